This design comes from an exercise in tuning for small area on the open sky130 flow, not from production work.
At most, simulation tests tie the RTL to the original design; equivalence was not proved.
Runs are listed by start time; runs that overlapped did not see each other's results, and the first one shown may already differ from the original design.
Some runs may be left out. An edit can pass the tests and still lose a function that they never use.
Only the layout flow was run in runs 2 to 5 and 8; the RTL was not checked for function there.
Power figures rest on the tool's default switching activity, not on a simulated workload.

`flow/design.v`:
```
module cis_ecc (
    input  wire        clk,
    input  wire        rst_n,
    input  wire        wr_valid,
    input  wire [63:0] wr_data,
    input  wire        wr_poison,
    input  wire [15:0] wr_inj,
    output reg         wc_valid,
    output reg  [15:0] wc_check,
    input  wire        rd_valid,
    input  wire [63:0] rd_data,
    input  wire [15:0] rd_check,
    output reg         rr_valid,
    output reg  [63:0] rr_data,
    output reg         rr_ce,
    output reg         rr_ue,
    output reg  [4:0]  rr_sym
);
    localparam [15:0] POISON_PAT = 16'h0011;
    function [3:0] gf_mul;
        input [3:0] a;
        input [3:0] b;
        reg   [6:0] p;
        integer k;
        begin
            p = 7'd0;
            for (k = 0; k < 4; k = k + 1)
                if (b[k]) p = p ^ ({3'd0, a} << k);
            for (k = 6; k >= 4; k = k - 1)
                if (p[k]) p = p ^ (7'h13 << (k - 4));
            gf_mul = p[3:0];
        end
    endfunction
    function [15:0] hcol;
        input integer j;
        begin
            case (j)
                0:  hcol = {4'd15, 4'd9,  4'd4,  4'd1};
                1:  hcol = {4'd6,  4'd6,  4'd13, 4'd1};
                2:  hcol = {4'd1,  4'd12, 4'd3,  4'd1};
                3:  hcol = {4'd8,  4'd14, 4'd10, 4'd1};
                4:  hcol = {4'd14, 4'd9,  4'd7,  4'd1};
                5:  hcol = {4'd14, 4'd10, 4'd5,  4'd1};
                6:  hcol = {4'd4,  4'd2,  4'd3,  4'd1};
                7:  hcol = {4'd15, 4'd0,  4'd9,  4'd1};
                8:  hcol = {4'd13, 4'd6,  4'd4,  4'd1};
                9:  hcol = {4'd7,  4'd5,  4'd5,  4'd1};
                10: hcol = {4'd0,  4'd2,  4'd12, 4'd1};
                11: hcol = {4'd10, 4'd2,  4'd8,  4'd1};
                12: hcol = {4'd5,  4'd7,  4'd15, 4'd1};
                13: hcol = {4'd5,  4'd14, 4'd7,  4'd1};
                14: hcol = {4'd8,  4'd8,  4'd1,  4'd1};
                15: hcol = {4'd14, 4'd4,  4'd2,  4'd1};
                default: hcol = 16'd0;
            endcase
        end
    endfunction
    function [15:0] encode;
        input [63:0] d;
        integer j, i;
        reg [15:0] h;
        begin
            encode = 16'd0;
            for (j = 0; j < 16; j = j + 1) begin
                h = hcol(j);
                for (i = 0; i < 4; i = i + 1)
                    encode[4*i +: 4] = encode[4*i +: 4]
                                     ^ gf_mul(h[4*i +: 4], d[4*j +: 4]);
            end
        end
    endfunction
    reg        w1_valid;
    reg [63:0] w1_data;
    reg        w1_poison;
    reg [15:0] w1_inj;
    always @(posedge clk) begin
        if (!rst_n) begin
            w1_valid <= 1'b0;
            wc_valid <= 1'b0;
        end else begin
            w1_valid <= wr_valid;
            wc_valid <= w1_valid;
        end
        w1_data   <= wr_data;
        w1_poison <= wr_poison;
        w1_inj    <= wr_inj;
        wc_check  <= encode(w1_data) ^ w1_inj
                   ^ (w1_poison ? POISON_PAT : 16'd0);
    end
    reg        r1_valid;
    reg [63:0] r1_data;
    reg [15:0] r1_check;
    always @(posedge clk) begin
        if (!rst_n)
            r1_valid <= 1'b0;
        else
            r1_valid <= rd_valid;
        r1_data  <= rd_data;
        r1_check <= rd_check;
    end
    wire [15:0] syn = encode(r1_data) ^ r1_check;
    reg [79:0] err_val;
    reg [19:0] match;
    reg [15:0] hj;
    reg [15:0] expect_syn;
    integer    s, g;
    always @(*) begin
        for (s = 0; s < 20; s = s + 1) begin
            if (s < 16) begin
                hj         = hcol(s);
                err_val[4*s +: 4] = syn[3:0];
            end else begin
                hj         = (16'h1 << (4 * (s - 16)));
                err_val[4*s +: 4] = syn[4*(s-16) +: 4];
            end
            for (g = 0; g < 4; g = g + 1)
                expect_syn[4*g +: 4] = gf_mul(hj[4*g +: 4], err_val[4*s +: 4]);
            match[s] = (err_val[4*s +: 4] != 4'd0) && (expect_syn == syn);
        end
    end
    wire syn_zero = (syn == 16'd0);
    wire ce       = !syn_zero && (match != 20'd0);
    wire ue       = !syn_zero && (match == 20'd0);
    reg [63:0] corrected;
    reg [4:0]  sym;
    integer    t;
    always @(*) begin
        corrected = r1_data;
        sym       = 5'd0;
        for (t = 0; t < 20; t = t + 1) begin
            if (match[t]) begin
                sym = t[4:0];
                if (t < 16)
                    corrected[4*t +: 4] = r1_data[4*t +: 4] ^ err_val[4*t +: 4];
            end
        end
    end
    always @(posedge clk) begin
        if (!rst_n)
            rr_valid <= 1'b0;
        else
            rr_valid <= r1_valid;
        rr_data <= corrected;
        rr_ce   <= ce;
        rr_ue   <= ue;
        rr_sym  <= sym;
    end
endmodule
```
`flow/config.mk`:
```
export PLATFORM = sky130hd
export DESIGN_NAME = cis_ecc
export DESIGN_NICKNAME = cis_ecc
export VERILOG_FILES = /design/flow/design.v
export SDC_FILE = /design/flow/constraint.sdc
export NUM_CORES = 4
export LEC_CHECK = 0
export CAP_MARGIN = 20
export CORE_MARGIN = 2
export CORE_UTILIZATION = 40
export SLEW_MARGIN = 20
```
`flow/constraint.sdc`:
```
create_clock -name core_clock -period 5.5 [get_ports {clk}]
set_input_delay 1.1000 -clock core_clock [delete_from_list [all_inputs] [get_ports {clk}]]
set_output_delay 1.1000 -clock core_clock [all_outputs]
set_load 0.01 [all_outputs]
```
`flow/run.sh`:
```
#!/bin/bash
# synth_recipe.tcl (not shown) runs the flow's synth.tcl, then flattens the netlist and writes it again
# the make line also repeats each setting of config.mk as NAME=value (left out here)
make -C /OpenROAD-flow-scripts/flow DESIGN_CONFIG=/design/flow/config.mk WORK_HOME=/design/flow/orfs CLKGATE_MAP_FILE= SYNTH_SCRIPT=/design/flow/synth_recipe.tcl finish
```
==> notes.md, run 1 <==
outcome=no timing/DRC/antenna violations; minimum clock period=5230 ps; clock-pin transition on the worst setup and hold timing paths=60 ps; critical path arrival=5670 ps; Mapped Cells=1222; Slowest cell on crit path=xnor3_1; share of the synthesized area in the top cell type=0.367; synth unique cells=75; Mean Syn Cell Area=11.2 µm²; post-CTS resize count=0; cts bufs inserted=27; count leader, synth=xnor2_1; Mapped Nets=about 1400; final hold viol count=0; largest net degree at the start of global routing=29; Final setup viols=0; number of antenna diodes=0; Critical Path Fanout Max=11; Worst Setup Start Kind=register; Yosys warnings=1; Routed WL=45200 µm; worst min path class=reg2reg; detail-routed via count per cell=4.90; Sink Count=252; CTS tree=done; Period Utilization, post-route=0.951; Detailed Place HPWL=35600 µm; crit end category=register; gpl congestion=0.980; Iter 0 DRT Violations=647; H-tree depth=1; NumNets Final=1641; synthesized area=0.0137 mm²; cell taking the most area after synthesis=dfxtp_1; fillers=between 3000 and 4000; vias=9520; max incr delay on CP=920 ps; #FFs+latches synth=252; reg-to-reg startpoint=r1_data[13]; Skew-Pair Late Insertion Delay=560 ps; share of layout cells above drive strength 1=0.0849; die area=roughly 0.036 mm²; Final Max Slew Viols=0; GRT Total Usage=0.248; R2R depth=11; asr flop ratio synth=0; setup bufs post-CTS=0; area grow syn2layout=29.1%; Worst slew margin=0.290; WS Path Type=reg2reg; fmax=around 190 MHz; Post-route DRC=0; antenna viol nets, final=0; die width=189 µm; Max Cap Viol=0; # IOs=254; first-pass GRT wire length=64900 µm; Die Ht=189 µm; Root Buffer=clkbuf_16; crit path from=r1_data[13]; worst r2r dst=rr_ue; Synth Flop Type=dfxtp_1; critical-path cell list=xor2_1 -> xor3_1 -> xnor3_1 -> buf_4 -> xnor2_1 -> or3_1 -> a22oi_1 -> nand3_1 -> and3_1 -> o2111a_1 -> and4_1; Buffers on Ports=between 200 and 300; Post-synth EDFFs=0; Post-synth top cells=xnor2_1 (391), dfxtp_1 (252), xor2_1 (103); clock skew after layout=12.9 ps; multi-input logic area=0.00843 mm²; RSZ-0062 raised after global routing=no; r2r setup slk=270 ps; hold buffers post-CTS=0; register area=0.00504 mm²; drt first pass iters=5; clock buffer depth=3; Starting Density=0.408; routed len/inst=approximately 23 µm; Row Count=67; Worst-Margin Slew=about 1100 ps; initial antenna violation count=0; end point of the critical path=rr_ue; vias in the first global route=9708; sequential area share after synthesis=0.367; WP data required=5940 ps; synth top area cells=dfxtp_1 (37%), xnor2_1 (25%), xnor3_1 (9.7%); setup tns final=0 ps; Core ar.=about 0.034 mm²; grt ovf=0
## area by class of cell
class | instances | area share
multi-input cells | 916 | 0.475
flip-flops and latches | 252 | 0.284
repair buffers | 279 | 0.154
well taps | 448 | 0.0316
clock buffers | 37 | 0.0447
clock inverters | 12 | 0.0104
## layer usage
metal  share of wire  wire length (µm)  up-vias  GRT usage
met3           0.059              2680       69     0.0347
met2            0.49             22000      394      0.435
met5               0                 0        -          0
met4           0.033              1500        0     0.0787
met1            0.42             19000     4542      0.315
li1                -                 -     4515          -
## layout by cell type, fill, tap and decap left out, drive strengths merged, types with 11 or more instances in the layout
master and count:
a21oi 11, and3 16, buf 26, clkbuf 37
clkdlybuf4s50 253, dfxtp 252, nand2 70, nand3 25
nor2 48, nor3 25, o21ai 11, xnor2 411
xnor3 65, xor2 105, xor3 11
## kinds of logic after synthesis
| logic type | Yosys count | share of synthesized area |
|---|---|---|
| mux | 10 | 0.00747 |
| buf+inv | 54 | 0.0196 |
| flops | 252 | 0.367 |
| fa+ha+maj | 1 | 0.000728 |
| compound gates | 68 | 0.0388 |
| xor+xnor | 592 | 0.473 |
| simple gates | 245 | 0.0932 |
## metrics by stage
step	setup WS, ps	std cells	hold WS, ps	utilization	instance area, µm²
after global routing	156	1944	475	0.526	17700
after floorplan	1830	1222	412	-	13700
final	270	1944	432	0.526	17700
after global placement	270	1895	423	0.497	16800
after CTS	261	1944	437	0.526	17700
after detailed placement	310	1895	420	0.497	16800
## critical path, delay by kind of cell, from the launching register on
family	cells	cell delay, ps
AOI/OAI and AO/OA	2	470
and+or+nand+nor	4	1540
DFF	1	600
buffers and inverters	1	330
xor gates and xnor gates	4	2150
## how the worst min path moves through the flow
stage,start,end,slack (ps),depth (start not counted)
after floorplan,r1_valid,rr_valid,410,1
after global placement,w1_valid,wc_valid,420,1
after detailed placement,r1_valid,rr_valid,420,1
after CTS,r1_valid,rr_valid,440,1
after global routing,r1_valid,rr_valid,470,1
final,r1_valid,rr_valid,430,1
## sequential cells by signal (all words and copies together), names as in the netlist, 5 cells and up
register,flops
r1_data,64
rr_data,64
w1_data,64
r1_check,16
w1_inj,16
wc_check,16
rr_sym,5
Power of run 1 is not shown: the default activity estimate is doubtful for this run.
==> run 2: changes to the inputs <==
==> flow/design.v (replaced) <==
module cis_ecc (
    input  wire        clk,
    input  wire        rst_n,
    input  wire        wr_valid,
    input  wire [63:0] wr_data,
    input  wire        wr_poison,
    input  wire [15:0] wr_inj,
    output wire         wc_valid,
    output wire  [15:0] wc_check,
    input  wire        rd_valid,
    input  wire [63:0] rd_data,
    input  wire [15:0] rd_check,
    output reg          rr_valid,
    output reg   [63:0] rr_data,
    output reg          rr_ce,
    output reg          rr_ue,
    output reg   [4:0]  rr_sym
);
    wire we_0 = wr_data[50] ^ wr_data[54];
    wire we_1 = wr_data[23] ^ wr_data[39];
    wire we_2 = wr_data[22] ^ wr_data[38];
    wire we_3 = wr_data[17] ^ wr_data[21];
    wire we_4 = wr_data[15] ^ wr_data[55];
    wire we_5 = wr_data[13] ^ wr_data[53];
    wire we_6 = wr_data[48] ^ wr_data[52];
    wire we_7 = wr_data[18] ^ we_2;
    wire we_8 = wr_data[16] ^ wr_data[20];
    wire we_9 = wr_data[9] ^ we_5;
    wire we_10 = wr_data[14] ^ we_0;
    wire we_11 = wr_data[6] ^ wr_data[34];
    wire we_12 = wr_data[5] ^ wr_data[49];
    wire we_13 = wr_data[0] ^ wr_data[36];
    wire we_14 = wr_data[47] ^ wr_data[62];
    wire we_15 = wr_data[12] ^ we_1;
    wire we_16 = wr_data[51] ^ we_4;
    wire we_17 = wr_data[32] ^ we_6;
    wire we_18 = wr_data[37] ^ we_3;
    wire we_19 = wr_data[2] ^ we_7;
    wire we_20 = wr_data[11] ^ wr_data[27];
    wire we_21 = wr_data[4] ^ wr_data[58];
    wire we_22 = wr_data[46] ^ wr_data[61];
    wire we_23 = wr_data[19] ^ wr_data[63];
    wire we_24 = we_8 ^ we_22;
    wire we_25 = wr_data[1] ^ we_14;
    wire we_26 = wr_data[33] ^ we_12;
    wire we_27 = wr_data[57] ^ we_9;
    wire we_28 = wr_data[10] ^ we_10;
    wire we_29 = wr_data[8] ^ wr_data[45];
    wire we_30 = wr_data[7] ^ wr_data[35];
    wire we_31 = wr_data[28] ^ wr_data[60];
    wire we_32 = wr_data[43] ^ we_20;
    wire we_33 = wr_data[59] ^ we_26;
    wire we_34 = we_13 ^ we_17;
    wire we_35 = wr_data[30] ^ we_19;
    wire we_36 = we_15 ^ we_33;
    wire we_37 = wr_data[40] ^ wr_data[44];
    wire we_38 = wr_data[3] ^ wr_data[25];
    wire we_39 = wr_data[26] ^ wr_data[42];
    wire we_40 = wr_data[29] ^ we_23;
    wire we_41 = wr_data[49] ^ we_21;
    wire we_42 = wr_data[41] ^ we_29;
    wire we_43 = wr_data[31] ^ we_1;
    wire we_44 = we_18 ^ we_25;
    wire we_45 = we_11 ^ we_16;
    wire we_46 = we_24 ^ we_31;
    wire we_47 = we_18 ^ we_27;
    wire we_48 = wr_data[11] ^ wr_data[56];
    wire we_49 = wr_data[4] ^ wr_data[56];
    wire we_50 = wr_data[13] ^ wr_data[28];
    wire we_51 = wr_data[24] ^ wr_data[63];
    wire we_52 = wr_data[6] ^ wr_data[44];
    wire we_53 = wr_data[27] ^ wr_data[38];
    wire we_54 = wr_data[29] ^ wr_data[45];
    wire we_55 = wr_data[35] ^ wr_data[47];
    wire we_56 = wr_data[14] ^ wr_data[54];
    wire we_57 = we_13 ^ we_53;
    wire we_58 = wr_data[24] ^ we_49;
    wire we_59 = wr_data[0] ^ we_48;
    wire we_60 = we_30 ^ we_38;
    wire we_61 = we_0 ^ we_50;
    wire we_62 = wr_data[19] ^ we_4;
    wire we_63 = we_24 ^ we_39;
    wire we_64 = wr_data[59] ^ we_16;
    wire we_65 = we_32 ^ we_51;
    wire we_66 = wr_data[60] ^ we_60;
    wire we_67 = we_41 ^ we_55;
    wire we_68 = we_40 ^ we_61;
    wire we_69 = wr_data[3] ^ we_43;
    wire we_70 = we_6 ^ we_42;
    wire we_71 = we_8 ^ we_58;
    wire we_72 = we_3 ^ we_25;
    wire we_73 = wr_data[21] ^ we_17;
    wire we_74 = we_15 ^ we_65;
    wire we_75 = we_28 ^ we_44;
    wire we_76 = we_46 ^ we_52;
    wire we_77 = we_7 ^ we_34;
    wire we_78 = we_9 ^ we_63;
    wire we_79 = we_11 ^ we_35;
    wire we_80 = wr_data[53] ^ we_36;
    wire we_81 = wr_data[8] ^ wr_data[12];
    wire we_82 = we_31 ^ we_37;
    wire we_83 = we_81 ^ we_82;
    wire we_84 = we_71 ^ we_34;
    wire we_85 = we_83 ^ we_84;
    wire we_86 = wr_data[1] ^ wr_data[25];
    wire we_87 = wr_data[41] ^ wr_data[61];
    wire we_88 = we_54 ^ we_86;
    wire we_89 = we_87 ^ we_26;
    wire we_90 = we_88 ^ we_89;
    wire we_91 = we_47 ^ we_90;
    wire we_92 = wr_data[46] ^ wr_data[58];
    wire we_93 = wr_data[62] ^ we_39;
    wire we_94 = we_92 ^ we_93;
    wire we_95 = we_28 ^ we_94;
    wire we_96 = we_95 ^ we_79;
    wire we_97 = wr_data[47] ^ we_23;
    wire we_98 = we_30 ^ we_32;
    wire we_99 = we_97 ^ we_64;
    wire we_100 = we_69 ^ we_98;
    wire we_101 = we_99 ^ we_100;
    wire we_102 = wr_data[36] ^ wr_data[42];
    wire we_103 = we_12 ^ we_20;
    wire we_104 = we_102 ^ we_103;
    wire we_105 = we_68 ^ we_70;
    wire we_106 = we_71 ^ we_19;
    wire we_107 = we_45 ^ we_104;
    wire we_108 = we_105 ^ we_106;
    wire we_109 = we_107 ^ we_108;
    wire we_110 = wr_data[15] ^ wr_data[16];
    wire we_111 = wr_data[34] ^ wr_data[46];
    wire we_112 = we_56 ^ we_110;
    wire we_113 = we_111 ^ we_112;
    wire we_114 = we_66 ^ we_70;
    wire we_115 = we_113 ^ we_74;
    wire we_116 = we_35 ^ we_47;
    wire we_117 = we_114 ^ we_115;
    wire we_118 = we_116 ^ we_117;
    wire we_119 = wr_data[10] ^ wr_data[17];
    wire we_120 = wr_data[40] ^ we_38;
    wire we_121 = we_56 ^ we_119;
    wire we_122 = we_43 ^ we_62;
    wire we_123 = we_120 ^ we_121;
    wire we_124 = we_67 ^ we_122;
    wire we_125 = we_123 ^ we_78;
    wire we_126 = we_77 ^ we_124;
    wire we_127 = we_125 ^ we_126;
    wire we_128 = wr_data[4] ^ wr_data[18];
    wire we_129 = wr_data[26] ^ wr_data[28];
    wire we_130 = wr_data[41] ^ wr_data[48];
    wire we_131 = we_37 ^ we_128;
    wire we_132 = we_129 ^ we_130;
    wire we_133 = we_32 ^ we_62;
    wire we_134 = we_131 ^ we_132;
    wire we_135 = we_133 ^ we_134;
    wire we_136 = we_75 ^ we_135;
    wire we_137 = we_80 ^ we_136;
    wire we_138 = wr_data[16] ^ wr_data[23];
    wire we_139 = wr_data[43] ^ wr_data[48];
    wire we_140 = we_30 ^ we_138;
    wire we_141 = we_139 ^ we_57;
    wire we_142 = we_140 ^ we_72;
    wire we_143 = we_27 ^ we_28;
    wire we_144 = we_45 ^ we_141;
    wire we_145 = we_142 ^ we_143;
    wire we_146 = we_144 ^ we_145;
    wire we_147 = wr_data[20] ^ wr_data[37];
    wire we_148 = wr_data[50] ^ we_11;
    wire we_149 = we_14 ^ we_37;
    wire we_150 = we_147 ^ we_41;
    wire we_151 = we_148 ^ we_149;
    wire we_152 = we_73 ^ we_19;
    wire we_153 = we_27 ^ we_150;
    wire we_154 = we_151 ^ we_74;
    wire we_155 = we_152 ^ we_153;
    wire we_156 = we_154 ^ we_155;
    wire we_157 = wr_data[36] ^ wr_data[51];
    wire we_158 = we_2 ^ we_5;
    wire we_159 = we_21 ^ we_23;
    wire we_160 = we_157 ^ we_42;
    wire we_161 = we_158 ^ we_159;
    wire we_162 = we_66 ^ we_73;
    wire we_163 = we_28 ^ we_160;
    wire we_164 = we_161 ^ we_36;
    wire we_165 = we_162 ^ we_163;
    wire we_166 = we_164 ^ we_165;
    wire we_167 = wr_data[8] ^ wr_data[22];
    wire we_168 = wr_data[37] ^ wr_data[52];
    wire we_169 = we_167 ^ we_168;
    wire we_170 = we_10 ^ we_59;
    wire we_171 = we_169 ^ we_45;
    wire we_172 = we_170 ^ we_78;
    wire we_173 = we_36 ^ we_171;
    wire we_174 = we_172 ^ we_173;
    wire we_175 = wr_data[7] ^ wr_data[26];
    wire we_176 = wr_data[33] ^ wr_data[57];
    wire we_177 = wr_data[61] ^ we_29;
    wire we_178 = we_175 ^ we_176;
    wire we_179 = we_177 ^ we_178;
    wire we_180 = we_68 ^ we_69;
    wire we_181 = we_72 ^ we_34;
    wire we_182 = we_179 ^ we_180;
    wire we_183 = we_181 ^ we_79;
    wire we_184 = we_182 ^ we_183;
    wire we_185 = wr_data[26] ^ wr_data[45];
    wire we_186 = wr_data[51] ^ wr_data[55];
    wire we_187 = we_185 ^ we_186;
    wire we_188 = we_10 ^ we_57;
    wire we_189 = we_187 ^ we_67;
    wire we_190 = we_188 ^ we_76;
    wire we_191 = we_47 ^ we_189;
    wire we_192 = we_190 ^ we_191;
    wire we_193 = wr_data[5] ^ wr_data[7];
    wire we_194 = wr_data[24] ^ wr_data[27];
    wire we_195 = wr_data[39] ^ we_21;
    wire we_196 = we_54 ^ we_193;
    wire we_197 = we_194 ^ we_195;
    wire we_198 = we_196 ^ we_64;
    wire we_199 = we_46 ^ we_197;
    wire we_200 = we_75 ^ we_77;
    wire we_201 = we_198 ^ we_199;
    wire we_202 = we_200 ^ we_201;
    wire we_203 = wr_data[25] ^ wr_data[32];
    wire we_204 = we_203 ^ we_16;
    wire we_205 = we_40 ^ we_59;
    wire we_206 = we_44 ^ we_204;
    wire we_207 = we_205 ^ we_76;
    wire we_208 = we_35 ^ we_206;
    wire we_209 = we_80 ^ we_207;
    wire we_210 = we_208 ^ we_209;
    wire [15:0] w_enc = {we_210, we_202, we_192, we_184, we_174, we_166, we_156, we_146, we_137, we_127, we_118, we_109, we_101, we_96, we_91, we_85};
    wire [15:0] w_chk = w_enc ^ wr_inj ^ {11'd0, wr_poison, 3'd0, wr_poison};
    assign wc_valid = wr_valid & rst_n;
    assign wc_check = w_chk;
    wire rs_0 = rd_data[50] ^ rd_data[54];
    wire rs_1 = rd_data[23] ^ rd_data[39];
    wire rs_2 = rd_data[22] ^ rd_data[38];
    wire rs_3 = rd_data[17] ^ rd_data[21];
    wire rs_4 = rd_data[15] ^ rd_data[55];
    wire rs_5 = rd_data[13] ^ rd_data[53];
    wire rs_6 = rd_data[48] ^ rd_data[52];
    wire rs_7 = rd_data[18] ^ rs_2;
    wire rs_8 = rd_data[16] ^ rd_data[20];
    wire rs_9 = rd_data[9] ^ rs_5;
    wire rs_10 = rd_data[14] ^ rs_0;
    wire rs_11 = rd_data[6] ^ rd_data[34];
    wire rs_12 = rd_data[5] ^ rd_data[49];
    wire rs_13 = rd_data[0] ^ rd_data[36];
    wire rs_14 = rd_data[47] ^ rd_data[62];
    wire rs_15 = rd_data[12] ^ rs_1;
    wire rs_16 = rd_data[51] ^ rs_4;
    wire rs_17 = rd_data[32] ^ rs_6;
    wire rs_18 = rd_data[37] ^ rs_3;
    wire rs_19 = rd_data[2] ^ rs_7;
    wire rs_20 = rd_data[11] ^ rd_data[27];
    wire rs_21 = rd_data[4] ^ rd_data[58];
    wire rs_22 = rd_data[46] ^ rd_data[61];
    wire rs_23 = rd_data[19] ^ rd_data[63];
    wire rs_24 = rs_8 ^ rs_22;
    wire rs_25 = rd_data[1] ^ rs_14;
    wire rs_26 = rd_data[33] ^ rs_12;
    wire rs_27 = rd_data[57] ^ rs_9;
    wire rs_28 = rd_data[10] ^ rs_10;
    wire rs_29 = rd_data[8] ^ rd_data[45];
    wire rs_30 = rd_data[7] ^ rd_data[35];
    wire rs_31 = rd_data[28] ^ rd_data[60];
    wire rs_32 = rd_data[43] ^ rs_20;
    wire rs_33 = rd_data[59] ^ rs_26;
    wire rs_34 = rs_13 ^ rs_17;
    wire rs_35 = rd_data[30] ^ rs_19;
    wire rs_36 = rs_15 ^ rs_33;
    wire rs_37 = rd_data[40] ^ rd_data[44];
    wire rs_38 = rd_data[3] ^ rd_data[25];
    wire rs_39 = rd_data[26] ^ rd_data[42];
    wire rs_40 = rd_data[29] ^ rs_23;
    wire rs_41 = rd_data[49] ^ rs_21;
    wire rs_42 = rd_data[41] ^ rs_29;
    wire rs_43 = rd_data[31] ^ rs_1;
    wire rs_44 = rs_18 ^ rs_25;
    wire rs_45 = rs_11 ^ rs_16;
    wire rs_46 = rs_24 ^ rs_31;
    wire rs_47 = rs_18 ^ rs_27;
    wire rs_48 = rd_data[11] ^ rd_data[56];
    wire rs_49 = rd_data[4] ^ rd_data[56];
    wire rs_50 = rd_data[13] ^ rd_data[28];
    wire rs_51 = rd_data[24] ^ rd_data[63];
    wire rs_52 = rd_data[6] ^ rd_data[44];
    wire rs_53 = rd_data[27] ^ rd_data[38];
    wire rs_54 = rd_data[29] ^ rd_data[45];
    wire rs_55 = rd_data[35] ^ rd_data[47];
    wire rs_56 = rd_data[14] ^ rd_data[54];
    wire rs_57 = rs_13 ^ rs_53;
    wire rs_58 = rd_data[24] ^ rs_49;
    wire rs_59 = rd_data[0] ^ rs_48;
    wire rs_60 = rs_30 ^ rs_38;
    wire rs_61 = rs_0 ^ rs_50;
    wire rs_62 = rd_data[19] ^ rs_4;
    wire rs_63 = rs_24 ^ rs_39;
    wire rs_64 = rd_data[59] ^ rs_16;
    wire rs_65 = rs_32 ^ rs_51;
    wire rs_66 = rd_data[60] ^ rs_60;
    wire rs_67 = rs_41 ^ rs_55;
    wire rs_68 = rs_40 ^ rs_61;
    wire rs_69 = rd_data[3] ^ rs_43;
    wire rs_70 = rs_6 ^ rs_42;
    wire rs_71 = rs_8 ^ rs_58;
    wire rs_72 = rs_3 ^ rs_25;
    wire rs_73 = rd_data[21] ^ rs_17;
    wire rs_74 = rs_15 ^ rs_65;
    wire rs_75 = rs_28 ^ rs_44;
    wire rs_76 = rs_46 ^ rs_52;
    wire rs_77 = rs_7 ^ rs_34;
    wire rs_78 = rs_9 ^ rs_63;
    wire rs_79 = rs_11 ^ rs_35;
    wire rs_80 = rd_data[53] ^ rs_36;
    wire rs_81 = rd_check[0] ^ rd_data[8];
    wire rs_82 = rd_data[12] ^ rs_31;
    wire rs_83 = rs_37 ^ rs_81;
    wire rs_84 = rs_82 ^ rs_83;
    wire rs_85 = rs_71 ^ rs_34;
    wire rs_86 = rs_84 ^ rs_85;
    wire rs_87 = rd_data[1] ^ rd_check[1];
    wire rs_88 = rd_data[25] ^ rd_data[41];
    wire rs_89 = rd_data[61] ^ rs_54;
    wire rs_90 = rs_87 ^ rs_88;
    wire rs_91 = rs_26 ^ rs_89;
    wire rs_92 = rs_90 ^ rs_91;
    wire rs_93 = rs_47 ^ rs_92;
    wire rs_94 = rd_check[2] ^ rd_data[46];
    wire rs_95 = rd_data[58] ^ rd_data[62];
    wire rs_96 = rs_39 ^ rs_94;
    wire rs_97 = rs_95 ^ rs_96;
    wire rs_98 = rs_28 ^ rs_97;
    wire rs_99 = rs_98 ^ rs_79;
    wire rs_100 = rd_check[3] ^ rd_data[47];
    wire rs_101 = rs_23 ^ rs_30;
    wire rs_102 = rs_100 ^ rs_32;
    wire rs_103 = rs_101 ^ rs_64;
    wire rs_104 = rs_69 ^ rs_102;
    wire rs_105 = rs_103 ^ rs_104;
    wire rs_106 = rd_data[36] ^ rd_data[42];
    wire rs_107 = rd_check[4] ^ rs_12;
    wire rs_108 = rs_20 ^ rs_106;
    wire rs_109 = rs_107 ^ rs_108;
    wire rs_110 = rs_68 ^ rs_70;
    wire rs_111 = rs_71 ^ rs_19;
    wire rs_112 = rs_45 ^ rs_109;
    wire rs_113 = rs_110 ^ rs_111;
    wire rs_114 = rs_112 ^ rs_113;
    wire rs_115 = rd_data[15] ^ rd_data[16];
    wire rs_116 = rd_data[34] ^ rd_data[46];
    wire rs_117 = rd_check[5] ^ rs_56;
    wire rs_118 = rs_115 ^ rs_116;
    wire rs_119 = rs_117 ^ rs_118;
    wire rs_120 = rs_66 ^ rs_70;
    wire rs_121 = rs_119 ^ rs_74;
    wire rs_122 = rs_35 ^ rs_47;
    wire rs_123 = rs_120 ^ rs_121;
    wire rs_124 = rs_122 ^ rs_123;
    wire rs_125 = rd_data[10] ^ rd_data[17];
    wire rs_126 = rd_data[40] ^ rd_check[6];
    wire rs_127 = rs_56 ^ rs_38;
    wire rs_128 = rs_125 ^ rs_126;
    wire rs_129 = rs_62 ^ rs_43;
    wire rs_130 = rs_127 ^ rs_128;
    wire rs_131 = rs_67 ^ rs_129;
    wire rs_132 = rs_130 ^ rs_77;
    wire rs_133 = rs_78 ^ rs_131;
    wire rs_134 = rs_132 ^ rs_133;
    wire rs_135 = rd_data[4] ^ rd_data[18];
    wire rs_136 = rd_data[26] ^ rd_data[28];
    wire rs_137 = rd_data[41] ^ rd_data[48];
    wire rs_138 = rd_check[7] ^ rs_37;
    wire rs_139 = rs_135 ^ rs_136;
    wire rs_140 = rs_137 ^ rs_62;
    wire rs_141 = rs_32 ^ rs_138;
    wire rs_142 = rs_139 ^ rs_140;
    wire rs_143 = rs_141 ^ rs_75;
    wire rs_144 = rs_142 ^ rs_80;
    wire rs_145 = rs_143 ^ rs_144;
    wire rs_146 = rd_data[16] ^ rd_data[23];
    wire rs_147 = rd_data[43] ^ rd_data[48];
    wire rs_148 = rd_check[8] ^ rs_30;
    wire rs_149 = rs_146 ^ rs_147;
    wire rs_150 = rs_57 ^ rs_148;
    wire rs_151 = rs_149 ^ rs_72;
    wire rs_152 = rs_27 ^ rs_28;
    wire rs_153 = rs_45 ^ rs_150;
    wire rs_154 = rs_151 ^ rs_152;
    wire rs_155 = rs_153 ^ rs_154;
    wire rs_156 = rd_data[20] ^ rd_data[37];
    wire rs_157 = rd_data[50] ^ rd_check[9];
    wire rs_158 = rs_11 ^ rs_14;
    wire rs_159 = rs_37 ^ rs_156;
    wire rs_160 = rs_157 ^ rs_41;
    wire rs_161 = rs_158 ^ rs_159;
    wire rs_162 = rs_73 ^ rs_19;
    wire rs_163 = rs_27 ^ rs_160;
    wire rs_164 = rs_161 ^ rs_74;
    wire rs_165 = rs_162 ^ rs_163;
    wire rs_166 = rs_164 ^ rs_165;
    wire rs_167 = rd_data[36] ^ rd_data[51];
    wire rs_168 = rd_check[10] ^ rs_2;
    wire rs_169 = rs_5 ^ rs_21;
    wire rs_170 = rs_23 ^ rs_167;
    wire rs_171 = rs_42 ^ rs_168;
    wire rs_172 = rs_169 ^ rs_170;
    wire rs_173 = rs_66 ^ rs_73;
    wire rs_174 = rs_28 ^ rs_171;
    wire rs_175 = rs_172 ^ rs_36;
    wire rs_176 = rs_173 ^ rs_174;
    wire rs_177 = rs_175 ^ rs_176;
    wire rs_178 = rd_data[8] ^ rd_data[22];
    wire rs_179 = rd_data[37] ^ rd_data[52];
    wire rs_180 = rd_check[11] ^ rs_178;
    wire rs_181 = rs_179 ^ rs_59;
    wire rs_182 = rs_10 ^ rs_180;
    wire rs_183 = rs_45 ^ rs_181;
    wire rs_184 = rs_182 ^ rs_78;
    wire rs_185 = rs_36 ^ rs_183;
    wire rs_186 = rs_184 ^ rs_185;
    wire rs_187 = rd_data[7] ^ rd_data[26];
    wire rs_188 = rd_data[33] ^ rd_data[57];
    wire rs_189 = rd_data[61] ^ rd_check[12];
    wire rs_190 = rs_29 ^ rs_187;
    wire rs_191 = rs_188 ^ rs_189;
    wire rs_192 = rs_190 ^ rs_191;
    wire rs_193 = rs_68 ^ rs_69;
    wire rs_194 = rs_72 ^ rs_34;
    wire rs_195 = rs_192 ^ rs_193;
    wire rs_196 = rs_194 ^ rs_79;
    wire rs_197 = rs_195 ^ rs_196;
    wire rs_198 = rd_data[26] ^ rd_data[45];
    wire rs_199 = rd_data[51] ^ rd_data[55];
    wire rs_200 = rd_check[13] ^ rs_198;
    wire rs_201 = rs_199 ^ rs_57;
    wire rs_202 = rs_10 ^ rs_200;
    wire rs_203 = rs_67 ^ rs_201;
    wire rs_204 = rs_202 ^ rs_76;
    wire rs_205 = rs_47 ^ rs_203;
    wire rs_206 = rs_204 ^ rs_205;
    wire rs_207 = rd_data[5] ^ rd_data[7];
    wire rs_208 = rd_data[24] ^ rd_data[27];
    wire rs_209 = rd_data[39] ^ rd_check[14];
    wire rs_210 = rs_54 ^ rs_21;
    wire rs_211 = rs_207 ^ rs_208;
    wire rs_212 = rs_209 ^ rs_210;
    wire rs_213 = rs_211 ^ rs_64;
    wire rs_214 = rs_46 ^ rs_212;
    wire rs_215 = rs_75 ^ rs_77;
    wire rs_216 = rs_213 ^ rs_214;
    wire rs_217 = rs_215 ^ rs_216;
    wire rs_218 = rd_data[25] ^ rd_data[32];
    wire rs_219 = rd_check[15] ^ rs_218;
    wire rs_220 = rs_59 ^ rs_16;
    wire rs_221 = rs_40 ^ rs_219;
    wire rs_222 = rs_44 ^ rs_220;
    wire rs_223 = rs_221 ^ rs_76;
    wire rs_224 = rs_35 ^ rs_222;
    wire rs_225 = rs_80 ^ rs_223;
    wire rs_226 = rs_224 ^ rs_225;
    wire [15:0] syn = {rs_226, rs_217, rs_206, rs_197, rs_186, rs_177, rs_166, rs_155, rs_145, rs_134, rs_124, rs_114, rs_105, rs_99, rs_93, rs_86};
    wire [3:0] s0 = syn[3:0], s1 = syn[7:4], s2 = syn[11:8], s3 = syn[15:12];
    wire nz0 = |s0, nz1 = |s1, nz2 = |s2, nz3 = |s3;
    wire l1 = s0[0];
    wire l2 = s0[1];
    wire l3 = s0[0] ^ s0[1];
    wire l4 = s0[2];
    wire l5 = s0[0] ^ s0[2];
    wire l6 = s0[1] ^ s0[2];
    wire l7 = s0[0] ^ s0[1] ^ s0[2];
    wire l8 = s0[3];
    wire l9 = s0[0] ^ s0[3];
    wire l10 = s0[1] ^ s0[3];
    wire l11 = s0[0] ^ s0[1] ^ s0[3];
    wire l12 = s0[2] ^ s0[3];
    wire l13 = s0[0] ^ s0[2] ^ s0[3];
    wire l14 = s0[1] ^ s0[2] ^ s0[3];
    wire l15 = s0[0] ^ s0[1] ^ s0[2] ^ s0[3];
    wire eq1_1 = (s1 == {l8, l4, l2, l1});
    wire eq1_2 = (s1 == {l4, l2, l9, l8});
    wire eq1_3 = (s1 == {l12, l6, l11, l9});
    wire eq1_4 = (s1 == {l2, l9, l12, l4});
    wire eq1_5 = (s1 == {l10, l13, l14, l5});
    wire eq1_7 = (s1 == {l14, l15, l7, l13});
    wire eq1_8 = (s1 == {l9, l12, l6, l2});
    wire eq1_9 = (s1 == {l1, l8, l4, l3});
    wire eq1_10 = (s1 == {l13, l14, l15, l10});
    wire eq1_12 = (s1 == {l11, l5, l10, l6});
    wire eq1_13 = (s1 == {l3, l1, l8, l7});
    wire eq1_15 = (s1 == {l7, l3, l1, l15});
    wire eq2_0 = ~nz2;
    wire eq2_2 = (s2 == {l4, l2, l9, l8});
    wire eq2_4 = (s2 == {l2, l9, l12, l4});
    wire eq2_5 = (s2 == {l10, l13, l14, l5});
    wire eq2_6 = (s2 == {l6, l11, l5, l12});
    wire eq2_7 = (s2 == {l14, l15, l7, l13});
    wire eq2_8 = (s2 == {l9, l12, l6, l2});
    wire eq2_9 = (s2 == {l1, l8, l4, l3});
    wire eq2_10 = (s2 == {l13, l14, l15, l10});
    wire eq2_12 = (s2 == {l11, l5, l10, l6});
    wire eq2_14 = (s2 == {l15, l7, l3, l14});
    wire eq3_0 = ~nz3;
    wire eq3_1 = (s3 == {l8, l4, l2, l1});
    wire eq3_4 = (s3 == {l2, l9, l12, l4});
    wire eq3_5 = (s3 == {l10, l13, l14, l5});
    wire eq3_6 = (s3 == {l6, l11, l5, l12});
    wire eq3_7 = (s3 == {l14, l15, l7, l13});
    wire eq3_8 = (s3 == {l9, l12, l6, l2});
    wire eq3_10 = (s3 == {l13, l14, l15, l10});
    wire eq3_13 = (s3 == {l3, l1, l8, l7});
    wire eq3_14 = (s3 == {l15, l7, l3, l14});
    wire eq3_15 = (s3 == {l7, l3, l1, l15});
    wire m0 = nz0 & eq1_4 & eq2_9 & eq3_15;
    wire m1 = nz0 & eq1_13 & eq2_6 & eq3_6;
    wire m2 = nz0 & eq1_3 & eq2_12 & eq3_1;
    wire m3 = nz0 & eq1_10 & eq2_14 & eq3_8;
    wire m4 = nz0 & eq1_7 & eq2_9 & eq3_14;
    wire m5 = nz0 & eq1_5 & eq2_10 & eq3_14;
    wire m6 = nz0 & eq1_3 & eq2_2 & eq3_4;
    wire m7 = nz0 & eq1_9 & eq2_0 & eq3_15;
    wire m8 = nz0 & eq1_4 & eq2_6 & eq3_13;
    wire m9 = nz0 & eq1_5 & eq2_5 & eq3_7;
    wire m10 = nz0 & eq1_12 & eq2_2 & eq3_0;
    wire m11 = nz0 & eq1_8 & eq2_2 & eq3_10;
    wire m12 = nz0 & eq1_15 & eq2_7 & eq3_5;
    wire m13 = nz0 & eq1_7 & eq2_14 & eq3_5;
    wire m14 = nz0 & eq1_1 & eq2_8 & eq3_8;
    wire m15 = nz0 & eq1_2 & eq2_4 & eq3_14;
    wire m16 = nz0 & ~nz1 & ~nz2 & ~nz3;
    wire m17 = ~nz0 & nz1 & ~nz2 & ~nz3;
    wire m18 = ~nz0 & ~nz1 & nz2 & ~nz3;
    wire m19 = ~nz0 & ~nz1 & ~nz2 & nz3;
    wire [19:0] match = {m19, m18, m17, m16, m15, m14, m13, m12, m11, m10, m9, m8, m7, m6, m5, m4, m3, m2, m1, m0};
    wire ce = |match;
    wire ue = (nz0 | nz1 | nz2 | nz3) & ~ce;
    wire sy0 = m1 | m3 | m5 | m7 | m9 | m11 | m13 | m15 | m17 | m19;
    wire sy1 = m2 | m3 | m6 | m7 | m10 | m11 | m14 | m15 | m18 | m19;
    wire sy2 = m4 | m5 | m6 | m7 | m12 | m13 | m14 | m15;
    wire sy3 = m8 | m9 | m10 | m11 | m12 | m13 | m14 | m15;
    wire sy4 = m16 | m17 | m18 | m19;
    wire [63:0] fix = {{4{m15}} & s0, {4{m14}} & s0, {4{m13}} & s0, {4{m12}} & s0, {4{m11}} & s0, {4{m10}} & s0, {4{m9}} & s0, {4{m8}} & s0, {4{m7}} & s0, {4{m6}} & s0, {4{m5}} & s0, {4{m4}} & s0, {4{m3}} & s0, {4{m2}} & s0, {4{m1}} & s0, {4{m0}} & s0};
    wire [63:0] cor = rd_data ^ fix;
    always @(posedge clk) begin
        if (!rst_n) rr_valid <= 1'b0;
        else        rr_valid <= rd_valid;
        rr_data <= cor;
        rr_ce   <= ce;
        rr_ue   <= ue;
        rr_sym  <= {sy4, sy3, sy2, sy1, sy0};
    end
endmodule
==> notes.md, run 2 <==
drt first pass iters=5 (unchanged); setup bufs post-CTS=0 (unchanged); Routed WL=35800 µm (-21%); setup tns final=0 ps (unchanged); fmax=191 MHz (-0.28%); post-synthesis simple-gate area fraction=0.119 (+0.0259); cts bufs inserted=9 (-67%); outcome=no timing/DRC/antenna violations; detail-routed via count per cell=5.01 (+2.2%); antenna viol nets, final=0 (unchanged); die area=0.0245 mm² (-32%); Detailed Place HPWL=30400 µm (-15%); post-synthesis compound-gate area fraction=0.0329 (-0.00591); Top delay family on crit path=XOR/XNOR gates; first-pass GRT wire length=51500 µm (-21%); Root Buffer=clkbuf_16; Slowest cell on crit path=clkdlybuf4s50_1; Synth Flop Type=dfxtp_1; synth unique cells=63 (-16%); Critical Path Fanout Max=5 (-6); Post-synth top cells=xnor2_1 (367), xor2_1 (102), nand2_1 (73); CTS tree=done; Iter 0 DRT Violations=475 (-27%); sequential area share after synthesis=0.155 (-0.212); number of antenna diodes=0 (unchanged); largest net degree at the start of global routing=19 (-34%); Worst Setup Start Kind=input port; Period Utilization, post-route=0.954 (+0.00267); hold buffers post-CTS=0 (unchanged); Buf/Inv on CP=1 (unchanged); dpl cell area=0.0130 mm² (-22%); Starting Density=0.409 (+0.00115); Sink Count=72 (-71%); max incr delay on CP=670 ps (-250 ps); post-CTS resize count=0 (unchanged); grt ovf=0 (unchanged); critical-path cell list=clkdlybuf4s50_1 -> xor3_1 -> xnor3_1 -> xor2_1 -> xnor3_1 -> xnor2_1 -> nor4b_1 -> nand3_1 -> or4_1 -> and2b_1 -> nand4b_1 -> and4b_1; share of the synthesized area in the top cell type=0.346 (-0.0210); cell taking the most area after synthesis=xnor2_1; synth top area cells=xnor2_1 (35%), dfxtp_1 (16%), xnor3_1 (15%); vias in the first global route=8055 (-17%); Buffers on Ports=253 (unchanged); area grow syn2layout=43.2%; Mapped Cells=944 (-23%); NumNets Final=1461 (-11%); commonest cells after routing, fill and taps aside=xnor2_1 (367), clkdlybuf4s50_1 (253), buf_4 (125), xor2_1 (102), nand2_1 (73); Core ar.=0.0227 mm² (-33%); Final setup viols=0 (unchanged); commonest non-fill, non-tap cell in the layout=xnor2_1; hold path depth=2 (+1); Row Count=55 (-18%); Post-synth EDFFs=0 (unchanged); clock buffer depth=2 (-1); # IOs=254 (unchanged); mux share of post-synthesis cell area=0.00862 (+0.00116); vias=7931 (-17%); Mean Syn Cell Area=9.84 µm² (-13%); share of layout cells above drive strength 1=0.136 (+0.0514); synthesized area=0.00929 mm² (-32%); minimum clock period=5240 ps (+14.7 ps); post-synthesis adder-cell area fraction=0.00269 (+0.00197); Crit path top cell by count=xnor3_1; clock-pin transition on the worst setup and hold timing paths=60 ps (about the same); WS Path Type=in2reg; final hold viol count=0 (unchanged); Worst-Margin Slew=592 ps (-471 ps); H-tree depth=3 (+2); post-route insts no fill=1584 (-19%); Final Max Slew Viols=0 (unchanged); Yosys warnings=1 (unchanged); Final Cell Area=0.0133 mm² (-25%); GRT Total Usage=0.292 (+0.0443); crit end category=register; max FFs per register=64; utilization after layout=0.586 (+0.0591); gpl congestion=0.990 (+1.1%); placed cells=1568 (-17%); Worst slew margin=0.602 (+0.311); xor/xnor share of the synthesized area=0.656 (+0.183); routed len/inst=22.6 µm (-2.8%); WP data required=5740 ps (-200 ps); hold path start=rst_n; initial antenna violation count=0 (unchanged); #FFs+latches synth=72 (-71%); asr flop ratio synth=0 (unchanged); Mapped Nets=1111 (-20%); worst min path class=in2reg; Post-route DRC=0 (unchanged); RSZ-0062 raised after global routing=no; Max Cap Viol=0 (unchanged); worst hold endpoint=rr_valid; largest family of logic cells by synthesized area=XOR/XNOR gates; critical path arrival=5480 ps (-190 ps); Largest Register=rr_data; fillers=2039 (-33%); count leader, synth=xnor2_1; die width=156 µm (-17%); Die Ht=156 µm (-17%)
-- run 2: cell count changes after synthesis, moves of 6 or more --
cell,change
buf_2,-10
nor2_1,-9
dfxtp_1,-180
xnor2_1,-24
nor3_1,-6
and3_1,-7
nand3_1,-13
or3_1,-6
-- run 2: logic make-up after synthesis --
| group | Yosys count |
|---|---|
| XOR/XNOR | 559 |
| AND/OR/NAND/NOR | 215 |
| flip-flops | 72 |
| buffers and inverters | 49 |
| AO/OA/AOI/OAI | 39 |
| multiplexers | 8 |
| adder cells (fa/ha/maj) | 2 |
-- run 2: how the worst max path moves through the flow --
stage           startpoint    end  slack [ps]  depth (start not counted)
2_1_floorplan  rd_data[48]  rr_ue         130                         16
3_3_place_gp   rd_data[12]  rr_ue         -20                         12
3_5_place_dp   rd_data[12]  rr_ce         -30                         14
4_1_cts        rd_data[12]  rr_ce         320                         14
5_1_grt        rd_data[52]  rr_ue          80                         14
6_report       rd_data[12]  rr_ue         260                         12
-- run 2: final cells by class --
class                   instances  area [µm²]  share of cell area
flip-flops and latches         72        1440               0.108
well taps                     285         357              0.0268
multi-input cells             823        7610               0.573
repair buffers                383        3570               0.269
clock inverters                 7        68.8             0.00518
inverters                       5        21.3             0.00160
clock buffers                   9         225              0.0169
-- run 2: routing by layer --
metal / routed length, µm / track usage / vias up
li1: - / - / 3802
met1: 14100 / 0.341 / 3657
met2: 17400 / 0.522 / 413
met3: 3190 / 0.0709 / 59
met4: 1170 / 0.104 / 0
met5: 0 / 0 / -
-- run 2: stage by stage --
stage                     hold slack [ps]  worst slack (ps)
after global placement               1700             -23.7
final                                1380               255
after global routing                 1380              78.2
after detailed placement             1700             -29.6
after floorplan                      1200               132
after CTS                            1370               322
Power of run 2 is not shown: the default activity estimate is doubtful for this run.
==> run 3: changes to the inputs <==
--- a/flow/design.v
+++ b/flow/design.v
@@ -462,69 +462,56 @@
     wire [3:0] s0 = syn[3:0], s1 = syn[7:4], s2 = syn[11:8], s3 = syn[15:12];
     wire nz0 = |s0, nz1 = |s1, nz2 = |s2, nz3 = |s3;
-    wire l1 = s0[0];
-    wire l2 = s0[1];
-    wire l3 = s0[0] ^ s0[1];
-    wire l4 = s0[2];
-    wire l5 = s0[0] ^ s0[2];
-    wire l6 = s0[1] ^ s0[2];
-    wire l7 = s0[0] ^ s0[1] ^ s0[2];
-    wire l8 = s0[3];
-    wire l9 = s0[0] ^ s0[3];
-    wire l10 = s0[1] ^ s0[3];
-    wire l11 = s0[0] ^ s0[1] ^ s0[3];
-    wire l12 = s0[2] ^ s0[3];
-    wire l13 = s0[0] ^ s0[2] ^ s0[3];
-    wire l14 = s0[1] ^ s0[2] ^ s0[3];
-    wire l15 = s0[0] ^ s0[1] ^ s0[2] ^ s0[3];
-    wire eq1_1 = (s1 == {l8, l4, l2, l1});
-    wire eq1_2 = (s1 == {l4, l2, l9, l8});
-    wire eq1_3 = (s1 == {l12, l6, l11, l9});
-    wire eq1_4 = (s1 == {l2, l9, l12, l4});
-    wire eq1_5 = (s1 == {l10, l13, l14, l5});
-    wire eq1_7 = (s1 == {l14, l15, l7, l13});
-    wire eq1_8 = (s1 == {l9, l12, l6, l2});
-    wire eq1_9 = (s1 == {l1, l8, l4, l3});
-    wire eq1_10 = (s1 == {l13, l14, l15, l10});
-    wire eq1_12 = (s1 == {l11, l5, l10, l6});
-    wire eq1_13 = (s1 == {l3, l1, l8, l7});
-    wire eq1_15 = (s1 == {l7, l3, l1, l15});
-    wire eq2_0 = ~nz2;
-    wire eq2_2 = (s2 == {l4, l2, l9, l8});
-    wire eq2_4 = (s2 == {l2, l9, l12, l4});
-    wire eq2_5 = (s2 == {l10, l13, l14, l5});
-    wire eq2_6 = (s2 == {l6, l11, l5, l12});
-    wire eq2_7 = (s2 == {l14, l15, l7, l13});
-    wire eq2_8 = (s2 == {l9, l12, l6, l2});
-    wire eq2_9 = (s2 == {l1, l8, l4, l3});
-    wire eq2_10 = (s2 == {l13, l14, l15, l10});
-    wire eq2_12 = (s2 == {l11, l5, l10, l6});
-    wire eq2_14 = (s2 == {l15, l7, l3, l14});
-    wire eq3_0 = ~nz3;
-    wire eq3_1 = (s3 == {l8, l4, l2, l1});
-    wire eq3_4 = (s3 == {l2, l9, l12, l4});
-    wire eq3_5 = (s3 == {l10, l13, l14, l5});
-    wire eq3_6 = (s3 == {l6, l11, l5, l12});
-    wire eq3_7 = (s3 == {l14, l15, l7, l13});
-    wire eq3_8 = (s3 == {l9, l12, l6, l2});
-    wire eq3_10 = (s3 == {l13, l14, l15, l10});
-    wire eq3_13 = (s3 == {l3, l1, l8, l7});
-    wire eq3_14 = (s3 == {l15, l7, l3, l14});
-    wire eq3_15 = (s3 == {l7, l3, l1, l15});
-    wire m0 = nz0 & eq1_4 & eq2_9 & eq3_15;
-    wire m1 = nz0 & eq1_13 & eq2_6 & eq3_6;
-    wire m2 = nz0 & eq1_3 & eq2_12 & eq3_1;
-    wire m3 = nz0 & eq1_10 & eq2_14 & eq3_8;
-    wire m4 = nz0 & eq1_7 & eq2_9 & eq3_14;
-    wire m5 = nz0 & eq1_5 & eq2_10 & eq3_14;
-    wire m6 = nz0 & eq1_3 & eq2_2 & eq3_4;
-    wire m7 = nz0 & eq1_9 & eq2_0 & eq3_15;
-    wire m8 = nz0 & eq1_4 & eq2_6 & eq3_13;
-    wire m9 = nz0 & eq1_5 & eq2_5 & eq3_7;
-    wire m10 = nz0 & eq1_12 & eq2_2 & eq3_0;
-    wire m11 = nz0 & eq1_8 & eq2_2 & eq3_10;
-    wire m12 = nz0 & eq1_15 & eq2_7 & eq3_5;
-    wire m13 = nz0 & eq1_7 & eq2_14 & eq3_5;
-    wire m14 = nz0 & eq1_1 & eq2_8 & eq3_8;
-    wire m15 = nz0 & eq1_2 & eq2_4 & eq3_14;
+    reg [3:0] s0i;
+    always @(*) begin
+        case (s0)
+            4'd0: s0i = 4'd0;
+            4'd1: s0i = 4'd1;
+            4'd2: s0i = 4'd9;
+            4'd3: s0i = 4'd14;
+            4'd4: s0i = 4'd13;
+            4'd5: s0i = 4'd11;
+            4'd6: s0i = 4'd7;
+            4'd7: s0i = 4'd6;
+            4'd8: s0i = 4'd15;
+            4'd9: s0i = 4'd2;
+            4'd10: s0i = 4'd12;
+            4'd11: s0i = 4'd5;
+            4'd12: s0i = 4'd10;
+            4'd13: s0i = 4'd4;
+            4'd14: s0i = 4'd3;
+            4'd15: s0i = 4'd8;
+        endcase
+    end
+    wire r1_0 = (s1[0] & s0i[0]) ^ (s1[1] & s0i[3]) ^ (s1[2] & s0i[2]) ^ (s1[3] & s0i[1]);
+    wire r1_1 = (s1[0] & s0i[1]) ^ (s1[1] & s0i[0]) ^ (s1[1] & s0i[3]) ^ (s1[2] & s0i[2]) ^ (s1[2] & s0i[3]) ^ (s1[3] & s0i[1]) ^ (s1[3] & s0i[2]);
+    wire r1_2 = (s1[0] & s0i[2]) ^ (s1[1] & s0i[1]) ^ (s1[2] & s0i[0]) ^ (s1[2] & s0i[3]) ^ (s1[3] & s0i[2]) ^ (s1[3] & s0i[3]);
+    wire r1_3 = (s1[0] & s0i[3]) ^ (s1[1] & s0i[2]) ^ (s1[2] & s0i[1]) ^ (s1[3] & s0i[0]) ^ (s1[3] & s0i[3]);
+    wire [3:0] r1 = {r1_3, r1_2, r1_1, r1_0};
+    wire r2_0 = (s2[0] & s0i[0]) ^ (s2[1] & s0i[3]) ^ (s2[2] & s0i[2]) ^ (s2[3] & s0i[1]);
+    wire r2_1 = (s2[0] & s0i[1]) ^ (s2[1] & s0i[0]) ^ (s2[1] & s0i[3]) ^ (s2[2] & s0i[2]) ^ (s2[2] & s0i[3]) ^ (s2[3] & s0i[1]) ^ (s2[3] & s0i[2]);
+    wire r2_2 = (s2[0] & s0i[2]) ^ (s2[1] & s0i[1]) ^ (s2[2] & s0i[0]) ^ (s2[2] & s0i[3]) ^ (s2[3] & s0i[2]) ^ (s2[3] & s0i[3]);
+    wire r2_3 = (s2[0] & s0i[3]) ^ (s2[1] & s0i[2]) ^ (s2[2] & s0i[1]) ^ (s2[3] & s0i[0]) ^ (s2[3] & s0i[3]);
+    wire [3:0] r2 = {r2_3, r2_2, r2_1, r2_0};
+    wire r3_0 = (s3[0] & s0i[0]) ^ (s3[1] & s0i[3]) ^ (s3[2] & s0i[2]) ^ (s3[3] & s0i[1]);
+    wire r3_1 = (s3[0] & s0i[1]) ^ (s3[1] & s0i[0]) ^ (s3[1] & s0i[3]) ^ (s3[2] & s0i[2]) ^ (s3[2] & s0i[3]) ^ (s3[3] & s0i[1]) ^ (s3[3] & s0i[2]);
+    wire r3_2 = (s3[0] & s0i[2]) ^ (s3[1] & s0i[1]) ^ (s3[2] & s0i[0]) ^ (s3[2] & s0i[3]) ^ (s3[3] & s0i[2]) ^ (s3[3] & s0i[3]);
+    wire r3_3 = (s3[0] & s0i[3]) ^ (s3[1] & s0i[2]) ^ (s3[2] & s0i[1]) ^ (s3[3] & s0i[0]) ^ (s3[3] & s0i[3]);
+    wire [3:0] r3 = {r3_3, r3_2, r3_1, r3_0};
+    wire m0 = nz0 & (r1 == 4'd4) & (r2 == 4'd9) & (r3 == 4'd15);
+    wire m1 = nz0 & (r1 == 4'd13) & (r2 == 4'd6) & (r3 == 4'd6);
+    wire m2 = nz0 & (r1 == 4'd3) & (r2 == 4'd12) & (r3 == 4'd1);
+    wire m3 = nz0 & (r1 == 4'd10) & (r2 == 4'd14) & (r3 == 4'd8);
+    wire m4 = nz0 & (r1 == 4'd7) & (r2 == 4'd9) & (r3 == 4'd14);
+    wire m5 = nz0 & (r1 == 4'd5) & (r2 == 4'd10) & (r3 == 4'd14);
+    wire m6 = nz0 & (r1 == 4'd3) & (r2 == 4'd2) & (r3 == 4'd4);
+    wire m7 = nz0 & (r1 == 4'd9) & (r2 == 4'd0) & (r3 == 4'd15);
+    wire m8 = nz0 & (r1 == 4'd4) & (r2 == 4'd6) & (r3 == 4'd13);
+    wire m9 = nz0 & (r1 == 4'd5) & (r2 == 4'd5) & (r3 == 4'd7);
+    wire m10 = nz0 & (r1 == 4'd12) & (r2 == 4'd2) & (r3 == 4'd0);
+    wire m11 = nz0 & (r1 == 4'd8) & (r2 == 4'd2) & (r3 == 4'd10);
+    wire m12 = nz0 & (r1 == 4'd15) & (r2 == 4'd7) & (r3 == 4'd5);
+    wire m13 = nz0 & (r1 == 4'd7) & (r2 == 4'd14) & (r3 == 4'd5);
+    wire m14 = nz0 & (r1 == 4'd1) & (r2 == 4'd8) & (r3 == 4'd8);
+    wire m15 = nz0 & (r1 == 4'd2) & (r2 == 4'd4) & (r3 == 4'd14);
     wire m16 = nz0 & ~nz1 & ~nz2 & ~nz3;
     wire m17 = ~nz0 & nz1 & ~nz2 & ~nz3;
==> notes.md, run 3 <==
outcome=no timing/DRC/antenna violations; critical-path cell list=buf_6 -> buf_6 -> xor3_1 -> xnor3_1 -> xor3_2 -> buf_6 -> buf_4 -> mux2i_4 -> mux2i_4 -> buf_6 -> xnor2_4 -> buf_4 -> nor4_4 -> o21ai_2 -> a211oi_2 -> or2_4 -> o211ai_1 -> buf_4 -> nor4_4 -> buf_6 -> nand2_4 -> xnor2_2; max FFs per register=64 (unchanged); Starting Density=0.411 (+0.00238); Post-route DRC=0 (unchanged); post-synthesis compound-gate area fraction=0.0467 (+0.0139); Core ar.=0.0212 mm² (-6.8%); Root Buffer=clkbuf_16; Buffers on Ports=253 (unchanged); commonest non-fill, non-tap cell in the layout=xnor2_1; final hold viol count=0 (unchanged); Die Ht=151 µm (-3.1%); Row Count=53 (-3.6%); Post-synth top cells=xnor2_1 (357), xor2_1 (101), dfxtp_1 (72), nand2_1 (72), nor2_1 (55); count leader, synth=xnor2_1; WS Path Type=in2reg; Largest Register=rr_data; vias in the first global route=8815 (+9.4%); max incr delay on CP=500 ps (-170 ps); RSZ-0062 raised after global routing=yes; drt first pass iters=5 (unchanged); Worst slew margin=0.627 (+0.0255); critical path arrival=5680 ps (+200 ps); post-synthesis adder-cell area fraction=0.00719 (+0.00450); cell taking the most area after synthesis=xnor2_1; Synth Flop Type=dfxtp_1; xor/xnor share of the synthesized area=0.608 (-0.0480); synth unique cells=68 (+7.9%); Top delay family on crit path=XOR/XNOR gates; die area=0.0229 mm² (-6.2%); initial antenna violation count=0 (unchanged); clock buffer depth=2 (unchanged); detail-routed via count per cell=4.94 (-1.4%); fillers=1647 (-19%); Mapped Cells=923 (-2.2%); Sink Count=72 (unchanged); crit end category=register; Final Max Slew Viols=0 (unchanged); minimum clock period=5440 ps (+197 ps); commonest cells after routing, fill and taps aside=xnor2_1 (336), buf_4 (295), clkdlybuf4s50_1 (214), xor2_1 (93), dfxtp_1 (72); synth top area cells=xnor2_1 (36%), dfxtp_1 (17%), xnor3_1 (12%); CTS tree=done; die width=151 µm (-3.1%); asr flop ratio synth=0 (unchanged); Mean Syn Cell Area=9.43 µm² (-4.2%); Post-synth EDFFs=0 (unchanged); sequential area share after synthesis=0.166 (+0.0104); routed len/inst=20.0 µm (-11%); area grow syn2layout=75.4%; H-tree depth=3 (unchanged); Final setup viols=0 (unchanged); fmax=184 MHz (-3.6%); Yosys warnings=1 (unchanged); Routed WL=35300 µm (-1.5%); #FFs+latches synth=72 (unchanged); Detailed Place HPWL=28800 µm (-5.0%); vias=8701 (+9.7%); Max Cap Viol=0 (unchanged); post-route insts no fill=1763 (+11%); first-pass GRT wire length=50200 µm (-2.7%); hold buffers post-CTS=0 (unchanged); Crit path top cell by count=buf_6; # IOs=254 (unchanged); worst min path class=in2reg; Buf/Inv on CP=8 (+7); synthesized area=0.00870 mm² (-6.3%); Iter 0 DRT Violations=444 (-6.5%); Worst Setup Start Kind=input port; WP data required=5740 ps (about the same); GRT Total Usage=0.298 (+0.00529); Period Utilization, post-route=0.989 (+0.0358); Mapped Nets=1093 (-1.6%); antenna viol nets, final=0 (unchanged); Critical Path Fanout Max=5 (unchanged); number of antenna diodes=0 (unchanged); share of layout cells above drive strength 1=0.338 (+0.202); largest net degree at the start of global routing=15 (-4); Slowest cell on crit path=xor3_2; grt ovf=0 (unchanged); gpl congestion=0.916 (-7.5%); NumNets Final=1654 (+13%); placed cells=1691 (+7.8%); share of the synthesized area in the top cell type=0.359 (+0.0132); cts bufs inserted=9 (unchanged); mux share of post-synthesis cell area=0.0315 (+0.0229); largest family of logic cells by synthesized area=XOR/XNOR gates; clock-pin transition on the worst setup and hold timing paths=60 ps (about the same); Worst-Margin Slew=555 ps (-36.9 ps); post-synthesis simple-gate area fraction=0.125 (+0.00586)
==> run 3: cell types whose count changed after synthesis, moves of 10 or more <==
cell	delta
xnor2_1	-10
nor3_1	-11
xnor3_1	-14
nor2_1	+16
buf_2	-12
inv_1	+10
==> run 3: cell type report <==
| cell class | instances | area, µm² | area share |
|---|---|---|---|
| Multi-Input combinational cell | 818 | 8090 | 0.530 |
| Timing Repair Buffer | 571 | 5070 | 0.333 |
| Sequential cell | 72 | 1440 | 0.0945 |
| Tap cell | 275 | 344 | 0.0226 |
| Clock buffer | 11 | 233 | 0.0153 |
| Inverter | 12 | 50.0 | 0.00328 |
| Clock inverter | 4 | 22.5 | 0.00148 |
==> run 3: worst min-delay path, stage by stage <==
cell,delay [ps]
buf_6,70
buf_4,110
xnor2_1,60
==> run 3: logic make-up (layout without fill, tap and decap cells) <==
| logic type | count (synthesis) | after routing |
|---|---|---|
| muxes | 23 | 23 |
| AOI/OAI and AO/OA | 57 | 57 |
| and+or+nand+nor | 217 | 217 |
| DFF | 72 | 72 |
| xor gates and xnor gates | 516 | 516 |
| adders and majority gates | 5 | 5 |
| buffers and inverters | 33 | 598 |
==> run 3: path summary, 6_finish.rpt <==
kind / start / end / slack [ps] / cells past startpoint
worst min-delay path: rd_data[32] / rr_data[32] / 1050 / 3
worst max-delay path: rd_data[43] / rr_data[27] / 60 / 22
==> run 3: timing repair <==
item | 4_1_cts | 5_1_grt
gates resized for setup | 85 | 167
setup endpoints to repair | 70 | 70
setup buffers | 27 | 31
pin swaps | 46 | 72
==> run 3: through the flow <==
step | instance area [µm²] | hold WS, ps | util | worst slack (ps) | setup TNS [ps]
2_1_floorplan | 8740 | 1200 | - | -12.4 | -12.4
3_3_place_gp | 13500 | 1700 | 0.640 | -813 | -37570
3_5_place_dp | 13500 | 1710 | 0.640 | -878 | -43020
4_1_cts | 14300 | 1220 | 0.675 | -3.18 | -3.18
5_1_grt | 15300 | 1050 | 0.721 | -78.0 | -1070
6_report | 15300 | 1050 | 0.721 | 58.5 | 0
==> run 3: metal layers <==
layer	routed length, µm	up-vias	track usage
met5	0	-	0
met4	1400	0	0.108
met3	2150	70	0.0416
met2	17400	317	0.527
met1	14400	4160	0.368
li1	-	4154	-
Power of run 3 is left out: the tool's default activity adds up to more than one toggle a clock period on the data nets, which glitch-free logic cannot reach.
==> run 4: changes to the inputs <==
==> flow/design.v: back to that of run 2 <==
==> flow/flow/run.sh (new file) <==
#!/bin/bash
# The standard layout, with buf_1 cells as the port buffers (the standard
# flow's default choice, a delay buffer, is larger and slower).
set -euo pipefail
bash standard.sh "BUFFER_PORTS_ARGS=-buffer_cell sky130_fd_sc_hd__buf_1" finish > standard_flow.log 2>&1
==> flow/standard.sh (new file) <==
#!/bin/bash
# synth_recipe.tcl (not shown) runs the flow's synth.tcl, then flattens the netlist and writes it again
# the make line also repeats each setting of config.mk as NAME=value (left out here)
make -C /OpenROAD-flow-scripts/flow DESIGN_CONFIG=/design/flow/config.mk WORK_HOME=/design/flow/orfs CLKGATE_MAP_FILE= SYNTH_SCRIPT=/design/flow/synth_recipe.tcl "${@:-finish}"
removed: flow/run.sh
==> notes.md, run 4 <==
Mapped Cells=944 (+2.3%); largest family of logic cells by synthesized area=XOR/XNOR gates; Row Count=55 (+3.8%); max FFs per register=64 (unchanged); die area=0.0245 mm² (+6.6%); Sink Count=72 (unchanged); Iter 0 DRT Violations=489 (+10%); grt ovf=0 (unchanged); Post-synth EDFFs=0 (unchanged); fmax=189 MHz (+2.8%); Core ar.=0.0227 mm² (+7.4%); clock buffer depth=2 (unchanged); CTS tree=done; Root Buffer=clkbuf_16; Post-route DRC=0 (unchanged); share of layout cells above drive strength 1=0.0981 (-0.240); antenna viol nets, final=0 (unchanged); Synth Flop Type=dfxtp_1; minimum clock period=5290 ps (-148 ps); xor/xnor share of the synthesized area=0.656 (+0.0480); initial antenna violation count=0 (unchanged); post-synthesis adder-cell area fraction=0.00269 (-0.00450); Die Ht=156 µm (+3.2%); vias in the first global route=7734 (-12%); Routed WL=32300 µm (-8.4%); commonest cells after routing, fill and taps aside=xnor2_1 (366), buf_1 (253), xor2_1 (102), buf_4 (74), nand2_1 (73); gpl congestion=0.964 (+5.2%); # IOs=254 (unchanged); number of antenna diodes=0 (unchanged); detail-routed via count per cell=5.06 (+2.6%); DP Worst Slack=-85.8 ps (+792 ps); Setup WS post-layout=206 ps (+148 ps); commonest non-fill, non-tap cell in the layout=xnor2_1; Final Max Slew Viols=0 (unchanged); routed len/inst=21.2 µm (+5.7%); Detailed Place HPWL=27300 µm (-5.4%); post-synthesis simple-gate area fraction=0.119 (-0.00586); outcome=no timing/DRC/antenna violations; WP data required=5730 ps (about the same); mux share of post-synthesis cell area=0.00862 (-0.0229); Yosys warnings=1 (unchanged); WS Path Type=in2reg; Mean Syn Cell Area=9.84 µm² (+4.4%); post-CTS resize count=0 (-100%); die width=156 µm (+3.2%); Max Cap Viol=0 (unchanged); placed cells=1512 (-11%); Period Utilization, post-route=0.963 (-0.0269); Worst slew margin=0.455 (-0.172); Buffers on Ports=253 (unchanged); final hold viol count=0 (unchanged); post-synthesis compound-gate area fraction=0.0329 (-0.0139); synth unique cells=63 (-7.4%); Worst-Margin Slew=815 ps (+260 ps); H-tree depth=3 (unchanged); fillers=2226 (+35%); GRT Total Usage=0.261 (-0.0364); Mapped Nets=1111 (+1.6%); sequential area share after synthesis=0.155 (-0.0104); clock-pin transition on the worst setup and hold timing paths=60 ps (about the same); first-pass GRT wire length=46900 µm (-6.5%); area grow syn2layout=21.4%; share of the synthesized area in the top cell type=0.346 (-0.0132); setup bufs post-CTS=0 (-100%); #FFs+latches synth=72 (unchanged); Largest Register=rr_data; largest net degree at the start of global routing=22 (+7); asr flop ratio synth=0 (unchanged); Post-synth top cells=xnor2_1 (367), xor2_1 (102), nand2_1 (73); Critical Path Fanout Max=11 (+6); synth top area cells=xnor2_1 (35%), dfxtp_1 (16%), xnor3_1 (15%); NumNets Final=1405 (-15%); Starting Density=0.409 (-0.00238); cell taking the most area after synthesis=xnor2_1; cts bufs inserted=9 (unchanged); count leader, synth=xnor2_1; synthesized area=0.00929 mm² (+6.7%); Final setup viols=0 (unchanged); Worst Setup Start Kind=input port; worst min path class=in2reg; vias=7736 (-11%); crit end category=register; drt first pass iters=5 (unchanged); critical path arrival=5520 ps (-160 ps); post-route insts no fill=1528 (-13%); hold buffers post-CTS=0 (unchanged); RSZ-0062 raised after global routing=no
-- run 4: changes by cell type after synthesis, sizes merged, moves of 10 or more --
cell / previous run / this run
xnor2: 361 / 378
nor3: 8 / 18
nor4: 18 / 7
nor2: 55 / 39
xnor3: 49 / 66
buf: 8 / 29
-- run 4: layer usage --
layer	vias to the layer above	GRT usage	wire, µm
li1	3685	-	-
met1	3580	0.321	13200
met2	403	0.455	15400
met3	68	0.0371	2400
met4	0	0.118	1360
met5	-	0	0
-- run 4: layout make-up --
class	count	area, µm²	area share
Multi-Input combinational cell	823	7620	0.676
Clock inverter	7	101	0.00899
Tap cell	285	357	0.0316
Timing Repair Buffer	327	1510	0.134
Inverter	5	21.3	0.00189
Clock buffer	9	225	0.0200
Sequential cell	72	1440	0.128
-- run 4: worst paths after layout --
check / start / to / cells past startpoint / slack (ps)
hold / removal: rd_valid / rr_valid / 2 / 960
setup / recovery: rd_data[55] / rr_data[55] / 12 / 210
-- run 4: metrics by stage --
step	area [µm²]	hold slack (ps)	TNS [ps]	util
floorplan	9290	1200	0	-
global placement	10900	1310	-1300	0.482
detailed placement	10900	1300	-280	0.482
CTS	11300	953	0	0.496
global route	11300	974	0	0.496
finish	11300	960	0	0.496
-- run 4: cells by family after synthesis --
logic type,count (synthesis)
flip-flops,72
adder cells (fa/ha/maj),2
AND/OR/NAND/NOR,215
AO/OA/AOI/OAI,39
XOR/XNOR,559
multiplexers,8
buffers and inverters,49
-- run 4: worst max-delay path, cell delays in order --
cell and delay [ps]:
buf_1 230, xnor3_2 510, xnor2_1 310, xnor3_1 400, xnor3_1 670, xnor2_1 290, or3b_2 490, a22oi_1 320
nor3b_1 720, buf_4 260, nand2_1 80, xnor2_1 130
Power of run 4 is not shown: the default activity estimate is doubtful for this run.
==> run 5: changes to the inputs <==
--- a/flow/design.v
+++ b/flow/design.v
@@ -12,8 +12,8 @@
     input  wire [15:0] rd_check,
     output reg          rr_valid,
-    output reg   [63:0] rr_data,
-    output reg          rr_ce,
-    output reg          rr_ue,
-    output reg   [4:0]  rr_sym
+    output wire  [63:0] rr_data,
+    output wire         rr_ce,
+    output wire         rr_ue,
+    output wire  [4:0]  rr_sym
 );
     wire we_0 = wr_data[50] ^ wr_data[54];
@@ -459,72 +459,67 @@
     wire rs_225 = rs_80 ^ rs_223;
     wire rs_226 = rs_224 ^ rs_225;
-    wire [15:0] syn = {rs_226, rs_217, rs_206, rs_197, rs_186, rs_177, rs_166, rs_155, rs_145, rs_134, rs_124, rs_114, rs_105, rs_99, rs_93, rs_86};
+    wire [15:0] syn_in = {rs_226, rs_217, rs_206, rs_197, rs_186, rs_177, rs_166, rs_155, rs_145, rs_134, rs_124, rs_114, rs_105, rs_99, rs_93, rs_86};
+    reg [15:0] syn;
+    reg [63:0] r1_data;
+    always @(posedge clk) begin
+        if (!rst_n) rr_valid <= 1'b0;
+        else        rr_valid <= rd_valid;
+        r1_data <= rd_data;
+        syn     <= syn_in;
+    end
     wire [3:0] s0 = syn[3:0], s1 = syn[7:4], s2 = syn[11:8], s3 = syn[15:12];
     wire nz0 = |s0, nz1 = |s1, nz2 = |s2, nz3 = |s3;
-    wire l1 = s0[0];
-    wire l2 = s0[1];
-    wire l3 = s0[0] ^ s0[1];
-    wire l4 = s0[2];
-    wire l5 = s0[0] ^ s0[2];
-    wire l6 = s0[1] ^ s0[2];
-    wire l7 = s0[0] ^ s0[1] ^ s0[2];
-    wire l8 = s0[3];
-    wire l9 = s0[0] ^ s0[3];
-    wire l10 = s0[1] ^ s0[3];
-    wire l11 = s0[0] ^ s0[1] ^ s0[3];
-    wire l12 = s0[2] ^ s0[3];
-    wire l13 = s0[0] ^ s0[2] ^ s0[3];
-    wire l14 = s0[1] ^ s0[2] ^ s0[3];
-    wire l15 = s0[0] ^ s0[1] ^ s0[2] ^ s0[3];
-    wire eq1_1 = (s1 == {l8, l4, l2, l1});
-    wire eq1_2 = (s1 == {l4, l2, l9, l8});
-    wire eq1_3 = (s1 == {l12, l6, l11, l9});
-    wire eq1_4 = (s1 == {l2, l9, l12, l4});
-    wire eq1_5 = (s1 == {l10, l13, l14, l5});
-    wire eq1_7 = (s1 == {l14, l15, l7, l13});
-    wire eq1_8 = (s1 == {l9, l12, l6, l2});
-    wire eq1_9 = (s1 == {l1, l8, l4, l3});
-    wire eq1_10 = (s1 == {l13, l14, l15, l10});
-    wire eq1_12 = (s1 == {l11, l5, l10, l6});
-    wire eq1_13 = (s1 == {l3, l1, l8, l7});
-    wire eq1_15 = (s1 == {l7, l3, l1, l15});
-    wire eq2_0 = ~nz2;
-    wire eq2_2 = (s2 == {l4, l2, l9, l8});
-    wire eq2_4 = (s2 == {l2, l9, l12, l4});
-    wire eq2_5 = (s2 == {l10, l13, l14, l5});
-    wire eq2_6 = (s2 == {l6, l11, l5, l12});
-    wire eq2_7 = (s2 == {l14, l15, l7, l13});
-    wire eq2_8 = (s2 == {l9, l12, l6, l2});
-    wire eq2_9 = (s2 == {l1, l8, l4, l3});
-    wire eq2_10 = (s2 == {l13, l14, l15, l10});
-    wire eq2_12 = (s2 == {l11, l5, l10, l6});
-    wire eq2_14 = (s2 == {l15, l7, l3, l14});
-    wire eq3_0 = ~nz3;
-    wire eq3_1 = (s3 == {l8, l4, l2, l1});
-    wire eq3_4 = (s3 == {l2, l9, l12, l4});
-    wire eq3_5 = (s3 == {l10, l13, l14, l5});
-    wire eq3_6 = (s3 == {l6, l11, l5, l12});
-    wire eq3_7 = (s3 == {l14, l15, l7, l13});
-    wire eq3_8 = (s3 == {l9, l12, l6, l2});
-    wire eq3_10 = (s3 == {l13, l14, l15, l10});
-    wire eq3_13 = (s3 == {l3, l1, l8, l7});
-    wire eq3_14 = (s3 == {l15, l7, l3, l14});
-    wire eq3_15 = (s3 == {l7, l3, l1, l15});
-    wire m0 = nz0 & eq1_4 & eq2_9 & eq3_15;
-    wire m1 = nz0 & eq1_13 & eq2_6 & eq3_6;
-    wire m2 = nz0 & eq1_3 & eq2_12 & eq3_1;
-    wire m3 = nz0 & eq1_10 & eq2_14 & eq3_8;
-    wire m4 = nz0 & eq1_7 & eq2_9 & eq3_14;
-    wire m5 = nz0 & eq1_5 & eq2_10 & eq3_14;
-    wire m6 = nz0 & eq1_3 & eq2_2 & eq3_4;
-    wire m7 = nz0 & eq1_9 & eq2_0 & eq3_15;
-    wire m8 = nz0 & eq1_4 & eq2_6 & eq3_13;
-    wire m9 = nz0 & eq1_5 & eq2_5 & eq3_7;
-    wire m10 = nz0 & eq1_12 & eq2_2 & eq3_0;
-    wire m11 = nz0 & eq1_8 & eq2_2 & eq3_10;
-    wire m12 = nz0 & eq1_15 & eq2_7 & eq3_5;
-    wire m13 = nz0 & eq1_7 & eq2_14 & eq3_5;
-    wire m14 = nz0 & eq1_1 & eq2_8 & eq3_8;
-    wire m15 = nz0 & eq1_2 & eq2_4 & eq3_14;
+    reg [3:0] s0i;
+    always @(*) begin
+        case (s0)
+            4'd0: s0i = 4'd0;
+            4'd1: s0i = 4'd1;
+            4'd2: s0i = 4'd9;
+            4'd3: s0i = 4'd14;
+            4'd4: s0i = 4'd13;
+            4'd5: s0i = 4'd11;
+            4'd6: s0i = 4'd7;
+            4'd7: s0i = 4'd6;
+            4'd8: s0i = 4'd15;
+            4'd9: s0i = 4'd2;
+            4'd10: s0i = 4'd12;
+            4'd11: s0i = 4'd5;
+            4'd12: s0i = 4'd10;
+            4'd13: s0i = 4'd4;
+            4'd14: s0i = 4'd3;
+            4'd15: s0i = 4'd8;
+        endcase
+    end
+    wire r1_0 = (s1[0] & s0i[0]) ^ (s1[1] & s0i[3]) ^ (s1[2] & s0i[2]) ^ (s1[3] & s0i[1]);
+    wire r1_1 = (s1[0] & s0i[1]) ^ (s1[1] & s0i[0]) ^ (s1[1] & s0i[3]) ^ (s1[2] & s0i[2]) ^ (s1[2] & s0i[3]) ^ (s1[3] & s0i[1]) ^ (s1[3] & s0i[2]);
+    wire r1_2 = (s1[0] & s0i[2]) ^ (s1[1] & s0i[1]) ^ (s1[2] & s0i[0]) ^ (s1[2] & s0i[3]) ^ (s1[3] & s0i[2]) ^ (s1[3] & s0i[3]);
+    wire r1_3 = (s1[0] & s0i[3]) ^ (s1[1] & s0i[2]) ^ (s1[2] & s0i[1]) ^ (s1[3] & s0i[0]) ^ (s1[3] & s0i[3]);
+    wire [3:0] r1 = {r1_3, r1_2, r1_1, r1_0};
+    wire r2_0 = (s2[0] & s0i[0]) ^ (s2[1] & s0i[3]) ^ (s2[2] & s0i[2]) ^ (s2[3] & s0i[1]);
+    wire r2_1 = (s2[0] & s0i[1]) ^ (s2[1] & s0i[0]) ^ (s2[1] & s0i[3]) ^ (s2[2] & s0i[2]) ^ (s2[2] & s0i[3]) ^ (s2[3] & s0i[1]) ^ (s2[3] & s0i[2]);
+    wire r2_2 = (s2[0] & s0i[2]) ^ (s2[1] & s0i[1]) ^ (s2[2] & s0i[0]) ^ (s2[2] & s0i[3]) ^ (s2[3] & s0i[2]) ^ (s2[3] & s0i[3]);
+    wire r2_3 = (s2[0] & s0i[3]) ^ (s2[1] & s0i[2]) ^ (s2[2] & s0i[1]) ^ (s2[3] & s0i[0]) ^ (s2[3] & s0i[3]);
+    wire [3:0] r2 = {r2_3, r2_2, r2_1, r2_0};
+    wire r3_0 = (s3[0] & s0i[0]) ^ (s3[1] & s0i[3]) ^ (s3[2] & s0i[2]) ^ (s3[3] & s0i[1]);
+    wire r3_1 = (s3[0] & s0i[1]) ^ (s3[1] & s0i[0]) ^ (s3[1] & s0i[3]) ^ (s3[2] & s0i[2]) ^ (s3[2] & s0i[3]) ^ (s3[3] & s0i[1]) ^ (s3[3] & s0i[2]);
+    wire r3_2 = (s3[0] & s0i[2]) ^ (s3[1] & s0i[1]) ^ (s3[2] & s0i[0]) ^ (s3[2] & s0i[3]) ^ (s3[3] & s0i[2]) ^ (s3[3] & s0i[3]);
+    wire r3_3 = (s3[0] & s0i[3]) ^ (s3[1] & s0i[2]) ^ (s3[2] & s0i[1]) ^ (s3[3] & s0i[0]) ^ (s3[3] & s0i[3]);
+    wire [3:0] r3 = {r3_3, r3_2, r3_1, r3_0};
+    wire m0 = nz0 & (r1 == 4'd4) & (r2 == 4'd9) & (r3 == 4'd15);
+    wire m1 = nz0 & (r1 == 4'd13) & (r2 == 4'd6) & (r3 == 4'd6);
+    wire m2 = nz0 & (r1 == 4'd3) & (r2 == 4'd12) & (r3 == 4'd1);
+    wire m3 = nz0 & (r1 == 4'd10) & (r2 == 4'd14) & (r3 == 4'd8);
+    wire m4 = nz0 & (r1 == 4'd7) & (r2 == 4'd9) & (r3 == 4'd14);
+    wire m5 = nz0 & (r1 == 4'd5) & (r2 == 4'd10) & (r3 == 4'd14);
+    wire m6 = nz0 & (r1 == 4'd3) & (r2 == 4'd2) & (r3 == 4'd4);
+    wire m7 = nz0 & (r1 == 4'd9) & (r2 == 4'd0) & (r3 == 4'd15);
+    wire m8 = nz0 & (r1 == 4'd4) & (r2 == 4'd6) & (r3 == 4'd13);
+    wire m9 = nz0 & (r1 == 4'd5) & (r2 == 4'd5) & (r3 == 4'd7);
+    wire m10 = nz0 & (r1 == 4'd12) & (r2 == 4'd2) & (r3 == 4'd0);
+    wire m11 = nz0 & (r1 == 4'd8) & (r2 == 4'd2) & (r3 == 4'd10);
+    wire m12 = nz0 & (r1 == 4'd15) & (r2 == 4'd7) & (r3 == 4'd5);
+    wire m13 = nz0 & (r1 == 4'd7) & (r2 == 4'd14) & (r3 == 4'd5);
+    wire m14 = nz0 & (r1 == 4'd1) & (r2 == 4'd8) & (r3 == 4'd8);
+    wire m15 = nz0 & (r1 == 4'd2) & (r2 == 4'd4) & (r3 == 4'd14);
     wire m16 = nz0 & ~nz1 & ~nz2 & ~nz3;
     wire m17 = ~nz0 & nz1 & ~nz2 & ~nz3;
@@ -534,18 +529,15 @@
     wire ce = |match;
     wire ue = (nz0 | nz1 | nz2 | nz3) & ~ce;
-    wire sy0 = m1 | m3 | m5 | m7 | m9 | m11 | m13 | m15 | m17 | m19;
-    wire sy1 = m2 | m3 | m6 | m7 | m10 | m11 | m14 | m15 | m18 | m19;
-    wire sy2 = m4 | m5 | m6 | m7 | m12 | m13 | m14 | m15;
-    wire sy3 = m8 | m9 | m10 | m11 | m12 | m13 | m14 | m15;
-    wire sy4 = m16 | m17 | m18 | m19;
+    wire [4:0] sy;
+    assign sy[0] = m1 | m3 | m5 | m7 | m9 | m11 | m13 | m15 | m17 | m19;
+    assign sy[1] = m2 | m3 | m6 | m7 | m10 | m11 | m14 | m15 | m18 | m19;
+    assign sy[2] = m4 | m5 | m6 | m7 | m12 | m13 | m14 | m15;
+    assign sy[3] = m8 | m9 | m10 | m11 | m12 | m13 | m14 | m15;
+    assign sy[4] = m16 | m17 | m18 | m19;
     wire [63:0] fix = {{4{m15}} & s0, {4{m14}} & s0, {4{m13}} & s0, {4{m12}} & s0, {4{m11}} & s0, {4{m10}} & s0, {4{m9}} & s0, {4{m8}} & s0, {4{m7}} & s0, {4{m6}} & s0, {4{m5}} & s0, {4{m4}} & s0, {4{m3}} & s0, {4{m2}} & s0, {4{m1}} & s0, {4{m0}} & s0};
-    wire [63:0] cor = rd_data ^ fix;
-    always @(posedge clk) begin
-        if (!rst_n) rr_valid <= 1'b0;
-        else        rr_valid <= rd_valid;
-        rr_data <= cor;
-        rr_ce   <= ce;
-        rr_ue   <= ue;
-        rr_sym  <= {sy4, sy3, sy2, sy1, sy0};
-    end
+    wire [63:0] cor = r1_data ^ fix;
+    assign rr_data  = cor;
+    assign rr_ce    = ce;
+    assign rr_ue    = ue;
+    assign rr_sym   = sy;
 endmodule
==> notes.md, run 5 <==
outcome=no timing/DRC/antenna violations; die area=0.0233 mm² (-4.7%); WP data required=4400 ps (-1330 ps); WS Path Type=reg2out; minimum clock period=4940 ps (-358 ps); Max IR drop VDD=0.000253 V; H-tree depth=3 (unchanged); placed cells=1539 (+1.8%); detail-routed via count per cell=4.99 (-1.5%); cts bufs inserted=9 (unchanged); RSZ-0062 raised after global routing=no; first-pass GRT wire length=43000 µm (-8.4%); Net Sw Power=3.12 mW; Final setup viols=0 (unchanged); drt first pass iters=4 (-1); final hold viol count=0 (unchanged); Yosys warnings=1 (unchanged); Post-route DRC=0 (unchanged); clock power share=0.116; setup tns final=0 ps (unchanged); vias in the first global route=8029 (+3.8%); NumNets Final=1442 (+2.6%); cell taking the most area after synthesis=xnor2_1; setup bufs post-CTS=0 (unchanged); grt ovf=0 (unchanged); fmax=203 MHz (+7.3%); Post-synth top cells=xnor2_1 (432), nand2_1 (108), xor2_1 (95); Routed WL=28100 µm (-13%); initial antenna violation count=0 (unchanged); Sink Count=85 (+18%); Pwr per Cell Area=594 mW/mm²; synth top area cells=xnor2_1 (43%), dfxtp_1 (19%), xor2_1 (9.4%); antenna viol nets, final=0 (unchanged); Core ar.=0.0218 mm² (-4.2%); clock-pin transition on the worst setup and hold timing paths=70 ps (about the same); Period Utilization, post-route=0.897 (-0.0651); Worst-Margin Slew=1040 ps (+224 ps); synthesized area=0.00884 mm² (-4.9%); synth unique cells=68 (+7.9%); Synth Flop Type=dfxtp_1; Post-synth EDFFs=0 (unchanged); leakage=3.49 nW; internal power=3.13 mW; count leader, synth=xnor2_1; post-route insts no fill=1555 (+1.8%); sequential area share after synthesis=0.193 (+0.0374); hold buffers post-CTS=0 (unchanged); Mapped Nets=1181 (+6.3%); Flop pwr share=0.153; #FFs+latches synth=85 (+18%); Mapped Cells=1009 (+6.9%); Detailed Place HPWL=23700 µm (-13%); fillers=2185 (-1.8%); Worst Setup Start Kind=register; Mean Syn Cell Area=8.76 µm² (-11%); max FFs per register=64 (unchanged); die width=153 µm (-2.4%); Row Count=54 (-1.8%); routed len/inst=18.1 µm (-15%); gpl congestion=0.964 (about the same); critical path arrival=3840 ps (-1680 ps); Die Ht=153 µm (-2.4%); commonest cells after routing, fill and taps aside=xnor2_1 (432), buf_1 (253), nand2_1 (108), xor2_1 (95), dfxtp_1 (85); largest net degree at the start of global routing=20 (-9.1%); clock buffer depth=2 (unchanged); Largest Register=r1_data; Root Buffer=clkbuf_16; Final Max Slew Viols=0 (unchanged); hold path depth=1 (-1); asr flop ratio synth=0 (unchanged); crit end category=output port; number of antenna diodes=0 (unchanged); Worst slew margin=0.302 (-0.153); share of the synthesized area in the top cell type=0.428 (+0.0821); vias=7756 (+0.26%); Starting Density=0.406 (-0.00278); commonest non-fill, non-tap cell in the layout=xnor2_1; Max Cap Viol=0 (unchanged); switching share of power=0.500; # IOs=254 (unchanged); share of layout cells above drive strength 1=0.0502 (-0.0480); Combinational Power Share=0.730; worst min path class=in2reg; Critical Path Fanout Max=15 (+4); GRT Total Usage=0.237 (-0.0248); post-CTS resize count=0 (unchanged); Iter 0 DRT Violations=434 (-11%); area grow syn2layout=19.2%; Buffers on Ports=253 (unchanged); CTS tree=done
run 5: cell count changes in the layout (fill, tap and decap cells not counted), moves of 9 or more:
cell	delta
buf_4	-50
dfxtp_1	+13
nand2_1	+35
nor2_1	-9
nor2b_1	+11
nor4_1	+9
o21ai_0	+13
xnor2_1	+66
xnor3_1	-51
xor3_1	-9
run 5: power groups by stage:
| stage | sequential, mW | combinational [mW] | clock, mW |
|---|---|---|---|
| 3_3_place_gp | 0.966 | 4.51 | 0 |
| 5_1_grt | 0.981 | 4.94 | 0.761 |
| 4_1_cts | 0.953 | 4.54 | 0.733 |
| 3_5_place_dp | 0.967 | 4.52 | 0 |
| 6_report | 0.958 | 4.57 | 0.727 |
| 2_1_floorplan | 0.806 | 3.62 | 0 |
run 5: kinds of logic after synthesis:
kind of cell | synth area share
XOR/XNOR | 0.557
AND/OR/NAND/NOR | 0.139
AO/OA/AOI/OAI | 0.0701
flip-flops | 0.193
buffers and inverters | 0.0181
multiplexers | 0.0136
adder cells (fa/ha/maj) | 0.00991
run 5: worst max-delay path, stage by stage (launching register included):
cell	delay, ps
dfxtp_1	650
buf_4	260
mux2_2	350
a221oi_2	240
xnor2_1	150
nor2_2	220
nand2_1	110
or3_1	460
nor2_1	550
nand2_1	150
xnor2_1	170
buf_1	170
run 5: layout make-up:
type,instances,area (µm²),share of cell area
sequential,85,1700,0.162
timing repair buffer,277,1130,0.107
tap,280,350,0.0333
multi-input combinational,891,6970,0.662
clock inverter,7,128,0.0121
inverter,6,22.5,0.00214
clock buffer,9,225,0.0214
run 5: per-stage QoR:
| step | utilization | setup slack, ps | power (mW) | instance area, µm² | hold WS, ps |
|---|---|---|---|---|---|
| 3_3_place_gp | 0.468 | 997 | 5.48 | 10200 | 1250 |
| 5_1_grt | 0.484 | 239 | 6.69 | 10500 | 882 |
| 4_1_cts | 0.484 | 569 | 6.22 | 10500 | 885 |
| 6_report | 0.484 | 564 | 6.25 | 10500 | 894 |
| 3_5_place_dp | 0.468 | 955 | 5.49 | 10200 | 1250 |
| 2_1_floorplan | - | 1580 | 4.43 | 8840 | 1130 |
run 5: final timing paths:
path / from / end / slack (ps)
setup / recovery: s0i[3] / rr_data[22] / 560
hold / removal: rd_data[31] / r1_data[31] / 890
run 5: layer usage:
layer  track usage  share of wire
met3        0.0472          0.071
met5             0              0
met1         0.281           0.41
met4         0.114          0.046
met2         0.408           0.47
==> run 6: changes to the inputs <==
--- a/flow/design.v
+++ b/flow/design.v
@@ -470,56 +470,69 @@
     wire [3:0] s0 = syn[3:0], s1 = syn[7:4], s2 = syn[11:8], s3 = syn[15:12];
     wire nz0 = |s0, nz1 = |s1, nz2 = |s2, nz3 = |s3;
-    reg [3:0] s0i;
-    always @(*) begin
-        case (s0)
-            4'd0: s0i = 4'd0;
-            4'd1: s0i = 4'd1;
-            4'd2: s0i = 4'd9;
-            4'd3: s0i = 4'd14;
-            4'd4: s0i = 4'd13;
-            4'd5: s0i = 4'd11;
-            4'd6: s0i = 4'd7;
-            4'd7: s0i = 4'd6;
-            4'd8: s0i = 4'd15;
-            4'd9: s0i = 4'd2;
-            4'd10: s0i = 4'd12;
-            4'd11: s0i = 4'd5;
-            4'd12: s0i = 4'd10;
-            4'd13: s0i = 4'd4;
-            4'd14: s0i = 4'd3;
-            4'd15: s0i = 4'd8;
-        endcase
-    end
-    wire r1_0 = (s1[0] & s0i[0]) ^ (s1[1] & s0i[3]) ^ (s1[2] & s0i[2]) ^ (s1[3] & s0i[1]);
-    wire r1_1 = (s1[0] & s0i[1]) ^ (s1[1] & s0i[0]) ^ (s1[1] & s0i[3]) ^ (s1[2] & s0i[2]) ^ (s1[2] & s0i[3]) ^ (s1[3] & s0i[1]) ^ (s1[3] & s0i[2]);
-    wire r1_2 = (s1[0] & s0i[2]) ^ (s1[1] & s0i[1]) ^ (s1[2] & s0i[0]) ^ (s1[2] & s0i[3]) ^ (s1[3] & s0i[2]) ^ (s1[3] & s0i[3]);
-    wire r1_3 = (s1[0] & s0i[3]) ^ (s1[1] & s0i[2]) ^ (s1[2] & s0i[1]) ^ (s1[3] & s0i[0]) ^ (s1[3] & s0i[3]);
-    wire [3:0] r1 = {r1_3, r1_2, r1_1, r1_0};
-    wire r2_0 = (s2[0] & s0i[0]) ^ (s2[1] & s0i[3]) ^ (s2[2] & s0i[2]) ^ (s2[3] & s0i[1]);
-    wire r2_1 = (s2[0] & s0i[1]) ^ (s2[1] & s0i[0]) ^ (s2[1] & s0i[3]) ^ (s2[2] & s0i[2]) ^ (s2[2] & s0i[3]) ^ (s2[3] & s0i[1]) ^ (s2[3] & s0i[2]);
-    wire r2_2 = (s2[0] & s0i[2]) ^ (s2[1] & s0i[1]) ^ (s2[2] & s0i[0]) ^ (s2[2] & s0i[3]) ^ (s2[3] & s0i[2]) ^ (s2[3] & s0i[3]);
-    wire r2_3 = (s2[0] & s0i[3]) ^ (s2[1] & s0i[2]) ^ (s2[2] & s0i[1]) ^ (s2[3] & s0i[0]) ^ (s2[3] & s0i[3]);
-    wire [3:0] r2 = {r2_3, r2_2, r2_1, r2_0};
-    wire r3_0 = (s3[0] & s0i[0]) ^ (s3[1] & s0i[3]) ^ (s3[2] & s0i[2]) ^ (s3[3] & s0i[1]);
-    wire r3_1 = (s3[0] & s0i[1]) ^ (s3[1] & s0i[0]) ^ (s3[1] & s0i[3]) ^ (s3[2] & s0i[2]) ^ (s3[2] & s0i[3]) ^ (s3[3] & s0i[1]) ^ (s3[3] & s0i[2]);
-    wire r3_2 = (s3[0] & s0i[2]) ^ (s3[1] & s0i[1]) ^ (s3[2] & s0i[0]) ^ (s3[2] & s0i[3]) ^ (s3[3] & s0i[2]) ^ (s3[3] & s0i[3]);
-    wire r3_3 = (s3[0] & s0i[3]) ^ (s3[1] & s0i[2]) ^ (s3[2] & s0i[1]) ^ (s3[3] & s0i[0]) ^ (s3[3] & s0i[3]);
-    wire [3:0] r3 = {r3_3, r3_2, r3_1, r3_0};
-    wire m0 = nz0 & (r1 == 4'd4) & (r2 == 4'd9) & (r3 == 4'd15);
-    wire m1 = nz0 & (r1 == 4'd13) & (r2 == 4'd6) & (r3 == 4'd6);
-    wire m2 = nz0 & (r1 == 4'd3) & (r2 == 4'd12) & (r3 == 4'd1);
-    wire m3 = nz0 & (r1 == 4'd10) & (r2 == 4'd14) & (r3 == 4'd8);
-    wire m4 = nz0 & (r1 == 4'd7) & (r2 == 4'd9) & (r3 == 4'd14);
-    wire m5 = nz0 & (r1 == 4'd5) & (r2 == 4'd10) & (r3 == 4'd14);
-    wire m6 = nz0 & (r1 == 4'd3) & (r2 == 4'd2) & (r3 == 4'd4);
-    wire m7 = nz0 & (r1 == 4'd9) & (r2 == 4'd0) & (r3 == 4'd15);
-    wire m8 = nz0 & (r1 == 4'd4) & (r2 == 4'd6) & (r3 == 4'd13);
-    wire m9 = nz0 & (r1 == 4'd5) & (r2 == 4'd5) & (r3 == 4'd7);
-    wire m10 = nz0 & (r1 == 4'd12) & (r2 == 4'd2) & (r3 == 4'd0);
-    wire m11 = nz0 & (r1 == 4'd8) & (r2 == 4'd2) & (r3 == 4'd10);
-    wire m12 = nz0 & (r1 == 4'd15) & (r2 == 4'd7) & (r3 == 4'd5);
-    wire m13 = nz0 & (r1 == 4'd7) & (r2 == 4'd14) & (r3 == 4'd5);
-    wire m14 = nz0 & (r1 == 4'd1) & (r2 == 4'd8) & (r3 == 4'd8);
-    wire m15 = nz0 & (r1 == 4'd2) & (r2 == 4'd4) & (r3 == 4'd14);
+    wire l1 = s0[0];
+    wire l2 = s0[1];
+    wire l3 = s0[0] ^ s0[1];
+    wire l4 = s0[2];
+    wire l5 = s0[0] ^ s0[2];
+    wire l6 = s0[1] ^ s0[2];
+    wire l7 = s0[0] ^ s0[1] ^ s0[2];
+    wire l8 = s0[3];
+    wire l9 = s0[0] ^ s0[3];
+    wire l10 = s0[1] ^ s0[3];
+    wire l11 = s0[0] ^ s0[1] ^ s0[3];
+    wire l12 = s0[2] ^ s0[3];
+    wire l13 = s0[0] ^ s0[2] ^ s0[3];
+    wire l14 = s0[1] ^ s0[2] ^ s0[3];
+    wire l15 = s0[0] ^ s0[1] ^ s0[2] ^ s0[3];
+    wire eq1_1 = (s1 == {l8, l4, l2, l1});
+    wire eq1_2 = (s1 == {l4, l2, l9, l8});
+    wire eq1_3 = (s1 == {l12, l6, l11, l9});
+    wire eq1_4 = (s1 == {l2, l9, l12, l4});
+    wire eq1_5 = (s1 == {l10, l13, l14, l5});
+    wire eq1_7 = (s1 == {l14, l15, l7, l13});
+    wire eq1_8 = (s1 == {l9, l12, l6, l2});
+    wire eq1_9 = (s1 == {l1, l8, l4, l3});
+    wire eq1_10 = (s1 == {l13, l14, l15, l10});
+    wire eq1_12 = (s1 == {l11, l5, l10, l6});
+    wire eq1_13 = (s1 == {l3, l1, l8, l7});
+    wire eq1_15 = (s1 == {l7, l3, l1, l15});
+    wire eq2_0 = ~nz2;
+    wire eq2_2 = (s2 == {l4, l2, l9, l8});
+    wire eq2_4 = (s2 == {l2, l9, l12, l4});
+    wire eq2_5 = (s2 == {l10, l13, l14, l5});
+    wire eq2_6 = (s2 == {l6, l11, l5, l12});
+    wire eq2_7 = (s2 == {l14, l15, l7, l13});
+    wire eq2_8 = (s2 == {l9, l12, l6, l2});
+    wire eq2_9 = (s2 == {l1, l8, l4, l3});
+    wire eq2_10 = (s2 == {l13, l14, l15, l10});
+    wire eq2_12 = (s2 == {l11, l5, l10, l6});
+    wire eq2_14 = (s2 == {l15, l7, l3, l14});
+    wire eq3_0 = ~nz3;
+    wire eq3_1 = (s3 == {l8, l4, l2, l1});
+    wire eq3_4 = (s3 == {l2, l9, l12, l4});
+    wire eq3_5 = (s3 == {l10, l13, l14, l5});
+    wire eq3_6 = (s3 == {l6, l11, l5, l12});
+    wire eq3_7 = (s3 == {l14, l15, l7, l13});
+    wire eq3_8 = (s3 == {l9, l12, l6, l2});
+    wire eq3_10 = (s3 == {l13, l14, l15, l10});
+    wire eq3_13 = (s3 == {l3, l1, l8, l7});
+    wire eq3_14 = (s3 == {l15, l7, l3, l14});
+    wire eq3_15 = (s3 == {l7, l3, l1, l15});
+    wire m0 = nz0 & eq1_4 & eq2_9 & eq3_15;
+    wire m1 = nz0 & eq1_13 & eq2_6 & eq3_6;
+    wire m2 = nz0 & eq1_3 & eq2_12 & eq3_1;
+    wire m3 = nz0 & eq1_10 & eq2_14 & eq3_8;
+    wire m4 = nz0 & eq1_7 & eq2_9 & eq3_14;
+    wire m5 = nz0 & eq1_5 & eq2_10 & eq3_14;
+    wire m6 = nz0 & eq1_3 & eq2_2 & eq3_4;
+    wire m7 = nz0 & eq1_9 & eq2_0 & eq3_15;
+    wire m8 = nz0 & eq1_4 & eq2_6 & eq3_13;
+    wire m9 = nz0 & eq1_5 & eq2_5 & eq3_7;
+    wire m10 = nz0 & eq1_12 & eq2_2 & eq3_0;
+    wire m11 = nz0 & eq1_8 & eq2_2 & eq3_10;
+    wire m12 = nz0 & eq1_15 & eq2_7 & eq3_5;
+    wire m13 = nz0 & eq1_7 & eq2_14 & eq3_5;
+    wire m14 = nz0 & eq1_1 & eq2_8 & eq3_8;
+    wire m15 = nz0 & eq1_2 & eq2_4 & eq3_14;
     wire m16 = nz0 & ~nz1 & ~nz2 & ~nz3;
     wire m17 = ~nz0 & nz1 & ~nz2 & ~nz3;
==> notes.md, run 6 <==
Largest Register=r1_data; Setup WS post-layout=639 ps (+74.6 ps); H-tree depth=3 (unchanged); Post-synth EDFFs=0 (unchanged); synth unique cells=61 (-10%); Post-route DRC=0 (unchanged); Detailed Place HPWL=23400 µm (-1.3%); Buffers on Ports=253 (unchanged); Worst slew margin=0.344 (+0.0421); cell taking the most area after synthesis=xnor2_1; Worst Setup Start Kind=register; critical path arrival=3760 ps (-80 ps); Mean Syn Cell Area=9.20 µm² (+5.1%); Flop pwr share=0.165 (+0.012); Buf/Inv on CP=2 (unchanged); antenna viol nets, final=0 (unchanged); Iter 0 DRT Violations=429 (-1.2%); synthesized area=0.00906 mm² (+2.6%); hold path depth=1 (unchanged); sequential area share after synthesis=0.179 (-0.0136); Core ar.=0.0224 mm² (+3.1%); drt first pass iters=6 (+2); Pwr per Cell Area=559 mW/mm² (-5.9%); Net Sw Power=2.94 mW (-6.0%); max incr delay on CP=850 ps (+200 ps); WP data required=4400 ps (about the same); DP Worst Slack=986 ps (+31.0 ps); Period Utilization, post-route=0.884 (-0.0136); grt ovf=0 (unchanged); clock buffer depth=2 (unchanged); #FFs+latches synth=81 (-4.7%); switching share of power=0.504 (+0.00448); cts bufs inserted=9 (unchanged); commonest cells after routing, fill and taps aside=xnor2_1 (455), buf_1 (253), xor2_1 (128), dfxtp_1 (78), nand2_1 (72); Sink Count=81 (-4.7%); NumNets Final=1379 (-4.4%); vias in the first global route=7366 (-8.3%); Mapped Nets=1152 (-2.5%); share of layout cells above drive strength 1=0.0617 (+0.0115); Final setup viols=0 (unchanged); fmax=206 MHz (+1.5%); initial antenna violation count=0 (unchanged); worst min path class=in2reg; hold buffers post-CTS=0 (unchanged); gpl congestion=0.946 (-1.9%); crit path from=syn[3]; WS Path Type=reg2out; Max IR drop VDD=0.000319 V (+26%); Row Count=55 (+1.9%); hold path start=rd_data[14]; Slowest cell on crit path=nor4_2; worst hold endpoint=r1_data[14]; detail-routed via count per cell=4.84 (-2.9%); Die Ht=155 µm (+1.2%); setup tns final=0 ps (unchanged); Combinational Power Share=0.733 (+0.003); largest net degree at the start of global routing=42 (+110%); post-CTS resize count=0 (unchanged); Worst-Margin Slew=975 ps (-64.6 ps); asr flop ratio synth=0 (unchanged); final hold viol count=0 (unchanged); commonest non-fill, non-tap cell in the layout=xnor2_1; Post-synth top cells=xnor2_1 (455), xor2_1 (128), dfxtp_1 (81); Yosys warnings=1 (unchanged); Root Buffer=clkbuf_16; die width=155 µm (+1.2%); leakage=3.31 nW (-5.4%); Mapped Cells=985 (-2.4%); share of the synthesized area in the top cell type=0.440 (+0.0115); Final Max Slew Viols=0 (unchanged); placed cells=1486 (-3.4%); Top delay family on crit path=simple AND/OR/NAND/NOR gates; Max Cap Viol=0 (unchanged); Routed WL=28300 µm (+0.72%); Synth Flop Type=dfxtp_1; minimum clock period=4860 ps (-74.6 ps); # IOs=254 (unchanged); internal power=2.89 mW (-7.6%); Starting Density=0.404 (-0.00218); number of antenna diodes=0 (unchanged); max FFs per register=64 (unchanged); RSZ-0062 raised after global routing=no; first-pass GRT wire length=43100 µm (+0.18%); vias=7271 (-6.3%); Critical Path Fanout Max=19 (+4); outcome=no timing/DRC/antenna violations; routed len/inst=18.9 µm (+4.3%); GRT Total Usage=0.235 (-0.00120); WP depth=10 (-1); clock-pin transition on the worst setup and hold timing paths=60 ps (about the same); area grow syn2layout=15.1%; post-route insts no fill=1501 (-3.5%); count leader, synth=xnor2_1; crit end category=output port; clock power share=0.103 (-0.013); critical-path cell list=inv_1 -> ha_1 -> xnor2_1 -> nand3_1 -> nand3b_1 -> nor4_2 -> nor4_1 -> nand4_2 -> a41oi_2 -> buf_1; synth top area cells=xnor2_1 (44%), dfxtp_1 (18%), xor2_1 (12%); setup bufs post-CTS=0 (unchanged); CTS tree=done; die area=0.0239 mm² (+2.5%)
run 6: cell types whose count changed after synthesis, moves of 11 or more:
cell,change
nor2b_1,-11
xnor2_1,+23
nor2_1,-18
nand2_1,-36
a21oi_1,-13
buf_2,+11
xor2_1,+33
o21ai_0,-14
run 6: cell families after synthesis:
group / count (synthesis) / synth area share
buf+inv: 54 / 0.0377
fa+ha+maj: 2 / 0.00276
xor+xnor: 602 / 0.603
simple gates: 201 / 0.131
compound gates: 43 / 0.0435
mux: 2 / 0.00359
flops: 81 / 0.179
run 6: final cells by class:
cell class / count / area, µm²
tap: 285 / 357
multi-input combinational: 850 / 7100
sequential: 81 / 1630
inverter: 6 / 22.5
clock inverter: 4 / 52.6
clock buffer: 11 / 243
timing repair buffer: 264 / 1030
fill: 2274 / 12000
run 6: how the worst max path moves through the flow:
stage	end	slack (ps)
2_1_floorplan	rr_ue	1150
3_3_place_gp	rr_ue	980
3_5_place_dp	rr_ue	990
4_1_cts	rr_ue	630
5_1_grt	rr_data[13]	270
6_report	rr_ue	640
run 6: through the flow:
| stage | util | instance area, µm² | total power [mW] | hold WS (ps) |
|---|---|---|---|---|
| after detailed placement | 0.452 | 10100 | 5.23 | 1250 |
| after global routing | 0.465 | 10400 | 6.24 | 898 |
| after CTS | 0.465 | 10400 | 5.84 | 897 |
| after floorplan | - | 9060 | 4.42 | 1130 |
| final | 0.465 | 10400 | 5.83 | 902 |
| after global placement | 0.452 | 10100 | 5.21 | 1250 |
run 6: power by group through the flow:
stage | Combinational (mW) | Clock (mW) | Sequential [mW]
finish | 4.27 | 0.598 | 0.960
detailed placement | 4.26 | 0 | 0.969
CTS | 4.28 | 0.606 | 0.956
global placement | 4.24 | 0 | 0.971
floorplan | 3.68 | 0 | 0.737
global route | 4.63 | 0.630 | 0.979
run 6: metal layers:
layer / share of wire / GRT usage
met3: 0.047 / 0.0280
met4: 0.029 / 0.0842
met2: 0.50 / 0.416
met1: 0.43 / 0.295
met5: 0 / 0
==> run 7: changes to the inputs <==
==> flow/flow/run.sh (replaced) <==
#!/bin/bash
# The standard layout with two changes:
#  - synthesis is the standard flow's own script (synth_recipe.tcl, run unchanged), except
#    that its ABC mapping step uses flow/area.abc, an area-oriented mapping;
#  - buf_1 cells as the port buffers (the default pick is a larger, slower
#    delay buffer).
set -euo pipefail
work=$PWD
{
  echo "# synth_recipe.tcl with its abc call pointed at flow/area.abc"
  echo "proc abc {args} {"
  echo "  set i [lsearch -exact \$args -script]"
  echo "  if {\$i >= 0} { lset args [expr {\$i + 1}] $work/flow/area.abc }"
  echo "  yosys abc {*}\$args"
  echo "}"
  cat "$work/synth_recipe.tcl"
} > "$work/own_synth.tcl"
bash standard.sh "SYNTH_SCRIPT=$work/own_synth.tcl" \
  "BUFFER_PORTS_ARGS=-buffer_cell sky130_fd_sc_hd__buf_1" finish > standard_flow.log 2>&1
==> flow/flow/area.abc (new file) <==
&get -n
&st
&synch2
&nf -R 1000 -p
&put
==> notes.md, run 7 <==
Post-synth EDFFs=0 (unchanged); die area=0.0214 mm² (-10%); leakage=3.17 nW (-4.3%); critical path arrival=4030 ps (+270 ps); initial antenna violation count=0 (unchanged); # IOs=254 (unchanged); Starting Density=0.404 (about the same); CTS tree=done; synth unique cells=25 (-59%); Final setup viols=0 (unchanged); Mapped Cells=899 (-8.7%); synth top area cells=xnor2_1 (51%), dfxtp_1 (20%), xor2_1 (18%); setup bufs post-CTS=0 (unchanged); Final Cell Area=0.00985 mm² (-5.6%); worst min path class=in2reg; Max IR drop VDD=0.000310 V (-2.9%); Synth Flop Type=dfxtp_1; #FFs+latches synth=81 (unchanged); largest family of logic cells by synthesized area=XOR/XNOR gates; total power draw=5.66 mW (-2.9%); grt ovf=0 (unchanged); Worst slew margin=0.213 (-0.131); share of the synthesized area in the top cell type=0.514 (+0.0744); final hold viol count=0 (unchanged); number of antenna diodes=0 (unchanged); Largest Register=r1_data; post-synthesis compound-gate area fraction=0.00912 (-0.0344); RSZ-0062 raised after global routing=no; mux share of post-synthesis cell area=0 (-0.00359); post-synthesis simple-gate area fraction=0.0960 (-0.0349); setup tns final=0 ps (unchanged); synthesized area=0.00809 mm² (-11%); Buffers on Ports=253 (unchanged); drt first pass iters=7 (+1); asr flop ratio synth=0 (unchanged); crit end category=output port; Iter 0 DRT Violations=569 (+33%); Detailed Place HPWL=22400 µm (-4.2%); commonest non-fill, non-tap cell in the layout=xnor2_1; sequential area share after synthesis=0.200 (+0.0215); count leader, synth=xnor2_1; commonest cells after routing, fill and taps aside=xnor2_1 (474), buf_1 (253), xor2_1 (162), dfxtp_1 (81), nand2_1 (73); xor/xnor share of the synthesized area=0.690 (+0.0868); H-tree depth=3 (unchanged); dpl cell area=0.00956 mm² (-5.7%); clock buffer depth=2 (unchanged); cts bufs inserted=9 (unchanged); Max Cap Viol=0 (unchanged); area grow syn2layout=21.7%; Hold Slack=898 ps (-3.79 ps); detail-routed via count per cell=4.88 (+0.83%); largest net degree at the start of global routing=30 (-29%); WS Path Type=reg2out; Final Max Slew Viols=0 (unchanged); Core ar.=0.0200 mm² (-11%); Sink Count=81 (unchanged); clock-pin transition on the worst setup and hold timing paths=70 ps (about the same); WP data required=4400 ps (about the same); Critical Path Fanout Max=10 (-9); vias=7131 (-1.9%); fmax=195 MHz (-5.2%); Root Buffer=clkbuf_16; NumNets Final=1352 (-2.0%); Mean Syn Cell Area=9.00 µm² (-2.2%); Post-synth top cells=xnor2_1 (475), xor2_1 (162), dfxtp_1 (81); Die Ht=146 µm (-5.4%); Worst-Margin Slew=1170 ps (+197 ps); Period Utilization, post-route=0.932 (+0.0484); first-pass GRT wire length=41100 µm (-4.6%); cell taking the most area after synthesis=xnor2_1; routed len/inst=18.6 µm (-1.3%); die width=146 µm (-5.4%); max FFs per register=64 (unchanged); Pwr per Cell Area=575 mW/mm² (+2.9%); gpl congestion=0.935 (-1.2%); antenna viol nets, final=0 (unchanged); post-synthesis adder-cell area fraction=0.00309 (+0.000331); Routed WL=27200 µm (-4.0%); Worst Setup Start Kind=register; share of layout cells above drive strength 1=0.0336 (-0.0281); Row Count=52 (-5.5%); Mapped Nets=1066 (-7.5%); vias in the first global route=7220 (-2.0%); hold buffers post-CTS=0 (unchanged); Post-route DRC=0 (unchanged); Yosys warnings=1 (unchanged); GRT Total Usage=0.250 (+0.0142); outcome=no timing/DRC/antenna violations; minimum clock period=5130 ps (+266 ps); post-CTS resize count=0 (unchanged)
==> run 7: final cells by class <==
| type | count | area [µm²] |
|---|---|---|
| sequential | 81 | 1620 |
| clock inverter | 7 | 62.6 |
| tap | 270 | 338 |
| inverter | 4 | 15.0 |
| clock buffer | 9 | 225 |
| timing repair buffer | 275 | 1110 |
| multi-input combinational | 814 | 6470 |
| fill | 2008 | 10200 |
==> run 7: per-layer routing <==
layer  up-vias  track usage  share of wire
li1       3415            -              -
met1      3333        0.328           0.43
met2       323        0.415           0.47
met3        60       0.0472          0.073
met4         0       0.0777          0.027
met5         -            0              0
==> run 7: kinds of logic after synthesis <==
| family | Yosys count |
|---|---|
| compound gates | 11 |
| xor+xnor | 637 |
| fa+ha+maj | 2 |
| buf+inv | 4 |
| flops | 81 |
| simple gates | 164 |
==> run 7: worst max-delay path, cell delays in order, from the launching register on <==
cell	delay, ps
dfxtp_1	480
clkinv_1	110
ha_1	300
buf_4	200
xnor2_2	140
buf_4	190
xnor2_1	130
buf_4	190
xnor2_1	130
nor3_1	200
nand3_1	120
nor3_1	950
nor2_1	130
nand3_1	110
or3_1	120
a31oi_1	50
buf_1	130
==> run 7: metrics by stage <==
step	setup WS [ps]	std cells	util
after floorplan	110	899	-
after global placement	615	1444	0.477
after detailed placement	844	1444	0.477
after CTS	420	1460	0.491
after global routing	195	1460	0.491
final	372	1460	0.491
==> run 7: final timing paths <==
path,startpoint,end,depth (start not counted)
worst max-delay path,syn[0],rr_ue,16
worst min-delay path,rd_data[9],r1_data[9],1
==> run 7: report_power, final <==
group / switching [mW] / leakage, nW / total (mW) / internal (mW)
Combinational: 2.25 / 2.35 / 4.07 / 1.82
Clock: 0.273 / 0.136 / 0.587 / 0.314
Sequential: 0.311 / 0.683 / 1.00 / 0.689
Total: 2.83 / 3.17 / 5.66 / 2.83
==> run 8: changes to the inputs <==
--- a/flow/design.v
+++ b/flow/design.v
@@ -460,5 +460,40 @@
     wire rs_226 = rs_224 ^ rs_225;
     wire [15:0] syn_in = {rs_226, rs_217, rs_206, rs_197, rs_186, rs_177, rs_166, rs_155, rs_145, rs_134, rs_124, rs_114, rs_105, rs_99, rs_93, rs_86};
-    reg [15:0] syn;
+    wire [3:0] a0 = syn_in[3:0], a1 = syn_in[7:4], a2 = syn_in[11:8], a3 = syn_in[15:12];
+    wire a0i_0 = (a0 == 4'd1) | (a0 == 4'd2) | (a0 == 4'd4) | (a0 == 4'd5) | (a0 == 4'd6) | (a0 == 4'd8) | (a0 == 4'd11) | (a0 == 4'd14);
+    wire a0i_1 = (a0 == 4'd3) | (a0 == 4'd5) | (a0 == 4'd6) | (a0 == 4'd7) | (a0 == 4'd8) | (a0 == 4'd9) | (a0 == 4'd12) | (a0 == 4'd14);
+    wire a0i_2 = (a0 == 4'd3) | (a0 == 4'd4) | (a0 == 4'd6) | (a0 == 4'd7) | (a0 == 4'd8) | (a0 == 4'd10) | (a0 == 4'd11) | (a0 == 4'd13);
+    wire a0i_3 = (a0 == 4'd2) | (a0 == 4'd3) | (a0 == 4'd4) | (a0 == 4'd5) | (a0 == 4'd8) | (a0 == 4'd10) | (a0 == 4'd12) | (a0 == 4'd15);
+    wire [3:0] a0i = {a0i_3, a0i_2, a0i_1, a0i_0};
+    wire q0_0 = a0i[0];
+    wire q1_0 = a0i[1];
+    wire q2_0 = a0i[2];
+    wire q3_0 = a0i[3];
+    wire q0_1 = a0i[3];
+    wire q1_1 = a0i[0] ^ a0i[3];
+    wire q2_1 = a0i[1];
+    wire q3_1 = a0i[2];
+    wire q0_2 = a0i[2];
+    wire q1_2 = a0i[2] ^ a0i[3];
+    wire q2_2 = a0i[0] ^ a0i[3];
+    wire q3_2 = a0i[1];
+    wire q0_3 = a0i[1];
+    wire q1_3 = a0i[1] ^ a0i[2];
+    wire q2_3 = a0i[2] ^ a0i[3];
+    wire q3_3 = a0i[0] ^ a0i[3];
+    wire ri1_0 = (q0_0 & a1[0]) ^ (q0_1 & a1[1]) ^ (q0_2 & a1[2]) ^ (q0_3 & a1[3]);
+    wire ri1_1 = (q1_0 & a1[0]) ^ (q1_1 & a1[1]) ^ (q1_2 & a1[2]) ^ (q1_3 & a1[3]);
+    wire ri1_2 = (q2_0 & a1[0]) ^ (q2_1 & a1[1]) ^ (q2_2 & a1[2]) ^ (q2_3 & a1[3]);
+    wire ri1_3 = (q3_0 & a1[0]) ^ (q3_1 & a1[1]) ^ (q3_2 & a1[2]) ^ (q3_3 & a1[3]);
+    wire ri2_0 = (q0_0 & a2[0]) ^ (q0_1 & a2[1]) ^ (q0_2 & a2[2]) ^ (q0_3 & a2[3]);
+    wire ri2_1 = (q1_0 & a2[0]) ^ (q1_1 & a2[1]) ^ (q1_2 & a2[2]) ^ (q1_3 & a2[3]);
+    wire ri2_2 = (q2_0 & a2[0]) ^ (q2_1 & a2[1]) ^ (q2_2 & a2[2]) ^ (q2_3 & a2[3]);
+    wire ri2_3 = (q3_0 & a2[0]) ^ (q3_1 & a2[1]) ^ (q3_2 & a2[2]) ^ (q3_3 & a2[3]);
+    wire ri3_0 = (q0_0 & a3[0]) ^ (q0_1 & a3[1]) ^ (q0_2 & a3[2]) ^ (q0_3 & a3[3]);
+    wire ri3_1 = (q1_0 & a3[0]) ^ (q1_1 & a3[1]) ^ (q1_2 & a3[2]) ^ (q1_3 & a3[3]);
+    wire ri3_2 = (q2_0 & a3[0]) ^ (q2_1 & a3[1]) ^ (q2_2 & a3[2]) ^ (q2_3 & a3[3]);
+    wire ri3_3 = (q3_0 & a3[0]) ^ (q3_1 & a3[1]) ^ (q3_2 & a3[2]) ^ (q3_3 & a3[3]);
+    reg [3:0] s0, r1, r2, r3;
+    reg nz1, nz2, nz3;
     reg [63:0] r1_data;
     always @(posedge clk) begin
@@ -466,73 +501,29 @@
         else        rr_valid <= rd_valid;
         r1_data <= rd_data;
-        syn     <= syn_in;
+        s0  <= a0;
+        r1  <= {ri1_3, ri1_2, ri1_1, ri1_0};
+        r2  <= {ri2_3, ri2_2, ri2_1, ri2_0};
+        r3  <= {ri3_3, ri3_2, ri3_1, ri3_0};
+        nz1 <= |a1;
+        nz2 <= |a2;
+        nz3 <= |a3;
     end
-    wire [3:0] s0 = syn[3:0], s1 = syn[7:4], s2 = syn[11:8], s3 = syn[15:12];
-    wire nz0 = |s0, nz1 = |s1, nz2 = |s2, nz3 = |s3;
-    wire l1 = s0[0];
-    wire l2 = s0[1];
-    wire l3 = s0[0] ^ s0[1];
-    wire l4 = s0[2];
-    wire l5 = s0[0] ^ s0[2];
-    wire l6 = s0[1] ^ s0[2];
-    wire l7 = s0[0] ^ s0[1] ^ s0[2];
-    wire l8 = s0[3];
-    wire l9 = s0[0] ^ s0[3];
-    wire l10 = s0[1] ^ s0[3];
-    wire l11 = s0[0] ^ s0[1] ^ s0[3];
-    wire l12 = s0[2] ^ s0[3];
-    wire l13 = s0[0] ^ s0[2] ^ s0[3];
-    wire l14 = s0[1] ^ s0[2] ^ s0[3];
-    wire l15 = s0[0] ^ s0[1] ^ s0[2] ^ s0[3];
-    wire eq1_1 = (s1 == {l8, l4, l2, l1});
-    wire eq1_2 = (s1 == {l4, l2, l9, l8});
-    wire eq1_3 = (s1 == {l12, l6, l11, l9});
-    wire eq1_4 = (s1 == {l2, l9, l12, l4});
-    wire eq1_5 = (s1 == {l10, l13, l14, l5});
-    wire eq1_7 = (s1 == {l14, l15, l7, l13});
-    wire eq1_8 = (s1 == {l9, l12, l6, l2});
-    wire eq1_9 = (s1 == {l1, l8, l4, l3});
-    wire eq1_10 = (s1 == {l13, l14, l15, l10});
-    wire eq1_12 = (s1 == {l11, l5, l10, l6});
-    wire eq1_13 = (s1 == {l3, l1, l8, l7});
-    wire eq1_15 = (s1 == {l7, l3, l1, l15});
-    wire eq2_0 = ~nz2;
-    wire eq2_2 = (s2 == {l4, l2, l9, l8});
-    wire eq2_4 = (s2 == {l2, l9, l12, l4});
-    wire eq2_5 = (s2 == {l10, l13, l14, l5});
-    wire eq2_6 = (s2 == {l6, l11, l5, l12});
-    wire eq2_7 = (s2 == {l14, l15, l7, l13});
-    wire eq2_8 = (s2 == {l9, l12, l6, l2});
-    wire eq2_9 = (s2 == {l1, l8, l4, l3});
-    wire eq2_10 = (s2 == {l13, l14, l15, l10});
-    wire eq2_12 = (s2 == {l11, l5, l10, l6});
-    wire eq2_14 = (s2 == {l15, l7, l3, l14});
-    wire eq3_0 = ~nz3;
-    wire eq3_1 = (s3 == {l8, l4, l2, l1});
-    wire eq3_4 = (s3 == {l2, l9, l12, l4});
-    wire eq3_5 = (s3 == {l10, l13, l14, l5});
-    wire eq3_6 = (s3 == {l6, l11, l5, l12});
-    wire eq3_7 = (s3 == {l14, l15, l7, l13});
-    wire eq3_8 = (s3 == {l9, l12, l6, l2});
-    wire eq3_10 = (s3 == {l13, l14, l15, l10});
-    wire eq3_13 = (s3 == {l3, l1, l8, l7});
-    wire eq3_14 = (s3 == {l15, l7, l3, l14});
-    wire eq3_15 = (s3 == {l7, l3, l1, l15});
-    wire m0 = nz0 & eq1_4 & eq2_9 & eq3_15;
-    wire m1 = nz0 & eq1_13 & eq2_6 & eq3_6;
-    wire m2 = nz0 & eq1_3 & eq2_12 & eq3_1;
-    wire m3 = nz0 & eq1_10 & eq2_14 & eq3_8;
-    wire m4 = nz0 & eq1_7 & eq2_9 & eq3_14;
-    wire m5 = nz0 & eq1_5 & eq2_10 & eq3_14;
-    wire m6 = nz0 & eq1_3 & eq2_2 & eq3_4;
-    wire m7 = nz0 & eq1_9 & eq2_0 & eq3_15;
-    wire m8 = nz0 & eq1_4 & eq2_6 & eq3_13;
-    wire m9 = nz0 & eq1_5 & eq2_5 & eq3_7;
-    wire m10 = nz0 & eq1_12 & eq2_2 & eq3_0;
-    wire m11 = nz0 & eq1_8 & eq2_2 & eq3_10;
-    wire m12 = nz0 & eq1_15 & eq2_7 & eq3_5;
-    wire m13 = nz0 & eq1_7 & eq2_14 & eq3_5;
-    wire m14 = nz0 & eq1_1 & eq2_8 & eq3_8;
-    wire m15 = nz0 & eq1_2 & eq2_4 & eq3_14;
+    wire nz0 = |s0;
+    wire m0 = nz0 & (r1 == 4'd4) & (r2 == 4'd9) & (r3 == 4'd15);
+    wire m1 = nz0 & (r1 == 4'd13) & (r2 == 4'd6) & (r3 == 4'd6);
+    wire m2 = nz0 & (r1 == 4'd3) & (r2 == 4'd12) & (r3 == 4'd1);
+    wire m3 = nz0 & (r1 == 4'd10) & (r2 == 4'd14) & (r3 == 4'd8);
+    wire m4 = nz0 & (r1 == 4'd7) & (r2 == 4'd9) & (r3 == 4'd14);
+    wire m5 = nz0 & (r1 == 4'd5) & (r2 == 4'd10) & (r3 == 4'd14);
+    wire m6 = nz0 & (r1 == 4'd3) & (r2 == 4'd2) & (r3 == 4'd4);
+    wire m7 = nz0 & (r1 == 4'd9) & (r2 == 4'd0) & (r3 == 4'd15);
+    wire m8 = nz0 & (r1 == 4'd4) & (r2 == 4'd6) & (r3 == 4'd13);
+    wire m9 = nz0 & (r1 == 4'd5) & (r2 == 4'd5) & (r3 == 4'd7);
+    wire m10 = nz0 & (r1 == 4'd12) & (r2 == 4'd2) & (r3 == 4'd0);
+    wire m11 = nz0 & (r1 == 4'd8) & (r2 == 4'd2) & (r3 == 4'd10);
+    wire m12 = nz0 & (r1 == 4'd15) & (r2 == 4'd7) & (r3 == 4'd5);
+    wire m13 = nz0 & (r1 == 4'd7) & (r2 == 4'd14) & (r3 == 4'd5);
+    wire m14 = nz0 & (r1 == 4'd1) & (r2 == 4'd8) & (r3 == 4'd8);
+    wire m15 = nz0 & (r1 == 4'd2) & (r2 == 4'd4) & (r3 == 4'd14);
     wire m16 = nz0 & ~nz1 & ~nz2 & ~nz3;
     wire m17 = ~nz0 & nz1 & ~nz2 & ~nz3;
==> notes.md, run 8 <==
cell taking the most area after synthesis=xnor2_1; clock buffer depth=2 (unchanged); initial antenna violation count=1 (+1); crit end category=output port; Mean Syn Cell Area=8.70 µm² (-3.3%); outcome=no timing/DRC/antenna violations; Iter 0 DRT Violations=576 (+1.2%); internal power=3.15 mW (+11%); Setup WS post-layout=609 ps (+237 ps); placed cells=1436 (-0.55%); #FFs+latches synth=84 (+3.7%); Worst slew margin=0.377 (+0.164); leakage=3.03 nW (-4.2%); grt ovf=0 (unchanged); utilization after layout=0.495 (+0.00347); GRT Total Usage=0.254 (+0.00421); Sink Count=84 (+3.7%); largest family of logic cells by synthesized area=XOR/XNOR gates; drt first pass iters=5 (-2); gpl congestion=0.952 (+1.8%); antenna viol nets, final=0 (unchanged); Net Sw Power=2.89 mW (+2.0%); sequential area share after synthesis=0.214 (+0.0138); die width=144 µm (-1.5%); number of antenna diodes=0 (unchanged); Max IR drop VDD=0.000345 V (+11%); synth top area cells=xnor2_1 (51%), dfxtp_1 (21%), xor2_1 (10%); hold buffers post-CTS=0 (unchanged); minimum clock period=4890 ps (-237 ps); post-route insts no fill=1452 (-0.55%); vias=7086 (-0.63%); WS Path Type=reg2out; Detailed Place HPWL=22300 µm (-0.22%); area grow syn2layout=21.9%; RSZ-0062 raised after global routing=no; Flop pwr share=0.163 (-0.014); # IOs=254 (unchanged); Mapped Cells=902 (+0.33%); post-synthesis adder-cell area fraction=0 (-0.00309); NumNets Final=1347 (-0.37%); Critical Path Fanout Max=18 (+8); Core ar.=0.0193 mm² (-3.5%); Max Cap Viol=0 (unchanged); Combinational Power Share=0.736 (+0.017); commonest cells after routing, fill and taps aside=xnor2_1 (456), buf_1 (253), nand2_1 (108), xor2_1 (92), dfxtp_1 (84); asr flop ratio synth=0 (unchanged); Starting Density=0.406 (+0.00222); switching share of power=0.478 (-0.0221); DP Worst Slack=1040 ps (+198 ps); routed len/inst=18.4 µm (-1.0%); Root Buffer=clkbuf_16; final hold viol count=0 (unchanged); Synth Flop Type=dfxtp_1; die area=0.0208 mm² (-2.9%); Worst-Margin Slew=933 ps (-239 ps); Hold Slack=893 ps (-4.52 ps); worst min path class=in2reg; max FFs per register=64 (unchanged); post-synthesis simple-gate area fraction=0.158 (+0.0624); setup bufs post-CTS=0 (unchanged); WP data required=4400 ps (about the same); Buffers on Ports=253 (unchanged); synth unique cells=30 (+20%); share of layout cells above drive strength 1=0.0295 (-0.00413); post-synthesis compound-gate area fraction=0.00909 (-0.0000381); clock-pin transition on the worst setup and hold timing paths=70 ps (about the same); setup tns final=0 ps (unchanged); Routed WL=26800 µm (-1.6%); count leader, synth=xnor2_1; Die Ht=144 µm (-1.5%); synthesized area=0.00785 mm² (-3.0%); mux share of post-synthesis cell area=0.00255 (+0.00255); Mapped Nets=1067 (+0.094%); Post-synth top cells=xnor2_1 (456), nand2_1 (108), xor2_1 (92); Pwr per Cell Area=631 mW/mm² (+9.8%); critical path arrival=3790 ps (-240 ps); post-CTS resize count=0 (unchanged); CTS tree=done; fillers=1954 (-2.7%); xor/xnor share of the synthesized area=0.614 (-0.0752); fmax=204 MHz (+4.8%); Post-route DRC=0 (unchanged); detail-routed via count per cell=4.88 (about the same); first-pass GRT wire length=39200 µm (-4.6%); vias in the first global route=7104 (-1.6%); Period Utilization, post-route=0.889 (-0.0430); Final Max Slew Viols=0 (unchanged); largest net degree at the start of global routing=19 (-37%); Worst Setup Start Kind=register; Largest Register=r1_data; Post-synth EDFFs=0 (unchanged); Row Count=51 (-1.9%); cts bufs inserted=9 (unchanged); clock power share=0.101 (-0.003); share of the synthesized area in the top cell type=0.509 (-0.00538); H-tree depth=3 (unchanged); commonest non-fill, non-tap cell in the layout=xnor2_1; Yosys warnings=1 (unchanged); Final setup viols=0 (unchanged)
run 8: layout make-up:
cell class              instances  area, µm²  area share
multi-input cells             815       6180       0.646
flip-flops and latches         84       1680       0.176
repair buffers                269       1070       0.112
well taps                     265        332      0.0347
clock buffers                  11        253      0.0264
clock inverters                 5       43.8     0.00458
inverters                       3       11.3     0.00118
run 8: kinds of logic (layout without fill, tap and decap cells):
group	after synthesis	count (layout)
XOR/XNOR	549	549
AND/OR/NAND/NOR	252	252
flip-flops	84	84
AO/OA/AOI/OAI	12	12
buffers and inverters	3	288
multiplexers	2	2
run 8: metrics by stage:
step	power [mW]	cell area (µm²)
detailed placement	5.42	9260
global route	6.51	9570
CTS	6.05	9550
floorplan	4.41	7850
global placement	5.39	9250
finish	6.04	9570
run 8: path summary, 6_finish.rpt:
kind	startpoint	to	slack, ps	depth (start not counted)
max	s0[2]	rr_ue	610	8
min	rd_data[9]	r1_data[9]	890	1
run 8: routing by layer:
layer | track usage | vias up | share of wire
met5 | 0 | - | 0
met4 | 0.101 | 0 | 0.036
met3 | 0.0573 | 67 | 0.074
met2 | 0.439 | 310 | 0.48
met1 | 0.305 | 3270 | 0.41
li1 | - | 3439 | -
run 8: power groups by stage:
stage          Clock (mW)  Sequential [mW]  Combinational (mW)
6_report            0.612            0.984                4.44
5_1_grt             0.645            0.997                4.87
4_1_cts             0.622            0.975                4.45
3_5_place_dp            0            0.990                4.43
3_3_place_gp            0            0.995                4.39
2_1_floorplan           0            0.898                3.51
run 8: worst max-delay path: stages, from the launching register on:
cell,delay [ps]
dfxtp_1,620
or4_1,930
nand4_1,210
and4b_1,350
nor4_1,310
nand2_1,110
or3_1,390
a21oi_1,320
buf_1,190
==> run 9: changes to the inputs <==
==> flow/design.v (replaced) <==
module cis_ecc (
    input  wire        clk,
    input  wire        rst_n,
    input  wire        wr_valid,
    input  wire [63:0] wr_data,
    input  wire        wr_poison,
    input  wire [15:0] wr_inj,
    output wire         wc_valid,
    output wire  [15:0] wc_check,
    input  wire        rd_valid,
    input  wire [63:0] rd_data,
    input  wire [15:0] rd_check,
    output reg          rr_valid,
    output wire  [63:0] rr_data,
    output wire         rr_ce,
    output wire         rr_ue,
    output wire  [4:0]  rr_sym
);
    wire we_0 = wr_data[22] ^ wr_data[38];
    wire we_1 = wr_data[23] ^ wr_data[39];
    wire we_2 = wr_data[14] ^ wr_data[54];
    wire we_3 = wr_data[48] ^ wr_data[52];
    wire we_4 = wr_data[15] ^ wr_data[55];
    wire we_5 = wr_data[21] ^ wr_data[53];
    wire we_6 = wr_data[18] ^ we_0;
    wire we_7 = wr_data[9] ^ wr_data[13];
    wire we_8 = wr_data[51] ^ we_4;
    wire we_9 = wr_data[16] ^ wr_data[20];
    wire we_10 = wr_data[17] ^ wr_data[47];
    wire we_11 = wr_data[6] ^ wr_data[50];
    wire we_12 = wr_data[49] ^ we_1;
    wire we_13 = wr_data[32] ^ we_3;
    wire we_14 = wr_data[37] ^ we_5;
    wire we_15 = wr_data[0] ^ wr_data[61];
    wire we_16 = wr_data[4] ^ we_13;
    wire we_17 = wr_data[34] ^ we_11;
    wire we_18 = wr_data[2] ^ we_6;
    wire we_19 = wr_data[62] ^ we_10;
    wire we_20 = wr_data[46] ^ we_2;
    wire we_21 = wr_data[11] ^ wr_data[63];
    wire we_22 = wr_data[12] ^ we_12;
    wire we_23 = we_9 ^ we_15;
    wire we_24 = wr_data[5] ^ wr_data[59];
    wire we_25 = wr_data[28] ^ wr_data[36];
    wire we_26 = wr_data[57] ^ we_7;
    wire we_27 = wr_data[27] ^ wr_data[43];
    wire we_28 = wr_data[45] ^ we_25;
    wire we_29 = wr_data[1] ^ we_19;
    wire we_30 = we_14 ^ we_26;
    wire we_31 = wr_data[3] ^ wr_data[35];
    wire we_32 = wr_data[10] ^ wr_data[58];
    wire we_33 = we_22 ^ we_24;
    wire we_34 = we_17 ^ we_18;
    wire we_35 = wr_data[33] ^ we_33;
    wire we_36 = we_20 ^ we_23;
    wire we_37 = wr_data[19] ^ wr_data[41];
    wire we_38 = wr_data[19] ^ wr_data[31];
    wire we_39 = wr_data[7] ^ we_29;
    wire we_40 = wr_data[27] ^ we_28;
    wire we_41 = wr_data[25] ^ wr_data[45];
    wire we_42 = wr_data[26] ^ wr_data[42];
    wire we_43 = wr_data[40] ^ we_4;
    wire we_44 = wr_data[24] ^ wr_data[60];
    wire we_45 = we_16 ^ we_32;
    wire we_46 = wr_data[56] ^ we_8;
    wire we_47 = wr_data[8] ^ wr_data[13];
    wire we_48 = we_21 ^ we_27;
    wire we_49 = wr_data[7] ^ we_31;
    wire we_50 = wr_data[4] ^ wr_data[26];
    wire we_51 = wr_data[37] ^ we_36;
    wire we_52 = wr_data[51] ^ wr_data[60];
    wire we_53 = we_41 ^ we_49;
    wire we_54 = wr_data[8] ^ we_44;
    wire we_55 = we_2 ^ we_37;
    wire we_56 = wr_data[28] ^ wr_data[44];
    wire we_57 = wr_data[54] ^ we_34;
    wire we_58 = wr_data[29] ^ we_21;
    wire we_59 = we_6 ^ we_45;
    wire we_60 = wr_data[35] ^ wr_data[38];
    wire we_61 = wr_data[17] ^ we_30;
    wire we_62 = we_14 ^ we_56;
    wire we_63 = wr_data[29] ^ we_39;
    wire we_64 = wr_data[40] ^ we_16;
    wire we_65 = wr_data[48] ^ we_27;
    wire we_66 = we_46 ^ we_58;
    wire we_67 = we_35 ^ we_62;
    wire we_68 = wr_data[50] ^ we_55;
    wire we_69 = wr_data[30] ^ we_18;
    wire we_70 = we_47 ^ we_57;
    wire we_71 = wr_data[53] ^ we_42;
    wire we_72 = wr_data[36] ^ we_5;
    wire we_73 = wr_data[58] ^ we_30;
    wire we_74 = wr_data[21] ^ we_63;
    wire we_75 = wr_data[12] ^ we_54;
    wire we_76 = wr_data[10] ^ we_65;
    wire we_77 = we_1 ^ we_48;
    wire we_78 = wr_data[5] ^ wr_data[49];
    wire we_79 = we_29 ^ we_67;
    wire we_80 = we_7 ^ we_71;
    wire we_81 = wr_data[41] ^ we_61;
    wire we_82 = wr_data[44] ^ we_64;
    wire we_83 = wr_data[62] ^ we_34;
    wire we_84 = we_10 ^ we_36;
    wire we_85 = wr_data[0] ^ wr_data[56];
    wire we_86 = we_9 ^ we_25;
    wire we_87 = we_85 ^ we_86;
    wire we_88 = we_75 ^ we_87;
    wire we_89 = we_88 ^ we_82;
    wire we_90 = wr_data[1] ^ wr_data[29];
    wire we_91 = wr_data[33] ^ wr_data[61];
    wire we_92 = we_78 ^ we_41;
    wire we_93 = we_90 ^ we_91;
    wire we_94 = we_92 ^ we_93;
    wire we_95 = we_94 ^ we_81;
    wire we_96 = wr_data[30] ^ we_32;
    wire we_97 = we_42 ^ we_20;
    wire we_98 = we_96 ^ we_97;
    wire we_99 = we_98 ^ we_83;
    wire we_100 = wr_data[47] ^ wr_data[59];
    wire we_101 = we_38 ^ we_100;
    wire we_102 = we_8 ^ we_49;
    wire we_103 = we_101 ^ we_77;
    wire we_104 = we_102 ^ we_103;
    wire we_105 = wr_data[4] ^ wr_data[24];
    wire we_106 = wr_data[42] ^ we_78;
    wire we_107 = we_3 ^ we_9;
    wire we_108 = we_37 ^ we_105;
    wire we_109 = we_106 ^ we_107;
    wire we_110 = we_108 ^ we_40;
    wire we_111 = we_109 ^ we_66;
    wire we_112 = we_110 ^ we_111;
    wire we_113 = we_70 ^ we_112;
    wire we_114 = wr_data[15] ^ wr_data[16];
    wire we_115 = wr_data[34] ^ we_3;
    wire we_116 = we_114 ^ we_20;
    wire we_117 = we_115 ^ we_77;
    wire we_118 = we_75 ^ we_53;
    wire we_119 = we_116 ^ we_69;
    wire we_120 = we_117 ^ we_118;
    wire we_121 = we_81 ^ we_119;
    wire we_122 = we_120 ^ we_121;
    wire we_123 = wr_data[25] ^ wr_data[36];
    wire we_124 = we_31 ^ we_38;
    wire we_125 = we_123 ^ we_12;
    wire we_126 = we_43 ^ we_124;
    wire we_127 = we_80 ^ we_125;
    wire we_128 = we_126 ^ we_84;
    wire we_129 = we_127 ^ we_59;
    wire we_130 = we_128 ^ we_129;
    wire we_131 = wr_data[11] ^ wr_data[18];
    wire we_132 = we_50 ^ we_131;
    wire we_133 = we_43 ^ we_132;
    wire we_134 = we_68 ^ we_76;
    wire we_135 = we_133 ^ we_134;
    wire we_136 = we_135 ^ we_79;
    wire we_137 = wr_data[0] ^ wr_data[16];
    wire we_138 = wr_data[23] ^ we_2;
    wire we_139 = we_60 ^ we_137;
    wire we_140 = we_72 ^ we_8;
    wire we_141 = we_17 ^ we_26;
    wire we_142 = we_138 ^ we_139;
    wire we_143 = we_76 ^ we_140;
    wire we_144 = we_141 ^ we_142;
    wire we_145 = we_39 ^ we_143;
    wire we_146 = we_144 ^ we_145;
    wire we_147 = wr_data[20] ^ wr_data[24];
    wire we_148 = wr_data[47] ^ we_147;
    wire we_149 = we_48 ^ we_148;
    wire we_150 = we_22 ^ we_149;
    wire we_151 = we_73 ^ we_150;
    wire we_152 = we_82 ^ we_83;
    wire we_153 = we_151 ^ we_152;
    wire we_154 = wr_data[63] ^ we_0;
    wire we_155 = we_47 ^ we_52;
    wire we_156 = we_72 ^ we_154;
    wire we_157 = we_155 ^ we_68;
    wire we_158 = we_53 ^ we_156;
    wire we_159 = we_45 ^ we_157;
    wire we_160 = we_158 ^ we_35;
    wire we_161 = we_159 ^ we_160;
    wire we_162 = wr_data[8] ^ wr_data[11];
    wire we_163 = wr_data[22] ^ wr_data[52];
    wire we_164 = we_162 ^ we_163;
    wire we_165 = we_17 ^ we_164;
    wire we_166 = we_80 ^ we_46;
    wire we_167 = we_165 ^ we_51;
    wire we_168 = we_166 ^ we_35;
    wire we_169 = we_167 ^ we_168;
    wire we_170 = wr_data[3] ^ wr_data[26];
    wire we_171 = wr_data[30] ^ wr_data[33];
    wire we_172 = wr_data[57] ^ wr_data[63];
    wire we_173 = we_1 ^ we_15;
    wire we_174 = we_38 ^ we_170;
    wire we_175 = we_171 ^ we_172;
    wire we_176 = we_13 ^ we_28;
    wire we_177 = we_173 ^ we_174;
    wire we_178 = we_175 ^ we_176;
    wire we_179 = we_177 ^ we_178;
    wire we_180 = we_179 ^ we_70;
    wire we_181 = we_74 ^ we_180;
    wire we_182 = wr_data[44] ^ wr_data[49];
    wire we_183 = wr_data[55] ^ we_11;
    wire we_184 = we_50 ^ we_52;
    wire we_185 = we_60 ^ we_182;
    wire we_186 = we_183 ^ we_184;
    wire we_187 = we_185 ^ we_40;
    wire we_188 = we_186 ^ we_73;
    wire we_189 = we_84 ^ we_187;
    wire we_190 = we_188 ^ we_189;
    wire we_191 = wr_data[39] ^ wr_data[50];
    wire we_192 = we_24 ^ we_44;
    wire we_193 = we_191 ^ we_8;
    wire we_194 = we_192 ^ we_40;
    wire we_195 = we_193 ^ we_51;
    wire we_196 = we_194 ^ we_59;
    wire we_197 = we_195 ^ we_74;
    wire we_198 = we_196 ^ we_197;
    wire we_199 = wr_data[6] ^ wr_data[19];
    wire we_200 = wr_data[25] ^ wr_data[32];
    wire we_201 = wr_data[46] ^ wr_data[60];
    wire we_202 = we_199 ^ we_200;
    wire we_203 = we_201 ^ we_23;
    wire we_204 = we_202 ^ we_203;
    wire we_205 = we_66 ^ we_69;
    wire we_206 = we_204 ^ we_205;
    wire we_207 = we_206 ^ we_79;
    wire [15:0] w_enc = {we_207, we_198, we_190, we_181, we_169, we_161, we_153, we_146, we_136, we_130, we_122, we_113, we_104, we_99, we_95, we_89};
    wire [15:0] w_chk = w_enc ^ wr_inj ^ {11'd0, wr_poison, 3'd0, wr_poison};
    assign wc_valid = wr_valid & rst_n;
    assign wc_check = w_chk;
    wire rs_0 = rd_data[22] ^ rd_data[38];
    wire rs_1 = rd_data[14] ^ rd_data[54];
    wire rs_2 = rd_data[23] ^ rd_data[39];
    wire rs_3 = rd_data[13] ^ rd_data[53];
    wire rs_4 = rd_data[15] ^ rd_data[55];
    wire rs_5 = rd_data[48] ^ rd_data[52];
    wire rs_6 = rd_data[18] ^ rs_0;
    wire rs_7 = rd_data[17] ^ rd_data[21];
    wire rs_8 = rd_data[50] ^ rs_1;
    wire rs_9 = rd_data[9] ^ rs_3;
    wire rs_10 = rd_data[16] ^ rd_data[20];
    wire rs_11 = rd_data[6] ^ rd_data[34];
    wire rs_12 = rd_data[47] ^ rs_2;
    wire rs_13 = rd_data[4] ^ rd_data[49];
    wire rs_14 = rd_data[0] ^ rd_data[36];
    wire rs_15 = rd_data[1] ^ rs_7;
    wire rs_16 = rd_data[51] ^ rs_4;
    wire rs_17 = rd_data[2] ^ rs_6;
    wire rs_18 = rd_data[32] ^ rs_5;
    wire rs_19 = rd_data[57] ^ rs_9;
    wire rs_20 = rd_data[12] ^ rd_data[37];
    wire rs_21 = rd_data[19] ^ rs_12;
    wire rs_22 = rd_data[61] ^ rs_10;
    wire rs_23 = rd_data[11] ^ rs_20;
    wire rs_24 = rd_data[63] ^ rs_17;
    wire rs_25 = rd_data[5] ^ rd_data[33];
    wire rs_26 = rd_data[27] ^ rd_data[43];
    wire rs_27 = rd_data[62] ^ rs_15;
    wire rs_28 = rd_data[46] ^ rs_22;
    wire rs_29 = rd_data[10] ^ rs_8;
    wire rs_30 = rd_data[59] ^ rs_25;
    wire rs_31 = rd_data[29] ^ rd_data[45];
    wire rs_32 = rd_data[58] ^ rs_13;
    wire rs_33 = rd_data[28] ^ rs_27;
    wire rs_34 = rd_data[7] ^ rd_data[35];
    wire rs_35 = rs_14 ^ rs_18;
    wire rs_36 = rd_data[3] ^ rs_21;
    wire rs_37 = rd_data[8] ^ rs_2;
    wire rs_38 = rd_data[25] ^ rd_data[41];
    wire rs_39 = rs_23 ^ rs_26;
    wire rs_40 = rd_data[44] ^ rd_data[60];
    wire rs_41 = rs_11 ^ rs_24;
    wire rs_42 = rd_data[26] ^ rs_28;
    wire rs_43 = rd_data[31] ^ rs_36;
    wire rs_44 = rd_data[50] ^ rs_41;
    wire rs_45 = rd_data[56] ^ rs_16;
    wire rs_46 = rs_35 ^ rs_43;
    wire rs_47 = rd_data[38] ^ rd_data[47];
    wire rs_48 = rd_data[3] ^ rs_38;
    wire rs_49 = rd_data[53] ^ rs_33;
    wire rs_50 = rd_data[13] ^ rs_31;
    wire rs_51 = rd_data[24] ^ rd_data[60];
    wire rs_52 = rd_data[45] ^ rs_34;
    wire rs_53 = rd_data[40] ^ rd_data[44];
    wire rs_54 = rs_30 ^ rs_45;
    wire rs_55 = rs_9 ^ rs_42;
    wire rs_56 = rs_23 ^ rs_54;
    wire rs_57 = rs_11 ^ rs_29;
    wire rs_58 = rs_18 ^ rs_32;
    wire rs_59 = rd_data[37] ^ rs_31;
    wire rs_60 = rd_data[54] ^ rs_50;
    wire rs_61 = rd_data[4] ^ rs_35;
    wire rs_62 = rd_data[24] ^ rs_44;
    wire rs_63 = rs_19 ^ rs_39;
    wire rs_64 = rd_data[28] ^ rs_10;
    wire rs_65 = rs_29 ^ rs_30;
    wire rs_66 = rs_48 ^ rs_52;
    wire rs_67 = rd_data[41] ^ rs_13;
    wire rs_68 = rd_data[8] ^ rs_64;
    wire rs_69 = rd_data[30] ^ rs_24;
    wire rs_70 = rd_data[21] ^ rs_58;
    wire rs_71 = rd_data[59] ^ rs_16;
    wire rs_72 = rd_data[49] ^ rs_56;
    wire rs_73 = rd_data[0] ^ rs_72;
    wire rs_74 = rd_data[5] ^ rd_data[27];
    wire rs_75 = rd_data[26] ^ rd_data[30];
    wire rs_76 = rs_14 ^ rs_47;
    wire rs_77 = rd_data[6] ^ rs_40;
    wire rs_78 = rd_data[7] ^ rs_33;
    wire rs_79 = rs_21 ^ rs_49;
    wire rs_80 = rd_data[42] ^ rs_55;
    wire rs_81 = rs_37 ^ rs_66;
    wire rs_82 = rs_19 ^ rs_76;
    wire rs_83 = rs_26 ^ rs_34;
    wire rs_84 = rd_data[19] ^ rd_data[36];
    wire rs_85 = rd_data[35] ^ rs_32;
    wire rs_86 = rd_check[0] ^ rd_data[12];
    wire rs_87 = rd_data[24] ^ rd_data[40];
    wire rs_88 = rd_data[56] ^ rs_40;
    wire rs_89 = rs_86 ^ rs_87;
    wire rs_90 = rs_88 ^ rs_89;
    wire rs_91 = rs_68 ^ rs_90;
    wire rs_92 = rs_61 ^ rs_91;
    wire rs_93 = rd_check[1] ^ rd_data[49];
    wire rs_94 = rd_data[61] ^ rs_25;
    wire rs_95 = rs_38 ^ rs_93;
    wire rs_96 = rs_59 ^ rs_15;
    wire rs_97 = rs_94 ^ rs_95;
    wire rs_98 = rs_19 ^ rs_96;
    wire rs_99 = rs_97 ^ rs_98;
    wire rs_100 = rd_check[2] ^ rd_data[42];
    wire rs_101 = rd_data[46] ^ rd_data[58];
    wire rs_102 = rd_data[62] ^ rs_75;
    wire rs_103 = rs_100 ^ rs_101;
    wire rs_104 = rs_102 ^ rs_103;
    wire rs_105 = rs_17 ^ rs_104;
    wire rs_106 = rs_57 ^ rs_105;
    wire rs_107 = rd_check[3] ^ rd_data[11];
    wire rs_108 = rd_data[63] ^ rs_107;
    wire rs_109 = rs_83 ^ rs_108;
    wire rs_110 = rs_71 ^ rs_109;
    wire rs_111 = rs_110 ^ rs_43;
    wire rs_112 = rd_data[11] ^ rd_data[42];
    wire rs_113 = rd_check[4] ^ rs_74;
    wire rs_114 = rs_84 ^ rs_5;
    wire rs_115 = rs_112 ^ rs_67;
    wire rs_116 = rs_113 ^ rs_114;
    wire rs_117 = rs_60 ^ rs_68;
    wire rs_118 = rs_45 ^ rs_115;
    wire rs_119 = rs_116 ^ rs_117;
    wire rs_120 = rs_118 ^ rs_119;
    wire rs_121 = rs_120 ^ rs_62;
    wire rs_122 = rd_data[15] ^ rd_data[16];
    wire rs_123 = rd_data[34] ^ rd_data[46];
    wire rs_124 = rd_check[5] ^ rs_51;
    wire rs_125 = rs_1 ^ rs_5;
    wire rs_126 = rs_7 ^ rs_122;
    wire rs_127 = rs_123 ^ rs_124;
    wire rs_128 = rs_125 ^ rs_126;
    wire rs_129 = rs_127 ^ rs_128;
    wire rs_130 = rs_63 ^ rs_81;
    wire rs_131 = rs_129 ^ rs_69;
    wire rs_132 = rs_130 ^ rs_131;
    wire rs_133 = rd_data[10] ^ rd_data[17];
    wire rs_134 = rd_data[25] ^ rd_data[40];
    wire rs_135 = rd_check[6] ^ rs_1;
    wire rs_136 = rs_4 ^ rs_133;
    wire rs_137 = rs_134 ^ rs_6;
    wire rs_138 = rs_135 ^ rs_136;
    wire rs_139 = rs_85 ^ rs_137;
    wire rs_140 = rs_138 ^ rs_139;
    wire rs_141 = rs_140 ^ rs_80;
    wire rs_142 = rs_46 ^ rs_141;
    wire rs_143 = rd_data[18] ^ rd_data[26];
    wire rs_144 = rd_data[48] ^ rd_check[7];
    wire rs_145 = rs_53 ^ rs_4;
    wire rs_146 = rs_143 ^ rs_144;
    wire rs_147 = rs_67 ^ rs_145;
    wire rs_148 = rs_146 ^ rs_39;
    wire rs_149 = rs_147 ^ rs_65;
    wire rs_150 = rs_148 ^ rs_149;
    wire rs_151 = rs_79 ^ rs_150;
    wire rs_152 = rd_data[16] ^ rd_data[23];
    wire rs_153 = rd_data[48] ^ rd_check[8];
    wire rs_154 = rs_152 ^ rs_153;
    wire rs_155 = rs_83 ^ rs_16;
    wire rs_156 = rs_154 ^ rs_27;
    wire rs_157 = rs_155 ^ rs_57;
    wire rs_158 = rs_82 ^ rs_156;
    wire rs_159 = rs_157 ^ rs_158;
    wire rs_160 = rd_data[20] ^ rd_data[62];
    wire rs_161 = rd_check[9] ^ rs_53;
    wire rs_162 = rs_160 ^ rs_12;
    wire rs_163 = rs_161 ^ rs_162;
    wire rs_164 = rs_63 ^ rs_70;
    wire rs_165 = rs_163 ^ rs_164;
    wire rs_166 = rs_165 ^ rs_62;
    wire rs_167 = rd_data[12] ^ rd_data[51];
    wire rs_168 = rd_data[60] ^ rd_data[63];
    wire rs_169 = rd_check[10] ^ rs_84;
    wire rs_170 = rs_0 ^ rs_3;
    wire rs_171 = rs_167 ^ rs_168;
    wire rs_172 = rs_169 ^ rs_170;
    wire rs_173 = rs_171 ^ rs_172;
    wire rs_174 = rs_65 ^ rs_70;
    wire rs_175 = rs_81 ^ rs_173;
    wire rs_176 = rs_174 ^ rs_175;
    wire rs_177 = rd_data[22] ^ rd_data[52];
    wire rs_178 = rd_check[11] ^ rs_11;
    wire rs_179 = rs_177 ^ rs_8;
    wire rs_180 = rs_37 ^ rs_178;
    wire rs_181 = rs_179 ^ rs_180;
    wire rs_182 = rs_181 ^ rs_80;
    wire rs_183 = rs_73 ^ rs_182;
    wire rs_184 = rd_data[8] ^ rd_data[33];
    wire rs_185 = rd_data[57] ^ rd_data[61];
    wire rs_186 = rd_check[12] ^ rs_75;
    wire rs_187 = rs_184 ^ rs_185;
    wire rs_188 = rs_186 ^ rs_187;
    wire rs_189 = rs_60 ^ rs_188;
    wire rs_190 = rs_189 ^ rs_78;
    wire rs_191 = rs_44 ^ rs_46;
    wire rs_192 = rs_190 ^ rs_191;
    wire rs_193 = rd_data[27] ^ rd_data[28];
    wire rs_194 = rd_data[37] ^ rd_data[45];
    wire rs_195 = rd_data[51] ^ rd_data[55];
    wire rs_196 = rd_check[13] ^ rs_7;
    wire rs_197 = rs_193 ^ rs_194;
    wire rs_198 = rs_195 ^ rs_77;
    wire rs_199 = rs_8 ^ rs_196;
    wire rs_200 = rs_197 ^ rs_85;
    wire rs_201 = rs_198 ^ rs_199;
    wire rs_202 = rs_82 ^ rs_42;
    wire rs_203 = rs_200 ^ rs_201;
    wire rs_204 = rs_202 ^ rs_203;
    wire rs_205 = rd_data[39] ^ rd_data[47];
    wire rs_206 = rd_data[58] ^ rd_check[14];
    wire rs_207 = rs_51 ^ rs_74;
    wire rs_208 = rs_205 ^ rs_206;
    wire rs_209 = rs_59 ^ rs_6;
    wire rs_210 = rs_207 ^ rs_208;
    wire rs_211 = rs_71 ^ rs_28;
    wire rs_212 = rs_29 ^ rs_209;
    wire rs_213 = rs_210 ^ rs_61;
    wire rs_214 = rs_211 ^ rs_212;
    wire rs_215 = rs_78 ^ rs_213;
    wire rs_216 = rs_214 ^ rs_215;
    wire rs_217 = rd_data[25] ^ rd_data[29];
    wire rs_218 = rd_data[32] ^ rd_check[15];
    wire rs_219 = rs_217 ^ rs_218;
    wire rs_220 = rs_77 ^ rs_219;
    wire rs_221 = rs_28 ^ rs_220;
    wire rs_222 = rs_221 ^ rs_69;
    wire rs_223 = rs_79 ^ rs_222;
    wire rs_224 = rs_73 ^ rs_223;
    wire [15:0] syn_in = {rs_224, rs_216, rs_204, rs_192, rs_183, rs_176, rs_166, rs_159, rs_151, rs_142, rs_132, rs_121, rs_111, rs_106, rs_99, rs_92};
    wire [3:0] a0 = syn_in[3:0], a1 = syn_in[7:4], a2 = syn_in[11:8], a3 = syn_in[15:12];
    wire a0i_0 = (a0 == 4'd1) | (a0 == 4'd2) | (a0 == 4'd4) | (a0 == 4'd5) | (a0 == 4'd6) | (a0 == 4'd8) | (a0 == 4'd11) | (a0 == 4'd14);
    wire a0i_1 = (a0 == 4'd3) | (a0 == 4'd5) | (a0 == 4'd6) | (a0 == 4'd7) | (a0 == 4'd8) | (a0 == 4'd9) | (a0 == 4'd12) | (a0 == 4'd14);
    wire a0i_2 = (a0 == 4'd3) | (a0 == 4'd4) | (a0 == 4'd6) | (a0 == 4'd7) | (a0 == 4'd8) | (a0 == 4'd10) | (a0 == 4'd11) | (a0 == 4'd13);
    wire a0i_3 = (a0 == 4'd2) | (a0 == 4'd3) | (a0 == 4'd4) | (a0 == 4'd5) | (a0 == 4'd8) | (a0 == 4'd10) | (a0 == 4'd12) | (a0 == 4'd15);
    wire [3:0] a0i = {a0i_3, a0i_2, a0i_1, a0i_0};
    wire q0_0 = a0i[0];
    wire q1_0 = a0i[1];
    wire q2_0 = a0i[2];
    wire q3_0 = a0i[3];
    wire q0_1 = a0i[3];
    wire q1_1 = a0i[0] ^ a0i[3];
    wire q2_1 = a0i[1];
    wire q3_1 = a0i[2];
    wire q0_2 = a0i[2];
    wire q1_2 = a0i[2] ^ a0i[3];
    wire q2_2 = a0i[0] ^ a0i[3];
    wire q3_2 = a0i[1];
    wire q0_3 = a0i[1];
    wire q1_3 = a0i[1] ^ a0i[2];
    wire q2_3 = a0i[2] ^ a0i[3];
    wire q3_3 = a0i[0] ^ a0i[3];
    wire ri1_0 = (q0_0 & a1[0]) ^ (q0_1 & a1[1]) ^ (q0_2 & a1[2]) ^ (q0_3 & a1[3]);
    wire ri1_1 = (q1_0 & a1[0]) ^ (q1_1 & a1[1]) ^ (q1_2 & a1[2]) ^ (q1_3 & a1[3]);
    wire ri1_2 = (q2_0 & a1[0]) ^ (q2_1 & a1[1]) ^ (q2_2 & a1[2]) ^ (q2_3 & a1[3]);
    wire ri1_3 = (q3_0 & a1[0]) ^ (q3_1 & a1[1]) ^ (q3_2 & a1[2]) ^ (q3_3 & a1[3]);
    wire ri2_0 = (q0_0 & a2[0]) ^ (q0_1 & a2[1]) ^ (q0_2 & a2[2]) ^ (q0_3 & a2[3]);
    wire ri2_1 = (q1_0 & a2[0]) ^ (q1_1 & a2[1]) ^ (q1_2 & a2[2]) ^ (q1_3 & a2[3]);
    wire ri2_2 = (q2_0 & a2[0]) ^ (q2_1 & a2[1]) ^ (q2_2 & a2[2]) ^ (q2_3 & a2[3]);
    wire ri2_3 = (q3_0 & a2[0]) ^ (q3_1 & a2[1]) ^ (q3_2 & a2[2]) ^ (q3_3 & a2[3]);
    wire ri3_0 = (q0_0 & a3[0]) ^ (q0_1 & a3[1]) ^ (q0_2 & a3[2]) ^ (q0_3 & a3[3]);
    wire ri3_1 = (q1_0 & a3[0]) ^ (q1_1 & a3[1]) ^ (q1_2 & a3[2]) ^ (q1_3 & a3[3]);
    wire ri3_2 = (q2_0 & a3[0]) ^ (q2_1 & a3[1]) ^ (q2_2 & a3[2]) ^ (q2_3 & a3[3]);
    wire ri3_3 = (q3_0 & a3[0]) ^ (q3_1 & a3[1]) ^ (q3_2 & a3[2]) ^ (q3_3 & a3[3]);
    reg [3:0] s0, r1, r2, r3;
    reg nz1, nz2, nz3;
    reg [63:0] r1_data;
    always @(posedge clk) begin
        if (!rst_n) rr_valid <= 1'b0;
        else        rr_valid <= rd_valid;
        r1_data <= rd_data;
        s0  <= a0;
        r1  <= {ri1_3, ri1_2, ri1_1, ri1_0};
        r2  <= {ri2_3, ri2_2, ri2_1, ri2_0};
        r3  <= {ri3_3, ri3_2, ri3_1, ri3_0};
        nz1 <= |a1;
        nz2 <= |a2;
        nz3 <= |a3;
    end
    wire nz0 = |s0;
    wire m0 = nz0 & (r1 == 4'd4) & (r2 == 4'd9) & (r3 == 4'd15);
    wire m1 = nz0 & (r1 == 4'd13) & (r2 == 4'd6) & (r3 == 4'd6);
    wire m2 = nz0 & (r1 == 4'd3) & (r2 == 4'd12) & (r3 == 4'd1);
    wire m3 = nz0 & (r1 == 4'd10) & (r2 == 4'd14) & (r3 == 4'd8);
    wire m4 = nz0 & (r1 == 4'd7) & (r2 == 4'd9) & (r3 == 4'd14);
    wire m5 = nz0 & (r1 == 4'd5) & (r2 == 4'd10) & (r3 == 4'd14);
    wire m6 = nz0 & (r1 == 4'd3) & (r2 == 4'd2) & (r3 == 4'd4);
    wire m7 = nz0 & (r1 == 4'd9) & (r2 == 4'd0) & (r3 == 4'd15);
    wire m8 = nz0 & (r1 == 4'd4) & (r2 == 4'd6) & (r3 == 4'd13);
    wire m9 = nz0 & (r1 == 4'd5) & (r2 == 4'd5) & (r3 == 4'd7);
    wire m10 = nz0 & (r1 == 4'd12) & (r2 == 4'd2) & (r3 == 4'd0);
    wire m11 = nz0 & (r1 == 4'd8) & (r2 == 4'd2) & (r3 == 4'd10);
    wire m12 = nz0 & (r1 == 4'd15) & (r2 == 4'd7) & (r3 == 4'd5);
    wire m13 = nz0 & (r1 == 4'd7) & (r2 == 4'd14) & (r3 == 4'd5);
    wire m14 = nz0 & (r1 == 4'd1) & (r2 == 4'd8) & (r3 == 4'd8);
    wire m15 = nz0 & (r1 == 4'd2) & (r2 == 4'd4) & (r3 == 4'd14);
    wire m16 = nz0 & ~nz1 & ~nz2 & ~nz3;
    wire m17 = ~nz0 & nz1 & ~nz2 & ~nz3;
    wire m18 = ~nz0 & ~nz1 & nz2 & ~nz3;
    wire m19 = ~nz0 & ~nz1 & ~nz2 & nz3;
    wire [19:0] match = {m19, m18, m17, m16, m15, m14, m13, m12, m11, m10, m9, m8, m7, m6, m5, m4, m3, m2, m1, m0};
    wire ce = |match;
    wire ue = (nz0 | nz1 | nz2 | nz3) & ~ce;
    wire [4:0] sy;
    assign sy[0] = m1 | m3 | m5 | m7 | m9 | m11 | m13 | m15 | m17 | m19;
    assign sy[1] = m2 | m3 | m6 | m7 | m10 | m11 | m14 | m15 | m18 | m19;
    assign sy[2] = m4 | m5 | m6 | m7 | m12 | m13 | m14 | m15;
    assign sy[3] = m8 | m9 | m10 | m11 | m12 | m13 | m14 | m15;
    assign sy[4] = m16 | m17 | m18 | m19;
    wire [63:0] fix = {{4{m15}} & s0, {4{m14}} & s0, {4{m13}} & s0, {4{m12}} & s0, {4{m11}} & s0, {4{m10}} & s0, {4{m9}} & s0, {4{m8}} & s0, {4{m7}} & s0, {4{m6}} & s0, {4{m5}} & s0, {4{m4}} & s0, {4{m3}} & s0, {4{m2}} & s0, {4{m1}} & s0, {4{m0}} & s0};
    wire [63:0] cor = r1_data ^ fix;
    assign rr_data  = cor;
    assign rr_ce    = ce;
    assign rr_ue    = ue;
    assign rr_sym   = sy;
endmodule
==> flow/flow/run.sh (replaced) <==
#!/bin/bash
# The standard layout with these changes:
#  - synthesis is the standard flow's own script (synth_recipe.tcl, run unchanged), except
#    that its ABC mapping step uses flow/area.abc, an area-oriented mapping;
#  - buf_1 cells as the port buffers (the default pick is a larger, slower
#    delay buffer);
#  - the clock tree is built from clkbuf_8 cells, without dummy loads.
set -euo pipefail
work=$PWD
{
  echo "# synth_recipe.tcl with its abc call pointed at flow/area.abc"
  echo "proc abc {args} {"
  echo "  set i [lsearch -exact \$args -script]"
  echo "  if {\$i >= 0} { lset args [expr {\$i + 1}] $work/flow/area.abc }"
  echo "  puts \"abc (own flow): \$args\""
  echo "  yosys abc {*}\$args"
  echo "}"
  cat "$work/synth_recipe.tcl"
} > "$work/own_synth.tcl"
cts="-sink_clustering_enable -repair_clock_nets -buf_list sky130_fd_sc_hd__clkbuf_8"
cts="$cts -root_buf sky130_fd_sc_hd__clkbuf_8 -dont_use_dummy_load"
bash standard.sh "SYNTH_SCRIPT=$work/own_synth.tcl" \
  "BUFFER_PORTS_ARGS=-buffer_cell sky130_fd_sc_hd__buf_1" \
  "CTS_ARGS=$cts" finish > standard_flow.log 2>&1
==> flow/flow/area.abc (replaced) <==
&get -n
&st
&dch -f
&nf -R 1000 -p -F 8 -A 4 -a
&put
==> notes.md, run 9 <==
cell taking the most area after synthesis=xnor2_1; max incr delay on CP=840 ps (-90 ps); hold path start=rd_data[14]; leakage=2.95 nW (-2.8%); RSZ-0062 raised after global routing=no; asr flop ratio synth=0 (unchanged); Buffers on Ports=253 (unchanged); synth top area cells=xnor2_1 (49%), dfxtp_1 (22%), xor2_1 (13%); H-tree depth=3 (unchanged); Synth Flop Type=dfxtp_1; critical path arrival=3860 ps (+70 ps); Net Sw Power=3.10 mW (+7.2%); antenna viol nets, final=0 (unchanged); Detailed Place HPWL=22800 µm (+2.3%); area grow syn2layout=20.0%; Mapped Nets=1046 (-2.0%); Mapped Cells=881 (-2.3%); drt first pass iters=5 (unchanged); grt ovf=0 (unchanged); detail-routed via count per cell=4.82 (-1.3%); Mean Syn Cell Area=8.82 µm² (+1.3%); critical-path cell list=or4_1 -> nand4_1 -> and4b_1 -> or4_1 -> nor4_1 -> nand4b_1 -> buf_1; vias=6846 (-3.4%); hold buffers post-CTS=0 (unchanged); gpl congestion=0.964 (+1.3%); Combinational Power Share=0.792 (+0.056); GRT Total Usage=0.259 (+0.00502); Post-synth top cells=xnor2_1 (436), xor2_1 (116), nand2_1 (95); post-route insts no fill=1421 (-2.1%); first-pass GRT wire length=39200 µm (-0.14%); Iter 0 DRT Violations=423 (-27%); WP data required=4400 ps (about the same); share of the synthesized area in the top cell type=0.491 (-0.0173); Final setup viols=0 (unchanged); commonest cells after routing, fill and taps aside=xnor2_1 (436), buf_1 (253), xor2_1 (116), nand2_1 (95), dfxtp_1 (84); dpl cell area=0.00920 mm² (-0.64%); largest net degree at the start of global routing=19 (unchanged); DP Worst Slack=828 ps (-213 ps); setup tns final=0 ps (unchanged); Setup WS post-layout=539 ps (-70.5 ps); routed len/inst=19.0 µm (+2.8%); worst min path class=in2reg; Largest Register=r1_data; Flop pwr share=0.153 (-0.010); Starting Density=0.411 (+0.00525); Final Max Slew Viols=0 (unchanged); outcome=no timing/DRC/antenna violations; post-CTS resize count=0 (unchanged); cts bufs inserted=9 (unchanged); clock buffer depth=2 (unchanged); crit end category=output port; Worst Setup Start Kind=register; initial antenna violation count=0 (-1); Slowest cell on crit path=or4_1; Critical Path Fanout Max=18 (unchanged); WS Path Type=reg2out; CTS tree=done; number of antenna diodes=0 (unchanged); Worst slew margin=0.344 (-0.0334); Post-synth EDFFs=0 (unchanged); Routed WL=26900 µm (+0.58%); share of layout cells above drive strength 1=0.0258 (-0.00365); vias in the first global route=6819 (-4.0%); Core ar.=0.0189 mm² (-2.3%); fmax=202 MHz (-1.4%); die width=143 µm (-0.50%); synth unique cells=29 (-3.3%); Sink Count=84 (unchanged); die area=0.0206 mm² (-0.99%); clock-pin transition on the worst setup and hold timing paths=70 ps (about the same); hold path depth=1 (unchanged); internal power=3.28 mW (+4.1%); max FFs per register=64 (unchanged); count leader, synth=xnor2_1; clock power share=0.055 (-0.046); minimum clock period=4960 ps (+70.5 ps); Worst-Margin Slew=983 ps (+50.1 ps); sequential area share after synthesis=0.216 (+0.00221); # IOs=254 (unchanged); final hold viol count=0 (unchanged); Die Ht=143 µm (-0.50%); NumNets Final=1328 (-1.4%); Root Buffer=clkbuf_8; worst hold endpoint=r1_data[14]; Crit path top cell by count=or4_1; setup bufs post-CTS=0 (unchanged); Row Count=50 (-2.0%); Post-route DRC=0 (unchanged); switching share of power=0.486 (+0.00740); #FFs+latches synth=84 (unchanged); synthesized area=0.00777 mm² (-1.0%); Max Cap Viol=0 (unchanged); commonest non-fill, non-tap cell in the layout=xnor2_1; Final Cell Area=0.00932 mm² (-2.6%); Max IR drop VDD=0.000505 V (+46%); Yosys warnings=1 (unchanged); Pwr per Cell Area=683 mW/mm² (+8.3%); Period Utilization, post-route=0.902 (+0.0128); placed cells=1412 (-1.7%)
## run 9: cell count changes after synthesis, moves of 5 or more
cell / previous run / this run
nand2_1: 108 / 95
xor2_1: 92 / 116
xnor2_1: 456 / 436
nor2b_1: 8 / 17
and3_1: 5 / 0
## run 9: power groups by stage
| stage | Combinational [mW] | Sequential, mW | Clock [mW] |
|---|---|---|---|
| floorplan | 3.96 | 0.913 | 0 |
| global placement | 5.02 | 0.986 | 0 |
| detailed placement | 5.04 | 0.978 | 0 |
| CTS | 5.06 | 0.964 | 0.355 |
| global route | 5.53 | 0.985 | 0.380 |
| finish | 5.05 | 0.972 | 0.350 |
## run 9: cells by family after synthesis
kind of cell / count (synthesis) / synth area share
AO/OA/AOI/OAI: 9 / 0.00676
flip-flops: 84 / 0.216
XOR/XNOR: 554 / 0.628
AND/OR/NAND/NOR: 233 / 0.148
buffers and inverters: 1 / 0.000483
## run 9: worst max path at each step
stage                           start           end  slack (ps)  cells after the start
after floorplan           rd_data[54]         r1[1]        1180                     12
after global placement    wr_data[39]  wc_check[15]         910                      9
after detailed placement  rd_data[54]         r1[1]         830                     14
after CTS                       s0[2]     rr_sym[1]         720                      7
after global routing            s0[2]     rr_sym[1]         500                      7
final                           s0[2]     rr_sym[1]         540                      7
## run 9: final cells by class
class | count | area, µm²
well taps | 260 | 325
flip-flops and latches | 84 | 1680
fillers | 1902 | 9570
inverters | 1 | 3.75
clock buffers | 9 | 124
multi-input cells | 796 | 6100
repair buffers | 271 | 1080
## run 9: metrics by stage
stage	hold slack (ps)	utilization	total power [mW]
4_1_cts	873	0.493	6.37
2_1_floorplan	1130	-	4.87
3_3_place_gp	1250	0.487	6.01
3_5_place_dp	1250	0.487	6.02
6_report	884	0.493	6.37
5_1_grt	872	0.493	6.89
## run 9: metal layers
layer  vias up  GRT usage  wire [µm]
met5         -          0          0
li1       3353          -          -
met4         0     0.0888        830
met1      3132      0.320      11300
met2       315      0.456      13000
met3        46     0.0417       1850
## run 9: critical path, delay by kind of cell (launching register included)
family | cells | cell delay [ps]
and+or+nand+nor | 6 | 2690
buffers and inverters | 1 | 160
DFF | 1 | 640
==> run 10: changes to the inputs <==
--- a/flow/config.mk
+++ b/flow/config.mk
@@ -8,4 +8,4 @@
 export CAP_MARGIN = 20
 export CORE_MARGIN = 2
-export CORE_UTILIZATION = 40
+export CORE_UTILIZATION = 65
 export SLEW_MARGIN = 20
==> notes.md, run 10 <==
outcome=no timing/DRC/antenna violations; # IOs=254 (unchanged); Sink Count=84 (unchanged); synthesized area=0.00777 mm² (unchanged); fillers=852 (-55%); Post-synth EDFFs=0 (unchanged); Slowest cell on crit path=dfxtp_1; Yosys warnings=1 (unchanged); Critical Path Fanout Max=18 (unchanged); clock-pin transition on the worst setup and hold timing paths=100 ps (+30 ps); leakage=2.92 nW (-0.87%); hold path depth=1 (unchanged); Period Utilization, post-route=0.843 (-0.0593); initial antenna violation count=0 (unchanged); H-tree depth=3 (unchanged); Mapped Nets=1046 (unchanged); Row Count=39 (-22%); #FFs+latches synth=84 (unchanged); cell taking the most area after synthesis=xnor2_1; Top delay family on crit path=simple AND/OR/NAND/NOR gates; utilization after layout=0.792 (+0.298); sequential area share after synthesis=0.216 (unchanged); Worst Setup Start Kind=register; register area=0.00168 mm² (unchanged); Routed WL=25800 µm (-4.3%); die area=0.0128 mm² (-38%); share of the synthesized area in the top cell type=0.491 (unchanged); Hold Slack=863 ps (-21.3 ps); fmax=216 MHz (+7.0%); Final Max Slew Viols=0 (unchanged); grt ovf=0 (unchanged); critical path arrival=3540 ps (-320 ps); Flop pwr share=0.156 (+0.003); routed len/inst=19.8 µm (+4.7%); GRT Total Usage=0.393 (+0.134); max FFs per register=64 (unchanged); die width=113 µm (-21%); Final setup viols=0 (unchanged); commonest non-fill, non-tap cell in the layout=xnor2_1; Synth Flop Type=dfxtp_1; Buffers on Ports=253 (unchanged); max incr delay on CP=950 ps (+110 ps); detail-routed via count per cell=5.48 (+14%); final hold viol count=0 (unchanged); Starting Density=0.672 (+0.261); post-CTS resize count=0 (unchanged); Mean Syn Cell Area=8.82 µm² (unchanged); setup tns final=0 ps (unchanged); placed cells=1290 (-8.6%); Combinational Power Share=0.790 (-0.002); vias in the first global route=6785 (-0.50%); clock power share=0.054 (about the same); Detailed Place HPWL=21000 µm (-8.0%); critical-path cell list=nor4_1 -> buf_4 -> or3_1 -> nor3_1 -> nand2_1 -> xnor2_1 -> buf_1; commonest cells after routing, fill and taps aside=xnor2_1 (436), buf_1 (253), xor2_1 (116), nand2_1 (95), dfxtp_1 (84); WS Path Type=reg2out; setup bufs post-CTS=0 (unchanged); multi-input logic area=0.00612 mm² (+0.29%); CTS tree=done; number of antenna diodes=0 (unchanged); drt first pass iters=5 (unchanged); antenna viol nets, final=0 (unchanged); Largest Register=r1_data; Net Sw Power=3.18 mW (+2.8%); Post-route DRC=0 (unchanged); Core ar.=0.0116 mm² (-39%); vias=7113 (+3.9%); RSZ-0062 raised after global routing=no; gpl congestion=0.999 (+3.7%); Buf/Inv on CP=2 (+1); Iter 0 DRT Violations=834 (+97%); Max Cap Viol=0 (unchanged); cts bufs inserted=9 (unchanged); Die Ht=113 µm (-21%); worst hold endpoint=r1_data[14]; NumNets Final=1323 (-0.38%); WP data required=4400 ps (about the same); Root Buffer=clkbuf_8; synth top area cells=xnor2_1 (49%), dfxtp_1 (22%), xor2_1 (13%); synth unique cells=29 (unchanged); clock buffer depth=2 (unchanged); worst min path class=in2reg; hold path start=rd_data[14]; largest net degree at the start of global routing=19 (unchanged); internal power=3.27 mW (-0.22%); minimum clock period=4640 ps (-326 ps); Post-synth top cells=xnor2_1 (436), xor2_1 (116), nand2_1 (95); asr flop ratio synth=0 (unchanged); post-route insts no fill=1299 (-8.6%); area grow syn2layout=17.8%; share of layout cells above drive strength 1=0.0242 (-0.00162); Max IR drop VDD=0.000839 V (+66%); Worst slew margin=0.226 (-0.118); first-pass GRT wire length=37900 µm (-3.3%); Pwr per Cell Area=705 mW/mm² (+3.1%); Mapped Cells=881 (unchanged); hold buffers post-CTS=0 (unchanged); Worst-Margin Slew=1150 ps (+168 ps); crit end category=output port; switching share of power=0.493 (+0.00753); count leader, synth=xnor2_1
## run 10: per-stage QoR
stage | power [mW] | worst slack, ps | instance area [µm²]
after global placement | 5.88 | 930 | 9030
after global routing | 6.89 | 660 | 9160
final | 6.45 | 865 | 9160
after CTS | 6.35 | 967 | 9160
after detailed placement | 5.97 | 760 | 9030
after floorplan | 4.87 | 1180 | 7770
## run 10: worst max path at each step
stage                 from    endpoint  slack (ps)  depth (start not counted)
2_1_floorplan  rd_data[54]       r1[1]        1180                         12
3_3_place_gp   rd_data[54]       r1[1]         930                         15
3_5_place_dp   rd_data[54]       r1[1]         760                         15
4_1_cts              s0[3]   rr_sym[1]         970                          7
5_1_grt        rd_data[54]       r2[2]         660                         13
6_report             s0[3]  rr_data[7]         860                          7
## run 10: area by class of cell
type                       instances  area share
timing repair buffer             266       0.114
multi-input combinational        796       0.668
inverter                           1    0.000410
tap                              143      0.0195
sequential                        84       0.184
clock buffer                       9      0.0135
## run 10: layer usage
layer,share of wire,wire length [µm],track usage,up-vias
met2,0.47,12000,0.644,435
li1,-,-,-,3351
met3,0.10,2670,0.0836,53
met4,0.022,574,0.109,0
met5,0,0,0,-
met1,0.41,10500,0.524,3274
## run 10: cells by family (layout without fill, tap and decap cells)
logic type / count (synthesis) / count (layout) / synth area share
XOR/XNOR: 554 / 554 / 0.628
AND/OR/NAND/NOR: 233 / 233 / 0.148
flip-flops: 84 / 84 / 0.216
AO/OA/AOI/OAI: 9 / 9 / 0.00676
buffers and inverters: 1 / 276 / 0.000483
## run 10: power by group through the flow
stage	combinational, mW	sequential, mW	clock (mW)
6_report	5.10	1.01	0.349
5_1_grt	5.51	1.01	0.369
4_1_cts	5.01	0.991	0.348
3_5_place_dp	4.97	1.00	0
3_3_place_gp	4.88	1.01	0
2_1_floorplan	3.96	0.913	0
==> run 11: changes to the inputs <==
--- a/flow/design.v
+++ b/flow/design.v
@@ -456,5 +456,5 @@
     wire [15:0] syn_in = {rs_224, rs_216, rs_204, rs_192, rs_183, rs_176, rs_166, rs_159, rs_151, rs_142, rs_132, rs_121, rs_111, rs_106, rs_99, rs_92};
     wire [3:0] a0 = syn_in[3:0], a1 = syn_in[7:4], a2 = syn_in[11:8], a3 = syn_in[15:12];
-    wire a0i_0 = (a0 == 4'd1) | (a0 == 4'd2) | (a0 == 4'd4) | (a0 == 4'd5) | (a0 == 4'd6) | (a0 == 4'd8) | (a0 == 4'd11) | (a0 == 4'd14);
+    wire a0i_0 = (a0 == 4'd0) | (a0 == 4'd1) | (a0 == 4'd2) | (a0 == 4'd4) | (a0 == 4'd5) | (a0 == 4'd6) | (a0 == 4'd8) | (a0 == 4'd11) | (a0 == 4'd14);
     wire a0i_1 = (a0 == 4'd3) | (a0 == 4'd5) | (a0 == 4'd6) | (a0 == 4'd7) | (a0 == 4'd8) | (a0 == 4'd9) | (a0 == 4'd12) | (a0 == 4'd14);
     wire a0i_2 = (a0 == 4'd3) | (a0 == 4'd4) | (a0 == 4'd6) | (a0 == 4'd7) | (a0 == 4'd8) | (a0 == 4'd10) | (a0 == 4'd11) | (a0 == 4'd13);
@@ -490,5 +490,4 @@
     wire ri3_3 = (q3_0 & a3[0]) ^ (q3_1 & a3[1]) ^ (q3_2 & a3[2]) ^ (q3_3 & a3[3]);
     reg [3:0] s0, r1, r2, r3;
-    reg nz1, nz2, nz3;
     reg [63:0] r1_data;
     always @(posedge clk) begin
@@ -500,9 +499,7 @@
         r2  <= {ri2_3, ri2_2, ri2_1, ri2_0};
         r3  <= {ri3_3, ri3_2, ri3_1, ri3_0};
-        nz1 <= |a1;
-        nz2 <= |a2;
-        nz3 <= |a3;
     end
     wire nz0 = |s0;
+    wire nz1 = |r1, nz2 = |r2, nz3 = |r3;
     wire m0 = nz0 & (r1 == 4'd4) & (r2 == 4'd9) & (r3 == 4'd15);
     wire m1 = nz0 & (r1 == 4'd13) & (r2 == 4'd6) & (r3 == 4'd6);
--- a/flow/flow/run.sh
+++ b/flow/flow/run.sh
@@ -20,4 +20,5 @@
 cts="-sink_clustering_enable -repair_clock_nets -buf_list sky130_fd_sc_hd__clkbuf_8"
 cts="$cts -root_buf sky130_fd_sc_hd__clkbuf_8 -dont_use_dummy_load"
+cts="$cts -sink_clustering_size 28 -sink_clustering_max_diameter 80"
 bash standard.sh "SYNTH_SCRIPT=$work/own_synth.tcl" \
   "BUFFER_PORTS_ARGS=-buffer_cell sky130_fd_sc_hd__buf_1" \
--- a/flow/config.mk
+++ b/flow/config.mk
@@ -8,4 +8,4 @@
 export CAP_MARGIN = 20
 export CORE_MARGIN = 2
-export CORE_UTILIZATION = 65
+export CORE_UTILIZATION = 75
 export SLEW_MARGIN = 20
==> notes.md, run 11 <==
Slowest cell on crit path=xnor2_1; Die Ht=106 µm (-6.8%); Critical Path Fanout Max=9 (-9); largest net degree at the start of global routing=19 (unchanged); routed len/inst=24.0 µm (+21%); fillers=482 (-43%); end point of the critical path=r1[1]; register area=0.00162 mm² (-3.6%); vias=8199 (+15%); total power draw=6.57 mW (+1.8%); Max IR drop VDD=0.000878 V (+4.6%); synth top area cells=xnor2_1 (49%), dfxtp_1 (21%), xor2_1 (13%); Worst Setup Start Kind=input port; cell taking the most area after synthesis=xnor2_1; outcome=no timing/DRC/antenna violations; Mean Syn Cell Area=8.74 µm² (-0.85%); max FFs per register=64 (unchanged); setup tns final=0 ps (unchanged); critical-path cell list=buf_1 -> xor2_1 -> xnor2_1 -> xnor2_1 -> xor2_1 -> xnor2_1 -> nor2_1 -> clkinv_1 -> o22ai_1 -> a21oi_1 -> buf_4 -> xor2_1 -> nand2_1 -> xor2_1 -> xnor2_1; #FFs+latches synth=81 (-3.6%); Starting Density=0.760 (+0.0880); max incr delay on CP=580 ps (-370 ps); clock buffer depth=2 (unchanged); number of antenna diodes=0 (unchanged); gpl congestion=1.06 (+6.5%); antenna viol nets, final=0 (unchanged); synth unique cells=33 (+14%); share of layout cells above drive strength 1=0.0190 (-0.00524); Row Count=37 (-5.1%); crit path from=rd_data[54]; Period Utilization, post-route=0.906 (+0.0635); Detailed Place HPWL=23900 µm (+14%); Pwr per Cell Area=724 mW/mm² (+2.7%); Iter 0 DRT Violations=993 (+19%); Buffers on Ports=253 (unchanged); H-tree depth=3 (unchanged); CTS tree=done; count leader, synth=xnor2_1; Largest Register=r1_data; fmax=201 MHz (-7.0%); share of the synthesized area in the top cell type=0.488 (-0.00367); asr flop ratio synth=0 (unchanged); leakage=2.92 nW (-0.19%); multi-input logic area=0.00612 mm² (about the same); WP data required=5760 ps (+1360 ps); die area=0.0111 mm² (-13%); die width=106 µm (-6.8%); commonest non-fill, non-tap cell in the layout=xnor2_1; area grow syn2layout=17.3%; WS Path Type=in2reg; RSZ-0062 raised after global routing=no; crit end category=register; vias in the first global route=8378 (+23%); Core ar.=0.0102 mm² (-12%); Post-route DRC=0 (unchanged); grt ovf=0 (unchanged); critical path arrival=5250 ps (+1710 ps); clock-pin transition on the worst setup and hold timing paths=110 ps (about the same); final hold viol count=0 (unchanged); minimum clock period=4980 ps (+349 ps); GRT Total Usage=0.564 (+0.171); initial antenna violation count=0 (unchanged); drt first pass iters=12 (+7); Mapped Cells=885 (+0.45%); Root Buffer=clkbuf_8; Max Cap Viol=0 (unchanged); sequential area share after synthesis=0.210 (-0.00689); Worst-Margin Slew=1140 ps (-9.55 ps); Sink Count=81 (-3.6%); Final Max Slew Viols=0 (unchanged); Mapped Nets=1050 (+0.38%); hold buffers post-CTS=0 (unchanged); Synth Flop Type=dfxtp_1; NumNets Final=1326 (+0.23%); synthesized area=0.00774 mm² (-0.40%); Yosys warnings=1 (unchanged); first-pass GRT wire length=46800 µm (+23%); post-CTS resize count=0 (unchanged); # IOs=254 (unchanged); Worst slew margin=0.232 (+0.00573); Post-synth top cells=xnor2_1 (431), nand2_1 (119), xor2_1 (119); detail-routed via count per cell=6.33 (+16%); cts bufs inserted=9 (unchanged); setup bufs post-CTS=0 (unchanged); commonest cells after routing, fill and taps aside=xnor2_1 (431), buf_1 (253), nand2_1 (119), xor2_1 (119), dfxtp_1 (81); Routed WL=31100 µm (+21%); worst min path class=in2reg; Post-synth EDFFs=0 (unchanged); Final setup viols=0 (unchanged)
==> run 11: final cells by class <==
| cell class | instances | area share |
|---|---|---|
| multi-input cells | 802 | 0.674 |
| flip-flops and latches | 81 | 0.179 |
| repair buffers | 265 | 0.115 |
| well taps | 136 | 0.0187 |
| clock buffers | 9 | 0.0136 |
| inverters | 2 | 0.000827 |
==> run 11: worst max-delay path, delay by kind of cell <==
kind                   cells  cell delay, ps
AO/OA/AOI/OAI              2             310
XOR/XNOR                   8            3050
buffers and inverters      3             490
AND/OR/NAND/NOR            2             280
==> run 11: how the worst min path moves through the flow <==
stage	startpoint	to	slack, ps	cells past startpoint
6_report	rd_data[14]	r1_data[14]	880	1
5_1_grt	rd_data[14]	r1_data[14]	860	1
4_1_cts	rd_data[14]	r1_data[14]	870	1
3_5_place_dp	rd_data[14]	r1_data[14]	1260	1
3_3_place_gp	rd_data[1]	r1_data[1]	1240	1
2_1_floorplan	rd_data[0]	r1_data[0]	1130	0
==> run 11: logic make-up after synthesis <==
group | share of synthesized area
flops | 0.210
compound gates | 0.0125
xor+xnor | 0.631
simple gates | 0.146
buf+inv | 0.000970
==> run 11: per-layer routing <==
| metal | up-vias | track usage | part of all wire |
|---|---|---|---|
| met2 | 901 | 0.887 | 0.44 |
| li1 | 3353 | - | - |
| met1 | 3570 | 0.567 | 0.30 |
| met5 | - | 0.0238 | 0 |
| met4 | 0 | 0.542 | 0.13 |
| met3 | 375 | 0.209 | 0.13 |
==> run 11: metrics by stage <==
stage	hold slack [ps]	cells	setup slack (ps)	area, µm²	util
6_report	875	1295	516	9080	0.891
5_1_grt	862	1295	455	9080	0.891
4_1_cts	871	1295	828	9070	0.891
3_5_place_dp	1260	1286	601	8950	0.879
3_3_place_gp	1240	1286	1010	8950	0.879
2_1_floorplan	1130	885	1420	7740	-
==> run 11: power by group <==
group	internal, mW	leakage (nW)	switching, mW	total (mW)
combinational	2.18	2.17	3.15	5.33
clock	0.147	0.0647	0.208	0.355
sequential	0.754	0.683	0.133	0.886
==> run 12: changes to the inputs <==
==> flow/flow/area.abc (replaced) <==
&get -n
&st
&syn3
&st
&dch -f
&nf -R 1000 -p -F 8 -A 4 -a
&st
&dch -f
&nf -R 1000 -p -F 8 -A 4 -a
&put
--- a/flow/config.mk
+++ b/flow/config.mk
@@ -8,4 +8,4 @@
 export CAP_MARGIN = 20
 export CORE_MARGIN = 2
-export CORE_UTILIZATION = 75
+export CORE_UTILIZATION = 65
 export SLEW_MARGIN = 20
==> notes.md, run 12 <==
outcome=no timing/DRC/antenna violations; synthesized area=0.00757 mm² (-2.2%); Worst Setup Start Kind=input port; cts bufs inserted=9 (unchanged); GRT Total Usage=0.410 (-0.154); asr flop ratio synth=0 (unchanged); hold buffers post-CTS=0 (unchanged); hold path start=rd_data[43]; Final setup viols=0 (unchanged); H-tree depth=3 (unchanged); Synth Flop Type=dfxtp_1; leakage=2.90 nW (-0.61%); sequential area share after synthesis=0.214 (+0.00468); vias=7163 (-13%); setup tns final=0 ps (unchanged); share of layout cells above drive strength 1=0.0202 (+0.00125); crit end category=register; Largest Register=r1_data; cell taking the most area after synthesis=xnor2_1; Mean Syn Cell Area=8.77 µm² (+0.31%); worst min path class=in2reg; total power draw=6.23 mW (-5.2%); fmax=219 MHz (+9.2%); initial antenna violation count=0 (unchanged); detail-routed via count per cell=5.60 (-12%); WS Path Type=in2reg; antenna viol nets, final=0 (unchanged); Final Max Slew Viols=0 (unchanged); largest net degree at the start of global routing=17 (-2); gpl congestion=1.06 (-0.17%); number of antenna diodes=0 (unchanged); minimum clock period=4560 ps (-420 ps); Hold Slack=877 ps (+1.88 ps); clock buffer depth=2 (unchanged); Detailed Place HPWL=22000 µm (-8.2%); Post-route DRC=0 (unchanged); Pwr per Cell Area=698 mW/mm² (-3.6%); Critical Path Fanout Max=9 (unchanged); synth top area cells=xnor2_1 (50%), dfxtp_1 (21%), xor2_1 (14%); Routed WL=26100 µm (-16%); utilization after layout=0.785 (-0.106); Starting Density=0.666 (-0.0940); drt first pass iters=5 (-7); die width=112 µm (+6.0%); vias in the first global route=7219 (-14%); # IOs=254 (unchanged); die area=0.0125 mm² (+12%); Iter 0 DRT Violations=616 (-38%); commonest cells after routing, fill and taps aside=xnor2_1 (428), buf_1 (253), xor2_1 (118), nand2_1 (105), dfxtp_1 (81); Post-synth top cells=xnor2_1 (428), xor2_1 (118), nand2_1 (105); post-CTS resize count=0 (unchanged); worst hold endpoint=r1_data[43]; Root Buffer=clkbuf_8; #FFs+latches synth=81 (unchanged); Buffers on Ports=253 (unchanged); Mapped Nets=1028 (-2.1%); final hold viol count=0 (unchanged); Die Ht=112 µm (+6.0%); Worst slew margin=0.288 (+0.0563); share of the synthesized area in the top cell type=0.495 (+0.00741); count leader, synth=xnor2_1; Yosys warnings=1 (unchanged); CTS tree=done; clock-pin transition on the worst setup and hold timing paths=70 ps (-40 ps); NumNets Final=1304 (-1.7%); Mapped Cells=863 (-2.5%); first-pass GRT wire length=39100 µm (-16%); hold path depth=1 (unchanged); Sink Count=81 (unchanged); setup bufs post-CTS=0 (unchanged); grt ovf=0 (unchanged); area grow syn2layout=17.9%; synth unique cells=32 (-3.0%); commonest non-fill, non-tap cell in the layout=xnor2_1; Period Utilization, post-route=0.830 (-0.0764); Post-synth EDFFs=0 (unchanged); RSZ-0062 raised after global routing=no; max FFs per register=64 (unchanged); routed len/inst=20.4 µm (-15%); Max IR drop VDD=0.00135 V (+54%); post-route insts no fill=1280 (-1.2%); placed cells=1271 (-1.2%); Worst-Margin Slew=1060 ps (-82.1 ps); Row Count=39 (+5.4%); critical path arrival=4800 ps (-450 ps); Max Cap Viol=0 (unchanged); WP data required=5740 ps (-20 ps); Core ar.=0.0114 mm² (+12%)
## run 12: cell count changes after synthesis, moves of 3 or more
cell,before,now
nand2_1,119,105
nor2_1,17,30
nand3_1,14,8
a21oi_1,2,6
nand4_1,7,3
nand3b_1,0,3
xnor2_1,431,428
## run 12: worst max path at each step
stage                 from  cells past startpoint  slack (ps)  endpoint
2_1_floorplan  rd_data[54]                     11        1440     r2[1]
3_3_place_gp   rd_data[14]                     13         850     r3[1]
3_5_place_dp   rd_data[14]                     13         740     r3[1]
4_1_cts        rd_data[14]                     13        1010     r3[1]
5_1_grt        rd_data[14]                     13         650     r3[1]
6_report       rd_data[14]                     13         940     r3[1]
## run 12: cells by family (layout without fill, tap and decap cells)
logic type,Yosys count,in the layout,share of synthesized area
mux,2,2,0.00264
buf+inv,4,278,0.00198
compound gates,17,17,0.0141
flops,81,81,0.214
simple gates,211,211,0.129
xor+xnor,548,548,0.638
## run 12: layer usage
layer / routed length (µm) / global-route usage
met5: 0 / 0
met4: 1480 / 0.198
met3: 2420 / 0.0806
met2: 12600 / 0.715
met1: 9560 / 0.481
## run 12: layout make-up
cell class	count	area (µm²)
well taps	143	179
inverters	4	15.0
repair buffers	265	1040
fillers	825	2440
clock buffers	9	124
flip-flops and latches	81	1620
multi-input cells	778	5950
## run 12: power by group
| part | switching [mW] | internal (mW) | leakage [nW] | total, mW |
|---|---|---|---|---|
| Clock | 0.197 | 0.146 | 0.0647 | 0.343 |
| Sequential | 0.120 | 0.757 | 0.683 | 0.877 |
| Combinational | 2.78 | 2.23 | 2.15 | 5.01 |
## run 12: per-stage QoR
stage	setup WS (ps)	cell area, µm²
floorplan	1440	7570
global placement	846	8800
detailed placement	740	8800
CTS	1010	8920
global route	650	8920
finish	936	8920
## run 12: worst max-delay path: stages
cell,delay [ps]
buf_1,140
xnor2_1,370
xor2_1,380
xor2_1,370
xor2_1,180
xnor2_1,530
or3_1,200
o21ai_0,70
a21oi_1,530
xnor2_1,400
nand2b_1,260
xnor2_1,150
xnor2_1,120
==> run 13: changes to the inputs <==
--- a/flow/config.mk
+++ b/flow/config.mk
@@ -9,3 +9,4 @@
 export CORE_MARGIN = 2
 export CORE_UTILIZATION = 65
+export GPL_TIMING_DRIVEN = 0
 export SLEW_MARGIN = 20
==> notes.md, run 13 <==
cell taking the most area after synthesis=xnor2_1; critical-path cell list=or4_1 -> nand3_1 -> or3_1 -> nor3_1 -> nand2_1 -> xnor2_1 -> buf_1; count leader, synth=xnor2_1; detail-routed via count per cell=5.60 (about the same); post-CTS resize count=0 (unchanged); final hold viol count=0 (unchanged); H-tree depth=3 (unchanged); gpl congestion=0.988 (-6.9%); Final Max Slew Viols=0 (unchanged); share of the synthesized area in the top cell type=0.495 (unchanged); RSZ-0062 raised after global routing=no; worst min path class=in2reg; number of antenna diodes=0 (unchanged); Max IR drop VDD=0.00116 V (-14%); Sink Count=81 (unchanged); WP depth=7 (-6); max FFs per register=64 (unchanged); WP data required=4400 ps (-1340 ps); fmax=199 MHz (-9.3%); routed len/inst=20.6 µm (+1.1%); first-pass GRT wire length=38800 µm (-0.86%); Worst-Margin Slew=1190 ps (+131 ps); sequential area share after synthesis=0.214 (unchanged); die width=112 µm (unchanged); Buffers on Ports=253 (unchanged); synth unique cells=32 (unchanged); Mapped Cells=863 (unchanged); Pwr per Cell Area=705 mW/mm² (+0.96%); clock-pin transition on the worst setup and hold timing paths=100 ps (+30 ps); Detailed Place HPWL=21200 µm (-3.6%); synth top area cells=xnor2_1 (50%), dfxtp_1 (21%), xor2_1 (14%); vias=7121 (-0.59%); crit end category=output port; Post-synth EDFFs=0 (unchanged); # IOs=254 (unchanged); Iter 0 DRT Violations=553 (-10%); Max Cap Viol=0 (unchanged); max incr delay on CP=940 ps (+410 ps); asr flop ratio synth=0 (unchanged); crit path from=s0[1]; #FFs+latches synth=81 (unchanged); Top delay family on crit path=simple AND/OR/NAND/NOR gates; end point of the critical path=rr_data[53]; Yosys warnings=1 (unchanged); CTS tree=done; setup tns final=0 ps (unchanged); WS Path Type=reg2out; setup bufs post-CTS=0 (unchanged); area grow syn2layout=17.4%; minimum clock period=5030 ps (+468 ps); Synth Flop Type=dfxtp_1; Post-synth top cells=xnor2_1 (428), xor2_1 (118), nand2_1 (105); cts bufs inserted=9 (unchanged); Routed WL=26200 µm (+0.42%); Hold Slack=884 ps (+6.54 ps); Starting Density=0.666 (unchanged); synthesized area=0.00757 mm² (unchanged); share of layout cells above drive strength 1=0.0168 (-0.00340); Slowest cell on crit path=dfxtp_1; Mean Syn Cell Area=8.77 µm² (unchanged); Die Ht=112 µm (unchanged); NumNets Final=1296 (-0.61%); critical path arrival=3930 ps (-870 ps); Largest Register=r1_data; commonest non-fill, non-tap cell in the layout=xnor2_1; commonest cells after routing, fill and taps aside=xnor2_1 (428), buf_1 (253), xor2_1 (118), nand2_1 (105), dfxtp_1 (81); die area=0.0125 mm² (unchanged); Root Buffer=clkbuf_8; outcome=no timing/DRC/antenna violations; Period Utilization, post-route=0.915 (+0.0851); Core ar.=0.0114 mm² (unchanged); grt ovf=0 (unchanged); Buf/Inv on CP=1 (unchanged); Post-route DRC=0 (unchanged); Row Count=39 (unchanged); Worst Setup Start Kind=register; hold buffers post-CTS=0 (unchanged); initial antenna violation count=1 (+1); vias in the first global route=7027 (-2.7%); clock buffer depth=2 (unchanged); antenna viol nets, final=0 (unchanged); drt first pass iters=5 (unchanged); Worst slew margin=0.206 (-0.0820); Critical Path Fanout Max=17 (+8); leakage=2.86 nW (-1.3%); fillers=810 (-1.8%); largest net degree at the start of global routing=18 (+1); Mapped Nets=1028 (unchanged); GRT Total Usage=0.408 (-0.00168); Final setup viols=0 (unchanged)
[run 13: cells by family after synthesis]
group           after synthesis  share of synthesized area
buf+inv                       4                    0.00198
compound gates               17                     0.0141
xor+xnor                    548                      0.638
flops                        81                      0.214
simple gates                211                      0.129
mux                           2                    0.00264
[run 13: how the worst min path moves through the flow]
stage | start | endpoint | cells past startpoint
after floorplan | rd_data[0] | r1_data[0] | 0
after global placement | rd_data[43] | r1_data[43] | 1
after detailed placement | rd_data[9] | r1_data[9] | 1
after CTS | rd_data[31] | r1_data[31] | 1
after global routing | rd_data[6] | r1_data[6] | 1
final | rd_data[6] | r1_data[6] | 1
[run 13: where the power goes]
group | switching (mW) | internal [mW] | leakage, nW
registers | 0.209 | 0.757 | 0.683
logic | 2.77 | 2.17 | 2.11
clock network | 0.207 | 0.146 | 0.0647
[run 13: cell type report]
type | instances | area (µm²) | area share
multi-input cells | 778 | 5970 | 0.672
flip-flops and latches | 81 | 1620 | 0.183
repair buffers | 257 | 975 | 0.110
well taps | 143 | 179 | 0.0201
clock buffers | 9 | 124 | 0.0139
inverters | 4 | 15.0 | 0.00169
[run 13: metal layers]
layer	vias up	track usage	part of all wire
met5	-	0	0.00050
met4	2	0.224	0.054
met3	107	0.0773	0.089
met2	486	0.718	0.49
met1	3293	0.465	0.36
li1	3233	-	-
[run 13: metrics by stage]
stage               worst slack (ps)  total power [mW]  std cells  instance area (µm²)  utilization
floorplan                       1440              4.67        863                 7570            -
global placement                 398              5.59       1259                 8700        0.765
detailed placement               314              5.71       1263                 8750        0.770
CTS                              581              6.15       1272                 8880        0.781
global route                     236              6.62       1272                 8880        0.781
finish                           468              6.26       1272                 8880        0.781
==> run 14: changes to the inputs <==
--- a/flow/config.mk
+++ b/flow/config.mk
@@ -6,7 +6,7 @@
 export NUM_CORES = 4
 export LEC_CHECK = 0
-export CAP_MARGIN = 20
+export CAP_MARGIN = 5
 export CORE_MARGIN = 2
 export CORE_UTILIZATION = 65
 export GPL_TIMING_DRIVEN = 0
-export SLEW_MARGIN = 20
+export SLEW_MARGIN = 5
==> notes.md, run 14 <==
Worst Setup Start Kind=register; gpl congestion=0.988 (unchanged); leakage=2.85 nW (-0.21%); NumNets Final=1295 (-0.077%); Buf/Inv on CP=1 (unchanged); Largest Register=r1_data; Worst-Margin Slew=1380 ps (+194 ps); drt first pass iters=6 (+1); hold buffers post-CTS=0 (unchanged); WP data required=4400 ps (about the same); setup bufs post-CTS=0 (unchanged); critical path arrival=4160 ps (+230 ps); antenna viol nets, final=0 (unchanged); hold path depth=1 (unchanged); count leader, synth=xnor2_1; H-tree depth=3 (unchanged); Top delay family on crit path=simple AND/OR/NAND/NOR gates; initial antenna violation count=0 (-1); RSZ-0062 raised after global routing=no; Iter 0 DRT Violations=536 (-3.1%); Max IR drop VDD=0.00129 V (+11%); Buffers on Ports=253 (unchanged); utilization after layout=0.780 (-0.00132); synth unique cells=32 (unchanged); Final setup viols=0 (unchanged); sequential area share after synthesis=0.214 (unchanged); Row Count=39 (unchanged); routed len/inst=20.1 µm (-2.5%); setup tns final=0 ps (unchanged); Root Buffer=clkbuf_8; max incr delay on CP=1130 ps (+190 ps); vias in the first global route=6894 (-1.9%); outcome=no timing/DRC/antenna violations; die width=112 µm (unchanged); Worst slew margin=0.0685 (-0.138); final hold viol count=0 (unchanged); Post-synth top cells=xnor2_1 (428), xor2_1 (118), nand2_1 (105); synth top area cells=xnor2_1 (50%), dfxtp_1 (21%), xor2_1 (14%); clock buffer depth=2 (unchanged); GRT Total Usage=0.401 (-0.00737); CTS tree=done; Mapped Nets=1028 (unchanged); Post-route DRC=0 (unchanged); post-CTS resize count=0 (unchanged); Synth Flop Type=dfxtp_1; worst hold endpoint=r1_data[43]; largest net degree at the start of global routing=18 (unchanged); vias=7043 (-1.1%); commonest non-fill, non-tap cell in the layout=xnor2_1; Starting Density=0.666 (unchanged); max FFs per register=64 (unchanged); Sink Count=81 (unchanged); share of the synthesized area in the top cell type=0.495 (unchanged); Yosys warnings=1 (unchanged); # IOs=254 (unchanged); WS Path Type=reg2out; Period Utilization, post-route=0.957 (+0.0420); Pwr per Cell Area=697 mW/mm² (-1.1%); cts bufs inserted=9 (unchanged); fmax=190 MHz (-4.4%); Post-synth EDFFs=0 (unchanged); die area=0.0125 mm² (unchanged); Detailed Place HPWL=21300 µm (+0.48%); Mean Syn Cell Area=8.77 µm² (unchanged); Core ar.=0.0114 mm² (unchanged); Max Cap Viol=0 (unchanged); share of layout cells above drive strength 1=0.0142 (-0.00264); worst min path class=in2reg; Critical Path Fanout Max=17 (unchanged); cell taking the most area after synthesis=xnor2_1; area grow syn2layout=17.2%; asr flop ratio synth=0 (unchanged); hold path start=rd_data[43]; Die Ht=112 µm (unchanged); minimum clock period=5260 ps (+231 ps); grt ovf=0 (unchanged); Final Max Slew Viols=0 (unchanged); Mapped Cells=863 (unchanged); Routed WL=25500 µm (-2.6%); Slowest cell on crit path=nor4_1; critical-path cell list=or4_1 -> nand3_1 -> or3_1 -> nor4_1 -> nand2_1 -> xnor2_1 -> buf_1; number of antenna diodes=0 (unchanged); synthesized area=0.00757 mm² (unchanged); commonest cells after routing, fill and taps aside=xnor2_1 (428), buf_1 (253), xor2_1 (118), nand2_1 (105), dfxtp_1 (81); detail-routed via count per cell=5.54 (-1.0%); first-pass GRT wire length=38000 µm (-2.0%); clock-pin transition on the worst setup and hold timing paths=90 ps (about the same); crit end category=output port; #FFs+latches synth=81 (unchanged)
==> run 14: through the flow <==
step           worst slack, ps  instance area (µm²)  std cells  total power, mW  hold WS [ps]
3_3_place_gp               398                 8700       1259             5.59          1250
3_5_place_dp               289                 8750       1262             5.72          1250
6_report                   237                 8870       1271             6.18           871
2_1_floorplan             1440                 7570        863             4.67          1130
5_1_grt                    167                 8870       1271             6.54           875
4_1_cts                    342                 8870       1271             6.09           868
==> run 14: kinds of logic after synthesis <==
| kind of cell | count (synthesis) | share of synthesized area |
|---|---|---|
| buffers and inverters | 4 | 0.00198 |
| AO/OA/AOI/OAI | 17 | 0.0141 |
| XOR/XNOR | 548 | 0.638 |
| AND/OR/NAND/NOR | 211 | 0.129 |
| multiplexers | 2 | 0.00264 |
| flip-flops | 81 | 0.214 |
==> run 14: worst max path at each step <==
stage | slack [ps] | end | cells after the start | startpoint
floorplan | 1440 | r2[1] | 11 | rd_data[54]
CTS | 340 | rr_data[10] | 7 | s0[1]
global route | 170 | rr_data[11] | 7 | s0[1]
global placement | 400 | r2[1] | 12 | rd_data[54]
finish | 240 | rr_data[11] | 7 | s0[0]
detailed placement | 290 | r2[1] | 12 | rd_data[54]
==> run 14: final cells by class <==
cell class	instances	area, µm²
clock buffer	9	124
fill	823	2500
tap	143	179
timing repair buffer	256	972
multi-input combinational	778	5960
sequential	81	1620
inverter	4	15.0
==> run 14: where the power goes <==
part	internal (mW)	switching (mW)	leakage, nW
Sequential	0.757	0.207	0.683
Clock	0.146	0.202	0.0647
Combinational	2.17	2.70	2.11
Total	3.08	3.10	2.85
==> run 14: routing by layer <==
| metal | track usage | wire length (µm) | vias up |
|---|---|---|---|
| li1 | - | - | 3232 |
| met1 | 0.463 | 9390 | 3252 |
| met2 | 0.682 | 12300 | 445 |
| met3 | 0.0773 | 2270 | 114 |
| met4 | 0.249 | 1530 | 0 |
| met5 | 0 | 0 | - |
==> run 15: changes to the inputs <==
--- a/flow/flow/run.sh
+++ b/flow/flow/run.sh
@@ -18,6 +18,6 @@
   cat "$work/synth_recipe.tcl"
 } > "$work/own_synth.tcl"
-cts="-sink_clustering_enable -repair_clock_nets -buf_list sky130_fd_sc_hd__clkbuf_8"
-cts="$cts -root_buf sky130_fd_sc_hd__clkbuf_8 -dont_use_dummy_load"
+cts="-sink_clustering_enable -repair_clock_nets -buf_list sky130_fd_sc_hd__clkbuf_4"
+cts="$cts -root_buf sky130_fd_sc_hd__clkbuf_16 -dont_use_dummy_load"
 cts="$cts -sink_clustering_size 28 -sink_clustering_max_diameter 80"
 bash standard.sh "SYNTH_SCRIPT=$work/own_synth.tcl" \
--- a/flow/config.mk
+++ b/flow/config.mk
@@ -6,7 +6,7 @@
 export NUM_CORES = 4
 export LEC_CHECK = 0
-export CAP_MARGIN = 5
+export CAP_MARGIN = 20
 export CORE_MARGIN = 2
 export CORE_UTILIZATION = 65
 export GPL_TIMING_DRIVEN = 0
-export SLEW_MARGIN = 5
+export SLEW_MARGIN = 20
==> notes.md, run 15 <==
outcome=no timing/DRC/antenna violations; cts bufs inserted=9 (unchanged); clock-pin transition on the worst setup and hold timing paths=60 ps (-30 ps); asr flop ratio synth=0 (unchanged); hold path depth=1 (unchanged); WP data required=4400 ps (about the same); drt first pass iters=5 (-1); cell taking the most area after synthesis=xnor2_1; Final setup viols=0 (unchanged); vias in the first global route=6917 (+0.33%); initial antenna violation count=1 (+1); Max Cap Viol=0 (unchanged); setup tns final=0 ps (unchanged); switching share of power=0.493 (-0.00917); leakage=2.91 nW (+1.8%); minimum clock period=5050 ps (-212 ps); Synth Flop Type=dfxtp_1; Buffers on Ports=253 (unchanged); Final Max Slew Viols=0 (unchanged); clock buffer depth=2 (unchanged); placed cells=1263 (+0.079%); vias=7075 (+0.45%); detail-routed via count per cell=5.56 (+0.38%); Yosys warnings=1 (unchanged); worst min path class=in2reg; count leader, synth=xnor2_1; Mapped Nets=1028 (unchanged); first-pass GRT wire length=38100 µm (+0.31%); NumNets Final=1296 (+0.077%); H-tree depth=3 (unchanged); GRT Total Usage=0.398 (-0.00226); share of layout cells above drive strength 1=0.0168 (+0.00264); Sink Count=81 (unchanged); synthesized area=0.00757 mm² (unchanged); CTS tree=done; post-CTS resize count=0 (unchanged); Mapped Cells=863 (unchanged); post-route insts no fill=1272 (+0.079%); setup bufs post-CTS=0 (unchanged); Row Count=39 (unchanged); Routed WL=25600 µm (+0.27%); share of the synthesized area in the top cell type=0.495 (unchanged); Worst Setup Start Kind=register; number of antenna diodes=0 (unchanged); max FFs per register=64 (unchanged); Worst slew margin=0.173 (+0.105); Mean Syn Cell Area=8.77 µm² (unchanged); Post-synth top cells=xnor2_1 (428), xor2_1 (118), nand2_1 (105); gpl congestion=0.988 (unchanged); total power draw=6.35 mW (+2.7%); Post-synth EDFFs=0 (unchanged); area grow syn2layout=18.7%; Iter 0 DRT Violations=507 (-5.4%); commonest cells after routing, fill and taps aside=xnor2_1 (428), buf_1 (253), xor2_1 (118), nand2_1 (105), dfxtp_1 (81); routed len/inst=20.1 µm (+0.19%); critical path arrival=3950 ps (-210 ps); Max IR drop VDD=0.00109 V (-15%); hold buffers post-CTS=0 (unchanged); # IOs=254 (unchanged); antenna viol nets, final=0 (unchanged); Starting Density=0.666 (unchanged); crit end category=output port; Net Sw Power=3.13 mW (+0.83%); Combinational Power Share=0.767 (-0.021); Largest Register=r1_data; Worst-Margin Slew=1230 ps (-154 ps); Core ar.=0.0114 mm² (unchanged); Die Ht=112 µm (unchanged); internal power=3.22 mW (+4.6%); die area=0.0125 mm² (unchanged); die width=112 µm (unchanged); synth unique cells=32 (unchanged); Pwr per Cell Area=706 mW/mm² (+1.4%); Flop pwr share=0.152 (-0.004); #FFs+latches synth=81 (unchanged); sequential area share after synthesis=0.214 (unchanged); synth top area cells=xnor2_1 (50%), dfxtp_1 (21%), xor2_1 (14%); Root Buffer=clkbuf_16; Post-route DRC=0 (unchanged); final hold viol count=0 (unchanged); RSZ-0062 raised after global routing=no; fmax=198 MHz (+4.2%); clock power share=0.080 (+0.024); Critical Path Fanout Max=17 (unchanged); grt ovf=0 (unchanged); WS Path Type=reg2out; largest net degree at the start of global routing=18 (unchanged); Detailed Place HPWL=21200 µm (-0.47%); commonest non-fill, non-tap cell in the layout=xnor2_1; Period Utilization, post-route=0.918 (-0.0385)
run 15: cell counts after synthesis:
No cell type changed its count.
run 15: logic make-up after synthesis:
family | after synthesis | synth area share
simple gates | 211 | 0.129
flops | 81 | 0.214
xor+xnor | 548 | 0.638
buf+inv | 4 | 0.00198
mux | 2 | 0.00264
compound gates | 17 | 0.0141
run 15: area by class of cell:
| cell class | count | area [µm²] |
|---|---|---|
| inverters | 4 | 15.0 |
| flip-flops and latches | 81 | 1620 |
| multi-input cells | 778 | 5970 |
| repair buffers | 257 | 975 |
| fillers | 782 | 2380 |
| well taps | 143 | 179 |
| clock buffers | 9 | 225 |
run 15: worst paths after layout:
path / from / endpoint / slack [ps]
worst max-delay path: s0[1] / rr_data[53] / 450
worst min-delay path: rd_data[43] / r1_data[43] / 920
run 15: layer usage:
layer / vias to the layer above / GRT usage / wire length [µm]
met1: 3264 / 0.457 / 9310
li1: 3235 / - / -
met5: - / 0 / 13
met4: 2 / 0.187 / 1400
met2: 460 / 0.701 / 12400
met3: 114 / 0.0920 / 2420
run 15: power groups by stage:
stage / sequential (mW) / clock [mW] / combinational, mW
floorplan: 0.867 / 0 / 3.80
CTS: 0.950 / 0.508 / 4.82
finish: 0.967 / 0.509 / 4.87
global placement: 0.962 / 0 / 4.63
detailed placement: 0.963 / 0 / 4.75
global route: 0.967 / 0.534 / 5.24
run 15: through the flow:
step	cell area, µm²	util	setup WS, ps	hold WS, ps
floorplan	7570	-	1440	1130
global placement	8700	0.765	398	1250
detailed placement	8750	0.770	314	1260
CTS	8980	0.790	565	915
global route	8990	0.790	218	921
finish	8990	0.790	449	916
run 15: critical path: stages (launching register included):
cell and delay [ps]:
dfxtp_1 940, or4_1 410, nand3_1 300, or3_1 510
nor3_1 740, nand2_1 170, xnor2_1 330, buf_1 190
==> run 16: changes to the inputs <==
--- a/flow/flow/run.sh
+++ b/flow/flow/run.sh
@@ -18,6 +18,6 @@
   cat "$work/synth_recipe.tcl"
 } > "$work/own_synth.tcl"
-cts="-sink_clustering_enable -repair_clock_nets -buf_list sky130_fd_sc_hd__clkbuf_4"
-cts="$cts -root_buf sky130_fd_sc_hd__clkbuf_16 -dont_use_dummy_load"
+cts="-sink_clustering_enable -repair_clock_nets -buf_list sky130_fd_sc_hd__clkbuf_8"
+cts="$cts -root_buf sky130_fd_sc_hd__clkbuf_8 -dont_use_dummy_load"
 cts="$cts -sink_clustering_size 28 -sink_clustering_max_diameter 80"
 bash standard.sh "SYNTH_SCRIPT=$work/own_synth.tcl" \
--- a/flow/config.mk
+++ b/flow/config.mk
@@ -6,7 +6,7 @@
 export NUM_CORES = 4
 export LEC_CHECK = 0
-export CAP_MARGIN = 20
+export CAP_MARGIN = 5
 export CORE_MARGIN = 2
-export CORE_UTILIZATION = 65
+export CORE_UTILIZATION = 70
 export GPL_TIMING_DRIVEN = 0
-export SLEW_MARGIN = 20
+export SLEW_MARGIN = 5
==> notes.md, run 16 <==
max FFs per register=64 (unchanged); count leader, synth=xnor2_1; NumNets Final=1295 (-0.077%); Period Utilization, post-route=0.911 (-0.00745); critical path arrival=5270 ps (+1320 ps); Core ar.=0.0104 mm² (-8.4%); WS Path Type=in2reg; leakage=2.85 nW (-1.8%); drt first pass iters=5 (unchanged); synth unique cells=32 (unchanged); clock-pin transition on the worst setup and hold timing paths=110 ps (+50 ps); routed len/inst=19.9 µm (-1.1%); clock buffer depth=2 (unchanged); CTS tree=done; detail-routed via count per cell=5.62 (+0.96%); final hold viol count=0 (unchanged); Buffers on Ports=253 (unchanged); #FFs+latches synth=81 (unchanged); Critical Path Fanout Max=13 (-4); H-tree depth=3 (unchanged); RSZ-0062 raised after global routing=no; Post-synth top cells=xnor2_1 (428), xor2_1 (118), nand2_1 (105); Top delay family on crit path=XOR/XNOR gates; first-pass GRT wire length=37400 µm (-1.8%); fmax=200 MHz (+0.82%); Starting Density=0.727 (+0.0609); grt ovf=0 (unchanged); die area=0.0117 mm² (-6.9%); area grow syn2layout=17.1%; worst hold endpoint=r1_data[43]; synth top area cells=xnor2_1 (50%), dfxtp_1 (21%), xor2_1 (14%); # IOs=254 (unchanged); share of the synthesized area in the top cell type=0.495 (unchanged); placed cells=1255 (-0.63%); share of layout cells above drive strength 1=0.0151 (-0.00176); Yosys warnings=1 (unchanged); crit end category=register; initial antenna violation count=0 (-1); cts bufs inserted=9 (unchanged); hold path start=rd_data[43]; Max IR drop VDD=0.00151 V (+38%); outcome=no timing/DRC/antenna violations; Max Cap Viol=0 (unchanged); max incr delay on CP=840 ps (-100 ps); Row Count=37 (-5.1%); Worst-Margin Slew=1150 ps (-79.6 ps); Root Buffer=clkbuf_8; GRT Total Usage=0.428 (+0.0293); Mapped Nets=1028 (unchanged); WP data required=5760 ps (+1360 ps); Final Max Slew Viols=0 (unchanged); vias in the first global route=7031 (+1.6%); Buf/Inv on CP=2 (+1); Iter 0 DRT Violations=668 (+32%); antenna viol nets, final=0 (unchanged); Final setup viols=0 (unchanged); commonest cells after routing, fill and taps aside=xnor2_1 (428), buf_1 (253), xor2_1 (118), nand2_1 (105), dfxtp_1 (81); Synth Flop Type=dfxtp_1; number of antenna diodes=0 (unchanged); critical-path cell list=buf_1 -> xor2_1 -> xnor2_1 -> xnor2_1 -> xnor2_1 -> xnor2_1 -> clkinv_1 -> nand2_1 -> nand2_1 -> xor2_1 -> xnor2_1 -> nor2b_1 -> xnor2_1 -> xnor2_1; Post-route DRC=0 (unchanged); minimum clock period=5010 ps (-41.0 ps); hold buffers post-CTS=0 (unchanged); gpl congestion=1.00 (+1.3%); setup tns final=0 ps (unchanged); setup bufs post-CTS=0 (unchanged); synthesized area=0.00757 mm² (unchanged); Post-synth EDFFs=0 (unchanged); Detailed Place HPWL=20900 µm (-1.5%); Routed WL=25100 µm (-1.7%); WP depth=14 (+7); Mean Syn Cell Area=8.77 µm² (unchanged); post-route insts no fill=1264 (-0.63%); die width=108 µm (-3.5%); asr flop ratio synth=0 (unchanged); Largest Register=r1_data; hold path depth=1 (unchanged); Mapped Cells=863 (unchanged); Worst Setup Start Kind=input port; sequential area share after synthesis=0.214 (unchanged); vias=7098 (+0.33%); largest net degree at the start of global routing=18 (unchanged); Pwr per Cell Area=698 mW/mm² (-1.2%); Crit path top cell by count=xnor2_1; cell taking the most area after synthesis=xnor2_1; Worst slew margin=0.226 (+0.0523); post-CTS resize count=0 (unchanged); total power draw=6.19 mW (-2.5%); Die Ht=108 µm (-3.5%); Sink Count=81 (unchanged); worst min path class=in2reg; Slowest cell on crit path=xor2_1; commonest non-fill, non-tap cell in the layout=xnor2_1
-- run 16: logic make-up (layout without fill, tap and decap cells) --
| kind of cell | after synthesis | count (layout) | share of synthesized area |
|---|---|---|---|
| flops | 81 | 81 | 0.214 |
| mux | 2 | 2 | 0.00264 |
| simple gates | 211 | 211 | 0.129 |
| xor+xnor | 548 | 548 | 0.638 |
| buf+inv | 4 | 269 | 0.00198 |
| compound gates | 17 | 17 | 0.0141 |
-- run 16: worst max path at each step --
| stage | startpoint | endpoint |
|---|---|---|
| global route | rd_data[52] | r2[1] |
| CTS | s0[2] | rr_ue |
| detailed placement | rd_data[52] | r2[1] |
| global placement | rd_data[54] | r2[1] |
| floorplan | rd_data[54] | r2[1] |
| finish | rd_data[52] | r2[1] |
-- run 16: where the power goes --
group / internal, mW / switching (mW) / leakage, nW / total (mW)
Combinational: 2.17 / 2.71 / 2.11 / 4.88
Clock: 0.147 / 0.199 / 0.0647 / 0.346
Sequential: 0.757 / 0.204 / 0.683 / 0.961
-- run 16: routing by layer --
| layer | up-vias | share of wire | track usage | routed length (µm) |
|---|---|---|---|---|
| li1 | 3239 | - | - | - |
| met1 | 3254 | 0.36 | 0.474 | 8970 |
| met2 | 478 | 0.49 | 0.752 | 12300 |
| met3 | 127 | 0.092 | 0.0910 | 2310 |
| met4 | 0 | 0.063 | 0.253 | 1590 |
| met5 | - | 0 | 0 | 0 |
-- run 16: final cells by class --
cell class,instances,area [µm²]
clock buffer,9,124
fill,637,1550
inverter,4,15.0
multi-input combinational,778,5960
sequential,81,1620
tap,136,170
timing repair buffer,256,972
-- run 16: metrics by stage --
stage	util	instance area [µm²]	setup slack, ps	hold slack (ps)
detailed placement	0.839	8740	366	1270
floorplan	-	7570	1440	1130
CTS	0.851	8860	445	877
global placement	0.834	8690	504	1260
finish	0.851	8870	490	879
global route	0.851	8870	253	871
==> run 17: changes to the inputs <==
--- a/flow/flow/run.sh
+++ b/flow/flow/run.sh
@@ -18,7 +18,6 @@
   cat "$work/synth_recipe.tcl"
 } > "$work/own_synth.tcl"
-cts="-sink_clustering_enable -repair_clock_nets -buf_list sky130_fd_sc_hd__clkbuf_8"
+cts="-repair_clock_nets -buf_list sky130_fd_sc_hd__clkbuf_8"
 cts="$cts -root_buf sky130_fd_sc_hd__clkbuf_8 -dont_use_dummy_load"
-cts="$cts -sink_clustering_size 28 -sink_clustering_max_diameter 80"
 bash standard.sh "SYNTH_SCRIPT=$work/own_synth.tcl" \
   "BUFFER_PORTS_ARGS=-buffer_cell sky130_fd_sc_hd__buf_1" \
--- a/flow/config.mk
+++ b/flow/config.mk
@@ -8,5 +8,5 @@
 export CAP_MARGIN = 5
 export CORE_MARGIN = 2
-export CORE_UTILIZATION = 70
+export CORE_UTILIZATION = 65
 export GPL_TIMING_DRIVEN = 0
 export SLEW_MARGIN = 5
==> notes.md, run 17 <==
outcome=no timing/DRC/antenna violations; Pwr per Cell Area=697 mW/mm² (-0.16%); max FFs per register=64 (unchanged); Worst slew margin=0.0685 (-0.157); critical-path cell list=or4_1 -> nand3_1 -> or3_1 -> nor4_1 -> nand2_1 -> xnor2_1 -> buf_1; Post-route DRC=0 (unchanged); max incr delay on CP=1130 ps (+290 ps); #FFs+latches synth=81 (unchanged); die width=112 µm (+3.6%); Worst-Margin Slew=1380 ps (+234 ps); Synth Flop Type=dfxtp_1; Period Utilization, post-route=0.957 (+0.0459); vias=7043 (-0.77%); WL met2=12300 µm (+0.33%); count leader, synth=xnor2_1; post-route insts no fill=1271 (+0.55%); DR WL met3=2270 µm (-1.6%); vias in the first global route=6894 (-1.9%); Final Max Slew Viols=0 (unchanged); hold path start=rd_data[43]; initial antenna violation count=0 (unchanged); Iter 0 DRT Violations=536 (-20%); # IOs=254 (unchanged); largest net degree at the start of global routing=18 (unchanged); Detailed Place HPWL=21300 µm (+2.0%); fillers=823 (+29%); grt ovf=0 (unchanged); setup bufs post-CTS=0 (unchanged); Sink Count=81 (unchanged); Hold Slack=871 ps (-7.60 ps); GRT Total Usage=0.401 (-0.0271); Row Count=39 (+5.4%); Setup WS post-layout=237 ps (-252 ps); Critical Path Fanout Max=17 (+4); H-tree depth=3 (unchanged); Starting Density=0.666 (-0.0609); synth top area cells=xnor2_1 (50%), dfxtp_1 (21%), xor2_1 (14%); placed cells=1262 (+0.56%); synth unique cells=32 (unchanged); multi-input logic area=0.00596 mm² (-0.10%); Post-synth EDFFs=0 (unchanged); Mapped Cells=863 (unchanged); cell taking the most area after synthesis=xnor2_1; Mean Syn Cell Area=8.77 µm² (unchanged); die area=0.0125 mm² (+7.4%); leakage=2.85 nW (about the same); Yosys warnings=1 (unchanged); share of the synthesized area in the top cell type=0.495 (unchanged); Worst Setup Start Kind=register; Post-synth top cells=xnor2_1 (428), xor2_1 (118), nand2_1 (105); sequential area share after synthesis=0.214 (unchanged); Root Buffer=clkbuf_8; Largest Register=r1_data; RSZ-0062 raised after global routing=no; synthesized area=0.00757 mm² (unchanged); Mapped Nets=1028 (unchanged); crit path from=s0[0]; highest metal used=met4; hold path depth=1 (unchanged); critical path arrival=4160 ps (-1110 ps); area grow syn2layout=17.2% (about the same); Max IR drop VDD=0.00129 V (-14%); antenna viol nets, final=0 (unchanged); drt first pass iters=6 (+1); setup tns final=0 ps (unchanged); worst min path class=in2reg; final hold viol count=0 (unchanged); crit end category=output port; asr flop ratio synth=0 (unchanged); wire length on met1=9390 µm (+4.6%); share of layout cells above drive strength 1=0.0142 (-0.000887); CTS tree=done; minimum clock period=5260 ps (+252 ps); NumNets Final=1295 (unchanged); cts bufs inserted=9 (unchanged); Final setup viols=0 (unchanged); clock buffer depth=2 (unchanged); Slowest cell on crit path=nor4_1; Routed WL=25500 µm (+1.4%); fmax=190 MHz (-4.8%); clock-pin transition on the worst setup and hold timing paths=90 ps (-20 ps); Buffers on Ports=253 (unchanged); routed len/inst=20.1 µm (+0.88%); gpl congestion=0.988 (-1.3%); register area=0.00162 mm² (unchanged); Max Cap Viol=0 (unchanged); post-CTS resize count=0 (unchanged); WS Path Type=reg2out; WP data required=4400 ps (-1360 ps); commonest cells after routing, fill and taps aside=xnor2_1 (428), buf_1 (253), xor2_1 (118), nand2_1 (105), dfxtp_1 (81); Die Ht=112 µm (+3.6%); DP Worst Slack=289 ps (-76.9 ps); hold buffers post-CTS=0 (unchanged); first-pass GRT wire length=38000 µm (+1.5%); Core ar.=0.0114 mm² (+9.2%); detail-routed via count per cell=5.54 (-1.3%); commonest non-fill, non-tap cell in the layout=xnor2_1; total power draw=6.18 mW (-0.14%); number of antenna diodes=0 (unchanged)
## run 17: final timing paths
check and to:
max rr_data[11], min r1_data[43]
## run 17: per-stage QoR
stage	util	cell area, µm²
2_1_floorplan	-	7570
3_3_place_gp	0.765	8700
3_5_place_dp	0.769	8750
4_1_cts	0.780	8870
5_1_grt	0.780	8870
6_report	0.780	8870
## run 17: power by group
| part | internal (mW) | switching [mW] | total, mW |
|---|---|---|---|
| Sequential | 0.757 | 0.207 | 0.963 |
| Combinational | 2.17 | 2.70 | 4.87 |
| Clock | 0.146 | 0.202 | 0.348 |
| Total | 3.08 | 3.10 | 6.18 |
## run 17: cell families (layout without fill, tap and decap cells)
group | Yosys count | after routing | synth area share
xor gates and xnor gates | 548 | 548 | 0.638
and+or+nand+nor | 211 | 211 | 0.129
DFF | 81 | 81 | 0.214
AOI/OAI and AO/OA | 17 | 17 | 0.0141
buffers and inverters | 4 | 269 | 0.00198
muxes | 2 | 2 | 0.00264
## run 17: worst max-delay path: cells and delay by family (launching register included)
family	cells	cell delay [ps]
DFF	1	930
and+or+nand+nor	5	2480
xor gates and xnor gates	1	190
buffers and inverters	1	190
## run 17: area by class of cell
class / instances / area share
multi-input cells: 778 / 0.672
flip-flops and latches: 81 / 0.183
repair buffers: 256 / 0.110
well taps: 143 / 0.0202
clock buffers: 9 / 0.0140
inverters: 4 / 0.00169
## run 17: metal layers
layer,GRT usage,vias to the layer above
met5,0,-
met1,0.463,3252
li1,-,3232
met2,0.682,445
met4,0.249,0
met3,0.0773,114
==> run 18: changes to the inputs <==
==> flow/flow/run.sh (replaced) <==
#!/bin/bash
# The standard layout (standard.sh, ORFS from synthesis to the routed
# layout) with these changes:
#  - synthesis runs the standard flow's own script (synth_recipe.tcl) unchanged, except
#    that its ABC mapping step reads flow/area.abc, an area-oriented mapping,
#    instead of ORFS's speed script;
#  - the port buffers are buf_1 cells (the default pick is a larger, slower
#    delay buffer);
#  - the clock tree is built from clkbuf_8 cells, without dummy loads.
# ORFS's logs stay under orfs/logs/; make's own output goes to
# standard_flow.log in this folder.
set -euo pipefail
work=$PWD
{
  echo "# synth_recipe.tcl with its abc call pointed at flow/area.abc"
  echo "proc abc {args} {"
  echo "  set i [lsearch -exact \$args -script]"
  echo "  if {\$i >= 0} { lset args [expr {\$i + 1}] $work/flow/area.abc }"
  echo "  puts \"abc (own flow): \$args\""
  echo "  yosys abc {*}\$args"
  echo "}"
  cat "$work/synth_recipe.tcl"
} > "$work/own_synth.tcl"
cts="-sink_clustering_enable -repair_clock_nets -buf_list sky130_fd_sc_hd__clkbuf_8"
cts="$cts -root_buf sky130_fd_sc_hd__clkbuf_8 -dont_use_dummy_load"
bash standard.sh "SYNTH_SCRIPT=$work/own_synth.tcl" \
  "BUFFER_PORTS_ARGS=-buffer_cell sky130_fd_sc_hd__buf_1" \
  "CTS_ARGS=$cts" finish > standard_flow.log 2>&1
==> notes.md, run 18 <==
grt ovf=0 (unchanged); initial antenna violation count=0 (unchanged); die width=112 µm (unchanged); Final Max Slew Viols=0 (unchanged); NumNets Final=1295 (unchanged); synth top area cells=xnor2_1 (50%), dfxtp_1 (21%), xor2_1 (14%); max FFs per register=64 (unchanged); minimum clock period=5260 ps (unchanged); first-pass GRT wire length=38000 µm (unchanged); cts bufs inserted=9 (unchanged); Largest Register=r1_data; clock buffer depth=2 (unchanged); Die Ht=112 µm (unchanged); WS Path Type=reg2out; Iter 0 DRT Violations=536 (unchanged); share of the synthesized area in the top cell type=0.495 (unchanged); number of antenna diodes=0 (unchanged); synthesized area=0.00757 mm² (unchanged); Root Buffer=clkbuf_8; Mapped Nets=1028 (unchanged); hold buffers post-CTS=0 (unchanged); Pwr per Cell Area=697 mW/mm² (unchanged); area grow syn2layout=17.2% (unchanged); count leader, synth=xnor2_1; sequential area share after synthesis=0.214 (unchanged); CTS tree=done; Worst Setup Start Kind=register; worst min path class=in2reg; WP data required=4400 ps (about the same); Mapped Cells=863 (unchanged); DP Worst Slack=289 ps (unchanged); # IOs=254 (unchanged); outcome=no timing/DRC/antenna violations; routed len/inst=20.1 µm (unchanged); asr flop ratio synth=0 (unchanged); post-CTS resize count=0 (unchanged); leakage=2.85 nW (unchanged); Synth Flop Type=dfxtp_1; vias in the first global route=6894 (unchanged); Combinational Power Share=0.788 (about the same); Post-synth EDFFs=0 (unchanged); H-tree depth=3 (unchanged); drt first pass iters=6 (unchanged); Detailed Place HPWL=21300 µm (unchanged); synth unique cells=32 (unchanged); commonest non-fill, non-tap cell in the layout=xnor2_1; setup tns final=0 ps (unchanged); gpl congestion=0.988 (unchanged); Starting Density=0.666 (unchanged); fmax=190 MHz (unchanged); detail-routed via count per cell=5.54 (unchanged); cell taking the most area after synthesis=xnor2_1; GRT Total Usage=0.401 (unchanged); Critical Path Fanout Max=17 (unchanged); Post-synth top cells=xnor2_1 (428), xor2_1 (118), nand2_1 (105); critical path arrival=4160 ps (about the same); largest net degree at the start of global routing=18 (unchanged); Flop pwr share=0.156 (about the same); commonest cells after routing, fill and taps aside=xnor2_1 (428), buf_1 (253), xor2_1 (118), nand2_1 (105), dfxtp_1 (81); setup bufs post-CTS=0 (unchanged); share of layout cells above drive strength 1=0.0142 (unchanged); vias=7043 (unchanged); Buffers on Ports=253 (unchanged); Period Utilization, post-route=0.957 (unchanged); Row Count=39 (unchanged); internal power=3.08 mW (unchanged); Max Cap Viol=0 (unchanged); RSZ-0062 raised after global routing=no; Post-route DRC=0 (unchanged); switching share of power=0.502 (unchanged); Worst slew margin=0.0685 (unchanged); #FFs+latches synth=81 (unchanged); Routed WL=25500 µm (unchanged); Worst-Margin Slew=1380 ps (unchanged); hold path depth=1 (unchanged); die area=0.0125 mm² (unchanged); clock power share=0.056 (about the same); Sink Count=81 (unchanged); clock-pin transition on the worst setup and hold timing paths=90 ps (about the same); Yosys warnings=1 (unchanged); crit end category=output port; antenna viol nets, final=0 (unchanged); Max IR drop VDD=0.00129 V (unchanged); Setup WS post-layout=237 ps (unchanged); Final setup viols=0 (unchanged); Mean Syn Cell Area=8.77 µm² (unchanged); Net Sw Power=3.10 mW (unchanged); Core ar.=0.0114 mm² (unchanged); final hold viol count=0 (unchanged)
## run 18: cell counts in the layout (fill, tap and decap cells not counted)
No cell type changed its count.
## run 18: through the flow
stage	util	power, mW	hold slack [ps]	instance area (µm²)	instances
detailed placement	0.769	5.72	1250	8750	1262
global route	0.780	6.54	875	8870	1271
floorplan	-	4.67	1130	7570	863
CTS	0.780	6.09	868	8870	1271
finish	0.780	6.18	871	8870	1271
global placement	0.765	5.59	1250	8700	1259
## run 18: per-layer routing
layer / global-route usage / wire, µm / up-vias
met5: 0 / 0 / -
met4: 0.249 / 1530 / 0
met3: 0.0773 / 2270 / 114
met2: 0.682 / 12300 / 445
met1: 0.463 / 9390 / 3252
li1: - / - / 3232
## run 18: kinds of logic after synthesis
logic type             count (synthesis)  share of synthesized area
AO/OA/AOI/OAI                         17                     0.0141
XOR/XNOR                             548                      0.638
flip-flops                            81                      0.214
buffers and inverters                  4                    0.00198
AND/OR/NAND/NOR                      211                      0.129
multiplexers                           2                    0.00264
## run 18: area by class of cell
cell class	instances	area [µm²]
multi-input cells	778	5960
fillers	823	2500
flip-flops and latches	81	1620
repair buffers	256	972
well taps	143	179
clock buffers	9	124
inverters	4	15.0
## run 18: worst max-delay path: stages (launching register included)
cell and delay (ps):
dfxtp_1 930, or4_1 400, nand3_1 280, or3_1 490, nor4_1 1130, nand2_1 180, xnor2_1 190, buf_1 190
## run 18: final timing paths
kind	start	endpoint
max	s0[0]	rr_data[11]
min	rd_data[43]	r1_data[43]
## run 18: power by group through the flow
| stage | Sequential [mW] | Clock [mW] | Combinational (mW) |
|---|---|---|---|
| 2_1_floorplan | 0.867 | 0 | 3.80 |
| 3_3_place_gp | 0.962 | 0 | 4.63 |
| 3_5_place_dp | 0.965 | 0 | 4.76 |
| 4_1_cts | 0.952 | 0.350 | 4.78 |
| 5_1_grt | 0.965 | 0.375 | 5.20 |
| 6_report | 0.963 | 0.348 | 4.87 |
==> run 19: changes to the inputs <==
--- a/flow/flow/run.sh
+++ b/flow/flow/run.sh
@@ -22,5 +22,5 @@
   cat "$work/synth_recipe.tcl"
 } > "$work/own_synth.tcl"
-cts="-sink_clustering_enable -repair_clock_nets -buf_list sky130_fd_sc_hd__clkbuf_8"
+cts="-sink_clustering_enable -repair_clock_nets -buf_list \"sky130_fd_sc_hd__clkbuf_4 sky130_fd_sc_hd__clkbuf_8\""
 cts="$cts -root_buf sky130_fd_sc_hd__clkbuf_8 -dont_use_dummy_load"
 bash standard.sh "SYNTH_SCRIPT=$work/own_synth.tcl" \
==> notes.md, run 19 <==
outcome=aborted with a tool error; failing step=clock tree synthesis (4_1_cts); tool error=[ERROR STA-0564] clock_tree_synthesis positional arguments not supported.; sequential area share after synthesis=0.214 (unchanged); # IOs=254 (unchanged); gpl congestion=0.988 (unchanged); Mapped Nets=1028 (unchanged); count leader, synth=xnor2_1; Mapped Cells=863 (unchanged); Post-synth top cells=xnor2_1 (428), xor2_1 (118), nand2_1 (105); Buffers on Ports=253 (unchanged); Detailed Place HPWL=21300 µm (unchanged); Post-synth EDFFs=0 (unchanged); synth top area cells=xnor2_1 (50%), dfxtp_1 (21%), xor2_1 (14%); Starting Density=0.666 (unchanged); #FFs+latches synth=81 (unchanged); synthesized area=0.00757 mm² (unchanged); synth unique cells=32 (unchanged); cell taking the most area after synthesis=xnor2_1; Row Count=39 (unchanged); asr flop ratio synth=0 (unchanged); share of the synthesized area in the top cell type=0.495 (unchanged); Mean Syn Cell Area=8.77 µm² (unchanged); Yosys warnings=1 (unchanged); die width=112 µm (unchanged); Die Ht=112 µm (unchanged); Synth Flop Type=dfxtp_1
run 19: cell counts after synthesis:
No cell type changed its count.
run 19: how the worst min path moves through the flow:
| stage | from | to | slack [ps] | depth (start not counted) |
|---|---|---|---|---|
| detailed placement | rd_data[9] | r1_data[9] | 1250 | 1 |
| floorplan | rd_data[0] | r1_data[0] | 1130 | 0 |
| global placement | rd_data[43] | r1_data[43] | 1250 | 1 |
run 19: kinds of logic after synthesis:
family | Yosys count | share of synthesized area
DFF | 81 | 0.214
and+or+nand+nor | 211 | 0.129
AOI/OAI and AO/OA | 17 | 0.0141
xor gates and xnor gates | 548 | 0.638
buffers and inverters | 4 | 0.00198
muxes | 2 | 0.00264
run 19: per-stage QoR:
| step | setup WS, ps | utilization | std cells | area, µm² | hold WS, ps |
|---|---|---|---|---|---|
| after detailed placement | 289 | 0.769 | 1262 | 8750 | 1250 |
| after global placement | 398 | 0.765 | 1259 | 8700 | 1250 |
| after floorplan | 1440 | - | 863 | 7570 | 1130 |
==> run 20: changes to the inputs <==
--- a/flow/flow/run.sh
+++ b/flow/flow/run.sh
@@ -22,6 +22,6 @@
   cat "$work/synth_recipe.tcl"
 } > "$work/own_synth.tcl"
-cts="-sink_clustering_enable -repair_clock_nets -buf_list \"sky130_fd_sc_hd__clkbuf_4 sky130_fd_sc_hd__clkbuf_8\""
-cts="$cts -root_buf sky130_fd_sc_hd__clkbuf_8 -dont_use_dummy_load"
+cts="-sink_clustering_enable -repair_clock_nets -buf_list sky130_fd_sc_hd__clkbuf_4"
+cts="$cts -root_buf sky130_fd_sc_hd__clkbuf_8 -sink_clustering_buffer sky130_fd_sc_hd__clkbuf_4 -dont_use_dummy_load"
 bash standard.sh "SYNTH_SCRIPT=$work/own_synth.tcl" \
   "BUFFER_PORTS_ARGS=-buffer_cell sky130_fd_sc_hd__buf_1" \
==> notes.md, run 20 <==
Iter 0 DRT Violations=536; fmax=about 190 MHz; dpl cell area=0.00875 mm² (unchanged); grt ovf=0; Mapped Nets=1028 (unchanged); Post-route DRC=0; leakage=2.85 nW; crit end category=output port; Buffers on Ports=253 (unchanged); Synth Flop Type=dfxtp_1; detail-routed via count per cell=5.54; synth top area cells=xnor2_1 (50%), dfxtp_1 (21%), xor2_1 (14%); clock buffer depth=2; minimum clock period=5260 ps; Final Max Slew Viols=0; Worst-Margin Slew=1380 ps; first-pass GRT wire length=between 30000 and 40000 µm; Period Utilization, post-route=0.957; multi-input logic area=0.00596 mm²; Critical Path Fanout Max=17; H-tree depth=3; GRT Total Usage=0.401; Final setup viols=0; final hold viol count=0; Post-synth top cells=xnor2_1 (428), xor2_1 (118), nand2_1 (105); routed len/inst=20.1 µm; share of the synthesized area in the top cell type=0.495 (unchanged); vias in the first global route=6894; synth unique cells=32 (unchanged); Core ar.=0.0114 mm²; number of antenna diodes=0; Worst Setup Start Kind=register; Final Cell Area=approximately 0.0089 mm²; die area=0.0125 mm²; Die Ht=112 µm (unchanged); cell taking the most area after synthesis=xnor2_1; max FFs per register=64; asr flop ratio synth=0 (unchanged); area grow syn2layout=17.2%; Max Cap Viol=0; NumNets Final=1295; commonest cells after routing, fill and taps aside=xnor2_1 (428), buf_1 (253), xor2_1 (118), nand2_1 (105), dfxtp_1 (81); WS Path Type=reg2out; CTS tree=done; cts bufs inserted=9; gpl congestion=0.988 (unchanged); RSZ-0062 raised after global routing=no; count leader, synth=xnor2_1; Starting Density=0.666 (unchanged); antenna viol nets, final=0; hold buffers post-CTS=0; Max IR drop VDD=roughly 0.0013 V; WP data required=~4400 ps; clock-pin transition on the worst setup and hold timing paths=roughly 90 ps; register area=roughly 0.0016 mm²; outcome=no timing/DRC/antenna violations; Detailed Place HPWL=21300 µm (unchanged); Mean Syn Cell Area=8.77 µm² (unchanged); fillers=823; Largest Register=r1_data; commonest non-fill, non-tap cell in the layout=xnor2_1; drt first pass iters=6; critical path arrival=4160 ps; Row Count=39 (unchanged); die width=112 µm (unchanged); Worst slew margin=0.0685; post-CTS resize count=0; post-route insts no fill=1271; Sink Count=~80; # IOs=254 (unchanged); Routed WL=25500 µm; setup bufs post-CTS=0; initial antenna violation count=0; vias=7043; share of layout cells above drive strength 1=0.0142; #FFs+latches synth=81 (unchanged); synthesized area=0.00757 mm² (unchanged); Root Buffer=clkbuf_8; Yosys warnings=1 (unchanged); placed cells=1262 (unchanged); setup tns final=0 ps; Pwr per Cell Area=697 mW/mm²; worst min path class=in2reg; Post-synth EDFFs=0 (unchanged); largest net degree at the start of global routing=18; Mapped Cells=863 (unchanged); sequential area share after synthesis=0.214 (unchanged)
==> run 20: metrics by stage <==
| stage | setup WS, ps | total power [mW] | hold WS, ps | utilization |
|---|---|---|---|---|
| after floorplan | 1440 | 4.67 | 1130 | - |
| after global placement | 398 | 5.59 | 1250 | 0.765 |
| after detailed placement | 289 | 5.72 | 1250 | 0.769 |
| after CTS | 342 | 6.09 | 868 | 0.780 |
| after global routing | 167 | 6.54 | 875 | 0.780 |
| final | 237 | 6.18 | 871 | 0.780 |
==> run 20: power by group <==
part,internal [mW],switching [mW],total (mW),leakage (nW)
clock network,0.146,0.202,0.348,0.0647
logic,2.17,2.70,4.87,2.11
registers,0.757,0.207,0.963,0.683
==> run 20: critical path: stages (launching register included) <==
cell and delay [ps]:
dfxtp_1 930, or4_1 400, nand3_1 280, or3_1 490, nor4_1 1130, nand2_1 180, xnor2_1 190, buf_1 190
==> run 20: cell type report <==
| class | instances | share of cell area |
|---|---|---|
| Sequential cell | 81 | 0.183 |
| Multi-Input combinational cell | 778 | 0.672 |
| Inverter | 4 | 0.00169 |
| Clock buffer | 9 | 0.0140 |
| Tap cell | 143 | 0.0202 |
| Timing Repair Buffer | 256 | 0.110 |
==> run 20: kinds of logic (layout without fill, tap and decap cells) <==
family	after synthesis	after routing	share of synthesized area
buffers and inverters	4	269	0.00198
DFF	81	81	0.214
and+or+nand+nor	211	211	0.129
xor gates and xnor gates	548	548	0.638
muxes	2	2	0.00264
AOI/OAI and AO/OA	17	17	0.0141
==> run 20: worst paths after layout <==
kind	from	end	slack (ps)	cells past startpoint
worst max-delay path	s0[0]	rr_data[11]	240	7
worst min-delay path	rd_data[43]	r1_data[43]	870	1
==> run 20: metal layers <==
metal / part of all wire / routed length, µm / vias to the layer above / GRT usage
met4: 0.060 / 1530 / 0 / 0.249
met5: 0 / 0 / - / 0
met3: 0.089 / 2270 / 114 / 0.0773
li1: - / - / 3232 / -
met2: 0.48 / 12300 / 445 / 0.682
met1: 0.37 / 9390 / 3252 / 0.463
==> run 21: changes to the inputs <==
--- a/flow/flow/run.sh
+++ b/flow/flow/run.sh
@@ -22,6 +22,6 @@
   cat "$work/synth_recipe.tcl"
 } > "$work/own_synth.tcl"
-cts="-sink_clustering_enable -repair_clock_nets -buf_list sky130_fd_sc_hd__clkbuf_4"
-cts="$cts -root_buf sky130_fd_sc_hd__clkbuf_8 -sink_clustering_buffer sky130_fd_sc_hd__clkbuf_4 -dont_use_dummy_load"
+cts="-sink_clustering_enable -repair_clock_nets -buf_list sky130_fd_sc_hd__clkbuf_8"
+cts="$cts -root_buf sky130_fd_sc_hd__clkbuf_8 -dont_use_dummy_load"
 bash standard.sh "SYNTH_SCRIPT=$work/own_synth.tcl" \
   "BUFFER_PORTS_ARGS=-buffer_cell sky130_fd_sc_hd__buf_1" \
==> flow/flow/area.abc (replaced) <==
&get -n
&st
&syn3
&st
&dch -f
&nf -R 1000 -p -F 8 -A 4 -a -E 10
&st
&dch -f
&nf -R 1000 -p -F 8 -A 4 -a -E 10
&put
==> notes.md, run 21 <==
antenna viol nets, final=0 (unchanged); Post-synth top cells=xnor2_1 (426), xor2_1 (121), nand2_1 (86); Largest Register=r1_data; Detailed Place HPWL=20700 µm (-2.9%); Row Count=39 (unchanged); clock power share=0.057 (about the same); count leader, synth=xnor2_1; crit path from=s0[2]; Worst-Margin Slew=1050 ps (-331 ps); RSZ-0062 raised after global routing=no; fmax=200 MHz (+5.1%); Combinational Power Share=0.781 (-0.007); worst hold endpoint=r1_data[1]; Sink Count=81 (unchanged); initial antenna violation count=0 (unchanged); worst min path class=in2reg; final hold viol count=0 (unchanged); clock-pin transition on the worst setup and hold timing paths=80 ps (about the same); hold path depth=1 (unchanged); Mapped Cells=861 (-0.23%); Worst Setup Start Kind=register; NumNets Final=1292 (-0.23%); Net Sw Power=2.93 mW (-5.5%); Hold Slack=869 ps (-2.18 ps); Root Buffer=clkbuf_8; max FFs per register=64 (unchanged); sequential area share after synthesis=0.215 (+0.000853); Final Cell Area=0.00884 mm² (-0.35%); internal power=3.03 mW (-1.5%); Yosys warnings=1 (unchanged); vias=6824 (-3.1%); setup bufs post-CTS=0 (unchanged); die width=112 µm (-0.19%); outcome=no timing/DRC/antenna violations; detail-routed via count per cell=5.38 (-2.9%); minimum clock period=5010 ps (-255 ps); crit end category=output port; Starting Density=0.663 (-0.00264); synth unique cells=32 (unchanged); # IOs=254 (unchanged); Core ar.=0.0114 mm² (unchanged); drt first pass iters=5 (-1); critical path arrival=3910 ps (-250 ps); WP data required=4400 ps (about the same); first-pass GRT wire length=36600 µm (-3.6%); Routed WL=24400 µm (-4.4%); gpl congestion=0.988 (about the same); H-tree depth=3 (unchanged); commonest non-fill, non-tap cell in the layout=xnor2_1; synthesized area=0.00754 mm² (-0.40%); switching share of power=0.492 (-0.0104); area grow syn2layout=17.2% (about the same); number of antenna diodes=0 (unchanged); die area=0.0125 mm² (-0.38%); leakage=2.86 nW (about the same); CTS tree=done; hold path start=rd_data[1]; hold buffers post-CTS=0 (unchanged); clock buffer depth=2 (unchanged); synth top area cells=xnor2_1 (49%), dfxtp_1 (22%), xor2_1 (14%); Post-route DRC=0 (unchanged); WS Path Type=reg2out; Post-synth EDFFs=0 (unchanged); Iter 0 DRT Violations=522 (-2.6%); routed len/inst=19.2 µm (-4.2%); Mean Syn Cell Area=8.76 µm² (-0.17%); asr flop ratio synth=0 (unchanged); Die Ht=112 µm (-0.19%); Critical Path Fanout Max=17 (unchanged); Period Utilization, post-route=0.910 (-0.0464); post-CTS resize count=0 (unchanged); grt ovf=0 (unchanged); vias in the first global route=6725 (-2.5%); Synth Flop Type=dfxtp_1; cts bufs inserted=9 (unchanged); Flop pwr share=0.162 (+0.006); cell taking the most area after synthesis=xnor2_1; GRT Total Usage=0.387 (-0.0139); Worst slew margin=0.291 (+0.222); commonest cells after routing, fill and taps aside=xnor2_1 (426), buf_1 (253), xor2_1 (121), nand2_1 (86), dfxtp_1 (81); largest net degree at the start of global routing=18 (unchanged); total power draw=5.96 mW (-3.5%); Max Cap Viol=0 (unchanged); Mapped Nets=1026 (-0.19%); Final setup viols=0 (unchanged); dpl cell area=0.00871 mm² (-0.43%); setup tns final=0 ps (unchanged); Pwr per Cell Area=675 mW/mm² (-3.2%); Max IR drop VDD=0.00110 V (-15%); #FFs+latches synth=81 (unchanged); share of layout cells above drive strength 1=0.0142 (+0.0000378); Buffers on Ports=253 (unchanged); share of the synthesized area in the top cell type=0.495 (about the same); Final Max Slew Viols=0 (unchanged)
-- run 21: changes by cell type in the layout (fill, tap and decap cells not counted), moves of 4 or more --
cell	delta
nand2_1	-19
nor2_1	+23
nor2b_1	-4
nor4_1	-4
-- run 21: worst max-delay path: stages, from the launching register on --
cell	delay (ps)
dfxtp_1	920
or4_1	410
nand3_1	270
or3_1	500
nor4_1	890
nand2_1	170
xnor2_1	200
buf_1	170
-- run 21: metrics by stage --
stage           util  instances  worst slack [ps]
3_5_place_dp   0.766       1259               360
5_1_grt        0.777       1268               349
4_1_cts        0.777       1268               519
6_report       0.777       1268               493
3_3_place_gp   0.762       1257               329
2_1_floorplan      -        861              1460
-- run 21: worst max path at each step --
stage,endpoint,slack [ps]
5_1_grt,rr_data[8],350
2_1_floorplan,r2[1],1460
6_report,rr_data[8],490
4_1_cts,rr_data[8],520
3_3_place_gp,rr_ue,330
3_5_place_dp,r1[1],360
-- run 21: routing by layer --
| layer | vias to the layer above | share of wire | track usage |
|---|---|---|---|
| met5 | - | 0 | 0 |
| met4 | 0 | 0.054 | 0.197 |
| met3 | 95 | 0.087 | 0.0778 |
| met2 | 407 | 0.49 | 0.669 |
| met1 | 3097 | 0.37 | 0.454 |
| li1 | 3225 | - | - |
-- run 21: power groups by stage --
stage | clock, mW | sequential [mW] | combinational [mW]
2_1_floorplan | 0 | 0.870 | 3.74
3_3_place_gp | 0 | 0.965 | 4.52
3_5_place_dp | 0 | 0.963 | 4.60
4_1_cts | 0.340 | 0.949 | 4.63
5_1_grt | 0.365 | 0.965 | 5.09
6_report | 0.342 | 0.963 | 4.66
-- run 21: cell type report --
| cell class | count | area [µm²] |
|---|---|---|
| inverter | 2 | 7.51 |
| timing repair buffer | 255 | 965 |
| fill | 858 | 2530 |
| clock buffer | 9 | 124 |
| sequential | 81 | 1620 |
| multi-input combinational | 778 | 5940 |
| tap | 143 | 179 |
-- run 21: logic make-up after synthesis --
kind of cell | Yosys count | share of synthesized area
AND/OR/NAND/NOR | 213 | 0.131
flip-flops | 81 | 0.215
XOR/XNOR | 547 | 0.635
buffers and inverters | 2 | 0.000996
multiplexers | 4 | 0.00548
AO/OA/AOI/OAI | 14 | 0.0121

re-timing with driven ports:
The flow's constraints put no driver on any port. The routed layouts listed below were extracted and timed again, unchanged, in two steps.
Step 1: set_driving_cell puts a clkbuf_16 on clk and a buf_2 on each other input, an assumption about the parent block.
Step 2 times the ports against the registers' clock, not the clock port: input delays grow and output delays shrink by t, the midpoint of the rising clock arrivals with the driver on.
Three values: ideal, step 1, step 2; two values: the first two.
run	shift t [ns]	slack for setup (ns)	slew at the worst register clock pin (ns)	worst slew at a driven data input, ns	cell pins on the clock port's net
run 1	0.599	0.270 / 0.270 / 0.270	0.06 / 0.06	0.07	1
run 2	0.393	0.255 / 0.264 / -0.129	0.07 / 0.07	0.06	1
run 3	0.385	0.059 / 0.070 / -0.315	0.06 / 0.06	0.07	1
run 4	0.387	0.206 / 0.215 / -0.171	0.07 / 0.07	0.05	1
run 5	0.389	0.564 / 0.521 / 0.909	0.07 / 0.07	0.06	1
run 6	0.378	0.639 / 0.600 / 0.978	0.06 / 0.06	0.06	1
run 7	0.381	0.372 / 0.338 / 0.719	0.07 / 0.07	0.06	1
run 8	0.392	0.609 / 0.567 / 0.959	0.07 / 0.07	0.06	1
run 9	0.406	0.539 / 0.499 / 0.782	0.10 / 0.10	0.06	1
run 10	0.394	0.865 / 0.825 / 0.579	0.10 / 0.10	0.06	1
run 11	0.404	0.516 / 0.509 / 0.105	0.11 / 0.11	0.07	1
run 12	0.399	0.936 / 0.929 / 0.530	0.09 / 0.09	0.06	1
run 13	0.407	0.468 / 0.431 / 0.080	0.10 / 0.10	0.07	1
run 14	0.405	0.237 / 0.197 / 0.067	0.09 / 0.09	0.06	1
run 15	0.382	0.449 / 0.408 / 0.111	0.07 / 0.07	0.07	1
run 16	0.383	0.490 / 0.481 / 0.098	0.11 / 0.11	0.06	1
run 17	0.405	0.237 / 0.197 / 0.067	0.09 / 0.09	0.06	1
run 18	0.405	0.237 / 0.197 / 0.067	0.09 / 0.09	0.06	1
run 20	0.405	0.237 / 0.197 / 0.067	0.09 / 0.09	0.06	1
run 21	0.407	0.493 / 0.455 / 0.283	0.10 / 0.10	0.05	1
With both steps, setup timing fails in run 2, run 3 and run 4, where it was met with ideal ports. For run 11, which loses most, drivers alone change the setup slack by -0.007 ns; drivers and shift together by -0.411 ns.
